From an optimization exercise on the open Yosys and OpenROAD flow, aimed at small area, a short achievable clock period and few clock cycles per item; shortcuts taken in it are not production practice. At most, simulation tests tie the RTL to the original design; equivalence was not proved. Runs are listed by start time; runs that overlapped did not see each other's results, and the first one shown may already differ from the original design. Not every run is shown, and edits may drop behaviour that the tests do not exercise. No functional check of the RTL was part of runs 3 to 6 and 12 to 15. Power figures rest on the tool's default switching activity, not on a simulated workload.

### flow/config.mk
export PLATFORM = sky130hd
export DESIGN_NAME = brimet_alu
export DESIGN_NICKNAME = brimet_alu
export VERILOG_FILES = /design/flow/design.v
export SDC_FILE = /design/flow/constraint.sdc
export NUM_CORES = 4
export LEC_CHECK = 0
export CAP_MARGIN = 20
export CORE_MARGIN = 2
export CORE_UTILIZATION = 40
export SETUP_SLACK_MARGIN = 1.0
export SLEW_MARGIN = 20
### flow/constraint.sdc
create_clock -name core_clock -period 36.0 [get_ports {clk}]
set_input_delay 7.2000 -clock core_clock [delete_from_list [all_inputs] [get_ports {clk}]]
set_output_delay 7.2000 -clock core_clock [all_outputs]
set_load 0.01 [all_outputs]
### flow/design.v
module brimet_fma (
    input  wire [31:0] a,
    input  wire [31:0] b,
    input  wire [31:0] c,
    output reg  [31:0] r,
    output reg         ovf
);
    wire        az = (a[30:23] == 8'd0);
    wire        bz = (b[30:23] == 8'd0);
    wire        cz = (c[30:23] == 8'd0);
    wire [23:0] ma = az ? 24'd0 : {1'b1, a[22:0]};
    wire [23:0] mb = bz ? 24'd0 : {1'b1, b[22:0]};
    wire [23:0] mc = cz ? 24'd0 : {1'b1, c[22:0]};
    wire        sp = a[31] ^ b[31];
    wire        sc = c[31];
    wire        pz = az | bz;
    wire [47:0] p = ma * mb;
    reg  [47:0] pm;
    reg  signed [11:0] pe;
    always @* begin
        if (p[47]) begin
            pm = p;
            pe = $signed({4'd0, a[30:23]}) + $signed({4'd0, b[30:23]}) - 12'sd126;
        end else begin
            pm = {p[46:0], 1'b0};
            pe = $signed({4'd0, a[30:23]}) + $signed({4'd0, b[30:23]}) - 12'sd127;
        end
    end
    wire [47:0] cm = {mc, 24'd0};
    wire signed [11:0] ce = $signed({4'd0, c[30:23]});
    wire        prod_big = !pz && (cz || pe >= ce);
    wire [47:0] big_m = prod_big ? pm : cm;
    wire [47:0] sml_m = prod_big ? cm : pm;
    wire signed [11:0] big_e = prod_big ? pe : ce;
    wire signed [11:0] sml_e = prod_big ? ce : pe;
    wire        big_s = prod_big ? sp : sc;
    wire        sml_s = prod_big ? sc : sp;
    wire        sub   = big_s ^ sml_s;
    wire signed [11:0] ediff = big_e - sml_e;
    wire [5:0]  shamt = (ediff > 12'sd63) ? 6'd63 : (ediff < 12'sd0) ? 6'd0 : ediff[5:0];
    wire [50:0] big_w = {big_m, 3'b000};
    wire [113:0] sml_ext = {sml_m, 3'b000, 63'd0} >> shamt;
    wire [50:0] sml_w = {sml_ext[113:64], sml_ext[63] | (|sml_ext[62:0])};
    wire [51:0] sum = sub ? ({1'b0, big_w} - {1'b0, sml_w}) : ({1'b0, big_w} + {1'b0, sml_w});
    wire        neg = sub & sum[51];
    wire [51:0] mag = neg ? (~sum + 52'd1) : sum;
    wire        rsign = big_s ^ neg;
    reg  [5:0] lz;
    integer i;
    always @* begin
        lz = 6'd52;
        for (i = 0; i < 52; i = i + 1)
            if (mag[i]) lz = 6'd51 - i[5:0];
    end
    wire [51:0] norm = mag << lz;
    wire signed [11:0] te = big_e + 12'sd1 - $signed({6'd0, lz});
    wire [23:0] m24 = norm[51:28];
    wire        g24 = norm[27];
    wire        s24 = |norm[26:0];
    wire        i24 = g24 & (s24 | m24[0]);
    wire [24:0] r25 = {1'b0, m24} + {24'd0, i24};
    wire [22:0] m23 = norm[51:29];
    wire        g23 = norm[28];
    wire        s23 = |norm[27:0];
    wire        i23 = g23 & (s23 | m23[0]);
    reg signed [11:0] fe;
    always @* begin
        ovf = 1'b0;
        fe  = 12'sd0;
        if (mag == 52'd0) begin
            r = {(pz & cz) ? (sp & sc) : 1'b0, 31'd0};
        end else if (te >= 12'sd1) begin
            fe = r25[24] ? te + 12'sd1 : te;
            if (fe >= 12'sd255) begin
                ovf = 1'b1;
                r   = 32'h7FC0_0000;
            end else begin
                r = {rsign, fe[7:0], r25[24] ? 23'd0 : r25[22:0]};
            end
        end else if (te == 12'sd0 && (&m23) && i23) begin
            r = {rsign, 8'd1, 23'd0};
        end else begin
            r = {rsign, 31'd0};
        end
    end
endmodule
module brimet_alu (
    input  wire        clk,
    input  wire        rst,
    input  wire        in_valid,
    input  wire [7:0]  in_op,
    input  wire [13:0] in_imm,
    input  wire [31:0] in_a,
    input  wire [7:0]  in_aq,
    input  wire [31:0] in_b,
    input  wire [7:0]  in_bq,
    input  wire [31:0] in_d,
    input  wire [7:0]  in_dq,
    output reg         out_valid,
    output reg  [31:0] out_val,
    output reg  [7:0]  out_q
);
    localparam [7:0] OP_ADD   = 8'h06;
    localparam [7:0] OP_SUB   = 8'h07;
    localparam [7:0] OP_MUL   = 8'h08;
    localparam [7:0] OP_MAC   = 8'h09;
    localparam [7:0] OP_MIN   = 8'h0B;
    localparam [7:0] OP_MAX   = 8'h0C;
    localparam [7:0] OP_ABS   = 8'h0D;
    localparam [7:0] OP_CLAMP = 8'h0E;
    localparam [7:0] OP_SEL   = 8'h10;
    localparam [7:0] OP_QUAL  = 8'h1D;
    localparam [31:0] QNAN      = 32'h7FC0_0000;
    localparam [7:0]  Q_GOOD    = 8'hC0;
    localparam [7:0]  Q_UNCERT  = 8'h40;
    localparam [7:0]  Q_OVERRNG = 8'h03;
    function [1:0] qclass;
        input [7:0] q;
        begin
            qclass = (q[7:6] == 2'b11) ? 2'd3 : (q[7:6] == 2'b01) ? 2'd1 : 2'd0;
        end
    endfunction
    function [7:0] worse;
        input [7:0] q1;
        input [7:0] q2;
        begin
            if (qclass(q1) == 2'd0 && qclass(q2) == 2'd0)
                worse = q1;
            else if (qclass(q1) <= qclass(q2))
                worse = q1;
            else
                worse = q2;
        end
    endfunction
    function is_nan;
        input [31:0] v;
        begin
            is_nan = (v[30:23] == 8'hFF) && (v[22:0] != 23'd0);
        end
    endfunction
    function finite;
        input [31:0] v;
        begin
            finite = (v[30:23] != 8'hFF);
        end
    endfunction
    function [31:0] flush;
        input [31:0] v;
        begin
            flush = (v[30:23] == 8'd0) ? {v[31], 31'd0} : v;
        end
    endfunction
    function ge_half;
        input [31:0] v;
        begin
            ge_half = !v[31] && !is_nan(v) && (v[30:0] >= 31'h3F00_0000);
        end
    endfunction
    function [31:0] fkey;
        input [31:0] v;
        begin
            fkey = v[31] ? ~v : {1'b1, v[30:0]};
        end
    endfunction
    function [31:0] fmin;
        input [31:0] x;
        input [31:0] y;
        begin
            fmin = (fkey(x) <= fkey(y)) ? x : y;
        end
    endfunction
    function [31:0] fmax;
        input [31:0] x;
        input [31:0] y;
        begin
            fmax = (fkey(x) >= fkey(y)) ? x : y;
        end
    endfunction
    wire [31:0] fa = flush(in_a);
    wire [31:0] fb = flush(in_b);
    wire [31:0] fd = flush(in_d);
    reg  [31:0] fma_a, fma_b, fma_c;
    always @* begin
        case (in_op)
            OP_ADD:  begin fma_a = fa; fma_b = 32'h3F80_0000; fma_c = fb; end
            OP_SUB:  begin fma_a = fa; fma_b = 32'h3F80_0000; fma_c = {~fb[31], fb[30:0]}; end
            OP_MUL:  begin fma_a = fa; fma_b = fb;            fma_c = 32'h8000_0000; end
            default: begin fma_a = fa; fma_b = fb;            fma_c = fd; end
        endcase
    end
    wire [31:0] fma_r;
    wire        fma_ovf;
    brimet_fma u_fma (
        .a  (fma_a),
        .b  (fma_b),
        .c  (fma_c),
        .r  (fma_r),
        .ovf(fma_ovf)
    );
    reg [31:0] res_v;
    reg [7:0]  res_q;
    reg        bad;
    reg [31:0] t;
    reg [31:0] sel_v;
    always @* begin
        res_v = 32'd0;
        res_q = Q_GOOD;
        bad   = 1'b0;
        t     = 32'd0;
        sel_v = 32'd0;
        case (in_op)
            OP_ADD, OP_SUB, OP_MUL: begin
                res_v = fma_r;
                res_q = worse(in_aq, in_bq);
                bad   = !finite(in_a) || !finite(in_b) || fma_ovf;
            end
            OP_MAC: begin
                res_v = fma_r;
                res_q = worse(worse(in_aq, in_bq), in_dq);
                bad   = !finite(in_a) || !finite(in_b) || !finite(in_d) || fma_ovf;
            end
            OP_MIN: begin
                res_v = fmin(fa, fb);
                res_q = worse(in_aq, in_bq);
                bad   = is_nan(in_a) || is_nan(in_b) || !finite(res_v);
            end
            OP_MAX: begin
                res_v = fmax(fa, fb);
                res_q = worse(in_aq, in_bq);
                bad   = is_nan(in_a) || is_nan(in_b) || !finite(res_v);
            end
            OP_ABS: begin
                res_v = {1'b0, fa[30:0]};
                res_q = in_aq;
                bad   = !finite(in_a);
            end
            OP_CLAMP: begin
                t     = fmax(fd, fa);
                res_v = fmin(t, fb);
                res_q = worse(worse(in_dq, in_aq), in_bq);
                bad   = is_nan(in_d) || is_nan(in_a) || is_nan(in_b) ||
                        !finite(t) || !finite(res_v);
            end
            OP_SEL: begin
                if (ge_half(in_d)) begin
                    sel_v = in_a;
                    res_q = worse(in_dq, in_aq);
                end else begin
                    sel_v = in_b;
                    res_q = worse(in_dq, in_bq);
                end
                res_v = sel_v;
                bad   = !finite(sel_v);
            end
            OP_QUAL: begin
                res_v = in_d;
                case (in_imm[2:0])
                    3'd0: res_q = worse(in_aq, in_bq);
                    3'd1: res_q = in_aq;
                    3'd2: res_q = (in_dq == Q_GOOD && in_aq != Q_GOOD) ? Q_UNCERT : in_dq;
                    default: res_q = ge_half(in_a) ? {2'b00, in_imm[13:8]} : in_dq;
                endcase
            end
            default: begin
                res_v = 32'd0;
                res_q = Q_GOOD;
            end
        endcase
        if (bad) begin
            res_v = QNAN;
            res_q = Q_OVERRNG;
        end
    end
    always @(posedge clk) begin
        if (rst)
            out_valid <= 1'b0;
        else
            out_valid <= in_valid;
        out_val <= res_v;
        out_q   <= res_q;
    end
endmodule
### flow/run.sh
#!/bin/bash
# synth_recipe.tcl (not shown) runs the flow's synth.tcl, then flattens the netlist and writes it again
# the make line also repeats each setting of config.mk as NAME=value (left out here)
make -C /OpenROAD-flow-scripts/flow DESIGN_CONFIG=/design/flow/config.mk WORK_HOME=/design/flow/orfs CLKGATE_MAP_FILE= SYNTH_SCRIPT=/design/flow/synth_recipe.tcl finish
==> results of run 1 <==
worst max-delay path, delay by kind of cell:
kind | cells | cell delay (ns)
xor+xnor | 2 | 0.89
simple gates | 26 | 7.13
mux | 2 | 0.80
buf+inv | 18 | 3.97
compound gates | 34 | 9.21
fa+ha+maj | 11 | 4.86
timing repair:
action | in CTS | in global routing
pin swaps | 1 | 12
gates resized for setup | 8 | 102
setup endpoints to repair | 29 | 40
cloned | 0 | 1
setup buffers | 1 | 35
flip-flops by register name, summed over array words and instances, names as in the netlist:
| register | flops |
|---|---|
| out_q | 8 |
| out_val | 32 |
| out_valid | 1 |
final cells by class:
class                           count  area [um2]  share of cell area (%)
Sequential cell                    41         821                    1.40
Clock buffer                        6         139                   0.237
Tap cell                         1755        2200                    3.75
Clock inverter                      1        7.51                  0.0128
Multi-Input combinational cell   6215       48300                    82.5
Timing Repair Buffer              490        4250                    7.24
Inverter                          765        2880                    4.91
final timing paths:
kind                     endpoint  slack (ns)  cells past startpoint      from
worst max-delay path  out_val[18]        1.95                     93  in_b[23]
worst min-delay path    out_valid        7.43                      2       rst
metal layers:
layer / vias up / track usage, % / share of wire [%]
met3: 463 / 6.82 / 11
li1: 26360 / - / -
met5: - / 0 / 0.0052
met2: 3477 / 52.6 / 42
met4: 2 / 13.1 / 4.3
met1: 29153 / 50.9 / 43
metrics by stage:
stage	cell area (um2)	utilization, %
floorplan	53200	-
global placement	57600	43.7
detailed placement	57600	43.7
CTS	57800	43.9
global route	58600	44.5
finish	58600	44.5
cells in the mapped netlist, drive strengths merged (141+ instances only):
| master | count | share of area, % |
|---|---|---|
| ha | 426 | 10 |
| buf | 141 | 1.4 |
| a21oi | 413 | 3.9 |
| nand3 | 226 | 2.1 |
| inv | 762 | 5.4 |
| nor3 | 189 | 1.9 |
| and2 | 310 | 3.7 |
| nor2 | 601 | 4.2 |
| nand2 | 891 | 6.3 |
| o21ai | 400 | 3.8 |
| mux2i | 224 | 4.2 |
| fa | 485 | 18 |
| clkbuf | 328 | 2.3 |
| xnor2 | 228 | 3.8 |
logic make-up (layout without fill, tap and decap cells):
| family | after synthesis | after routing |
|---|---|---|
| flops | 41 | 41 |
| mux | 279 | 279 |
| simple gates | 2780 | 2780 |
| fa+ha+maj | 911 | 911 |
| xor+xnor | 325 | 325 |
| buf+inv | 1234 | 1262 |
| compound gates | 1920 | 1920 |
==> out/metrics.csv, run 1 <==
stage,metric,value,unit
routing,WL/cell,26.9,um
critical_path,"Slowest-stage cell, CP",nor3b_1,
sta,Fin Setup TNS,0,ns
yosys,adder-cell share of the synthesized area,28.2,%
yosys,post-synth cell types,135,
die,Die Y,369,um
sta,hold slack final,7.43,ns
critical_path,worst path arrival time,34.23,ns
placement,Post-DP HPWL,199,mm
final_layout,fillcell total,13767,
routing,post-route ant nets,0,
routing,vias per inst,6.41,
critical_path,most frequent cell on the critical path,buf_4,
routing,DR vias,59455,
die,Die Wd,369,um
yosys,Most used DFF post-synth,dfxtp_1,
routing,drc violations,0,
global_routing,vias in the first global route,56419,
min_path,Worst Hold Class,in -> reg,
sta,Final WS setup,1.95,ns
final_layout,share of cells above drive strength 1,8.55,%
global_routing,Global Route Usage Sum,35.6,%
yosys,synthesis warning total,2,
sta,final hold vios,0,
yosys,xor/xnor cell area share of the yosys netlist,5.37,%
routing,drt total wl,250,mm
global_routing,initial antenna violation count,4,
sta,relative slew slack,14.9,%
final_layout,"commonest non-fill, non-tap cell in the layout",nand2_1,
yosys,post-synthesis simple-gate area fraction,25.4,%
yosys,Mapped Area,53200,um2
global_routing,pin count of the biggest net entering global routing,70,
yosys,post-synthesis compound-gate area fraction,24.8,%
die,row cnt,133,
yosys,Yosys reg bits,41,
global_routing,first-pass GRT wire length,373,mm
sta,Setup-failing EPs final,0,
yosys,asr flop ratio synth,0,%
die,core area,132000,um2
clocking,CTS Buf Count,5,
die,top-level I/O count,186,
critical_path,Crit. End Element,flop,
final_layout,Area Growth Syn to Fin,10.1,%
clocking,number of H-tree levels,2,
yosys,Post-Syn Instances,7490,
final_layout,most frequent cells in the layout,"884 x nand2_1, 758 x inv_1, 580 x nor2_1",
final_layout,nets@finish,8574,
placement,PortBufs,180,
clocking,Hold Buf Count CTS,0,
die,full die area,136000,um2
yosys,largest family of logic cells by synthesized area,adder cells,
final_layout,fin cells,9273,
yosys,Syn Area/Cell,7.11,um2
routing,iteration count of the initial detailed-routing pass,6,
final_layout,Ant. Diodes,0,
critical_path,type of origin of the critical path,input port,
sta,post-layout min period,34.05,ns
outcome,status,no timing/DRC/antenna violations,
sta,RSZ-0062 raised after global routing,no,
sta,worst slew pin tran,1.24,ns
sta,fin. max-slew vios,0,
critical_path,max incr delay on CP,0.91,ns
placement,post-place setup slack,0.398,ns
die,Starting Density,40.4,%
sta,final worst path period share,94.6,%
critical_path,CP Max Fanout,24,
clocking,TritonCTS clock tree,built,
yosys,Post-synth EDFFs,0,
flow_run,Max-Cap Viols,0,
placement,GPL Wtd Cong,1.04,
yosys,post-synthesis mux area share,5.55,%
critical_path,CP Class,in -> reg,
routing,initial drt markers,7838,
clocking,"Clk pin slew, worst setup/hold paths",0.07,ns
clocking,clock sinks,41,
clocking,CTS Buffer Depth,2,
sta,maximum clock frequency,0.0294,GHz
yosys,post-synthesis sequential area ratio,1.54,%
global_routing,total gr overflow,0,
clocking,clock root buffer,clkbuf_16,
critical_path,Worst Path Required,36.18,ns
placement,Placed Cells,9229,
Testbench counts, summed over its fixed seeds: cycles 48,008, ops 48,000.
Power of run 1 is not shown: default switching activity piles up to over one toggle a cycle in this logic, so the estimate is an artifact.
==> inputs of run 2 (changes only) <==
==> flow/design.v (replaced) <==
module brimet_mul24 (
    input  wire [23:0] a,
    input  wire [23:0] b,
    output wire [47:0] p
);
    wire one0 = b[0] ^ 1'b0;
    wire two0 = (b[1] & ~b[0] & ~1'b0) | (~b[1] & b[0] & 1'b0);
    wire neg0 = b[1] & ~(b[0] & 1'b0);
    wire [24:0] ax0 = {1'b0, a} ^ {25{neg0}};
    wire [24:0] pp0;
    assign pp0[0] = (one0 & ax0[0]) | (two0 & neg0);
    assign pp0[1] = (one0 & ax0[1]) | (two0 & ax0[0]);
    assign pp0[2] = (one0 & ax0[2]) | (two0 & ax0[1]);
    assign pp0[3] = (one0 & ax0[3]) | (two0 & ax0[2]);
    assign pp0[4] = (one0 & ax0[4]) | (two0 & ax0[3]);
    assign pp0[5] = (one0 & ax0[5]) | (two0 & ax0[4]);
    assign pp0[6] = (one0 & ax0[6]) | (two0 & ax0[5]);
    assign pp0[7] = (one0 & ax0[7]) | (two0 & ax0[6]);
    assign pp0[8] = (one0 & ax0[8]) | (two0 & ax0[7]);
    assign pp0[9] = (one0 & ax0[9]) | (two0 & ax0[8]);
    assign pp0[10] = (one0 & ax0[10]) | (two0 & ax0[9]);
    assign pp0[11] = (one0 & ax0[11]) | (two0 & ax0[10]);
    assign pp0[12] = (one0 & ax0[12]) | (two0 & ax0[11]);
    assign pp0[13] = (one0 & ax0[13]) | (two0 & ax0[12]);
    assign pp0[14] = (one0 & ax0[14]) | (two0 & ax0[13]);
    assign pp0[15] = (one0 & ax0[15]) | (two0 & ax0[14]);
    assign pp0[16] = (one0 & ax0[16]) | (two0 & ax0[15]);
    assign pp0[17] = (one0 & ax0[17]) | (two0 & ax0[16]);
    assign pp0[18] = (one0 & ax0[18]) | (two0 & ax0[17]);
    assign pp0[19] = (one0 & ax0[19]) | (two0 & ax0[18]);
    assign pp0[20] = (one0 & ax0[20]) | (two0 & ax0[19]);
    assign pp0[21] = (one0 & ax0[21]) | (two0 & ax0[20]);
    assign pp0[22] = (one0 & ax0[22]) | (two0 & ax0[21]);
    assign pp0[23] = (one0 & ax0[23]) | (two0 & ax0[22]);
    assign pp0[24] = (one0 & ax0[24]) | (two0 & ax0[23]);
    wire one1 = b[2] ^ b[1];
    wire two1 = (b[3] & ~b[2] & ~b[1]) | (~b[3] & b[2] & b[1]);
    wire neg1 = b[3] & ~(b[2] & b[1]);
    wire [24:0] ax1 = {1'b0, a} ^ {25{neg1}};
    wire [24:0] pp1;
    assign pp1[0] = (one1 & ax1[0]) | (two1 & neg1);
    assign pp1[1] = (one1 & ax1[1]) | (two1 & ax1[0]);
    assign pp1[2] = (one1 & ax1[2]) | (two1 & ax1[1]);
    assign pp1[3] = (one1 & ax1[3]) | (two1 & ax1[2]);
    assign pp1[4] = (one1 & ax1[4]) | (two1 & ax1[3]);
    assign pp1[5] = (one1 & ax1[5]) | (two1 & ax1[4]);
    assign pp1[6] = (one1 & ax1[6]) | (two1 & ax1[5]);
    assign pp1[7] = (one1 & ax1[7]) | (two1 & ax1[6]);
    assign pp1[8] = (one1 & ax1[8]) | (two1 & ax1[7]);
    assign pp1[9] = (one1 & ax1[9]) | (two1 & ax1[8]);
    assign pp1[10] = (one1 & ax1[10]) | (two1 & ax1[9]);
    assign pp1[11] = (one1 & ax1[11]) | (two1 & ax1[10]);
    assign pp1[12] = (one1 & ax1[12]) | (two1 & ax1[11]);
    assign pp1[13] = (one1 & ax1[13]) | (two1 & ax1[12]);
    assign pp1[14] = (one1 & ax1[14]) | (two1 & ax1[13]);
    assign pp1[15] = (one1 & ax1[15]) | (two1 & ax1[14]);
    assign pp1[16] = (one1 & ax1[16]) | (two1 & ax1[15]);
    assign pp1[17] = (one1 & ax1[17]) | (two1 & ax1[16]);
    assign pp1[18] = (one1 & ax1[18]) | (two1 & ax1[17]);
    assign pp1[19] = (one1 & ax1[19]) | (two1 & ax1[18]);
    assign pp1[20] = (one1 & ax1[20]) | (two1 & ax1[19]);
    assign pp1[21] = (one1 & ax1[21]) | (two1 & ax1[20]);
    assign pp1[22] = (one1 & ax1[22]) | (two1 & ax1[21]);
    assign pp1[23] = (one1 & ax1[23]) | (two1 & ax1[22]);
    assign pp1[24] = (one1 & ax1[24]) | (two1 & ax1[23]);
    wire one2 = b[4] ^ b[3];
    wire two2 = (b[5] & ~b[4] & ~b[3]) | (~b[5] & b[4] & b[3]);
    wire neg2 = b[5] & ~(b[4] & b[3]);
    wire [24:0] ax2 = {1'b0, a} ^ {25{neg2}};
    wire [24:0] pp2;
    assign pp2[0] = (one2 & ax2[0]) | (two2 & neg2);
    assign pp2[1] = (one2 & ax2[1]) | (two2 & ax2[0]);
    assign pp2[2] = (one2 & ax2[2]) | (two2 & ax2[1]);
    assign pp2[3] = (one2 & ax2[3]) | (two2 & ax2[2]);
    assign pp2[4] = (one2 & ax2[4]) | (two2 & ax2[3]);
    assign pp2[5] = (one2 & ax2[5]) | (two2 & ax2[4]);
    assign pp2[6] = (one2 & ax2[6]) | (two2 & ax2[5]);
    assign pp2[7] = (one2 & ax2[7]) | (two2 & ax2[6]);
    assign pp2[8] = (one2 & ax2[8]) | (two2 & ax2[7]);
    assign pp2[9] = (one2 & ax2[9]) | (two2 & ax2[8]);
    assign pp2[10] = (one2 & ax2[10]) | (two2 & ax2[9]);
    assign pp2[11] = (one2 & ax2[11]) | (two2 & ax2[10]);
    assign pp2[12] = (one2 & ax2[12]) | (two2 & ax2[11]);
    assign pp2[13] = (one2 & ax2[13]) | (two2 & ax2[12]);
    assign pp2[14] = (one2 & ax2[14]) | (two2 & ax2[13]);
    assign pp2[15] = (one2 & ax2[15]) | (two2 & ax2[14]);
    assign pp2[16] = (one2 & ax2[16]) | (two2 & ax2[15]);
    assign pp2[17] = (one2 & ax2[17]) | (two2 & ax2[16]);
    assign pp2[18] = (one2 & ax2[18]) | (two2 & ax2[17]);
    assign pp2[19] = (one2 & ax2[19]) | (two2 & ax2[18]);
    assign pp2[20] = (one2 & ax2[20]) | (two2 & ax2[19]);
    assign pp2[21] = (one2 & ax2[21]) | (two2 & ax2[20]);
    assign pp2[22] = (one2 & ax2[22]) | (two2 & ax2[21]);
    assign pp2[23] = (one2 & ax2[23]) | (two2 & ax2[22]);
    assign pp2[24] = (one2 & ax2[24]) | (two2 & ax2[23]);
    wire one3 = b[6] ^ b[5];
    wire two3 = (b[7] & ~b[6] & ~b[5]) | (~b[7] & b[6] & b[5]);
    wire neg3 = b[7] & ~(b[6] & b[5]);
    wire [24:0] ax3 = {1'b0, a} ^ {25{neg3}};
    wire [24:0] pp3;
    assign pp3[0] = (one3 & ax3[0]) | (two3 & neg3);
    assign pp3[1] = (one3 & ax3[1]) | (two3 & ax3[0]);
    assign pp3[2] = (one3 & ax3[2]) | (two3 & ax3[1]);
    assign pp3[3] = (one3 & ax3[3]) | (two3 & ax3[2]);
    assign pp3[4] = (one3 & ax3[4]) | (two3 & ax3[3]);
    assign pp3[5] = (one3 & ax3[5]) | (two3 & ax3[4]);
    assign pp3[6] = (one3 & ax3[6]) | (two3 & ax3[5]);
    assign pp3[7] = (one3 & ax3[7]) | (two3 & ax3[6]);
    assign pp3[8] = (one3 & ax3[8]) | (two3 & ax3[7]);
    assign pp3[9] = (one3 & ax3[9]) | (two3 & ax3[8]);
    assign pp3[10] = (one3 & ax3[10]) | (two3 & ax3[9]);
    assign pp3[11] = (one3 & ax3[11]) | (two3 & ax3[10]);
    assign pp3[12] = (one3 & ax3[12]) | (two3 & ax3[11]);
    assign pp3[13] = (one3 & ax3[13]) | (two3 & ax3[12]);
    assign pp3[14] = (one3 & ax3[14]) | (two3 & ax3[13]);
    assign pp3[15] = (one3 & ax3[15]) | (two3 & ax3[14]);
    assign pp3[16] = (one3 & ax3[16]) | (two3 & ax3[15]);
    assign pp3[17] = (one3 & ax3[17]) | (two3 & ax3[16]);
    assign pp3[18] = (one3 & ax3[18]) | (two3 & ax3[17]);
    assign pp3[19] = (one3 & ax3[19]) | (two3 & ax3[18]);
    assign pp3[20] = (one3 & ax3[20]) | (two3 & ax3[19]);
    assign pp3[21] = (one3 & ax3[21]) | (two3 & ax3[20]);
    assign pp3[22] = (one3 & ax3[22]) | (two3 & ax3[21]);
    assign pp3[23] = (one3 & ax3[23]) | (two3 & ax3[22]);
    assign pp3[24] = (one3 & ax3[24]) | (two3 & ax3[23]);
    wire one4 = b[8] ^ b[7];
    wire two4 = (b[9] & ~b[8] & ~b[7]) | (~b[9] & b[8] & b[7]);
    wire neg4 = b[9] & ~(b[8] & b[7]);
    wire [24:0] ax4 = {1'b0, a} ^ {25{neg4}};
    wire [24:0] pp4;
    assign pp4[0] = (one4 & ax4[0]) | (two4 & neg4);
    assign pp4[1] = (one4 & ax4[1]) | (two4 & ax4[0]);
    assign pp4[2] = (one4 & ax4[2]) | (two4 & ax4[1]);
    assign pp4[3] = (one4 & ax4[3]) | (two4 & ax4[2]);
    assign pp4[4] = (one4 & ax4[4]) | (two4 & ax4[3]);
    assign pp4[5] = (one4 & ax4[5]) | (two4 & ax4[4]);
    assign pp4[6] = (one4 & ax4[6]) | (two4 & ax4[5]);
    assign pp4[7] = (one4 & ax4[7]) | (two4 & ax4[6]);
    assign pp4[8] = (one4 & ax4[8]) | (two4 & ax4[7]);
    assign pp4[9] = (one4 & ax4[9]) | (two4 & ax4[8]);
    assign pp4[10] = (one4 & ax4[10]) | (two4 & ax4[9]);
    assign pp4[11] = (one4 & ax4[11]) | (two4 & ax4[10]);
    assign pp4[12] = (one4 & ax4[12]) | (two4 & ax4[11]);
    assign pp4[13] = (one4 & ax4[13]) | (two4 & ax4[12]);
    assign pp4[14] = (one4 & ax4[14]) | (two4 & ax4[13]);
    assign pp4[15] = (one4 & ax4[15]) | (two4 & ax4[14]);
    assign pp4[16] = (one4 & ax4[16]) | (two4 & ax4[15]);
    assign pp4[17] = (one4 & ax4[17]) | (two4 & ax4[16]);
    assign pp4[18] = (one4 & ax4[18]) | (two4 & ax4[17]);
    assign pp4[19] = (one4 & ax4[19]) | (two4 & ax4[18]);
    assign pp4[20] = (one4 & ax4[20]) | (two4 & ax4[19]);
    assign pp4[21] = (one4 & ax4[21]) | (two4 & ax4[20]);
    assign pp4[22] = (one4 & ax4[22]) | (two4 & ax4[21]);
    assign pp4[23] = (one4 & ax4[23]) | (two4 & ax4[22]);
    assign pp4[24] = (one4 & ax4[24]) | (two4 & ax4[23]);
    wire one5 = b[10] ^ b[9];
    wire two5 = (b[11] & ~b[10] & ~b[9]) | (~b[11] & b[10] & b[9]);
    wire neg5 = b[11] & ~(b[10] & b[9]);
    wire [24:0] ax5 = {1'b0, a} ^ {25{neg5}};
    wire [24:0] pp5;
    assign pp5[0] = (one5 & ax5[0]) | (two5 & neg5);
    assign pp5[1] = (one5 & ax5[1]) | (two5 & ax5[0]);
    assign pp5[2] = (one5 & ax5[2]) | (two5 & ax5[1]);
    assign pp5[3] = (one5 & ax5[3]) | (two5 & ax5[2]);
    assign pp5[4] = (one5 & ax5[4]) | (two5 & ax5[3]);
    assign pp5[5] = (one5 & ax5[5]) | (two5 & ax5[4]);
    assign pp5[6] = (one5 & ax5[6]) | (two5 & ax5[5]);
    assign pp5[7] = (one5 & ax5[7]) | (two5 & ax5[6]);
    assign pp5[8] = (one5 & ax5[8]) | (two5 & ax5[7]);
    assign pp5[9] = (one5 & ax5[9]) | (two5 & ax5[8]);
    assign pp5[10] = (one5 & ax5[10]) | (two5 & ax5[9]);
    assign pp5[11] = (one5 & ax5[11]) | (two5 & ax5[10]);
    assign pp5[12] = (one5 & ax5[12]) | (two5 & ax5[11]);
    assign pp5[13] = (one5 & ax5[13]) | (two5 & ax5[12]);
    assign pp5[14] = (one5 & ax5[14]) | (two5 & ax5[13]);
    assign pp5[15] = (one5 & ax5[15]) | (two5 & ax5[14]);
    assign pp5[16] = (one5 & ax5[16]) | (two5 & ax5[15]);
    assign pp5[17] = (one5 & ax5[17]) | (two5 & ax5[16]);
    assign pp5[18] = (one5 & ax5[18]) | (two5 & ax5[17]);
    assign pp5[19] = (one5 & ax5[19]) | (two5 & ax5[18]);
    assign pp5[20] = (one5 & ax5[20]) | (two5 & ax5[19]);
    assign pp5[21] = (one5 & ax5[21]) | (two5 & ax5[20]);
    assign pp5[22] = (one5 & ax5[22]) | (two5 & ax5[21]);
    assign pp5[23] = (one5 & ax5[23]) | (two5 & ax5[22]);
    assign pp5[24] = (one5 & ax5[24]) | (two5 & ax5[23]);
    wire one6 = b[12] ^ b[11];
    wire two6 = (b[13] & ~b[12] & ~b[11]) | (~b[13] & b[12] & b[11]);
    wire neg6 = b[13] & ~(b[12] & b[11]);
    wire [24:0] ax6 = {1'b0, a} ^ {25{neg6}};
    wire [24:0] pp6;
    assign pp6[0] = (one6 & ax6[0]) | (two6 & neg6);
    assign pp6[1] = (one6 & ax6[1]) | (two6 & ax6[0]);
    assign pp6[2] = (one6 & ax6[2]) | (two6 & ax6[1]);
    assign pp6[3] = (one6 & ax6[3]) | (two6 & ax6[2]);
    assign pp6[4] = (one6 & ax6[4]) | (two6 & ax6[3]);
    assign pp6[5] = (one6 & ax6[5]) | (two6 & ax6[4]);
    assign pp6[6] = (one6 & ax6[6]) | (two6 & ax6[5]);
    assign pp6[7] = (one6 & ax6[7]) | (two6 & ax6[6]);
    assign pp6[8] = (one6 & ax6[8]) | (two6 & ax6[7]);
    assign pp6[9] = (one6 & ax6[9]) | (two6 & ax6[8]);
    assign pp6[10] = (one6 & ax6[10]) | (two6 & ax6[9]);
    assign pp6[11] = (one6 & ax6[11]) | (two6 & ax6[10]);
    assign pp6[12] = (one6 & ax6[12]) | (two6 & ax6[11]);
    assign pp6[13] = (one6 & ax6[13]) | (two6 & ax6[12]);
    assign pp6[14] = (one6 & ax6[14]) | (two6 & ax6[13]);
    assign pp6[15] = (one6 & ax6[15]) | (two6 & ax6[14]);
    assign pp6[16] = (one6 & ax6[16]) | (two6 & ax6[15]);
    assign pp6[17] = (one6 & ax6[17]) | (two6 & ax6[16]);
    assign pp6[18] = (one6 & ax6[18]) | (two6 & ax6[17]);
    assign pp6[19] = (one6 & ax6[19]) | (two6 & ax6[18]);
    assign pp6[20] = (one6 & ax6[20]) | (two6 & ax6[19]);
    assign pp6[21] = (one6 & ax6[21]) | (two6 & ax6[20]);
    assign pp6[22] = (one6 & ax6[22]) | (two6 & ax6[21]);
    assign pp6[23] = (one6 & ax6[23]) | (two6 & ax6[22]);
    assign pp6[24] = (one6 & ax6[24]) | (two6 & ax6[23]);
    wire one7 = b[14] ^ b[13];
    wire two7 = (b[15] & ~b[14] & ~b[13]) | (~b[15] & b[14] & b[13]);
    wire neg7 = b[15] & ~(b[14] & b[13]);
    wire [24:0] ax7 = {1'b0, a} ^ {25{neg7}};
    wire [24:0] pp7;
    assign pp7[0] = (one7 & ax7[0]) | (two7 & neg7);
    assign pp7[1] = (one7 & ax7[1]) | (two7 & ax7[0]);
    assign pp7[2] = (one7 & ax7[2]) | (two7 & ax7[1]);
    assign pp7[3] = (one7 & ax7[3]) | (two7 & ax7[2]);
    assign pp7[4] = (one7 & ax7[4]) | (two7 & ax7[3]);
    assign pp7[5] = (one7 & ax7[5]) | (two7 & ax7[4]);
    assign pp7[6] = (one7 & ax7[6]) | (two7 & ax7[5]);
    assign pp7[7] = (one7 & ax7[7]) | (two7 & ax7[6]);
    assign pp7[8] = (one7 & ax7[8]) | (two7 & ax7[7]);
    assign pp7[9] = (one7 & ax7[9]) | (two7 & ax7[8]);
    assign pp7[10] = (one7 & ax7[10]) | (two7 & ax7[9]);
    assign pp7[11] = (one7 & ax7[11]) | (two7 & ax7[10]);
    assign pp7[12] = (one7 & ax7[12]) | (two7 & ax7[11]);
    assign pp7[13] = (one7 & ax7[13]) | (two7 & ax7[12]);
    assign pp7[14] = (one7 & ax7[14]) | (two7 & ax7[13]);
    assign pp7[15] = (one7 & ax7[15]) | (two7 & ax7[14]);
    assign pp7[16] = (one7 & ax7[16]) | (two7 & ax7[15]);
    assign pp7[17] = (one7 & ax7[17]) | (two7 & ax7[16]);
    assign pp7[18] = (one7 & ax7[18]) | (two7 & ax7[17]);
    assign pp7[19] = (one7 & ax7[19]) | (two7 & ax7[18]);
    assign pp7[20] = (one7 & ax7[20]) | (two7 & ax7[19]);
    assign pp7[21] = (one7 & ax7[21]) | (two7 & ax7[20]);
    assign pp7[22] = (one7 & ax7[22]) | (two7 & ax7[21]);
    assign pp7[23] = (one7 & ax7[23]) | (two7 & ax7[22]);
    assign pp7[24] = (one7 & ax7[24]) | (two7 & ax7[23]);
    wire one8 = b[16] ^ b[15];
    wire two8 = (b[17] & ~b[16] & ~b[15]) | (~b[17] & b[16] & b[15]);
    wire neg8 = b[17] & ~(b[16] & b[15]);
    wire [24:0] ax8 = {1'b0, a} ^ {25{neg8}};
    wire [24:0] pp8;
    assign pp8[0] = (one8 & ax8[0]) | (two8 & neg8);
    assign pp8[1] = (one8 & ax8[1]) | (two8 & ax8[0]);
    assign pp8[2] = (one8 & ax8[2]) | (two8 & ax8[1]);
    assign pp8[3] = (one8 & ax8[3]) | (two8 & ax8[2]);
    assign pp8[4] = (one8 & ax8[4]) | (two8 & ax8[3]);
    assign pp8[5] = (one8 & ax8[5]) | (two8 & ax8[4]);
    assign pp8[6] = (one8 & ax8[6]) | (two8 & ax8[5]);
    assign pp8[7] = (one8 & ax8[7]) | (two8 & ax8[6]);
    assign pp8[8] = (one8 & ax8[8]) | (two8 & ax8[7]);
    assign pp8[9] = (one8 & ax8[9]) | (two8 & ax8[8]);
    assign pp8[10] = (one8 & ax8[10]) | (two8 & ax8[9]);
    assign pp8[11] = (one8 & ax8[11]) | (two8 & ax8[10]);
    assign pp8[12] = (one8 & ax8[12]) | (two8 & ax8[11]);
    assign pp8[13] = (one8 & ax8[13]) | (two8 & ax8[12]);
    assign pp8[14] = (one8 & ax8[14]) | (two8 & ax8[13]);
    assign pp8[15] = (one8 & ax8[15]) | (two8 & ax8[14]);
    assign pp8[16] = (one8 & ax8[16]) | (two8 & ax8[15]);
    assign pp8[17] = (one8 & ax8[17]) | (two8 & ax8[16]);
    assign pp8[18] = (one8 & ax8[18]) | (two8 & ax8[17]);
    assign pp8[19] = (one8 & ax8[19]) | (two8 & ax8[18]);
    assign pp8[20] = (one8 & ax8[20]) | (two8 & ax8[19]);
    assign pp8[21] = (one8 & ax8[21]) | (two8 & ax8[20]);
    assign pp8[22] = (one8 & ax8[22]) | (two8 & ax8[21]);
    assign pp8[23] = (one8 & ax8[23]) | (two8 & ax8[22]);
    assign pp8[24] = (one8 & ax8[24]) | (two8 & ax8[23]);
    wire one9 = b[18] ^ b[17];
    wire two9 = (b[19] & ~b[18] & ~b[17]) | (~b[19] & b[18] & b[17]);
    wire neg9 = b[19] & ~(b[18] & b[17]);
    wire [24:0] ax9 = {1'b0, a} ^ {25{neg9}};
    wire [24:0] pp9;
    assign pp9[0] = (one9 & ax9[0]) | (two9 & neg9);
    assign pp9[1] = (one9 & ax9[1]) | (two9 & ax9[0]);
    assign pp9[2] = (one9 & ax9[2]) | (two9 & ax9[1]);
    assign pp9[3] = (one9 & ax9[3]) | (two9 & ax9[2]);
    assign pp9[4] = (one9 & ax9[4]) | (two9 & ax9[3]);
    assign pp9[5] = (one9 & ax9[5]) | (two9 & ax9[4]);
    assign pp9[6] = (one9 & ax9[6]) | (two9 & ax9[5]);
    assign pp9[7] = (one9 & ax9[7]) | (two9 & ax9[6]);
    assign pp9[8] = (one9 & ax9[8]) | (two9 & ax9[7]);
    assign pp9[9] = (one9 & ax9[9]) | (two9 & ax9[8]);
    assign pp9[10] = (one9 & ax9[10]) | (two9 & ax9[9]);
    assign pp9[11] = (one9 & ax9[11]) | (two9 & ax9[10]);
    assign pp9[12] = (one9 & ax9[12]) | (two9 & ax9[11]);
    assign pp9[13] = (one9 & ax9[13]) | (two9 & ax9[12]);
    assign pp9[14] = (one9 & ax9[14]) | (two9 & ax9[13]);
    assign pp9[15] = (one9 & ax9[15]) | (two9 & ax9[14]);
    assign pp9[16] = (one9 & ax9[16]) | (two9 & ax9[15]);
    assign pp9[17] = (one9 & ax9[17]) | (two9 & ax9[16]);
    assign pp9[18] = (one9 & ax9[18]) | (two9 & ax9[17]);
    assign pp9[19] = (one9 & ax9[19]) | (two9 & ax9[18]);
    assign pp9[20] = (one9 & ax9[20]) | (two9 & ax9[19]);
    assign pp9[21] = (one9 & ax9[21]) | (two9 & ax9[20]);
    assign pp9[22] = (one9 & ax9[22]) | (two9 & ax9[21]);
    assign pp9[23] = (one9 & ax9[23]) | (two9 & ax9[22]);
    assign pp9[24] = (one9 & ax9[24]) | (two9 & ax9[23]);
    wire one10 = b[20] ^ b[19];
    wire two10 = (b[21] & ~b[20] & ~b[19]) | (~b[21] & b[20] & b[19]);
    wire neg10 = b[21] & ~(b[20] & b[19]);
    wire [24:0] ax10 = {1'b0, a} ^ {25{neg10}};
    wire [24:0] pp10;
    assign pp10[0] = (one10 & ax10[0]) | (two10 & neg10);
    assign pp10[1] = (one10 & ax10[1]) | (two10 & ax10[0]);
    assign pp10[2] = (one10 & ax10[2]) | (two10 & ax10[1]);
    assign pp10[3] = (one10 & ax10[3]) | (two10 & ax10[2]);
    assign pp10[4] = (one10 & ax10[4]) | (two10 & ax10[3]);
    assign pp10[5] = (one10 & ax10[5]) | (two10 & ax10[4]);
    assign pp10[6] = (one10 & ax10[6]) | (two10 & ax10[5]);
    assign pp10[7] = (one10 & ax10[7]) | (two10 & ax10[6]);
    assign pp10[8] = (one10 & ax10[8]) | (two10 & ax10[7]);
    assign pp10[9] = (one10 & ax10[9]) | (two10 & ax10[8]);
    assign pp10[10] = (one10 & ax10[10]) | (two10 & ax10[9]);
    assign pp10[11] = (one10 & ax10[11]) | (two10 & ax10[10]);
    assign pp10[12] = (one10 & ax10[12]) | (two10 & ax10[11]);
    assign pp10[13] = (one10 & ax10[13]) | (two10 & ax10[12]);
    assign pp10[14] = (one10 & ax10[14]) | (two10 & ax10[13]);
    assign pp10[15] = (one10 & ax10[15]) | (two10 & ax10[14]);
    assign pp10[16] = (one10 & ax10[16]) | (two10 & ax10[15]);
    assign pp10[17] = (one10 & ax10[17]) | (two10 & ax10[16]);
    assign pp10[18] = (one10 & ax10[18]) | (two10 & ax10[17]);
    assign pp10[19] = (one10 & ax10[19]) | (two10 & ax10[18]);
    assign pp10[20] = (one10 & ax10[20]) | (two10 & ax10[19]);
    assign pp10[21] = (one10 & ax10[21]) | (two10 & ax10[20]);
    assign pp10[22] = (one10 & ax10[22]) | (two10 & ax10[21]);
    assign pp10[23] = (one10 & ax10[23]) | (two10 & ax10[22]);
    assign pp10[24] = (one10 & ax10[24]) | (two10 & ax10[23]);
    wire one11 = b[22] ^ b[21];
    wire two11 = (b[23] & ~b[22] & ~b[21]) | (~b[23] & b[22] & b[21]);
    wire neg11 = b[23] & ~(b[22] & b[21]);
    wire [24:0] ax11 = {1'b0, a} ^ {25{neg11}};
    wire [24:0] pp11;
    assign pp11[0] = (one11 & ax11[0]) | (two11 & neg11);
    assign pp11[1] = (one11 & ax11[1]) | (two11 & ax11[0]);
    assign pp11[2] = (one11 & ax11[2]) | (two11 & ax11[1]);
    assign pp11[3] = (one11 & ax11[3]) | (two11 & ax11[2]);
    assign pp11[4] = (one11 & ax11[4]) | (two11 & ax11[3]);
    assign pp11[5] = (one11 & ax11[5]) | (two11 & ax11[4]);
    assign pp11[6] = (one11 & ax11[6]) | (two11 & ax11[5]);
    assign pp11[7] = (one11 & ax11[7]) | (two11 & ax11[6]);
    assign pp11[8] = (one11 & ax11[8]) | (two11 & ax11[7]);
    assign pp11[9] = (one11 & ax11[9]) | (two11 & ax11[8]);
    assign pp11[10] = (one11 & ax11[10]) | (two11 & ax11[9]);
    assign pp11[11] = (one11 & ax11[11]) | (two11 & ax11[10]);
    assign pp11[12] = (one11 & ax11[12]) | (two11 & ax11[11]);
    assign pp11[13] = (one11 & ax11[13]) | (two11 & ax11[12]);
    assign pp11[14] = (one11 & ax11[14]) | (two11 & ax11[13]);
    assign pp11[15] = (one11 & ax11[15]) | (two11 & ax11[14]);
    assign pp11[16] = (one11 & ax11[16]) | (two11 & ax11[15]);
    assign pp11[17] = (one11 & ax11[17]) | (two11 & ax11[16]);
    assign pp11[18] = (one11 & ax11[18]) | (two11 & ax11[17]);
    assign pp11[19] = (one11 & ax11[19]) | (two11 & ax11[18]);
    assign pp11[20] = (one11 & ax11[20]) | (two11 & ax11[19]);
    assign pp11[21] = (one11 & ax11[21]) | (two11 & ax11[20]);
    assign pp11[22] = (one11 & ax11[22]) | (two11 & ax11[21]);
    assign pp11[23] = (one11 & ax11[23]) | (two11 & ax11[22]);
    assign pp11[24] = (one11 & ax11[24]) | (two11 & ax11[23]);
    wire [23:0] pp12 = a & {24{b[23]}};
    wire w1 = ~neg0 ^ pp1[23];
    wire w2 = ~neg0 & pp1[23];
    wire w3 = pp1[24] ^ pp2[22];
    wire w4 = pp1[24] & pp2[22];
    wire w5 = pp0[16] ^ pp1[14];
    wire w6 = pp0[16] & pp1[14];
    wire w7 = pp0[17] ^ pp1[15];
    wire w8 = pp0[17] & pp1[15];
    wire w9, w10;
    brimet_fa uw9 (pp0[18], pp1[16], pp2[14], w9, w10);
    wire w11 = pp3[12] ^ pp4[10];
    wire w12 = pp3[12] & pp4[10];
    wire w13, w14;
    brimet_fa uw13 (pp0[19], pp1[17], pp2[15], w13, w14);
    wire w15 = pp3[13] ^ pp4[11];
    wire w16 = pp3[13] & pp4[11];
    wire w17, w18;
    brimet_fa uw17 (pp0[20], pp1[18], pp2[16], w17, w18);
    wire w19, w20;
    brimet_fa uw19 (pp3[14], pp4[12], pp5[10], w19, w20);
    wire w21 = pp6[8] ^ pp7[6];
    wire w22 = pp6[8] & pp7[6];
    wire w23, w24;
    brimet_fa uw23 (pp0[21], pp1[19], pp2[17], w23, w24);
    wire w25, w26;
    brimet_fa uw25 (pp3[15], pp4[13], pp5[11], w25, w26);
    wire w27 = pp6[9] ^ pp7[7];
    wire w28 = pp6[9] & pp7[7];
    wire w29, w30;
    brimet_fa uw29 (pp0[22], pp1[20], pp2[18], w29, w30);
    wire w31, w32;
    brimet_fa uw31 (pp3[16], pp4[14], pp5[12], w31, w32);
    wire w33, w34;
    brimet_fa uw33 (pp6[10], pp7[8], pp8[6], w33, w34);
    wire w35 = pp9[4] ^ pp10[2];
    wire w36 = pp9[4] & pp10[2];
    wire w37, w38;
    brimet_fa uw37 (pp0[23], pp1[21], pp2[19], w37, w38);
    wire w39, w40;
    brimet_fa uw39 (pp3[17], pp4[15], pp5[13], w39, w40);
    wire w41, w42;
    brimet_fa uw41 (pp6[11], pp7[9], pp8[7], w41, w42);
    wire w43 = pp9[5] ^ pp10[3];
    wire w44 = pp9[5] & pp10[3];
    wire w45, w46;
    brimet_fa uw45 (pp0[24], pp1[22], pp2[20], w45, w46);
    wire w47, w48;
    brimet_fa uw47 (pp3[18], pp4[16], pp5[14], w47, w48);
    wire w49, w50;
    brimet_fa uw49 (pp6[12], pp7[10], pp8[8], w49, w50);
    wire w51, w52;
    brimet_fa uw51 (pp9[6], pp10[4], pp11[2], w51, w52);
    wire w53, w54;
    brimet_fa uw53 (w1, pp2[21], pp3[19], w53, w54);
    wire w55, w56;
    brimet_fa uw55 (pp4[17], pp5[15], pp6[13], w55, w56);
    wire w57, w58;
    brimet_fa uw57 (pp7[11], pp8[9], pp9[7], w57, w58);
    wire w59, w60;
    brimet_fa uw59 (pp10[5], pp11[3], pp12[1], w59, w60);
    wire w61, w62;
    brimet_fa uw61 (w3, pp3[20], pp4[18], w61, w62);
    wire w63, w64;
    brimet_fa uw63 (pp5[16], pp6[14], pp7[12], w63, w64);
    wire w65, w66;
    brimet_fa uw65 (pp8[10], pp9[8], pp10[6], w65, w66);
    wire w67, w68;
    brimet_fa uw67 (pp11[4], pp12[2], 1'b1, w67, w68);
    wire w69, w70;
    brimet_fa uw69 (~neg1, pp2[23], pp3[21], w69, w70);
    wire w71, w72;
    brimet_fa uw71 (pp4[19], pp5[17], pp6[15], w71, w72);
    wire w73, w74;
    brimet_fa uw73 (pp7[13], pp8[11], pp9[9], w73, w74);
    wire w75, w76;
    brimet_fa uw75 (pp10[7], pp11[5], pp12[3], w75, w76);
    wire w77, w78;
    brimet_fa uw77 (pp2[24], pp3[22], pp4[20], w77, w78);
    wire w79, w80;
    brimet_fa uw79 (pp5[18], pp6[16], pp7[14], w79, w80);
    wire w81, w82;
    brimet_fa uw81 (pp8[12], pp9[10], pp10[8], w81, w82);
    wire w83 = pp11[6] ^ pp12[4];
    wire w84 = pp11[6] & pp12[4];
    wire w85, w86;
    brimet_fa uw85 (~neg2, pp3[23], pp4[21], w85, w86);
    wire w87, w88;
    brimet_fa uw87 (pp5[19], pp6[17], pp7[15], w87, w88);
    wire w89, w90;
    brimet_fa uw89 (pp8[13], pp9[11], pp10[9], w89, w90);
    wire w91, w92;
    brimet_fa uw91 (pp3[24], pp4[22], pp5[20], w91, w92);
    wire w93, w94;
    brimet_fa uw93 (pp6[18], pp7[16], pp8[14], w93, w94);
    wire w95 = pp9[12] ^ pp10[10];
    wire w96 = pp9[12] & pp10[10];
    wire w97, w98;
    brimet_fa uw97 (~neg3, pp4[23], pp5[21], w97, w98);
    wire w99, w100;
    brimet_fa uw99 (pp6[19], pp7[17], pp8[15], w99, w100);
    wire w101, w102;
    brimet_fa uw101 (pp4[24], pp5[22], pp6[20], w101, w102);
    wire w103 = pp7[18] ^ pp8[16];
    wire w104 = pp7[18] & pp8[16];
    wire w105, w106;
    brimet_fa uw105 (~neg4, pp5[23], pp6[21], w105, w106);
    wire w107 = pp5[24] ^ pp6[22];
    wire w108 = pp5[24] & pp6[22];
    wire w109 = pp0[10] ^ pp1[8];
    wire w110 = pp0[10] & pp1[8];
    wire w111 = pp0[11] ^ pp1[9];
    wire w112 = pp0[11] & pp1[9];
    wire w113, w114;
    brimet_fa uw113 (pp0[12], pp1[10], pp2[8], w113, w114);
    wire w115 = pp3[6] ^ pp4[4];
    wire w116 = pp3[6] & pp4[4];
    wire w117, w118;
    brimet_fa uw117 (pp0[13], pp1[11], pp2[9], w117, w118);
    wire w119 = pp3[7] ^ pp4[5];
    wire w120 = pp3[7] & pp4[5];
    wire w121, w122;
    brimet_fa uw121 (pp0[14], pp1[12], pp2[10], w121, w122);
    wire w123, w124;
    brimet_fa uw123 (pp3[8], pp4[6], pp5[4], w123, w124);
    wire w125 = pp6[2] ^ pp7[0];
    wire w126 = pp6[2] & pp7[0];
    wire w127, w128;
    brimet_fa uw127 (pp0[15], pp1[13], pp2[11], w127, w128);
    wire w129, w130;
    brimet_fa uw129 (pp3[9], pp4[7], pp5[5], w129, w130);
    wire w131 = pp6[3] ^ pp7[1];
    wire w132 = pp6[3] & pp7[1];
    wire w133, w134;
    brimet_fa uw133 (w5, pp2[12], pp3[10], w133, w134);
    wire w135, w136;
    brimet_fa uw135 (pp4[8], pp5[6], pp6[4], w135, w136);
    wire w137, w138;
    brimet_fa uw137 (pp7[2], pp8[0], neg8, w137, w138);
    wire w139, w140;
    brimet_fa uw139 (w7, pp2[13], pp3[11], w139, w140);
    wire w141, w142;
    brimet_fa uw141 (pp4[9], pp5[7], pp6[5], w141, w142);
    wire w143, w144;
    brimet_fa uw143 (pp7[3], pp8[1], w6, w143, w144);
    wire w145, w146;
    brimet_fa uw145 (w9, w11, pp5[8], w145, w146);
    wire w147, w148;
    brimet_fa uw147 (pp6[6], pp7[4], pp8[2], w147, w148);
    wire w149, w150;
    brimet_fa uw149 (pp9[0], neg9, w8, w149, w150);
    wire w151, w152;
    brimet_fa uw151 (w13, w15, pp5[9], w151, w152);
    wire w153, w154;
    brimet_fa uw153 (pp6[7], pp7[5], pp8[3], w153, w154);
    wire w155, w156;
    brimet_fa uw155 (pp9[1], w10, w12, w155, w156);
    wire w157, w158;
    brimet_fa uw157 (w17, w19, w21, w157, w158);
    wire w159, w160;
    brimet_fa uw159 (pp8[4], pp9[2], pp10[0], w159, w160);
    wire w161, w162;
    brimet_fa uw161 (neg10, w14, w16, w161, w162);
    wire w163, w164;
    brimet_fa uw163 (w23, w25, w27, w163, w164);
    wire w165, w166;
    brimet_fa uw165 (pp8[5], pp9[3], pp10[1], w165, w166);
    wire w167, w168;
    brimet_fa uw167 (w18, w20, w22, w167, w168);
    wire w169, w170;
    brimet_fa uw169 (w29, w31, w33, w169, w170);
    wire w171, w172;
    brimet_fa uw171 (w35, pp11[0], neg11, w171, w172);
    wire w173, w174;
    brimet_fa uw173 (w24, w26, w28, w173, w174);
    wire w175, w176;
    brimet_fa uw175 (w37, w39, w41, w175, w176);
    wire w177, w178;
    brimet_fa uw177 (w43, pp11[1], w30, w177, w178);
    wire w179, w180;
    brimet_fa uw179 (w32, w34, w36, w179, w180);
    wire w181, w182;
    brimet_fa uw181 (w45, w47, w49, w181, w182);
    wire w183, w184;
    brimet_fa uw183 (w51, pp12[0], w38, w183, w184);
    wire w185, w186;
    brimet_fa uw185 (w40, w42, w44, w185, w186);
    wire w187, w188;
    brimet_fa uw187 (w53, w55, w57, w187, w188);
    wire w189, w190;
    brimet_fa uw189 (w59, 1'b1, w46, w189, w190);
    wire w191, w192;
    brimet_fa uw191 (w48, w50, w52, w191, w192);
    wire w193, w194;
    brimet_fa uw193 (w61, w63, w65, w193, w194);
    wire w195, w196;
    brimet_fa uw195 (w67, w2, w54, w195, w196);
    wire w197, w198;
    brimet_fa uw197 (w56, w58, w60, w197, w198);
    wire w199, w200;
    brimet_fa uw199 (w69, w71, w73, w199, w200);
    wire w201, w202;
    brimet_fa uw201 (w75, w4, w62, w201, w202);
    wire w203, w204;
    brimet_fa uw203 (w64, w66, w68, w203, w204);
    wire w205, w206;
    brimet_fa uw205 (w77, w79, w81, w205, w206);
    wire w207, w208;
    brimet_fa uw207 (w83, 1'b1, w70, w207, w208);
    wire w209, w210;
    brimet_fa uw209 (w72, w74, w76, w209, w210);
    wire w211, w212;
    brimet_fa uw211 (w85, w87, w89, w211, w212);
    wire w213, w214;
    brimet_fa uw213 (pp11[7], pp12[5], w78, w213, w214);
    wire w215, w216;
    brimet_fa uw215 (w80, w82, w84, w215, w216);
    wire w217, w218;
    brimet_fa uw217 (w91, w93, w95, w217, w218);
    wire w219, w220;
    brimet_fa uw219 (pp11[8], pp12[6], 1'b1, w219, w220);
    wire w221, w222;
    brimet_fa uw221 (w86, w88, w90, w221, w222);
    wire w223, w224;
    brimet_fa uw223 (w97, w99, pp9[13], w223, w224);
    wire w225, w226;
    brimet_fa uw225 (pp10[11], pp11[9], pp12[7], w225, w226);
    wire w227, w228;
    brimet_fa uw227 (w92, w94, w96, w227, w228);
    wire w229, w230;
    brimet_fa uw229 (w101, w103, pp9[14], w229, w230);
    wire w231, w232;
    brimet_fa uw231 (pp10[12], pp11[10], pp12[8], w231, w232);
    wire w233, w234;
    brimet_fa uw233 (1'b1, w98, w100, w233, w234);
    wire w235, w236;
    brimet_fa uw235 (w105, pp7[19], pp8[17], w235, w236);
    wire w237, w238;
    brimet_fa uw237 (pp9[15], pp10[13], pp11[11], w237, w238);
    wire w239, w240;
    brimet_fa uw239 (pp12[9], w102, w104, w239, w240);
    wire w241, w242;
    brimet_fa uw241 (w107, pp7[20], pp8[18], w241, w242);
    wire w243, w244;
    brimet_fa uw243 (pp9[16], pp10[14], pp11[12], w243, w244);
    wire w245, w246;
    brimet_fa uw245 (pp12[10], 1'b1, w106, w245, w246);
    wire w247, w248;
    brimet_fa uw247 (~neg5, pp6[23], pp7[21], w247, w248);
    wire w249, w250;
    brimet_fa uw249 (pp8[19], pp9[17], pp10[15], w249, w250);
    wire w251, w252;
    brimet_fa uw251 (pp11[13], pp12[11], w108, w251, w252);
    wire w253, w254;
    brimet_fa uw253 (pp6[24], pp7[22], pp8[20], w253, w254);
    wire w255, w256;
    brimet_fa uw255 (pp9[18], pp10[16], pp11[14], w255, w256);
    wire w257 = pp12[12] ^ 1'b1;
    wire w258 = pp12[12] & 1'b1;
    wire w259, w260;
    brimet_fa uw259 (~neg6, pp7[23], pp8[21], w259, w260);
    wire w261, w262;
    brimet_fa uw261 (pp9[19], pp10[17], pp11[15], w261, w262);
    wire w263, w264;
    brimet_fa uw263 (pp7[24], pp8[22], pp9[20], w263, w264);
    wire w265 = pp10[18] ^ pp11[16];
    wire w266 = pp10[18] & pp11[16];
    wire w267, w268;
    brimet_fa uw267 (~neg7, pp8[23], pp9[21], w267, w268);
    wire w269 = pp8[24] ^ pp9[22];
    wire w270 = pp8[24] & pp9[22];
    wire w271 = pp0[6] ^ pp1[4];
    wire w272 = pp0[6] & pp1[4];
    wire w273 = pp0[7] ^ pp1[5];
    wire w274 = pp0[7] & pp1[5];
    wire w275, w276;
    brimet_fa uw275 (pp0[8], pp1[6], pp2[4], w275, w276);
    wire w277 = pp3[2] ^ pp4[0];
    wire w278 = pp3[2] & pp4[0];
    wire w279, w280;
    brimet_fa uw279 (pp0[9], pp1[7], pp2[5], w279, w280);
    wire w281 = pp3[3] ^ pp4[1];
    wire w282 = pp3[3] & pp4[1];
    wire w283, w284;
    brimet_fa uw283 (w109, pp2[6], pp3[4], w283, w284);
    wire w285, w286;
    brimet_fa uw285 (pp4[2], pp5[0], neg5, w285, w286);
    wire w287, w288;
    brimet_fa uw287 (w111, pp2[7], pp3[5], w287, w288);
    wire w289, w290;
    brimet_fa uw289 (pp4[3], pp5[1], w110, w289, w290);
    wire w291, w292;
    brimet_fa uw291 (w113, w115, pp5[2], w291, w292);
    wire w293, w294;
    brimet_fa uw293 (pp6[0], neg6, w112, w293, w294);
    wire w295, w296;
    brimet_fa uw295 (w117, w119, pp5[3], w295, w296);
    wire w297, w298;
    brimet_fa uw297 (pp6[1], w114, w116, w297, w298);
    wire w299, w300;
    brimet_fa uw299 (w121, w123, w125, w299, w300);
    wire w301, w302;
    brimet_fa uw301 (neg7, w118, w120, w301, w302);
    wire w303, w304;
    brimet_fa uw303 (w127, w129, w131, w303, w304);
    wire w305, w306;
    brimet_fa uw305 (w122, w124, w126, w305, w306);
    wire w307, w308;
    brimet_fa uw307 (w133, w135, w137, w307, w308);
    wire w309, w310;
    brimet_fa uw309 (w128, w130, w132, w309, w310);
    wire w311, w312;
    brimet_fa uw311 (w139, w141, w143, w311, w312);
    wire w313, w314;
    brimet_fa uw313 (w134, w136, w138, w313, w314);
    wire w315, w316;
    brimet_fa uw315 (w145, w147, w149, w315, w316);
    wire w317, w318;
    brimet_fa uw317 (w140, w142, w144, w317, w318);
    wire w319, w320;
    brimet_fa uw319 (w151, w153, w155, w319, w320);
    wire w321, w322;
    brimet_fa uw321 (w146, w148, w150, w321, w322);
    wire w323, w324;
    brimet_fa uw323 (w157, w159, w161, w323, w324);
    wire w325, w326;
    brimet_fa uw325 (w152, w154, w156, w325, w326);
    wire w327, w328;
    brimet_fa uw327 (w163, w165, w167, w327, w328);
    wire w329, w330;
    brimet_fa uw329 (w158, w160, w162, w329, w330);
    wire w331, w332;
    brimet_fa uw331 (w169, w171, w173, w331, w332);
    wire w333, w334;
    brimet_fa uw333 (w164, w166, w168, w333, w334);
    wire w335, w336;
    brimet_fa uw335 (w175, w177, w179, w335, w336);
    wire w337, w338;
    brimet_fa uw337 (w170, w172, w174, w337, w338);
    wire w339, w340;
    brimet_fa uw339 (w181, w183, w185, w339, w340);
    wire w341, w342;
    brimet_fa uw341 (w176, w178, w180, w341, w342);
    wire w343, w344;
    brimet_fa uw343 (w187, w189, w191, w343, w344);
    wire w345, w346;
    brimet_fa uw345 (w182, w184, w186, w345, w346);
    wire w347, w348;
    brimet_fa uw347 (w193, w195, w197, w347, w348);
    wire w349, w350;
    brimet_fa uw349 (w188, w190, w192, w349, w350);
    wire w351, w352;
    brimet_fa uw351 (w199, w201, w203, w351, w352);
    wire w353, w354;
    brimet_fa uw353 (w194, w196, w198, w353, w354);
    wire w355, w356;
    brimet_fa uw355 (w205, w207, w209, w355, w356);
    wire w357, w358;
    brimet_fa uw357 (w200, w202, w204, w357, w358);
    wire w359, w360;
    brimet_fa uw359 (w211, w213, w215, w359, w360);
    wire w361, w362;
    brimet_fa uw361 (w206, w208, w210, w361, w362);
    wire w363, w364;
    brimet_fa uw363 (w217, w219, w221, w363, w364);
    wire w365, w366;
    brimet_fa uw365 (w212, w214, w216, w365, w366);
    wire w367, w368;
    brimet_fa uw367 (w223, w225, w227, w367, w368);
    wire w369, w370;
    brimet_fa uw369 (w218, w220, w222, w369, w370);
    wire w371, w372;
    brimet_fa uw371 (w229, w231, w233, w371, w372);
    wire w373, w374;
    brimet_fa uw373 (w224, w226, w228, w373, w374);
    wire w375, w376;
    brimet_fa uw375 (w235, w237, w239, w375, w376);
    wire w377, w378;
    brimet_fa uw377 (w230, w232, w234, w377, w378);
    wire w379, w380;
    brimet_fa uw379 (w241, w243, w245, w379, w380);
    wire w381, w382;
    brimet_fa uw381 (w236, w238, w240, w381, w382);
    wire w383, w384;
    brimet_fa uw383 (w247, w249, w251, w383, w384);
    wire w385, w386;
    brimet_fa uw385 (w242, w244, w246, w385, w386);
    wire w387, w388;
    brimet_fa uw387 (w253, w255, w257, w387, w388);
    wire w389, w390;
    brimet_fa uw389 (w248, w250, w252, w389, w390);
    wire w391, w392;
    brimet_fa uw391 (w259, w261, pp12[13], w391, w392);
    wire w393, w394;
    brimet_fa uw393 (w254, w256, w258, w393, w394);
    wire w395, w396;
    brimet_fa uw395 (w263, w265, pp12[14], w395, w396);
    wire w397, w398;
    brimet_fa uw397 (1'b1, w260, w262, w397, w398);
    wire w399, w400;
    brimet_fa uw399 (w267, pp10[19], pp11[17], w399, w400);
    wire w401, w402;
    brimet_fa uw401 (pp12[15], w264, w266, w401, w402);
    wire w403, w404;
    brimet_fa uw403 (w269, pp10[20], pp11[18], w403, w404);
    wire w405, w406;
    brimet_fa uw405 (pp12[16], 1'b1, w268, w405, w406);
    wire w407, w408;
    brimet_fa uw407 (~neg8, pp9[23], pp10[21], w407, w408);
    wire w409, w410;
    brimet_fa uw409 (pp11[19], pp12[17], w270, w409, w410);
    wire w411, w412;
    brimet_fa uw411 (pp9[24], pp10[22], pp11[20], w411, w412);
    wire w413 = pp12[18] ^ 1'b1;
    wire w414 = pp12[18] & 1'b1;
    wire w415, w416;
    brimet_fa uw415 (~neg9, pp10[23], pp11[21], w415, w416);
    wire w417 = pp10[24] ^ pp11[22];
    wire w418 = pp10[24] & pp11[22];
    wire w419 = pp0[4] ^ pp1[2];
    wire w420 = pp0[4] & pp1[2];
    wire w421 = pp0[5] ^ pp1[3];
    wire w422 = pp0[5] & pp1[3];
    wire w423, w424;
    brimet_fa uw423 (w271, pp2[2], pp3[0], w423, w424);
    wire w425, w426;
    brimet_fa uw425 (w273, pp2[3], pp3[1], w425, w426);
    wire w427, w428;
    brimet_fa uw427 (w275, w277, neg4, w427, w428);
    wire w429, w430;
    brimet_fa uw429 (w279, w281, w276, w429, w430);
    wire w431, w432;
    brimet_fa uw431 (w283, w285, w280, w431, w432);
    wire w433, w434;
    brimet_fa uw433 (w287, w289, w284, w433, w434);
    wire w435, w436;
    brimet_fa uw435 (w291, w293, w288, w435, w436);
    wire w437, w438;
    brimet_fa uw437 (w295, w297, w292, w437, w438);
    wire w439, w440;
    brimet_fa uw439 (w299, w301, w296, w439, w440);
    wire w441, w442;
    brimet_fa uw441 (w303, w305, w300, w441, w442);
    wire w443, w444;
    brimet_fa uw443 (w307, w309, w304, w443, w444);
    wire w445, w446;
    brimet_fa uw445 (w311, w313, w308, w445, w446);
    wire w447, w448;
    brimet_fa uw447 (w315, w317, w312, w447, w448);
    wire w449, w450;
    brimet_fa uw449 (w319, w321, w316, w449, w450);
    wire w451, w452;
    brimet_fa uw451 (w323, w325, w320, w451, w452);
    wire w453, w454;
    brimet_fa uw453 (w327, w329, w324, w453, w454);
    wire w455, w456;
    brimet_fa uw455 (w331, w333, w328, w455, w456);
    wire w457, w458;
    brimet_fa uw457 (w335, w337, w332, w457, w458);
    wire w459, w460;
    brimet_fa uw459 (w339, w341, w336, w459, w460);
    wire w461, w462;
    brimet_fa uw461 (w343, w345, w340, w461, w462);
    wire w463, w464;
    brimet_fa uw463 (w347, w349, w344, w463, w464);
    wire w465, w466;
    brimet_fa uw465 (w351, w353, w348, w465, w466);
    wire w467, w468;
    brimet_fa uw467 (w355, w357, w352, w467, w468);
    wire w469, w470;
    brimet_fa uw469 (w359, w361, w356, w469, w470);
    wire w471, w472;
    brimet_fa uw471 (w363, w365, w360, w471, w472);
    wire w473, w474;
    brimet_fa uw473 (w367, w369, w364, w473, w474);
    wire w475, w476;
    brimet_fa uw475 (w371, w373, w368, w475, w476);
    wire w477, w478;
    brimet_fa uw477 (w375, w377, w372, w477, w478);
    wire w479, w480;
    brimet_fa uw479 (w379, w381, w376, w479, w480);
    wire w481, w482;
    brimet_fa uw481 (w383, w385, w380, w481, w482);
    wire w483, w484;
    brimet_fa uw483 (w387, w389, w384, w483, w484);
    wire w485, w486;
    brimet_fa uw485 (w391, w393, w388, w485, w486);
    wire w487, w488;
    brimet_fa uw487 (w395, w397, w392, w487, w488);
    wire w489, w490;
    brimet_fa uw489 (w399, w401, w396, w489, w490);
    wire w491, w492;
    brimet_fa uw491 (w403, w405, w400, w491, w492);
    wire w493, w494;
    brimet_fa uw493 (w407, w409, w404, w493, w494);
    wire w495, w496;
    brimet_fa uw495 (w411, w413, w408, w495, w496);
    wire w497, w498;
    brimet_fa uw497 (w415, pp12[19], w412, w497, w498);
    wire w499, w500;
    brimet_fa uw499 (w417, pp12[20], 1'b1, w499, w500);
    wire w501, w502;
    brimet_fa uw501 (~neg10, pp11[23], pp12[21], w501, w502);
    wire w503 = pp11[24] ^ pp12[22];
    wire w504 = pp11[24] & pp12[22];
    wire w505 = pp0[2] ^ pp1[0];
    wire w506 = pp0[2] & pp1[0];
    wire w507 = pp0[3] ^ pp1[1];
    wire w508 = pp0[3] & pp1[1];
    wire w509, w510;
    brimet_fa uw509 (w419, pp2[0], neg2, w509, w510);
    wire w511, w512;
    brimet_fa uw511 (w421, pp2[1], w420, w511, w512);
    wire w513, w514;
    brimet_fa uw513 (w423, neg3, w422, w513, w514);
    wire w515, w516;
    brimet_fa uw515 (w425, w272, w424, w515, w516);
    wire w517, w518;
    brimet_fa uw517 (w427, w274, w426, w517, w518);
    wire w519, w520;
    brimet_fa uw519 (w429, w278, w428, w519, w520);
    wire w521, w522;
    brimet_fa uw521 (w431, w282, w430, w521, w522);
    wire w523, w524;
    brimet_fa uw523 (w433, w286, w432, w523, w524);
    wire w525, w526;
    brimet_fa uw525 (w435, w290, w434, w525, w526);
    wire w527, w528;
    brimet_fa uw527 (w437, w294, w436, w527, w528);
    wire w529, w530;
    brimet_fa uw529 (w439, w298, w438, w529, w530);
    wire w531, w532;
    brimet_fa uw531 (w441, w302, w440, w531, w532);
    wire w533, w534;
    brimet_fa uw533 (w443, w306, w442, w533, w534);
    wire w535, w536;
    brimet_fa uw535 (w445, w310, w444, w535, w536);
    wire w537, w538;
    brimet_fa uw537 (w447, w314, w446, w537, w538);
    wire w539, w540;
    brimet_fa uw539 (w449, w318, w448, w539, w540);
    wire w541, w542;
    brimet_fa uw541 (w451, w322, w450, w541, w542);
    wire w543, w544;
    brimet_fa uw543 (w453, w326, w452, w543, w544);
    wire w545, w546;
    brimet_fa uw545 (w455, w330, w454, w545, w546);
    wire w547, w548;
    brimet_fa uw547 (w457, w334, w456, w547, w548);
    wire w549, w550;
    brimet_fa uw549 (w459, w338, w458, w549, w550);
    wire w551, w552;
    brimet_fa uw551 (w461, w342, w460, w551, w552);
    wire w553, w554;
    brimet_fa uw553 (w463, w346, w462, w553, w554);
    wire w555, w556;
    brimet_fa uw555 (w465, w350, w464, w555, w556);
    wire w557, w558;
    brimet_fa uw557 (w467, w354, w466, w557, w558);
    wire w559, w560;
    brimet_fa uw559 (w469, w358, w468, w559, w560);
    wire w561, w562;
    brimet_fa uw561 (w471, w362, w470, w561, w562);
    wire w563, w564;
    brimet_fa uw563 (w473, w366, w472, w563, w564);
    wire w565, w566;
    brimet_fa uw565 (w475, w370, w474, w565, w566);
    wire w567, w568;
    brimet_fa uw567 (w477, w374, w476, w567, w568);
    wire w569, w570;
    brimet_fa uw569 (w479, w378, w478, w569, w570);
    wire w571, w572;
    brimet_fa uw571 (w481, w382, w480, w571, w572);
    wire w573, w574;
    brimet_fa uw573 (w483, w386, w482, w573, w574);
    wire w575, w576;
    brimet_fa uw575 (w485, w390, w484, w575, w576);
    wire w577, w578;
    brimet_fa uw577 (w487, w394, w486, w577, w578);
    wire w579, w580;
    brimet_fa uw579 (w489, w398, w488, w579, w580);
    wire w581, w582;
    brimet_fa uw581 (w491, w402, w490, w581, w582);
    wire w583, w584;
    brimet_fa uw583 (w493, w406, w492, w583, w584);
    wire w585, w586;
    brimet_fa uw585 (w495, w410, w494, w585, w586);
    wire w587, w588;
    brimet_fa uw587 (w497, w414, w496, w587, w588);
    wire w589, w590;
    brimet_fa uw589 (w499, w416, w498, w589, w590);
    wire w591, w592;
    brimet_fa uw591 (w501, w418, w500, w591, w592);
    wire w593, w594;
    brimet_fa uw593 (w503, 1'b1, w502, w593, w594);
    wire w595, w596;
    brimet_fa uw595 (~neg11, pp12[23], w504, w595, w596);
    wire [47:0] r0 = {w595, w593, w591, w589, w587, w585, w583, w581, w579, w577, w575, w573, w571, w569, w567, w565, w563, w561, w559, w557, w555, w553, w551, w549, w547, w545, w543, w541, w539, w537, w535, w533, w531, w529, w527, w525, w523, w521, w519, w517, w515, w513, w511, w509, w507, w505, pp0[1], pp0[0]};
    wire [47:0] r1 = {w594, w592, w590, w588, w586, w584, w582, w580, w578, w576, w574, w572, w570, w568, w566, w564, w562, w560, w558, w556, w554, w552, w550, w548, w546, w544, w542, w540, w538, w536, w534, w532, w530, w528, w526, w524, w522, w520, w518, w516, w514, w512, w510, w508, w506, neg1, 1'b0, neg0};
    assign p = r0 + r1;
endmodule
module brimet_fa (input wire x, input wire y, input wire z, output wire s, output wire c);
    assign s = x ^ y ^ z;
    assign c = (x & y) | (x & z) | (y & z);
endmodule
module brimet_alu (
    input  wire        clk,
    input  wire        rst,
    input  wire        in_valid,
    input  wire [7:0]  in_op,
    input  wire [13:0] in_imm,
    input  wire [31:0] in_a,
    input  wire [7:0]  in_aq,
    input  wire [31:0] in_b,
    input  wire [7:0]  in_bq,
    input  wire [31:0] in_d,
    input  wire [7:0]  in_dq,
    output reg         out_valid,
    output reg  [31:0] out_val,
    output reg  [7:0]  out_q
);
    localparam [7:0] OP_ADD   = 8'h06;
    localparam [7:0] OP_SUB   = 8'h07;
    localparam [7:0] OP_MUL   = 8'h08;
    localparam [7:0] OP_MAC   = 8'h09;
    localparam [7:0] OP_MIN   = 8'h0B;
    localparam [7:0] OP_MAX   = 8'h0C;
    localparam [7:0] OP_ABS   = 8'h0D;
    localparam [7:0] OP_CLAMP = 8'h0E;
    localparam [7:0] OP_SEL   = 8'h10;
    localparam [7:0] OP_QUAL  = 8'h1D;
    localparam [31:0] QNAN      = 32'h7FC0_0000;
    localparam [7:0]  Q_GOOD    = 8'hC0;
    localparam [7:0]  Q_UNCERT  = 8'h40;
    localparam [7:0]  Q_OVERRNG = 8'h03;
    function [1:0] qclass;
        input [7:0] q;
        begin
            qclass = (q[7:6] == 2'b11) ? 2'd3 : (q[7:6] == 2'b01) ? 2'd1 : 2'd0;
        end
    endfunction
    function [7:0] worse;
        input [7:0] q1;
        input [7:0] q2;
        begin
            if (qclass(q1) == 2'd0 && qclass(q2) == 2'd0)
                worse = q1;
            else if (qclass(q1) <= qclass(q2))
                worse = q1;
            else
                worse = q2;
        end
    endfunction
    function is_nan;
        input [31:0] v;
        begin
            is_nan = (v[30:23] == 8'hFF) && (v[22:0] != 23'd0);
        end
    endfunction
    function finite;
        input [31:0] v;
        begin
            finite = (v[30:23] != 8'hFF);
        end
    endfunction
    function [31:0] flush;
        input [31:0] v;
        begin
            flush = (v[30:23] == 8'd0) ? {v[31], 31'd0} : v;
        end
    endfunction
    function ge_half;
        input [31:0] v;
        begin
            ge_half = !v[31] && !is_nan(v) && (v[30:0] >= 31'h3F00_0000);
        end
    endfunction
    function [31:0] fkey;
        input [31:0] v;
        begin
            fkey = v[31] ? ~v : {1'b1, v[30:0]};
        end
    endfunction
    reg        s0_valid;
    reg [7:0]  s0_op;
    reg [2:0]  s0_qsel;
    reg [5:0]  s0_qsub;
    reg [31:0] s0_a, s0_b, s0_d;
    reg [7:0]  s0_aq, s0_bq, s0_dq;
    always @(posedge clk) begin
        if (rst)
            s0_valid <= 1'b0;
        else
            s0_valid <= in_valid;
        s0_op   <= in_op;
        s0_qsel <= in_imm[2:0];
        s0_qsub <= in_imm[13:8];
        s0_a    <= in_a;
        s0_b    <= in_b;
        s0_d    <= in_d;
        s0_aq   <= in_aq;
        s0_bq   <= in_bq;
        s0_dq   <= in_dq;
    end
    wire op_add   = (s0_op == OP_ADD);
    wire op_sub   = (s0_op == OP_SUB);
    wire op_mul   = (s0_op == OP_MUL);
    wire op_mac   = (s0_op == OP_MAC);
    wire op_min   = (s0_op == OP_MIN);
    wire op_max   = (s0_op == OP_MAX);
    wire op_abs   = (s0_op == OP_ABS);
    wire op_clamp = (s0_op == OP_CLAMP);
    wire op_sel   = (s0_op == OP_SEL);
    wire op_qual  = (s0_op == OP_QUAL);
    wire op_as    = op_add | op_sub;
    wire op_fma   = op_as | op_mul | op_mac;
    wire [7:0]  ea  = s0_a[30:23];
    wire [7:0]  eb  = op_as ? 8'd127 : s0_b[30:23];
    wire [7:0]  ec  = op_as ? s0_b[30:23] : op_mac ? s0_d[30:23] : 8'd0;
    wire [22:0] fc  = op_mac ? s0_d[22:0] : s0_b[22:0];
    wire        az  = (ea == 8'd0);
    wire        bz  = (eb == 8'd0);
    wire        cz  = (ec == 8'd0);
    wire [23:0] ma  = az ? 24'd0 : {1'b1, s0_a[22:0]};
    wire [23:0] mb  = op_as ? 24'h80_0000 : bz ? 24'd0 : {1'b1, s0_b[22:0]};
    wire [23:0] mc  = cz ? 24'd0 : {1'b1, fc};
    wire        sp  = s0_a[31] ^ (s0_b[31] & ~op_as);
    wire        sc  = op_add ? s0_b[31] : op_sub ? ~s0_b[31] : op_mac ? s0_d[31] : 1'b1;
    wire        pz  = az | bz;
    wire [47:0] prod;
    brimet_mul24 u_mul (
        .a(ma),
        .b(mb),
        .p(prod)
    );
    wire signed [10:0] xab  = $signed({3'd0, ea}) + $signed({3'd0, eb}) - 11'sd100;
    wire signed [10:0] rraw = xab - $signed({3'd0, ec});
    reg  [6:0]  rsh;
    reg  signed [9:0] tb;
    always @* begin
        if (pz) begin
            rsh = 7'd0;
            tb  = $signed({2'd0, ec});
        end else if (cz) begin
            rsh = 7'd127;
            tb  = xab[9:0];
        end else if (rraw < 11'sd0) begin
            rsh = 7'd0;
            tb  = $signed({2'd0, ec});
        end else begin
            rsh = (rraw > 11'sd127) ? 7'd127 : rraw[6:0];
            tb  = xab[9:0];
        end
    end
    wire [7:0]  nlow = {1'b0, rsh} - 8'd51;
    reg  [23:0] lowmask;
    integer k;
    always @* begin
        for (k = 0; k < 24; k = k + 1)
            lowmask[k] = (rsh > 7'd51) && (nlow > k);
    end
    wire stk = |(mc & lowmask);
    wire [31:0] fa = flush(s0_a);
    wire [31:0] fb = flush(s0_b);
    wire [31:0] fd = flush(s0_d);
    wire ab_le = fkey(fa) <= fkey(fb);    
    wire da_ge = fkey(fd) >= fkey(fa);    
    wire db_le = fkey(fd) <= fkey(fb);
    wire [31:0] t_cl  = da_ge ? fd : fa;
    wire        tb_le = da_ge ? db_le : ab_le;
    wire [31:0] r_cl  = tb_le ? t_cl : fb;
    wire        d_ge  = ge_half(s0_d);
    wire        a_ge  = ge_half(s0_a);
    wire [31:0] sel_v = d_ge ? s0_a : s0_b;
    reg [31:0] o_v;
    reg [7:0]  o_q;
    reg        o_bad;
    always @* begin
        o_v   = 32'd0;
        o_q   = Q_GOOD;
        o_bad = 1'b0;
        case (s0_op)
            OP_ADD, OP_SUB, OP_MUL: begin
                o_q   = worse(s0_aq, s0_bq);
                o_bad = !finite(s0_a) || !finite(s0_b);
            end
            OP_MAC: begin
                o_q   = worse(worse(s0_aq, s0_bq), s0_dq);
                o_bad = !finite(s0_a) || !finite(s0_b) || !finite(s0_d);
            end
            OP_MIN: begin
                o_v   = ab_le ? fa : fb;
                o_q   = worse(s0_aq, s0_bq);
                o_bad = is_nan(s0_a) || is_nan(s0_b) || !finite(o_v);
            end
            OP_MAX: begin
                o_v   = ab_le ? fb : fa;
                o_q   = worse(s0_aq, s0_bq);
                o_bad = is_nan(s0_a) || is_nan(s0_b) || !finite(o_v);
            end
            OP_ABS: begin
                o_v   = {1'b0, fa[30:0]};
                o_q   = s0_aq;
                o_bad = !finite(s0_a);
            end
            OP_CLAMP: begin
                o_v   = r_cl;
                o_q   = worse(worse(s0_dq, s0_aq), s0_bq);
                o_bad = is_nan(s0_d) || is_nan(s0_a) || is_nan(s0_b) ||
                        !finite(t_cl) || !finite(r_cl);
            end
            OP_SEL: begin
                o_v   = sel_v;
                o_q   = d_ge ? worse(s0_dq, s0_aq) : worse(s0_dq, s0_bq);
                o_bad = !finite(sel_v);
            end
            OP_QUAL: begin
                o_v = s0_d;
                case (s0_qsel)
                    3'd0: o_q = worse(s0_aq, s0_bq);
                    3'd1: o_q = s0_aq;
                    3'd2: o_q = (s0_dq == Q_GOOD && s0_aq != Q_GOOD) ? Q_UNCERT : s0_dq;
                    default: o_q = a_ge ? {2'b00, s0_qsub} : s0_dq;
                endcase
            end
            default: begin
                o_v = 32'd0;
                o_q = Q_GOOD;
            end
        endcase
    end
    reg        s1_valid;
    reg        s1_fma;
    reg        s1_bad;
    reg [31:0] s1_v;
    reg [7:0]  s1_q;
    reg [47:0] s1_p;
    reg [23:0] s1_mc;
    reg [6:0]  s1_rsh;
    reg        s1_stk;
    reg signed [9:0] s1_tb;
    reg        s1_sp, s1_sc, s1_zs;
    always @(posedge clk) begin
        if (rst)
            s1_valid <= 1'b0;
        else
            s1_valid <= s0_valid;
        s1_fma <= op_fma;
        s1_bad <= o_bad;
        s1_v   <= o_v;
        s1_q   <= o_q;
        s1_p   <= prod;
        s1_mc  <= mc;
        s1_rsh <= rsh;
        s1_stk <= stk;
        s1_tb  <= tb;
        s1_sp  <= sp;
        s1_sc  <= sc;
        s1_zs  <= pz & cz & sp & sc;
    end
    wire [74:0] aw = ({s1_mc, 51'd0} >> s1_rsh) | {74'd0, s1_stk};
    wire [74:0] pw = {26'd0, s1_p, 1'b0};
    wire        esub = s1_sp ^ s1_sc;
    wire [75:0] sum = esub ? ({1'b0, aw} - {1'b0, pw}) : ({1'b0, aw} + {1'b0, pw});
    wire        neg = esub & sum[75];
    wire [74:0] mag = neg ? {26'd0, ~sum[48:0] + 49'd1} : sum[74:0];
    wire        rs  = neg ? s1_sp : s1_sc;
    reg        s2_valid;
    reg        s2_fma;
    reg        s2_bad;
    reg [31:0] s2_v;
    reg [7:0]  s2_q;
    reg [74:0] s2_mag;
    reg signed [9:0] s2_tb;
    reg        s2_rs, s2_zs;
    always @(posedge clk) begin
        if (rst)
            s2_valid <= 1'b0;
        else
            s2_valid <= s1_valid;
        s2_fma <= s1_fma;
        s2_bad <= s1_bad;
        s2_v   <= s1_v;
        s2_q   <= s1_q;
        s2_mag <= mag;
        s2_tb  <= s1_tb;
        s2_rs  <= rs;
        s2_zs  <= s1_zs;
    end
    reg [6:0] lz;
    integer i;
    always @* begin
        lz = 7'd75;
        for (i = 0; i < 75; i = i + 1)
            if (s2_mag[i]) lz = 7'd74 - i[6:0];
    end
    wire [74:0] norm = s2_mag << lz;
    wire signed [9:0] te = s2_tb - $signed({3'd0, lz});
    wire [23:0] m24 = norm[74:51];
    wire        g24 = norm[50];
    wire        t24 = |norm[49:0];
    wire        i24 = g24 & (t24 | m24[0]);
    wire [24:0] r25 = {1'b0, m24} + {24'd0, i24};
    wire signed [9:0] fe = te + $signed({9'd0, r25[24]});
    reg [31:0] fr;
    reg        ovf;
    always @* begin
        ovf = 1'b0;
        if (s2_mag == 75'd0) begin
            fr = {s2_zs, 31'd0};
        end else if (te >= 10'sd1) begin
            if (fe >= 10'sd255) begin
                ovf = 1'b1;
                fr  = QNAN;
            end else begin
                fr = {s2_rs, fe[7:0], r25[24] ? 23'd0 : r25[22:0]};
            end
        end else if (te == 10'sd0 && (&norm[74:52]) && norm[51]) begin
            fr = {s2_rs, 8'd1, 23'd0};
        end else begin
            fr = {s2_rs, 31'd0};
        end
    end
    wire bad = s2_bad | (s2_fma & ovf);
    always @(posedge clk) begin
        if (rst)
            out_valid <= 1'b0;
        else
            out_valid <= s2_valid;
        out_val <= bad ? QNAN : s2_fma ? fr : s2_v;
        out_q   <= bad ? Q_OVERRNG : s2_q;
    end
endmodule
--- a/flow/config.mk
+++ b/flow/config.mk
@@ -8,5 +8,6 @@
 export CAP_MARGIN = 20
 export CORE_MARGIN = 2
-export CORE_UTILIZATION = 40
-export SETUP_SLACK_MARGIN = 1.0
+export CORE_UTILIZATION = 50
 export SLEW_MARGIN = 20
+export SYNTH_HIERARCHICAL = 1
+export SYNTH_MINIMUM_KEEP_SIZE = 0
==> run 2 against run 1 <==
  * Cell count fell by 20%
  * Area after synthesis fell by 7.1%
  * Setup slack improved by 25 ns
  * Synthesized cell count fell by 17%
  * Global-route usage rose by 1.6 points
  * Still clean
  * Sequential share of layout area rose by 15 points
==> out/metrics.csv, run 2 <==
stage,metric,value,unit
critical_path,type of origin of the critical path,flop,
yosys,"top cells by area, synth","dfxtp_1 18%, fa_1 11%, xnor2_1 8.7%",
clocking,post-CTS setup buffers,0,
yosys,post-synthesis simple-gate area fraction,17.7,%
routing,drt total wl,195,mm
yosys,Post-Syn Instances,6181,
final_layout,max FFs per register,75,
routing,post-route ant nets,0,
yosys,Yosys top cell area share,18.0,%
yosys,Post-synth EDFFs,0,
placement,Post-DP HPWL,150,mm
min_path,Worst Hold Class,reg -> reg,
sta,Final WS setup,26.61,ns
yosys,largest family of logic cells by synthesized area,compound AO/OA/AOI/OAI gates,
final_layout,nets@finish,6818,
placement,GPL Wtd Cong,1.05,
global_routing,pin count of the biggest net entering global routing,76,
routing,WL/cell,26.3,um
yosys,post-synth cell types,111,
flow_run,Max-Cap Viols,0,
die,Starting Density,50.3,%
yosys,dominant cell type by area after synthesis,dfxtp_1,
global_routing,total gr overflow,0,
yosys,post-synthesis sequential area ratio,18.0,%
sta,final worst path period share,26.1,%
clocking,CTS Buf Count,50,
yosys,adder-cell share of the synthesized area,18.7,%
sta,worst slew pin tran,1.17,ns
critical_path,Worst Path Required,36.46,ns
clocking,clk latency of the worst-skew pair,0.67,ns
critical_path,Crit. End Element,flop,
yosys,post-synthesis mux area share,6.29,%
routing,DR vias,48310,
final_layout,fillcell total,9349,
yosys,Most used DFF post-synth,dfxtp_1,
final_layout,share of cells above drive strength 1,5.57,%
clocking,TritonCTS clock tree,built,
global_routing,first-pass GRT wire length,291,mm
routing,iteration count of the initial detailed-routing pass,8,
placement,PortBufs,180,
critical_path,worst path arrival time,9.85,ns
critical_path,CP Max Fanout,75,
clocking,Hold Buf Count CTS,0,
die,core area,98300,um2
sta,final hold vios,0,
sta,post-layout min period,9.39,ns
sta,RSZ-0062 raised after global routing,no,
routing,vias per inst,6.50,
final_layout,largest reg by FF count,s2_mag,
outcome,status,no timing/DRC/antenna violations,
sta,Fin Setup TNS,0,ns
yosys,xor/xnor cell area share of the yosys netlist,10.9,%
clocking,number of H-tree levels,2,
final_layout,multi-input logic area,38100,um2
die,top-level I/O count,186,
critical_path,max incr delay on CP,0.87,ns
yosys,synth cell count leaders,"622 x nand2_1, 492 x xnor2_1, 445 x dfxtp_1",
die,Die Wd,319,um
global_routing,initial antenna violation count,5,
die,Die Y,319,um
clocking,PostCTS Resize Cnt,0,
yosys,cell with the most instances after synthesis,nand2_1,
routing,initial drt markers,5657,
final_layout,Sequential Area,8910,um2
critical_path,CP Class,reg -> reg,
die,full die area,101000,um2
final_layout,"commonest non-fill, non-tap cell in the layout",nand2_1,
critical_path,r2r setup slk,26.61,ns
clocking,"Clk pin slew, worst setup/hold paths",0.07,ns
final_layout,Area Growth Syn to Fin,8.85,%
yosys,Syn Area/Cell,8.00,um2
routing,drc violations,0,
sta,relative slew slack,21.6,%
final_layout,most frequent cells in the layout,"621 x nand2_1, 491 x xnor2_1, 442 x dfxtp_1",
clocking,clock sinks,445,
clocking,clock root buffer,clkbuf_16,
yosys,asr flop ratio synth,0,%
yosys,synthesis warning total,7,
yosys,Mapped Area,49500,um2
yosys,post-synthesis compound-gate area fraction,23.2,%
global_routing,Global Route Usage Sum,37.2,%
clocking,CTS Buffer Depth,3,
yosys,Yosys reg bits,445,
sta,fin. max-slew vios,0,
final_layout,Largest regs,"s2_mag x75, s1_p x48",
critical_path,"Slowest-stage cell, CP",o21ai_0,
sta,maximum clock frequency,0.106,GHz
global_routing,vias in the first global route,46143,
sta,Setup-failing EPs final,0,
die,row cnt,115,
sta,Final Skew,0.0457,ns
placement,post-place setup slack,26.85,ns
## run 2: cell types whose count changed after synthesis, sizes merged, moves of 44 or more
cell    delta
ha       -115
inv      -529
o22ai    +245
xnor2    +264
o211ai    -94
dfxtp    +404
fa       -217
nand2    -269
a211oi    -44
nor3      -72
nor2     -158
and2     -252
nand3     -75
clkbuf    -47
## run 2: critical path, delay by kind of cell (launching register included)
family,cells,cell delay (ns)
adders and majority gates,2,0.32
AOI/OAI and AO/OA,10,3.95
DFF,1,0.42
buffers and inverters,4,1.30
and+or+nand+nor,12,2.95
xor gates and xnor gates,1,0.21
## run 2: area by class of cell
class | count | area share, %
Clock buffer | 66 | 2.62
Tap cell | 1287 | 2.99
Multi-Input combinational cell | 5089 | 70.8
Sequential cell | 445 | 16.6
Timing Repair Buffer | 272 | 4.64
Antenna cell | 4 | 0.0186
Inverter | 236 | 1.65
Clock inverter | 28 | 0.757
## run 2: worst paths after layout
check | depth (start not counted) | start | to
worst max-delay path | 29 | s2_mag[44] | out_val[6]
worst min-delay path | 0 | s1_tb[7] | s2_tb[7]
worst max register to register | 29 | s2_mag[44] | out_val[6]
worst min register to register | 0 | s1_tb[7] | s2_tb[7]
## run 2: logic make-up (layout without fill, tap and decap cells)
| kind of cell | count (synthesis) | count (layout) |
|---|---|---|
| compound gates | 1763 | 1763 |
| fa+ha+maj | 579 | 579 |
| simple gates | 1840 | 1840 |
| buf+inv | 656 | 602 |
| mux | 284 | 284 |
| flops | 445 | 445 |
| other cells | 1 | 14 |
| xor+xnor | 613 | 613 |
## run 2: Yosys stat by module, one instance, submodules excluded
module / flip-flops and latches / times used / cells
brimet_alu: 445 / 1 / 4583
brimet_mul24: 0 / 1 / 1334
brimet_fa: 0 / 264 / 1
## run 2: stage by stage
| step | util, % | hold slack (ns) | instance area (um2) | std cells |
|---|---|---|---|---|
| final | 54.8 | 0.296 | 53800 | 7427 |
| after global routing | 54.8 | 0.307 | 53800 | 7423 |
| after CTS | 54.7 | 0.292 | 53800 | 7419 |
| after detailed placement | 52.9 | 0.312 | 52000 | 7325 |
| after global placement | 52.9 | 0.310 | 52000 | 7325 |
| after floorplan | - | 0.310 | 49500 | 6190 |
## run 2: per-layer routing
layer	up-vias	part of all wire [%]	track usage (%)	wire length (um)
met3	558	8.7	6.23	17000
met2	2515	44	58.8	86600
li1	22156	-	-	-
met1	23079	41	48.7	79900
met4	2	5.9	19.7	11500
met5	-	0.021	0.331	40
Testbench counts for the RTL of run 2, summed over its fixed seeds: cycles 48,032, ops 48,000.
Power of run 2 is not shown: the default activity estimate is doubtful for this run.
==> inputs of run 3 (changes only) <==
--- a/flow/design.v
+++ b/flow/design.v
@@ -1049,4 +1049,5 @@
     reg        s0_valid;
     reg [7:0]  s0_op;
+    reg        s0_as;
     reg [2:0]  s0_qsel;
     reg [5:0]  s0_qsub;
@@ -1059,4 +1060,5 @@
             s0_valid <= in_valid;
         s0_op   <= in_op;
+        s0_as   <= (in_op[7:1] == 7'b0000011);    
         s0_qsel <= in_imm[2:0];
         s0_qsub <= in_imm[13:8];
@@ -1078,5 +1080,5 @@
     wire op_sel   = (s0_op == OP_SEL);
     wire op_qual  = (s0_op == OP_QUAL);
-    wire op_as    = op_add | op_sub;
+    wire op_as    = s0_as;
     wire op_fma   = op_as | op_mul | op_mac;
     wire [7:0]  ea  = s0_a[30:23];
@@ -1087,6 +1089,6 @@
     wire        bz  = (eb == 8'd0);
     wire        cz  = (ec == 8'd0);
-    wire [23:0] ma  = az ? 24'd0 : {1'b1, s0_a[22:0]};
-    wire [23:0] mb  = op_as ? 24'h80_0000 : bz ? 24'd0 : {1'b1, s0_b[22:0]};
+    wire [23:0] ma  = {1'b1, s0_a[22:0]};
+    wire [23:0] mb  = op_as ? 24'h80_0000 : {1'b1, s0_b[22:0]};
     wire [23:0] mc  = cz ? 24'd0 : {1'b1, fc};
     wire        sp  = s0_a[31] ^ (s0_b[31] & ~op_as);
@@ -1129,9 +1131,10 @@
     wire [31:0] fb = flush(s0_b);
     wire [31:0] fd = flush(s0_d);
-    wire ab_le = fkey(fa) <= fkey(fb);    
-    wire da_ge = fkey(fd) >= fkey(fa);    
-    wire db_le = fkey(fd) <= fkey(fb);
-    wire [31:0] t_cl  = da_ge ? fd : fa;
-    wire        tb_le = da_ge ? db_le : ab_le;
+    wire        da_lt, da_gt, tb_lt, tb_gt;
+    brimet_cmp31 u_cmp1 (.x(fd[30:0]), .y(fa[30:0]), .lt(da_lt), .gt(da_gt));
+    wire        da_ge = (fd[31] != fa[31]) ? fa[31] : fd[31] ? ~da_gt : ~da_lt;
+    wire [31:0] t_cl  = (op_clamp & da_ge) ? fd : fa;
+    brimet_cmp31 u_cmp2 (.x(t_cl[30:0]), .y(fb[30:0]), .lt(tb_lt), .gt(tb_gt));
+    wire        tb_le = (t_cl[31] != fb[31]) ? t_cl[31] : t_cl[31] ? ~tb_lt : ~tb_gt;
     wire [31:0] r_cl  = tb_le ? t_cl : fb;
     wire        d_ge  = ge_half(s0_d);
@@ -1155,10 +1158,10 @@
             end
             OP_MIN: begin
-                o_v   = ab_le ? fa : fb;
+                o_v   = tb_le ? fa : fb;
                 o_q   = worse(s0_aq, s0_bq);
                 o_bad = is_nan(s0_a) || is_nan(s0_b) || !finite(o_v);
             end
             OP_MAX: begin
-                o_v   = ab_le ? fb : fa;
+                o_v   = tb_le ? fb : fa;
                 o_q   = worse(s0_aq, s0_bq);
                 o_bad = is_nan(s0_a) || is_nan(s0_b) || !finite(o_v);
@@ -1198,5 +1201,4 @@
     reg        s1_fma;
     reg        s1_bad;
-    reg [31:0] s1_v;
     reg [7:0]  s1_q;
     reg [47:0] s1_p;
@@ -1205,5 +1207,5 @@
     reg        s1_stk;
     reg signed [9:0] s1_tb;
-    reg        s1_sp, s1_sc, s1_zs;
+    reg        s1_sp, s1_sc, s1_zs, s1_pz;
     always @(posedge clk) begin
         if (rst)
@@ -1213,26 +1215,54 @@
         s1_fma <= op_fma;
         s1_bad <= o_bad;
-        s1_v   <= o_v;
         s1_q   <= o_q;
         s1_p   <= prod;
-        s1_mc  <= mc;
+        s1_mc  <= op_fma ? mc : o_v[23:0];
         s1_rsh <= rsh;
         s1_stk <= stk;
-        s1_tb  <= tb;
+        s1_tb  <= op_fma ? tb : {2'b00, o_v[31:24]};
         s1_sp  <= sp;
         s1_sc  <= sc;
         s1_zs  <= pz & cz & sp & sc;
+        s1_pz  <= pz;
     end
-    wire [74:0] aw = ({s1_mc, 51'd0} >> s1_rsh) | {74'd0, s1_stk};
-    wire [74:0] pw = {26'd0, s1_p, 1'b0};
+    wire [24:0] al1 = s1_rsh[0] ? {1'b0, s1_mc} : {s1_mc, 1'b0};           
+    wire [26:0] al2 = s1_rsh[1] ? {2'b0, al1} : {al1, 2'b0};               
+    wire [30:0] al3 = s1_rsh[2] ? {4'b0, al2} : {al2, 4'b0};               
+    wire [38:0] al4 = s1_rsh[3] ? {8'b0, al3} : {al3, 8'b0};               
+    wire [54:0] al5 = s1_rsh[4] ? {16'b0, al4} : {al4, 16'b0};             
+    wire [74:0] al6 = s1_rsh[5] ? {32'b0, al5[54:12]} : {al5, 20'b0};      
+    wire [74:0] aw  = (s1_rsh[6] ? {64'b0, al6[74:64]} : al6) | {74'd0, s1_stk};
     wire        esub = s1_sp ^ s1_sc;
-    wire [75:0] sum = esub ? ({1'b0, aw} - {1'b0, pw}) : ({1'b0, aw} + {1'b0, pw});
-    wire        neg = esub & sum[75];
-    wire [74:0] mag = neg ? {26'd0, ~sum[48:0] + 49'd1} : sum[74:0];
+    wire [48:0] pw   = {s1_p, 1'b0} & {49{~s1_pz}};
+    wire [48:0] lo0, lo1;
+    wire        c0, c1;
+    brimet_cadd49 u_add (
+        .x (aw[48:0]),
+        .y (esub ? ~pw : pw),
+        .s0(lo0),
+        .s1(lo1),
+        .c0(c0),
+        .c1(c1)
+    );
+    wire [25:0] hi     = aw[74:49];
+    wire [25:0] hi_inc = hi + 26'd1;
+    wire [25:0] hi_dec = hi - 26'd1;
+    wire        hi_z   = (hi == 26'd0);
+    wire        neg = esub & ~c1 & hi_z;
+    reg  [74:0] mag;
+    always @* begin
+        if (!s1_fma)
+            mag = {43'd0, s1_tb[7:0], s1_mc};
+        else if (!esub)
+            mag = {c0 ? hi_inc : hi, lo0};
+        else if (neg)
+            mag = {26'd0, ~lo0};
+        else
+            mag = {c1 ? hi : hi_dec, lo1};
+    end
     wire        rs  = neg ? s1_sp : s1_sc;
     reg        s2_valid;
     reg        s2_fma;
     reg        s2_bad;
-    reg [31:0] s2_v;
     reg [7:0]  s2_q;
     reg [74:0] s2_mag;
@@ -1246,5 +1276,4 @@
         s2_fma <= s1_fma;
         s2_bad <= s1_bad;
-        s2_v   <= s1_v;
         s2_q   <= s1_q;
         s2_mag <= mag;
@@ -1253,16 +1282,30 @@
         s2_zs  <= s1_zs;
     end
-    reg [6:0] lz;
-    integer i;
-    always @* begin
-        lz = 7'd75;
-        for (i = 0; i < 75; i = i + 1)
-            if (s2_mag[i]) lz = 7'd74 - i[6:0];
-    end
-    wire [74:0] norm = s2_mag << lz;
+    wire [74:0] m0  = s2_mag;
+    wire        z64 = ~|m0[74:11];
+    wire [74:0] n1  = z64 ? {m0[10:0], 64'd0} : m0;                         
+    wire        z32 = ~|n1[74:43];
+    wire [55:0] n2  = z32 ? {n1[42:0], 13'd0} : n1[74:19];                  
+    wire        k32 = ~z32 & (|n1[18:0]);
+    wire        z16 = ~|n2[55:40];
+    wire [39:0] n3  = z16 ? n2[39:0] : n2[55:16];                           
+    wire        k16 = ~z16 & (|n2[15:0]);
+    wire        z8  = ~|n3[39:32];
+    wire [31:0] n4  = z8 ? n3[31:0] : n3[39:8];                             
+    wire        k8  = ~z8 & (|n3[7:0]);
+    wire        z4  = ~|n4[31:28];
+    wire [27:0] n5  = z4 ? n4[27:0] : n4[31:4];                             
+    wire        k4  = ~z4 & (|n4[3:0]);
+    wire        z2  = ~|n5[27:26];
+    wire [25:0] n6  = z2 ? n5[25:0] : n5[27:2];                             
+    wire        k2  = ~z2 & (|n5[1:0]);
+    wire        z1  = ~n6[25];
+    wire [24:0] n7  = z1 ? n6[24:0] : n6[25:1];                             
+    wire        k1  = ~z1 & n6[0];
+    wire        t24 = k32 | k16 | k8 | k4 | k2 | k1;
+    wire [6:0]  lz  = {z64, z32, z16, z8, z4, z2, z1};
     wire signed [9:0] te = s2_tb - $signed({3'd0, lz});
-    wire [23:0] m24 = norm[74:51];
-    wire        g24 = norm[50];
-    wire        t24 = |norm[49:0];
+    wire [23:0] m24 = n7[24:1];
+    wire        g24 = n7[0];
     wire        i24 = g24 & (t24 | m24[0]);
     wire [24:0] r25 = {1'b0, m24} + {24'd0, i24};
@@ -1272,5 +1315,5 @@
     always @* begin
         ovf = 1'b0;
-        if (s2_mag == 75'd0) begin
+        if (!n7[24]) begin
             fr = {s2_zs, 31'd0};
         end else if (te >= 10'sd1) begin
@@ -1281,5 +1324,5 @@
                 fr = {s2_rs, fe[7:0], r25[24] ? 23'd0 : r25[22:0]};
             end
-        end else if (te == 10'sd0 && (&norm[74:52]) && norm[51]) begin
+        end else if (te == 10'sd0 && (&n7[24:2]) && n7[1]) begin
             fr = {s2_rs, 8'd1, 23'd0};
         end else begin
@@ -1293,6 +1336,76 @@
         else
             out_valid <= s2_valid;
-        out_val <= bad ? QNAN : s2_fma ? fr : s2_v;
+        out_val <= bad ? QNAN : s2_fma ? fr : s2_mag[31:0];
         out_q   <= bad ? Q_OVERRNG : s2_q;
     end
 endmodule
+module brimet_cadd49 (
+    input  wire [48:0] x,
+    input  wire [48:0] y,
+    output wire [48:0] s0,
+    output wire [48:0] s1,
+    output wire        c0,
+    output wire        c1
+);
+    localparam integer N  = 49;
+    localparam integer LV = 6;
+    wire [N-1:0] gg [0:LV];
+    wire [N-1:0] pp [0:LV];
+    wire [N-1:0] p = x ^ y;
+    assign gg[0] = x & y;
+    assign pp[0] = p;
+    genvar l, i;
+    generate
+        for (l = 0; l < LV; l = l + 1) begin : lev
+            for (i = 0; i < N; i = i + 1) begin : bits
+                if (((i >> l) & 1) == 1) begin : comb
+                    assign gg[l+1][i] = gg[l][i] | (pp[l][i] & gg[l][((i >> l) << l) - 1]);
+                    assign pp[l+1][i] = pp[l][i] & pp[l][((i >> l) << l) - 1];
+                end else begin : pass
+                    assign gg[l+1][i] = gg[l][i];
+                    assign pp[l+1][i] = pp[l][i];
+                end
+            end
+        end
+    endgenerate
+    wire [N-1:0] gc = gg[LV];
+    wire [N-1:0] pc = pp[LV];
+    assign s0 = p ^ {gc[N-2:0], 1'b0};
+    assign s1 = p ^ {gc[N-2:0] | pc[N-2:0], 1'b1};
+    assign c0 = gc[N-1];
+    assign c1 = gc[N-1] | pc[N-1];
+endmodule
+module brimet_cmp31 (
+    input  wire [30:0] x,
+    input  wire [30:0] y,
+    output wire        lt,
+    output wire        gt
+);
+    wire [31:0] l0 = {1'b0, ~x & y};
+    wire [31:0] g0 = {1'b0, x & ~y};
+    wire [15:0] l1, g1;
+    wire [7:0]  l2, g2;
+    wire [3:0]  l3, g3;
+    wire [1:0]  l4, g4;
+    genvar i;
+    generate
+        for (i = 0; i < 16; i = i + 1) begin : a1
+            assign l1[i] = l0[2*i+1] | (~g0[2*i+1] & l0[2*i]);
+            assign g1[i] = g0[2*i+1] | (~l0[2*i+1] & g0[2*i]);
+        end
+        for (i = 0; i < 8; i = i + 1) begin : a2
+            assign l2[i] = l1[2*i+1] | (~g1[2*i+1] & l1[2*i]);
+            assign g2[i] = g1[2*i+1] | (~l1[2*i+1] & g1[2*i]);
+        end
+        for (i = 0; i < 4; i = i + 1) begin : a3
+            assign l3[i] = l2[2*i+1] | (~g2[2*i+1] & l2[2*i]);
+            assign g3[i] = g2[2*i+1] | (~l2[2*i+1] & g2[2*i]);
+        end
+        for (i = 0; i < 2; i = i + 1) begin : a4
+            assign l4[i] = l3[2*i+1] | (~g3[2*i+1] & l3[2*i]);
+            assign g4[i] = g3[2*i+1] | (~l3[2*i+1] & g3[2*i]);
+        end
+    endgenerate
+    assign lt = l4[1] | (~g4[1] & l4[0]);
+    assign gt = g4[1] | (~l4[1] & g4[0]);
+endmodule
--- a/flow/config.mk
+++ b/flow/config.mk
@@ -6,8 +6,8 @@
 export NUM_CORES = 4
 export LEC_CHECK = 0
-export CAP_MARGIN = 20
+export CAP_MARGIN = 50
 export CORE_MARGIN = 2
 export CORE_UTILIZATION = 50
-export SLEW_MARGIN = 20
+export SLEW_MARGIN = 70
 export SYNTH_HIERARCHICAL = 1
 export SYNTH_MINIMUM_KEEP_SIZE = 0
==> run 3 against run 2 <==
  * Design area decreased by 6.1%
  * Critical path depth is 8 higher
  * Critical endpoint is now out_val[14]
  * Area after synthesis is 9.5% lower
  * Clock skew decreased by 0.010 ns
  * Register-to-register slack worse by 0.55 ns
  * First-iteration DRC count is 21% lower
  * Fmax decreased by 5.6%
  * Hold slack improved by 0.023 ns
==> out/metrics.csv, run 3 <==
stage,metric,value,unit
outcome,status,no timing/DRC/antenna violations,
routing,drt total wl,168,mm
routing,initial drt markers,4458,
yosys,Yosys top cell area share,17.1,%
min_path,Worst Hold Class,reg -> reg,
yosys,Post-synth EDFFs,0,
final_layout,share of cells above drive strength 1,11.4,%
global_routing,vias in the first global route,41230,
placement,GPL Wtd Cong,1.00,
sta,RSZ-0062 raised after global routing,no,
final_layout,"commonest non-fill, non-tap cell in the layout",nand2_1,
min_path,HP Start,s1_q[3],
sta,Fin Setup TNS,0,ns
critical_path,CP Max Fanout,34,
clocking,clock root buffer,clkbuf_16,
routing,post-route ant nets,0,
final_layout,nets@finish,6191,
final_layout,Largest regs,"s2_mag x75, s1_p x48",
critical_path,start of the worst register-to-register path,s2_mag[40],
placement,Post-DP HPWL,130,mm
placement,PortBufs,180,
final_layout,Ant. Diodes,0,
critical_path,CP Class,reg -> reg,
final_layout,largest reg by FF count,s2_mag,
sta,Final Skew,0.0354,ns
flow_run,Max-Cap Viols,0,
die,Die Y,303,um
clocking,PostCTS Resize Cnt,0,
clocking,number of H-tree levels,2,
sta,final hold vios,0,
yosys,"top cells by area, synth","dfxtp_1 17%, fa_1 12%, xnor2_1 8.5%",
critical_path,most frequent cell on the critical path,buf_4,
critical_path,max incr delay on CP,0.59,ns
placement,post-place setup slack,26.22,ns
sta,relative slew slack,66.9,%
routing,DR vias,43518,
clocking,Hold Buf Count CTS,0,
routing,WL/cell,24.7,um
clocking,clock sinks,383,
critical_path,Worst Path Required,36.49,ns
final_layout,Area Growth Syn to Fin,13.0,%
yosys,post-synthesis sequential area ratio,17.1,%
clocking,post-CTS setup buffers,0,
yosys,synthesis warning total,8,
yosys,Most used DFF post-synth,dfxtp_1,
routing,drc violations,0,
sta,fin. max-slew vios,0,
final_layout,max FFs per register,75,
global_routing,first-pass GRT wire length,251,mm
yosys,Syn Area/Cell,7.96,um2
yosys,asr flop ratio synth,0,%
die,Starting Density,50.6,%
global_routing,initial antenna violation count,7,
yosys,post-synth cell types,120,
yosys,Post-Syn Instances,5621,
clocking,clk latency of the worst-skew pair,0.62,ns
sta,Final WS setup,26.05,ns
critical_path,"Slowest-stage cell, CP",or4_4,
critical_path,worst path arrival time,10.44,ns
sta,post-layout min period,9.95,ns
die,Die Wd,303,um
global_routing,Global Route Usage Sum,35.6,%
die,top-level I/O count,186,
yosys,Yosys reg bits,383,
routing,vias per inst,6.42,
critical_path,Crit. End Element,flop,
final_layout,fin cells,6778,
global_routing,total gr overflow,0,
sta,worst slew pin tran,0.494,ns
sta,Setup-failing EPs final,0,
global_routing,pin count of the biggest net entering global routing,68,
sta,final worst path period share,27.6,%
clocking,CTS Buf Count,43,
yosys,Mapped Area,44800,um2
die,full die area,91900,um2
placement,Placed Cells,6694,
yosys,synth cell count leaders,"541 x nand2_1, 435 x xnor2_1, 383 x dfxtp_1",
sta,maximum clock frequency,0.101,GHz
clocking,CTS Buffer Depth,3,
yosys,cell with the most instances after synthesis,nand2_1,
critical_path,type of origin of the critical path,flop,
routing,iteration count of the initial detailed-routing pass,6,
clocking,"Clk pin slew, worst setup/hold paths",0.07,ns
critical_path,Setup crit start,s2_mag[40],
yosys,dominant cell type by area after synthesis,dfxtp_1,
final_layout,most frequent cells in the layout,"538 x nand2_1, 426 x xnor2_1, 369 x dfxtp_1",
clocking,TritonCTS clock tree,built,
die,core area,88500,um2
die,row cnt,109,
==> run 3: per-stage QoR <==
step	hold slack [ns]	util, %	cell area (um2)
5_1_grt	0.332	57.1	50600
2_1_floorplan	0.310	-	44800
4_1_cts	0.321	56.7	50100
3_5_place_dp	0.313	55.0	48600
3_3_place_gp	0.311	53.3	47200
6_report	0.319	57.1	50600
==> run 3: layout make-up <==
type | instances | area [um2]
repair buffers | 305 | 2860
inverters | 219 | 907
clock inverters | 21 | 303
fillers | 8290 | 37900
multi-input cells | 4629 | 36200
well taps | 1165 | 1460
flip-flops and latches | 383 | 7680
clock buffers | 56 | 1190
==> run 3: critical path, delay by kind of cell, from the launching register on <==
kind	cells	cell delay [ns]
adders and majority gates	3	0.66
and+or+nand+nor	12	3.31
DFF	1	0.43
muxes	2	0.51
AOI/OAI and AO/OA	10	2.43
buffers and inverters	10	2.38
==> run 3: cells by family after synthesis <==
group                      after synthesis  synth area share, %
muxes                                  212                 5.28
xor gates and xnor gates               521                 10.2
buffers and inverters                  619                 5.49
adders and majority gates              508                 18.6
and+or+nand+nor                       1763                 19.5
DFF                                    383                 17.1
other                                    2               0.0168
AOI/OAI and AO/OA                     1613                 23.8
==> run 3: final timing paths <==
check                                    to  slack [ns]  depth (start not counted)
worst max-delay path            out_val[14]       26.05                         37
worst max register to register  out_val[14]       26.05                         37
worst min register to register      s2_q[3]        0.32                          0
worst min-delay path                s2_q[3]        0.32                          0
==> run 3: modules after synthesis (local to each module, per instance) <==
module	times used	cell area, um2	cells inside	flops+latches
brimet_alu	1	25400	3287	383
brimet_mul24	1	8880	1334	0
brimet_cadd49	1	3520	478	0
brimet_cmp31	2	845	129	0
brimet_fa	264	20.0	1	0
==> run 3: per-layer routing <==
layer / share of wire, % / GRT usage (%)
met3: 9.0 / 7.65
met2: 43 / 54.8
met5: 0.023 / 0
met1: 42 / 47.2
met4: 5.9 / 18.0
Power of run 3 is not shown: the default activity estimate is doubtful for this run.
==> inputs of run 4 (changes only) <==
==> flow/flow/run.sh (new file) <==
#!/bin/bash
# Standard ORFS layout of the design at the design's clock period and
# constraints; the only change is a larger setup margin for repair_timing,
# so that the resizer also works on paths well inside the clock period.
set -euo pipefail
bash standard.sh SETUP_SLACK_MARGIN=27 finish > standard_flow.log 2>&1
==> flow/standard.sh (new file) <==
#!/bin/bash
# synth_recipe.tcl (not shown) runs the flow's synth.tcl, then flattens the netlist and writes it again
# the make line also repeats each setting of config.mk as NAME=value (left out here)
make -C /OpenROAD-flow-scripts/flow DESIGN_CONFIG=/design/flow/config.mk WORK_HOME=/design/flow/orfs CLKGATE_MAP_FILE= SYNTH_SCRIPT=/design/flow/synth_recipe.tcl "${@:-finish}"
--- a/flow/config.mk
+++ b/flow/config.mk
@@ -6,8 +6,8 @@
 export NUM_CORES = 4
 export LEC_CHECK = 0
-export CAP_MARGIN = 50
+export CAP_MARGIN = 20
 export CORE_MARGIN = 2
 export CORE_UTILIZATION = 50
-export SLEW_MARGIN = 70
+export SLEW_MARGIN = 20
 export SYNTH_HIERARCHICAL = 1
 export SYNTH_MINIMUM_KEEP_SIZE = 0
removed: flow/run.sh
==> run 4 against run 3 <==
  * Still clean on timing, DRC and antenna
  * Global-route usage fell by 0.19 points
  * Highest routed layer unchanged
  * First-iteration DRC count fell by 2.1%
  * Non-clock buffer count fell by 23
  * Critical path type is now reg -> out
  * Via count fell by 0.93%
  * Hold slack improved by 0.0046 ns
  * Largest cell class unchanged
  * Synthesized cell count did not move
  * Register-to-register slack improved by 1.3 ns
  * Die area did not move
  * Routed wire length fell by 0.16%
==> out/metrics.csv, run 4 <==
stage,metric,value,unit
yosys,synth cell count leaders,"541 x nand2_1, 435 x xnor2_1, 383 x dfxtp_1",
critical_path,capture point of the worst path,out_val[9],
placement,GPL Wtd Cong,1.00,
placement,post-place setup slack,24.93,ns
yosys,asr flop ratio synth,0,%
global_routing,pin count of the biggest net entering global routing,78,
global_routing,initial antenna violation count,5,
die,row cnt,109,
critical_path,Crit. End Element,primary output,
global_routing,vias in the first global route,40451,
clocking,clock root buffer,clkbuf_16,
final_layout,fillcell total,8380,
sta,RSZ-0062 raised after global routing,no,
critical_path,CP Max Fanout,1,
critical_path,"Slowest-stage cell, CP",clkdlybuf4s50_1,
yosys,Yosys top cell area share,17.1,%
final_layout,"commonest non-fill, non-tap cell in the layout",nand2_1,
clocking,TritonCTS clock tree,built,
routing,iteration count of the initial detailed-routing pass,8,
clocking,clk latency of the worst-skew pair,0.62,ns
critical_path,max incr delay on CP,0.55,ns
final_layout,Sequential Area,7670,um2
flow_run,Max-Cap Viols,0,
final_layout,largest reg by FF count,s2_mag,
critical_path,Setup crit start,out_val[9],
final_layout,max FFs per register,75,
critical_path,Worst Path Required,28.80,ns
die,Die Y,303,um
critical_path,Critical R2R Capture,out_val[1],
clocking,number of H-tree levels,2,
critical_path,R2R depth,35,
yosys,Most used DFF post-synth,dfxtp_1,
die,Starting Density,50.6,%
sta,maximum clock frequency,0.115,GHz
critical_path,crit-path cells,clkdlybuf4s50_1,
clocking,"Clk pin slew, worst setup/hold paths",0.06,ns
sta,Final Skew,0.0350,ns
routing,vias per inst,6.38,
critical_path,Top delay family on crit path,buffers and inverters,
die,core area,88500,um2
routing,drc violations,0,
yosys,Yosys reg bits,383,
global_routing,total gr overflow,0,
routing,initial drt markers,4366,
sta,final worst path period share,24.1,%
routing,WL/cell,24.7,um
yosys,Mapped Area,44800,um2
sta,Setup-failing EPs final,0,
sta,Final WS setup,27.31,ns
critical_path,number of cells on the critical path,1,
final_layout,Largest regs,"s2_mag x75, s1_p x48",
clocking,clock sinks,383,
final_layout,nets@finish,6170,
die,top-level I/O count,186,
clocking,Hold Buf Count CTS,0,
outcome,status,no timing/DRC/antenna violations,
die,Die Wd,303,um
yosys,post-synthesis sequential area ratio,17.1,%
critical_path,start of the worst register-to-register path,s2_mag[1],
final_layout,Area Growth Syn to Fin,9.29,%
die,full die area,91900,um2
yosys,"top cells by area, synth","dfxtp_1 17%, fa_1 12%, xnor2_1 8.5%",
clocking,CTS Buffer Depth,3,
sta,final hold vios,0,
global_routing,Global Route Usage Sum,35.4,%
yosys,cell with the most instances after synthesis,nand2_1,
placement,Post-DP HPWL,128,mm
critical_path,CP bufs+invs,1,
routing,post-route ant nets,0,
yosys,synthesis warning total,8,
yosys,dominant cell type by area after synthesis,dfxtp_1,
sta,worst slew pin tran,1.12,ns
clocking,CTS Buf Count,43,
sta,post-layout min period,8.69,ns
global_routing,first-pass GRT wire length,249,mm
critical_path,type of origin of the critical path,flop,
sta,relative slew slack,25.0,%
routing,drt total wl,167,mm
final_layout,most frequent cells in the layout,"540 x nand2_1, 434 x xnor2_1, 380 x dfxtp_1",
min_path,Worst Hold Class,reg -> reg,
final_layout,multi-input logic area,34900,um2
routing,DR vias,43112,
sta,Fin Setup TNS,0,ns
critical_path,CP Class,reg -> out,
yosys,Post-Syn Instances,5621,
critical_path,worst path arrival time,1.49,ns
placement,PortBufs,180,
critical_path,r2r setup slk,27.33,ns
yosys,Post-synth EDFFs,0,
yosys,post-synth cell types,120,
sta,fin. max-slew vios,0,
yosys,Syn Area/Cell,7.96,um2
final_layout,share of cells above drive strength 1,7.44,%
==> run 4: changes by cell type in the layout (fill, tap and decap cells not counted), moves of 13 or more <==
| cell | change |
|---|---|
| nor2b_1 | +16 |
| mux2i_1 | +28 |
| nor4_2 | -13 |
| o22ai_1 | +16 |
| nor4_1 | +14 |
| buf_4 | +14 |
| o21ai_0 | +29 |
| a31oi_2 | -14 |
| a31oi_1 | +24 |
| o21ai_1 | -25 |
| mux2i_2 | -22 |
| a21oi_1 | +13 |
| o22ai_2 | -15 |
| nor2b_2 | -14 |
==> run 4: worst min path at each step <==
| stage | from | endpoint | cells past startpoint |
|---|---|---|---|
| floorplan | s1_bad | s2_bad | 0 |
| global route | s1_q[4] | s2_q[4] | 0 |
| CTS | s1_q[4] | s2_q[4] | 0 |
| detailed placement | s1_bad | s2_bad | 0 |
| global placement | s1_q[3] | s2_q[3] | 0 |
| finish | s1_q[4] | s2_q[4] | 0 |
==> run 4: timing repair <==
| item | in CTS | in global routing |
|---|---|---|
| endpoints found under the setup margin | 44 | 65 |
| pin swaps | 3 | 4 |
| setup buffers | 5 | 10 |
| gates cloned | 0 | 2 |
| resized for setup | 22 | 25 |
==> run 4: Yosys stat by module (local to each module, per instance) <==
module	cells	times used	flip-flops and latches	cell area [um2]
brimet_cadd49	478	1	0	3520
brimet_mul24	1334	1	0	8880
brimet_cmp31	129	2	0	845
brimet_alu	3287	1	383	25400
brimet_fa	1	264	0	20.0
==> run 4: cell families (layout without fill, tap and decap cells) <==
family | count (synthesis) | in the layout | synth area share, %
other | 2 | 13 | 0.0168
buffers and inverters | 619 | 580 | 5.49
flip-flops | 383 | 383 | 17.1
AND/OR/NAND/NOR | 1763 | 1763 | 19.5
multiplexers | 212 | 212 | 5.28
XOR/XNOR | 521 | 521 | 10.2
adder cells (fa/ha/maj) | 508 | 508 | 18.6
AO/OA/AOI/OAI | 1613 | 1614 | 23.8
==> run 4: through the flow <==
| step | instances | area, um2 | hold WS, ns | utilization, % |
|---|---|---|---|---|
| finish | 6759 | 48900 | 0.324 | 55.3 |
| global route | 6758 | 48900 | 0.326 | 55.3 |
| floorplan | 5631 | 44800 | 0.310 | - |
| detailed placement | 6663 | 47200 | 0.312 | 53.3 |
| global placement | 6663 | 47200 | 0.311 | 53.3 |
| CTS | 6746 | 48700 | 0.324 | 55.0 |
==> run 4: routing by layer <==
layer / track usage [%] / wire length (um) / up-vias
met1: 47.5 / 70000 / 20494
met4: 19.0 / 10300 / 6
met2: 53.5 / 72100 / 2136
met5: 0 / 45 / -
met3: 7.25 / 14900 / 449
li1: - / - / 20027
==> run 4: area by class of cell <==
class,count,share of cell area (%)
Antenna cell,1,0.00512
Clock buffer,53,2.36
Clock inverter,25,0.532
Inverter,219,1.73
Multi-Input combinational cell,4630,71.4
Sequential cell,383,15.7
Tap cell,1165,2.98
Timing Repair Buffer,282,5.31
Timing Repair inverter,1,0.0102
Power of run 4 is not shown: the default activity estimate is doubtful for this run.
==> inputs of run 5 (changes only) <==
--- a/flow/design.v
+++ b/flow/design.v
@@ -1128,22 +1128,22 @@
     end
     wire stk = |(mc & lowmask);
-    wire [31:0] fa = flush(s0_a);
-    wire [31:0] fb = flush(s0_b);
-    wire [31:0] fd = flush(s0_d);
     wire        da_lt, da_gt, tb_lt, tb_gt;
-    brimet_cmp31 u_cmp1 (.x(fd[30:0]), .y(fa[30:0]), .lt(da_lt), .gt(da_gt));
-    wire        da_ge = (fd[31] != fa[31]) ? fa[31] : fd[31] ? ~da_gt : ~da_lt;
-    wire [31:0] t_cl  = (op_clamp & da_ge) ? fd : fa;
-    brimet_cmp31 u_cmp2 (.x(t_cl[30:0]), .y(fb[30:0]), .lt(tb_lt), .gt(tb_gt));
-    wire        tb_le = (t_cl[31] != fb[31]) ? t_cl[31] : t_cl[31] ? ~tb_lt : ~tb_gt;
-    wire [31:0] r_cl  = tb_le ? t_cl : fb;
+    brimet_cmp31 u_cmp1 (.x(s0_d[30:0]), .y(s0_a[30:0]), .lt(da_lt), .gt(da_gt));
+    wire        da_ge = (s0_d[31] != s0_a[31]) ? s0_a[31] : s0_d[31] ? ~da_gt : ~da_lt;
+    wire        t_d   = op_qual | (op_clamp & da_ge);
+    wire [31:0] t_v   = t_d ? s0_d : s0_a;
+    brimet_cmp31 u_cmp2 (.x(t_v[30:0]), .y(s0_b[30:0]), .lt(tb_lt), .gt(tb_gt));
+    wire        tb_le = (t_v[31] != s0_b[31]) ? t_v[31] : t_v[31] ? ~tb_lt : ~tb_gt;
     wire        d_ge  = ge_half(s0_d);
     wire        a_ge  = ge_half(s0_a);
-    wire [31:0] sel_v = d_ge ? s0_a : s0_b;
-    reg [31:0] o_v;
+    wire        pick_t = op_sel ? d_ge : (op_abs | op_qual) ? 1'b1 : (tb_le ^ op_max);
+    wire [31:0] r_v    = pick_t ? t_v : s0_b;
+    wire        op_mm  = op_min | op_max | op_clamp | op_abs;
+    wire        op_byp = op_mm | op_sel | op_qual;
+    wire        r_sub  = op_mm & (r_v[30:23] == 8'd0);
+    wire [31:0] o_v    = {r_v[31] & ~op_abs, r_v[30:23], r_v[22:0] & {23{~r_sub}}} & {32{op_byp}};
     reg [7:0]  o_q;
     reg        o_bad;
     always @* begin
-        o_v   = 32'd0;
         o_q   = Q_GOOD;
         o_bad = 1'b0;
@@ -1157,32 +1157,22 @@
                 o_bad = !finite(s0_a) || !finite(s0_b) || !finite(s0_d);
             end
-            OP_MIN: begin
-                o_v   = tb_le ? fa : fb;
+            OP_MIN, OP_MAX: begin
                 o_q   = worse(s0_aq, s0_bq);
-                o_bad = is_nan(s0_a) || is_nan(s0_b) || !finite(o_v);
-            end
-            OP_MAX: begin
-                o_v   = tb_le ? fb : fa;
-                o_q   = worse(s0_aq, s0_bq);
-                o_bad = is_nan(s0_a) || is_nan(s0_b) || !finite(o_v);
+                o_bad = is_nan(s0_a) || is_nan(s0_b) || !finite(r_v);
             end
             OP_ABS: begin
-                o_v   = {1'b0, fa[30:0]};
                 o_q   = s0_aq;
                 o_bad = !finite(s0_a);
             end
             OP_CLAMP: begin
-                o_v   = r_cl;
                 o_q   = worse(worse(s0_dq, s0_aq), s0_bq);
                 o_bad = is_nan(s0_d) || is_nan(s0_a) || is_nan(s0_b) ||
-                        !finite(t_cl) || !finite(r_cl);
+                        !finite(t_v) || !finite(r_v);
             end
             OP_SEL: begin
-                o_v   = sel_v;
                 o_q   = d_ge ? worse(s0_dq, s0_aq) : worse(s0_dq, s0_bq);
-                o_bad = !finite(sel_v);
+                o_bad = !finite(r_v);
             end
             OP_QUAL: begin
-                o_v = s0_d;
                 case (s0_qsel)
                     3'd0: o_q = worse(s0_aq, s0_bq);
@@ -1193,5 +1183,4 @@
             end
             default: begin
-                o_v = 32'd0;
                 o_q = Q_GOOD;
             end
@@ -1218,11 +1207,11 @@
         s1_p   <= prod;
         s1_mc  <= op_fma ? mc : o_v[23:0];
-        s1_rsh <= rsh;
-        s1_stk <= stk;
+        s1_rsh <= op_fma ? rsh : 7'd51;
+        s1_stk <= op_fma & stk;
         s1_tb  <= op_fma ? tb : {2'b00, o_v[31:24]};
-        s1_sp  <= sp;
-        s1_sc  <= sc;
+        s1_sp  <= op_fma & sp;
+        s1_sc  <= op_fma & sc;
         s1_zs  <= pz & cz & sp & sc;
-        s1_pz  <= pz;
+        s1_pz  <= pz | ~op_fma;
     end
     wire [24:0] al1 = s1_rsh[0] ? {1'b0, s1_mc} : {s1_mc, 1'b0};           
@@ -1252,7 +1241,5 @@
     reg  [74:0] mag;
     always @* begin
-        if (!s1_fma)
-            mag = {43'd0, s1_tb[7:0], s1_mc};
-        else if (!esub)
+        if (!esub)
             mag = {c0 ? hi_inc : hi, lo0};
         else if (neg)
@@ -1305,10 +1292,22 @@
     wire        t24 = k32 | k16 | k8 | k4 | k2 | k1;
     wire [6:0]  lz  = {z64, z32, z16, z8, z4, z2, z1};
-    wire signed [9:0] te = s2_tb - $signed({3'd0, lz});
+    wire signed [10:0] tbx = {s2_tb[9], s2_tb};
+    wire signed [10:0] l1  = tbx - 11'sd1;       
+    wire signed [10:0] l2  = tbx - 11'sd255;     
+    wire signed [10:0] l3  = tbx - 11'sd254;     
+    wire [6:0]  l1s = l1[10] ? 7'd0 : (l1 > 11'sd127) ? 7'd127 : l1[6:0];
+    wire [6:0]  l2s = l2[10] ? 7'd0 : (l2 > 11'sd127) ? 7'd127 : l2[6:0];
+    wire        l3v = !l3[10] && (l3 <= 11'sd127);
+    wire        t0v = !tbx[10] && (tbx <= 11'sd127);
+    wire        te_pos = !l1[10] && (lz <= l1s);                  
+    wire        te_max = !l2[10] && (lz <= l2s);                  
+    wire        te_254 = l3v && (lz == l3[6:0]);                  
+    wire        te_0   = t0v && (lz == s2_tb[6:0]);               
     wire [23:0] m24 = n7[24:1];
     wire        g24 = n7[0];
     wire        i24 = g24 & (t24 | m24[0]);
     wire [24:0] r25 = {1'b0, m24} + {24'd0, i24};
-    wire signed [9:0] fe = te + $signed({9'd0, r25[24]});
+    wire [7:0]  te8 = s2_tb[7:0] - {1'b0, lz};
+    wire [7:0]  fe8 = te8 + {7'd0, r25[24]};
     reg [31:0] fr;
     reg        ovf;
@@ -1317,12 +1316,12 @@
         if (!n7[24]) begin
             fr = {s2_zs, 31'd0};
-        end else if (te >= 10'sd1) begin
-            if (fe >= 10'sd255) begin
+        end else if (te_pos) begin
+            if (te_max || (te_254 && r25[24])) begin
                 ovf = 1'b1;
                 fr  = QNAN;
             end else begin
-                fr = {s2_rs, fe[7:0], r25[24] ? 23'd0 : r25[22:0]};
+                fr = {s2_rs, fe8, r25[24] ? 23'd0 : r25[22:0]};
             end
-        end else if (te == 10'sd0 && (&n7[24:2]) && n7[1]) begin
+        end else if (te_0 && (&n7[24:2]) && n7[1]) begin
             fr = {s2_rs, 8'd1, 23'd0};
         end else begin
@@ -1336,5 +1335,5 @@
         else
             out_valid <= s2_valid;
-        out_val <= bad ? QNAN : s2_fma ? fr : s2_mag[31:0];
+        out_val <= bad ? QNAN : s2_fma ? fr : {s2_tb[7:0], s2_mag[23:0]};
         out_q   <= bad ? Q_OVERRNG : s2_q;
     end
--- a/flow/flow/run.sh
+++ b/flow/flow/run.sh
@@ -4,3 +4,3 @@
 # so that the resizer also works on paths well inside the clock period.
 set -euo pipefail
-bash standard.sh SETUP_SLACK_MARGIN=27 finish > standard_flow.log 2>&1
+bash standard.sh SETUP_SLACK_MARGIN=28.5 finish > standard_flow.log 2>&1
==> run 5 against run 4 <==
  * Still clean on timing, DRC and antenna
  * Die area is 1.3% lower
  * Setup slack better by 0.45 ns
  * Sequential share of layout area is 0.19 points lower
  * Critical endpoint is now out_val[10]
  * Highest routed layer unchanged
==> out/metrics.csv, run 5 <==
stage,metric,value,unit
outcome,status,no timing/DRC/antenna violations,
yosys,Post-Syn Instances,5344,
sta,worst slew pin tran,1.20,ns
sta,Final WS setup,27.76,ns
die,core area,87200,um2
sta,Fin Setup TNS,0,ns
clocking,CTS Buffer Depth,3,
placement,post-place setup slack,26.24,ns
critical_path,crit-path cells,buf_6,
routing,vias per inst,6.50,
global_routing,Global Route Usage Sum,35.8,%
die,row cnt,108,
yosys,post-synth cell types,138,
critical_path,Worst Path Required,28.80,ns
routing,DR vias,42679,
critical_path,CP Class,reg -> out,
die,Die Wd,301,um
sta,fin. max-slew vios,0,
final_layout,"Design Area, Final",49900,um2
yosys,Yosys reg bits,383,
critical_path,type of origin of the critical path,flop,
critical_path,Top delay family on crit path,flip-flops,
die,top-level I/O count,186,
critical_path,R2R depth,27,
critical_path,worst path arrival time,1.04,ns
yosys,cell with the most instances after synthesis,xnor2_1,
sta,final hold vios,0,
routing,iteration count of the initial detailed-routing pass,8,
min_path,WHS Path Cells,0,
final_layout,most frequent cells in the layout,"436 x xnor2_1, 389 x nand2_1, 376 x a21oi_1",
critical_path,CP bufs+invs,1,
global_routing,pin count of the biggest net entering global routing,65,
clocking,clock root buffer,clkbuf_16,
critical_path,Setup crit start,out_val[10],
routing,WL/cell,25.6,um
sta,RSZ-0062 raised after global routing,yes,
final_layout,Largest regs,"s2_mag x75, s1_p x48",
routing,drc violations,0,
clocking,Hold Buf Count CTS,0,
final_layout,share of cells above drive strength 1,12.7,%
final_layout,nets@finish,6015,
clocking,"Clk pin slew, worst setup/hold paths",0.06,ns
critical_path,start of the worst register-to-register path,s2_mag[55],
yosys,Mapped Area,44200,um2
yosys,synthesis warning total,8,
clocking,number of H-tree levels,2,
critical_path,"Slowest-stage cell, CP",dfxtp_2,
critical_path,max incr delay on CP,0.33,ns
critical_path,CP Max Fanout,1,
clocking,clock sinks,383,
global_routing,first-pass GRT wire length,251,mm
sta,Setup-failing EPs final,0,
yosys,"top cells by area, synth","dfxtp_1 17%, fa_1 12%, xnor2_1 8.7%",
yosys,asr flop ratio synth,0,%
routing,initial drt markers,5204,
routing,drt total wl,168,mm
die,Starting Density,50.7,%
global_routing,vias in the first global route,40249,
yosys,Syn Area/Cell,8.26,um2
yosys,dominant cell type by area after synthesis,dfxtp_1,
sta,final worst path period share,22.9,%
final_layout,largest reg by FF count,s2_mag,
global_routing,total gr overflow,0,
yosys,Most used DFF post-synth,dfxtp_1,
min_path,Worst Hold Class,reg -> reg,
routing,post-route ant nets,0,
sta,relative slew slack,20.2,%
flow_run,Max-Cap Viols,0,
clocking,clk latency of the worst-skew pair,0.61,ns
sta,post-layout min period,8.24,ns
yosys,post-synthesis sequential area ratio,17.4,%
placement,GPL Wtd Cong,1.01,
yosys,synth cell count leaders,"438 x xnor2_1, 398 x a21oi_1, 391 x nand2_1",
placement,PortBufs,180,
yosys,Yosys top cell area share,17.4,%
global_routing,initial antenna violation count,4,
clocking,CTS Buf Count,45,
final_layout,max FFs per register,75,
sta,hold slack final,0.318,ns
clocking,TritonCTS clock tree,built,
placement,Post-DP HPWL,126,mm
sta,Final Skew,0.0444,ns
sta,maximum clock frequency,0.121,GHz
die,full die area,90700,um2
critical_path,Crit. End Element,primary output,
final_layout,Area Growth Syn to Fin,13.0,%
min_path,HP Start,s1_bad,
critical_path,number of cells on the critical path,1,
final_layout,"commonest non-fill, non-tap cell in the layout",xnor2_1,
yosys,Post-synth EDFFs,0,
die,Die Y,301,um
placement,Area after DPL,46600,um2
run 5: cell count changes after synthesis, sizes merged, moves of 35 or more:
cell,change
a211oi,+51
a21oi,+95
and2,-70
clkbuf,-72
mux2i,-41
nand2,-149
nor2,-35
o21ai,-68
run 5: repair_timing:
item,4_1_cts,5_1_grt
resized for setup,349,137
pin swaps,13,22
setup buffers,22,42
cloned,8,4
setup endpoints to repair,192,173
run 5: kinds of logic after synthesis:
group	after synthesis	synth area share, %
buffers and inverters	547	5.15
flip-flops	383	17.4
other	2	0.0170
XOR/XNOR	522	10.4
AND/OR/NAND/NOR	1541	17.8
adder cells (fa/ha/maj)	532	19.5
multiplexers	192	5.30
AO/OA/AOI/OAI	1625	24.5
run 5: path summary, 6_finish.rpt:
path / end / slack, ns
max: out_val[10] / 27.76
min: s2_bad / 0.32
max reg2reg: out_val[30] / 28.70
min reg2reg: s2_bad / 0.32
run 5: layout make-up:
type	instances	area (um2)
Sequential cell	383	7730
Inverter	190	853
Tap cell	1155	1450
Timing Repair inverter	1	7.51
Clock buffer	55	1240
Timing Repair Buffer	328	3280
Clock inverter	27	225
Multi-Input combinational cell	4431	35100
Antenna cell	1	2.50
Fill cell	8135	37300
run 5: through the flow:
step / utilization [%] / std cells
2_1_floorplan: - / 5354
3_5_place_dp: 53.5 / 6411
4_1_cts: 56.1 / 6523
5_1_grt: 57.2 / 6571
3_3_place_gp: 53.5 / 6411
6_report: 57.2 / 6571
run 5: Yosys stat by module, one instance, submodules excluded:
module         flip-flops and latches  area (um2)  times used
brimet_alu                        383       24800           1
brimet_mul24                        0        8880           1
brimet_cadd49                       0        3540           1
brimet_cmp31                        0         845           2
brimet_fa                           0        20.0         264
run 5: metal layers:
layer  vias to the layer above  part of all wire (%)  GRT usage (%)
met4                         2                   5.4           16.2
met5                         -                0.0077              0
met3                       442                   8.9           6.25
met1                     20474                    42           47.7
li1                      19579                     -              -
met2                      2182                    44           56.4
Power of run 5 is not shown: the default activity estimate is doubtful for this run.
==> inputs of run 6 (changes only) <==
--- a/flow/design.v
+++ b/flow/design.v
@@ -963,5 +963,6 @@
     wire [47:0] r0 = {w595, w593, w591, w589, w587, w585, w583, w581, w579, w577, w575, w573, w571, w569, w567, w565, w563, w561, w559, w557, w555, w553, w551, w549, w547, w545, w543, w541, w539, w537, w535, w533, w531, w529, w527, w525, w523, w521, w519, w517, w515, w513, w511, w509, w507, w505, pp0[1], pp0[0]};
     wire [47:0] r1 = {w594, w592, w590, w588, w586, w584, w582, w580, w578, w576, w574, w572, w570, w568, w566, w564, w562, w560, w558, w556, w554, w552, w550, w548, w546, w544, w542, w540, w538, w536, w534, w532, w530, w528, w526, w524, w522, w520, w518, w516, w514, w512, w510, w508, w506, neg1, 1'b0, neg0};
-    assign p = r0 + r1;
+    wire        co;
+    brimet_add48 u_cpa (.x(r0), .y(r1), .s0(p), .c0(co));
 endmodule
 module brimet_fa (input wire x, input wire y, input wire z, output wire s, output wire c);
@@ -969,4 +970,387 @@
     assign c = (x & y) | (x & z) | (y & z);
 endmodule
+module brimet_add48 (
+    input  wire [47:0] x,
+    input  wire [47:0] y,
+    output wire [47:0] s0,
+    output wire        c0
+);
+    wire [47:0] g = x & y;
+    wire [47:0] p = x ^ y;
+    wire gn1 = g[1] | (p[1] & g[0]);
+    wire pn1 = p[1] & p[0];
+    wire gn2 = g[3] | (p[3] & g[2]);
+    wire pn2 = p[3] & p[2];
+    wire gn3 = g[5] | (p[5] & g[4]);
+    wire pn3 = p[5] & p[4];
+    wire gn4 = g[7] | (p[7] & g[6]);
+    wire pn4 = p[7] & p[6];
+    wire gn5 = g[9] | (p[9] & g[8]);
+    wire pn5 = p[9] & p[8];
+    wire gn6 = g[11] | (p[11] & g[10]);
+    wire pn6 = p[11] & p[10];
+    wire gn7 = g[13] | (p[13] & g[12]);
+    wire pn7 = p[13] & p[12];
+    wire gn8 = g[15] | (p[15] & g[14]);
+    wire pn8 = p[15] & p[14];
+    wire gn9 = g[17] | (p[17] & g[16]);
+    wire pn9 = p[17] & p[16];
+    wire gn10 = g[19] | (p[19] & g[18]);
+    wire pn10 = p[19] & p[18];
+    wire gn11 = g[21] | (p[21] & g[20]);
+    wire pn11 = p[21] & p[20];
+    wire gn12 = g[23] | (p[23] & g[22]);
+    wire pn12 = p[23] & p[22];
+    wire gn13 = g[25] | (p[25] & g[24]);
+    wire pn13 = p[25] & p[24];
+    wire gn14 = g[27] | (p[27] & g[26]);
+    wire pn14 = p[27] & p[26];
+    wire gn15 = g[29] | (p[29] & g[28]);
+    wire pn15 = p[29] & p[28];
+    wire gn16 = g[31] | (p[31] & g[30]);
+    wire pn16 = p[31] & p[30];
+    wire gn17 = g[33] | (p[33] & g[32]);
+    wire pn17 = p[33] & p[32];
+    wire gn18 = g[35] | (p[35] & g[34]);
+    wire pn18 = p[35] & p[34];
+    wire gn19 = g[37] | (p[37] & g[36]);
+    wire pn19 = p[37] & p[36];
+    wire gn20 = g[39] | (p[39] & g[38]);
+    wire pn20 = p[39] & p[38];
+    wire gn21 = g[41] | (p[41] & g[40]);
+    wire pn21 = p[41] & p[40];
+    wire gn22 = g[43] | (p[43] & g[42]);
+    wire pn22 = p[43] & p[42];
+    wire gn23 = g[45] | (p[45] & g[44]);
+    wire pn23 = p[45] & p[44];
+    wire gn24 = g[47] | (p[47] & g[46]);
+    wire pn24 = p[47] & p[46];
+    wire gn25 = gn2 | (pn2 & gn1);
+    wire pn25 = pn2 & pn1;
+    wire gn26 = gn4 | (pn4 & gn3);
+    wire pn26 = pn4 & pn3;
+    wire gn27 = gn6 | (pn6 & gn5);
+    wire pn27 = pn6 & pn5;
+    wire gn28 = gn8 | (pn8 & gn7);
+    wire pn28 = pn8 & pn7;
+    wire gn29 = gn10 | (pn10 & gn9);
+    wire pn29 = pn10 & pn9;
+    wire gn30 = gn12 | (pn12 & gn11);
+    wire pn30 = pn12 & pn11;
+    wire gn31 = gn14 | (pn14 & gn13);
+    wire pn31 = pn14 & pn13;
+    wire gn32 = gn16 | (pn16 & gn15);
+    wire pn32 = pn16 & pn15;
+    wire gn33 = gn18 | (pn18 & gn17);
+    wire pn33 = pn18 & pn17;
+    wire gn34 = gn20 | (pn20 & gn19);
+    wire pn34 = pn20 & pn19;
+    wire gn35 = gn22 | (pn22 & gn21);
+    wire pn35 = pn22 & pn21;
+    wire gn36 = gn24 | (pn24 & gn23);
+    wire pn36 = pn24 & pn23;
+    wire gn37 = gn26 | (pn26 & gn25);
+    wire pn37 = pn26 & pn25;
+    wire gn38 = gn28 | (pn28 & gn27);
+    wire pn38 = pn28 & pn27;
+    wire gn39 = gn30 | (pn30 & gn29);
+    wire pn39 = pn30 & pn29;
+    wire gn40 = gn32 | (pn32 & gn31);
+    wire pn40 = pn32 & pn31;
+    wire gn41 = gn34 | (pn34 & gn33);
+    wire pn41 = pn34 & pn33;
+    wire gn42 = gn36 | (pn36 & gn35);
+    wire pn42 = pn36 & pn35;
+    wire gn43 = gn38 | (pn38 & gn37);
+    wire pn43 = pn38 & pn37;
+    wire gn44 = gn40 | (pn40 & gn39);
+    wire pn44 = pn40 & pn39;
+    wire gn45 = gn42 | (pn42 & gn41);
+    wire pn45 = pn42 & pn41;
+    wire gn46 = gn44 | (pn44 & gn43);
+    wire pn46 = pn44 & pn43;
+    wire gn47 = gn45 | (pn45 & gn46);
+    wire pn47 = pn45 & pn46;
+    wire gn48 = gn39 | (pn39 & gn43);
+    wire pn48 = pn39 & pn43;
+    wire gn49 = gn41 | (pn41 & gn46);
+    wire pn49 = pn41 & pn46;
+    wire gn50 = gn27 | (pn27 & gn37);
+    wire pn50 = pn27 & pn37;
+    wire gn51 = gn29 | (pn29 & gn43);
+    wire pn51 = pn29 & pn43;
+    wire gn52 = gn31 | (pn31 & gn48);
+    wire pn52 = pn31 & pn48;
+    wire gn53 = gn33 | (pn33 & gn46);
+    wire pn53 = pn33 & pn46;
+    wire gn54 = gn35 | (pn35 & gn49);
+    wire pn54 = pn35 & pn49;
+    wire gn55 = gn3 | (pn3 & gn25);
+    wire pn55 = pn3 & pn25;
+    wire gn56 = gn5 | (pn5 & gn37);
+    wire pn56 = pn5 & pn37;
+    wire gn57 = gn7 | (pn7 & gn50);
+    wire pn57 = pn7 & pn50;
+    wire gn58 = gn9 | (pn9 & gn43);
+    wire pn58 = pn9 & pn43;
+    wire gn59 = gn11 | (pn11 & gn51);
+    wire pn59 = pn11 & pn51;
+    wire gn60 = gn13 | (pn13 & gn48);
+    wire pn60 = pn13 & pn48;
+    wire gn61 = gn15 | (pn15 & gn52);
+    wire pn61 = pn15 & pn52;
+    wire gn62 = gn17 | (pn17 & gn46);
+    wire pn62 = pn17 & pn46;
+    wire gn63 = gn19 | (pn19 & gn53);
+    wire pn63 = pn19 & pn53;
+    wire gn64 = gn21 | (pn21 & gn49);
+    wire pn64 = pn21 & pn49;
+    wire gn65 = gn23 | (pn23 & gn54);
+    wire pn65 = pn23 & pn54;
+    wire gn66 = g[2] | (p[2] & gn1);
+    wire pn66 = p[2] & pn1;
+    wire gn67 = g[4] | (p[4] & gn25);
+    wire pn67 = p[4] & pn25;
+    wire gn68 = g[6] | (p[6] & gn55);
+    wire pn68 = p[6] & pn55;
+    wire gn69 = g[8] | (p[8] & gn37);
+    wire pn69 = p[8] & pn37;
+    wire gn70 = g[10] | (p[10] & gn56);
+    wire pn70 = p[10] & pn56;
+    wire gn71 = g[12] | (p[12] & gn50);
+    wire pn71 = p[12] & pn50;
+    wire gn72 = g[14] | (p[14] & gn57);
+    wire pn72 = p[14] & pn57;
+    wire gn73 = g[16] | (p[16] & gn43);
+    wire pn73 = p[16] & pn43;
+    wire gn74 = g[18] | (p[18] & gn58);
+    wire pn74 = p[18] & pn58;
+    wire gn75 = g[20] | (p[20] & gn51);
+    wire pn75 = p[20] & pn51;
+    wire gn76 = g[22] | (p[22] & gn59);
+    wire pn76 = p[22] & pn59;
+    wire gn77 = g[24] | (p[24] & gn48);
+    wire pn77 = p[24] & pn48;
+    wire gn78 = g[26] | (p[26] & gn60);
+    wire pn78 = p[26] & pn60;
+    wire gn79 = g[28] | (p[28] & gn52);
+    wire pn79 = p[28] & pn52;
+    wire gn80 = g[30] | (p[30] & gn61);
+    wire pn80 = p[30] & pn61;
+    wire gn81 = g[32] | (p[32] & gn46);
+    wire pn81 = p[32] & pn46;
+    wire gn82 = g[34] | (p[34] & gn62);
+    wire pn82 = p[34] & pn62;
+    wire gn83 = g[36] | (p[36] & gn53);
+    wire pn83 = p[36] & pn53;
+    wire gn84 = g[38] | (p[38] & gn63);
+    wire pn84 = p[38] & pn63;
+    wire gn85 = g[40] | (p[40] & gn49);
+    wire pn85 = p[40] & pn49;
+    wire gn86 = g[42] | (p[42] & gn64);
+    wire pn86 = p[42] & pn64;
+    wire gn87 = g[44] | (p[44] & gn54);
+    wire pn87 = p[44] & pn54;
+    wire gn88 = g[46] | (p[46] & gn65);
+    wire pn88 = p[46] & pn65;
+    wire [47:0] gc = {gn47, gn88, gn65, gn87, gn54, gn86, gn64, gn85, gn49, gn84, gn63, gn83, gn53, gn82, gn62, gn81, gn46, gn80, gn61, gn79, gn52, gn78, gn60, gn77, gn48, gn76, gn59, gn75, gn51, gn74, gn58, gn73, gn43, gn72, gn57, gn71, gn50, gn70, gn56, gn69, gn37, gn68, gn55, gn67, gn25, gn66, gn1, g[0]};
+    assign s0 = p ^ {gc[46:0], 1'b0};
+    assign c0 = gc[47];
+endmodule
+module brimet_cadd49 (
+    input  wire [48:0] x,
+    input  wire [48:0] y,
+    output wire [48:0] s1,
+    output wire        c1,
+    output wire [48:0] s0,
+    output wire        c0
+);
+    wire [48:0] g = x & y;
+    wire [48:0] p = x ^ y;
+    wire gn1 = g[1] | (p[1] & g[0]);
+    wire pn1 = p[1] & p[0];
+    wire gn2 = g[3] | (p[3] & g[2]);
+    wire pn2 = p[3] & p[2];
+    wire gn3 = g[5] | (p[5] & g[4]);
+    wire pn3 = p[5] & p[4];
+    wire gn4 = g[7] | (p[7] & g[6]);
+    wire pn4 = p[7] & p[6];
+    wire gn5 = g[9] | (p[9] & g[8]);
+    wire pn5 = p[9] & p[8];
+    wire gn6 = g[11] | (p[11] & g[10]);
+    wire pn6 = p[11] & p[10];
+    wire gn7 = g[13] | (p[13] & g[12]);
+    wire pn7 = p[13] & p[12];
+    wire gn8 = g[15] | (p[15] & g[14]);
+    wire pn8 = p[15] & p[14];
+    wire gn9 = g[17] | (p[17] & g[16]);
+    wire pn9 = p[17] & p[16];
+    wire gn10 = g[19] | (p[19] & g[18]);
+    wire pn10 = p[19] & p[18];
+    wire gn11 = g[21] | (p[21] & g[20]);
+    wire pn11 = p[21] & p[20];
+    wire gn12 = g[23] | (p[23] & g[22]);
+    wire pn12 = p[23] & p[22];
+    wire gn13 = g[25] | (p[25] & g[24]);
+    wire pn13 = p[25] & p[24];
+    wire gn14 = g[27] | (p[27] & g[26]);
+    wire pn14 = p[27] & p[26];
+    wire gn15 = g[29] | (p[29] & g[28]);
+    wire pn15 = p[29] & p[28];
+    wire gn16 = g[31] | (p[31] & g[30]);
+    wire pn16 = p[31] & p[30];
+    wire gn17 = g[33] | (p[33] & g[32]);
+    wire pn17 = p[33] & p[32];
+    wire gn18 = g[35] | (p[35] & g[34]);
+    wire pn18 = p[35] & p[34];
+    wire gn19 = g[37] | (p[37] & g[36]);
+    wire pn19 = p[37] & p[36];
+    wire gn20 = g[39] | (p[39] & g[38]);
+    wire pn20 = p[39] & p[38];
+    wire gn21 = g[41] | (p[41] & g[40]);
+    wire pn21 = p[41] & p[40];
+    wire gn22 = g[43] | (p[43] & g[42]);
+    wire pn22 = p[43] & p[42];
+    wire gn23 = g[45] | (p[45] & g[44]);
+    wire pn23 = p[45] & p[44];
+    wire gn24 = g[47] | (p[47] & g[46]);
+    wire pn24 = p[47] & p[46];
+    wire gn25 = gn2 | (pn2 & gn1);
+    wire pn25 = pn2 & pn1;
+    wire gn26 = gn4 | (pn4 & gn3);
+    wire pn26 = pn4 & pn3;
+    wire gn27 = gn6 | (pn6 & gn5);
+    wire pn27 = pn6 & pn5;
+    wire gn28 = gn8 | (pn8 & gn7);
+    wire pn28 = pn8 & pn7;
+    wire gn29 = gn10 | (pn10 & gn9);
+    wire pn29 = pn10 & pn9;
+    wire gn30 = gn12 | (pn12 & gn11);
+    wire pn30 = pn12 & pn11;
+    wire gn31 = gn14 | (pn14 & gn13);
+    wire pn31 = pn14 & pn13;
+    wire gn32 = gn16 | (pn16 & gn15);
+    wire pn32 = pn16 & pn15;
+    wire gn33 = gn18 | (pn18 & gn17);
+    wire pn33 = pn18 & pn17;
+    wire gn34 = gn20 | (pn20 & gn19);
+    wire pn34 = pn20 & pn19;
+    wire gn35 = gn22 | (pn22 & gn21);
+    wire pn35 = pn22 & pn21;
+    wire gn36 = gn24 | (pn24 & gn23);
+    wire pn36 = pn24 & pn23;
+    wire gn37 = gn26 | (pn26 & gn25);
+    wire pn37 = pn26 & pn25;
+    wire gn38 = gn28 | (pn28 & gn27);
+    wire pn38 = pn28 & pn27;
+    wire gn39 = gn30 | (pn30 & gn29);
+    wire pn39 = pn30 & pn29;
+    wire gn40 = gn32 | (pn32 & gn31);
+    wire pn40 = pn32 & pn31;
+    wire gn41 = gn34 | (pn34 & gn33);
+    wire pn41 = pn34 & pn33;
+    wire gn42 = gn36 | (pn36 & gn35);
+    wire pn42 = pn36 & pn35;
+    wire gn43 = gn38 | (pn38 & gn37);
+    wire pn43 = pn38 & pn37;
+    wire gn44 = gn40 | (pn40 & gn39);
+    wire pn44 = pn40 & pn39;
+    wire gn45 = gn42 | (pn42 & gn41);
+    wire pn45 = pn42 & pn41;
+    wire gn46 = gn44 | (pn44 & gn43);
+    wire pn46 = pn44 & pn43;
+    wire gn47 = gn45 | (pn45 & gn46);
+    wire pn47 = pn45 & pn46;
+    wire gn48 = gn39 | (pn39 & gn43);
+    wire pn48 = pn39 & pn43;
+    wire gn49 = gn41 | (pn41 & gn46);
+    wire pn49 = pn41 & pn46;
+    wire gn50 = gn27 | (pn27 & gn37);
+    wire pn50 = pn27 & pn37;
+    wire gn51 = gn29 | (pn29 & gn43);
+    wire pn51 = pn29 & pn43;
+    wire gn52 = gn31 | (pn31 & gn48);
+    wire pn52 = pn31 & pn48;
+    wire gn53 = gn33 | (pn33 & gn46);
+    wire pn53 = pn33 & pn46;
+    wire gn54 = gn35 | (pn35 & gn49);
+    wire pn54 = pn35 & pn49;
+    wire gn55 = gn3 | (pn3 & gn25);
+    wire pn55 = pn3 & pn25;
+    wire gn56 = gn5 | (pn5 & gn37);
+    wire pn56 = pn5 & pn37;
+    wire gn57 = gn7 | (pn7 & gn50);
+    wire pn57 = pn7 & pn50;
+    wire gn58 = gn9 | (pn9 & gn43);
+    wire pn58 = pn9 & pn43;
+    wire gn59 = gn11 | (pn11 & gn51);
+    wire pn59 = pn11 & pn51;
+    wire gn60 = gn13 | (pn13 & gn48);
+    wire pn60 = pn13 & pn48;
+    wire gn61 = gn15 | (pn15 & gn52);
+    wire pn61 = pn15 & pn52;
+    wire gn62 = gn17 | (pn17 & gn46);
+    wire pn62 = pn17 & pn46;
+    wire gn63 = gn19 | (pn19 & gn53);
+    wire pn63 = pn19 & pn53;
+    wire gn64 = gn21 | (pn21 & gn49);
+    wire pn64 = pn21 & pn49;
+    wire gn65 = gn23 | (pn23 & gn54);
+    wire pn65 = pn23 & pn54;
+    wire gn66 = g[2] | (p[2] & gn1);
+    wire pn66 = p[2] & pn1;
+    wire gn67 = g[4] | (p[4] & gn25);
+    wire pn67 = p[4] & pn25;
+    wire gn68 = g[6] | (p[6] & gn55);
+    wire pn68 = p[6] & pn55;
+    wire gn69 = g[8] | (p[8] & gn37);
+    wire pn69 = p[8] & pn37;
+    wire gn70 = g[10] | (p[10] & gn56);
+    wire pn70 = p[10] & pn56;
+    wire gn71 = g[12] | (p[12] & gn50);
+    wire pn71 = p[12] & pn50;
+    wire gn72 = g[14] | (p[14] & gn57);
+    wire pn72 = p[14] & pn57;
+    wire gn73 = g[16] | (p[16] & gn43);
+    wire pn73 = p[16] & pn43;
+    wire gn74 = g[18] | (p[18] & gn58);
+    wire pn74 = p[18] & pn58;
+    wire gn75 = g[20] | (p[20] & gn51);
+    wire pn75 = p[20] & pn51;
+    wire gn76 = g[22] | (p[22] & gn59);
+    wire pn76 = p[22] & pn59;
+    wire gn77 = g[24] | (p[24] & gn48);
+    wire pn77 = p[24] & pn48;
+    wire gn78 = g[26] | (p[26] & gn60);
+    wire pn78 = p[26] & pn60;
+    wire gn79 = g[28] | (p[28] & gn52);
+    wire pn79 = p[28] & pn52;
+    wire gn80 = g[30] | (p[30] & gn61);
+    wire pn80 = p[30] & pn61;
+    wire gn81 = g[32] | (p[32] & gn46);
+    wire pn81 = p[32] & pn46;
+    wire gn82 = g[34] | (p[34] & gn62);
+    wire pn82 = p[34] & pn62;
+    wire gn83 = g[36] | (p[36] & gn53);
+    wire pn83 = p[36] & pn53;
+    wire gn84 = g[38] | (p[38] & gn63);
+    wire pn84 = p[38] & pn63;
+    wire gn85 = g[40] | (p[40] & gn49);
+    wire pn85 = p[40] & pn49;
+    wire gn86 = g[42] | (p[42] & gn64);
+    wire pn86 = p[42] & pn64;
+    wire gn87 = g[44] | (p[44] & gn54);
+    wire pn87 = p[44] & pn54;
+    wire gn88 = g[46] | (p[46] & gn65);
+    wire pn88 = p[46] & pn65;
+    wire gn89 = g[48] | (p[48] & gn47);
+    wire pn89 = p[48] & pn47;
+    wire [48:0] gc = {gn89, gn47, gn88, gn65, gn87, gn54, gn86, gn64, gn85, gn49, gn84, gn63, gn83, gn53, gn82, gn62, gn81, gn46, gn80, gn61, gn79, gn52, gn78, gn60, gn77, gn48, gn76, gn59, gn75, gn51, gn74, gn58, gn73, gn43, gn72, gn57, gn71, gn50, gn70, gn56, gn69, gn37, gn68, gn55, gn67, gn25, gn66, gn1, g[0]};
+    assign s0 = p ^ {gc[47:0], 1'b0};
+    assign c0 = gc[48];
+    wire [48:0] pc = {pn89, pn47, pn88, pn65, pn87, pn54, pn86, pn64, pn85, pn49, pn84, pn63, pn83, pn53, pn82, pn62, pn81, pn46, pn80, pn61, pn79, pn52, pn78, pn60, pn77, pn48, pn76, pn59, pn75, pn51, pn74, pn58, pn73, pn43, pn72, pn57, pn71, pn50, pn70, pn56, pn69, pn37, pn68, pn55, pn67, pn25, pn66, pn1, p[0]};
+    assign s1 = p ^ {gc[47:0] | pc[47:0], 1'b1};
+    assign c1 = gc[48] | pc[48];
+endmodule
 module brimet_alu (
     input  wire        clk,
@@ -1339,40 +1723,4 @@
     end
 endmodule
-module brimet_cadd49 (
-    input  wire [48:0] x,
-    input  wire [48:0] y,
-    output wire [48:0] s0,
-    output wire [48:0] s1,
-    output wire        c0,
-    output wire        c1
-);
-    localparam integer N  = 49;
-    localparam integer LV = 6;
-    wire [N-1:0] gg [0:LV];
-    wire [N-1:0] pp [0:LV];
-    wire [N-1:0] p = x ^ y;
-    assign gg[0] = x & y;
-    assign pp[0] = p;
-    genvar l, i;
-    generate
-        for (l = 0; l < LV; l = l + 1) begin : lev
-            for (i = 0; i < N; i = i + 1) begin : bits
-                if (((i >> l) & 1) == 1) begin : comb
-                    assign gg[l+1][i] = gg[l][i] | (pp[l][i] & gg[l][((i >> l) << l) - 1]);
-                    assign pp[l+1][i] = pp[l][i] & pp[l][((i >> l) << l) - 1];
-                end else begin : pass
-                    assign gg[l+1][i] = gg[l][i];
-                    assign pp[l+1][i] = pp[l][i];
-                end
-            end
-        end
-    endgenerate
-    wire [N-1:0] gc = gg[LV];
-    wire [N-1:0] pc = pp[LV];
-    assign s0 = p ^ {gc[N-2:0], 1'b0};
-    assign s1 = p ^ {gc[N-2:0] | pc[N-2:0], 1'b1};
-    assign c0 = gc[N-1];
-    assign c1 = gc[N-1] | pc[N-1];
-endmodule
 module brimet_cmp31 (
     input  wire [30:0] x,
==> flow/flow/run.sh (replaced) <==
#!/bin/bash
# Standard ORFS layout of the design at the design's clock period and
# constraints. Changes: a larger setup margin for repair_timing, so that the
# resizer also works on paths well inside the clock period, and port buffers
# of a plain buffer cell (every input and output port still gets one).
set -euo pipefail
bash standard.sh SETUP_SLACK_MARGIN=28.5 'BUFFER_PORTS_ARGS=-buffer_cell sky130_fd_sc_hd__buf_4' finish > standard_flow.log 2>&1
==> run 6 against run 5 <==
  * Hold slack gained 0.0065 ns
  * Sequential share of layout area grew 0.15 points
  * Synthesized cell count shrank 6.0%
  * Routed wire length shrank 3.7%
  * First-iteration DRC count shrank 22%
  * Setup slack lost 0.041 ns
  * Via count shrank 4.8%
  * Utilization shrank 0.15 points
  * Area after synthesis shrank 1.2%
  * Non-clock buffer count grew 22
  * Largest cell class unchanged
==> out/metrics.csv, run 6 <==
stage,metric,value,unit
outcome,status,no timing/DRC/antenna violations,
yosys,synthesis warning total,7,
die,Die Wd,299,um
critical_path,Worst Path Required,28.80,ns
critical_path,Setup crit start,out_val[16],
power,Power per Cell Area,89.9,nW/um2
yosys,Post-Syn Instances,5026,
min_path,Worst Hold Class,reg -> reg,
routing,drc violations,0,
clocking,TritonCTS clock tree,built,
critical_path,Crit. End Element,primary output,
yosys,Syn Area/Cell,8.68,um2
final_layout,fin cells,6315,
sta,post-layout min period,8.28,ns
final_layout,Ant. Diodes,0,
global_routing,Global Route Usage Sum,35.1,%
die,top-level I/O count,186,
routing,post-route ant nets,0,
critical_path,CP bufs+invs,1,
global_routing,GR peak layer,met2,
clocking,clock sinks,383,
sta,Setup-failing EPs final,0,
routing,iteration count of the initial detailed-routing pass,7,
clocking,CTS Buf Count,46,
global_routing,GR Layer Usage met3,5.22,%
final_layout,Largest regs,"s2_mag x75, s1_p x48",
final_layout,most frequent cells in the layout,"411 x xnor2_1, 339 x o22ai_1, 335 x dfxtp_1",
sta,worst slew pin tran,1.07,ns
routing,WL/cell,25.6,um
sta,final worst path period share,23.0,%
min_path,HP Start,s1_tb[1],
routing,vias per inst,6.43,
global_routing,vias in the first global route,38845,
routing,drt total wl,162,mm
placement,GPL Wtd Cong,1.02,
critical_path,r2r setup slk,28.50,ns
critical_path,R2R depth,29,
yosys,Mapped Area,43600,um2
critical_path,start of the worst register-to-register path,s0_a[1],
critical_path,Critical R2R Capture,s1_mc[8],
global_routing,first-pass GRT wire length,242,mm
global_routing,grt met2 use,54.5,%
power,leak pwr,19.7,nW
critical_path,type of origin of the critical path,flop,
sta,maximum clock frequency,0.121,GHz
clocking,"Clk pin slew, worst setup/hold paths",0.06,ns
final_layout,max FFs per register,75,
die,Die Y,299,um
routing,DR vias,40620,
sta,relative slew slack,28.7,%
sta,fin. max-slew vios,0,
min_path,WHS Path Cells,0,
critical_path,CP Class,reg -> out,
global_routing,initial antenna violation count,5,
final_layout,"commonest non-fill, non-tap cell in the layout",xnor2_1,
critical_path,Top delay family on crit path,flip-flops,
routing,initial drt markers,4057,
flow_run,Max-Cap Viols,0,
placement,Placed Cells,6134,
clocking,clk latency of the worst-skew pair,0.63,ns
final_layout,largest reg by FF count,s2_mag,
sta,Fin Setup TNS,0,ns
clocking,number of H-tree levels,2,
final_layout,Sequential Area,7730,um2
clocking,clock root buffer,clkbuf_16,
critical_path,worst path arrival time,1.08,ns
sta,final hold vios,0,
placement,PortBufs,180,
final_layout,share of cells above drive strength 1,16.9,%
die,full die area,89600,um2
power,peak supply drop,200,uV
die,core area,86600,um2
critical_path,CP Max Fanout,1,
critical_path,crit-path cells,buf_6,
die,row cnt,108,
critical_path,"Slowest-stage cell, CP",dfxtp_2,
sta,RSZ-0062 raised after global routing,yes,
critical_path,max incr delay on CP,0.36,ns
final_layout,Area Growth Syn to Fin,13.4,%
clocking,CTS Buffer Depth,3,
global_routing,met1 usage,46.4,%
min_path,Hold Path Sink,s2_tb[1],
placement,Post-DP HPWL,122,mm
final_layout,multi-input logic area,34500,um2
sta,Final Skew,0.0676,ns
final_layout,nets@finish,5803,
final_layout,fillcell total,7962,
global_routing,pin count of the biggest net entering global routing,90,
die,Starting Density,50.4,%
global_routing,total gr overflow,0,
## run 6: layer usage
metal	up-vias	wire length (um)
met2	1960	71300
met4	0	11100
met1	19637	65900
li1	18615	-
met5	-	0
met3	408	13500
## run 6: power by group
part           total, mW  leakage (nW)  switching (mW)  internal, mW
combinational       3.41          15.8            1.99          1.42
sequential         0.563          3.18          0.0375         0.525
clock              0.474         0.749           0.205         0.269
## run 6: metrics by stage
stage	setup WS [ns]	hold slack, ns	total power, mW	utilization, %	area [um2]
2_1_floorplan	28.07	0.310	2.82	-	43700
5_1_grt	27.70	0.329	4.83	57.1	49400
3_5_place_dp	26.99	0.312	3.71	52.7	45600
4_1_cts	27.68	0.325	4.28	56.0	48500
6_report	27.72	0.325	4.44	57.1	49400
3_3_place_gp	27.03	0.311	3.67	52.7	45600
## run 6: worst max path at each step
| stage | to | cells after the start |
|---|---|---|
| after floorplan | s0_as | 2 |
| after global placement | s2_mag[68] | 24 |
| after detailed placement | s2_mag[70] | 24 |
| after CTS | out_val[16] | 1 |
| after global routing | out_val[16] | 1 |
| final | out_val[16] | 1 |
## run 6: what timing repair did
action,4_1_cts,5_1_grt
pin swaps,12,25
endpoints found under the setup margin,202,159
setup buffers,37,44
cloned,12,3
hold buffers,0,0
resized for setup,203,120
## run 6: cell type report
cell class                      instances  share of cell area, %
Multi-Input combinational cell       4112                   69.8
Sequential cell                       383                   15.6
Timing Repair Buffer                  350                   6.42
Tap cell                             1155                   2.92
Clock buffer                           57                   2.55
Inverter                              226                   2.04
Clock inverter                         28                  0.572
Timing Repair inverter                  4                 0.0582
## run 6: worst reg2reg max path: cells and delay by family (launching register included)
family	cells	cell delay, ns
adders and majority gates	4	1.31
AOI/OAI and AO/OA	16	3.66
muxes	1	0.64
DFF	1	0.36
and+or+nand+nor	2	0.35
buffers and inverters	6	0.99
==> inputs of run 7 (changes only) <==
--- a/flow/design.v
+++ b/flow/design.v
@@ -1389,16 +1389,4 @@
         end
     endfunction
-    function [7:0] worse;
-        input [7:0] q1;
-        input [7:0] q2;
-        begin
-            if (qclass(q1) == 2'd0 && qclass(q2) == 2'd0)
-                worse = q1;
-            else if (qclass(q1) <= qclass(q2))
-                worse = q1;
-            else
-                worse = q2;
-        end
-    endfunction
     function is_nan;
         input [31:0] v;
@@ -1527,46 +1515,40 @@
     wire        r_sub  = op_mm & (r_v[30:23] == 8'd0);
     wire [31:0] o_v    = {r_v[31] & ~op_abs, r_v[30:23], r_v[22:0] & {23{~r_sub}}} & {32{op_byp}};
-    reg [7:0]  o_q;
+    wire [1:0] ca = qclass(s0_aq);
+    wire [1:0] cb = qclass(s0_bq);
+    wire [1:0] cd = qclass(s0_dq);
+    wire op_two  = op_add | op_sub | op_mul | op_min | op_max;
+    wire q_0     = op_qual & (s0_qsel == 3'd0);
+    wire q_1     = op_qual & (s0_qsel == 3'd1);
+    wire q_2     = op_qual & (s0_qsel == 3'd2);
+    wire q_3     = op_qual & (s0_qsel != 3'd0) & (s0_qsel != 3'd1) & (s0_qsel != 3'd2);
+    wire use_a   = op_two | op_mac | op_clamp | (op_sel & d_ge) | op_abs | q_0 | q_1;
+    wire use_b   = op_two | op_mac | op_clamp | (op_sel & ~d_ge) | q_0;
+    wire use_d   = op_mac | op_clamp | op_sel | q_2 | q_3;
+    wire d_first = op_clamp | op_sel;
+    wire d_ba    = d_first ? (cd <= ca) : (cd < ca);
+    wire d_bb    = d_first ? (cd <= cb) : (cd < cb);
+    wire pick_d  = use_d & (~use_a | d_ba) & (~use_b | d_bb);
+    wire pick_a  = ~pick_d & use_a & (~use_b | (ca <= cb));
+    wire pick_b  = ~pick_d & ~pick_a & use_b;
+    wire q2_unc  = q_2 & (s0_dq == Q_GOOD) & (s0_aq != Q_GOOD);
+    wire q3_sub  = q_3 & a_ge;
+    wire [7:0] o_q = q2_unc ? Q_UNCERT :
+                     q3_sub ? {2'b00, s0_qsub} :
+                     pick_d ? s0_dq :
+                     pick_a ? s0_aq :
+                     pick_b ? s0_bq : Q_GOOD;
     reg        o_bad;
     always @* begin
-        o_q   = Q_GOOD;
         o_bad = 1'b0;
         case (s0_op)
-            OP_ADD, OP_SUB, OP_MUL: begin
-                o_q   = worse(s0_aq, s0_bq);
-                o_bad = !finite(s0_a) || !finite(s0_b);
-            end
-            OP_MAC: begin
-                o_q   = worse(worse(s0_aq, s0_bq), s0_dq);
-                o_bad = !finite(s0_a) || !finite(s0_b) || !finite(s0_d);
-            end
-            OP_MIN, OP_MAX: begin
-                o_q   = worse(s0_aq, s0_bq);
-                o_bad = is_nan(s0_a) || is_nan(s0_b) || !finite(r_v);
-            end
-            OP_ABS: begin
-                o_q   = s0_aq;
-                o_bad = !finite(s0_a);
-            end
-            OP_CLAMP: begin
-                o_q   = worse(worse(s0_dq, s0_aq), s0_bq);
-                o_bad = is_nan(s0_d) || is_nan(s0_a) || is_nan(s0_b) ||
-                        !finite(t_v) || !finite(r_v);
-            end
-            OP_SEL: begin
-                o_q   = d_ge ? worse(s0_dq, s0_aq) : worse(s0_dq, s0_bq);
-                o_bad = !finite(r_v);
-            end
-            OP_QUAL: begin
-                case (s0_qsel)
-                    3'd0: o_q = worse(s0_aq, s0_bq);
-                    3'd1: o_q = s0_aq;
-                    3'd2: o_q = (s0_dq == Q_GOOD && s0_aq != Q_GOOD) ? Q_UNCERT : s0_dq;
-                    default: o_q = a_ge ? {2'b00, s0_qsub} : s0_dq;
-                endcase
-            end
-            default: begin
-                o_q = Q_GOOD;
-            end
+            OP_ADD, OP_SUB, OP_MUL: o_bad = !finite(s0_a) || !finite(s0_b);
+            OP_MAC:   o_bad = !finite(s0_a) || !finite(s0_b) || !finite(s0_d);
+            OP_MIN, OP_MAX: o_bad = is_nan(s0_a) || is_nan(s0_b) || !finite(r_v);
+            OP_ABS:   o_bad = !finite(s0_a);
+            OP_CLAMP: o_bad = is_nan(s0_d) || is_nan(s0_a) || is_nan(s0_b) ||
+                              !finite(t_v) || !finite(r_v);
+            OP_SEL:   o_bad = !finite(r_v);
+            default:  o_bad = 1'b0;
         endcase
     end
==> run 7 against run 6 <==
  * Still clean
  * Global-route usage down 0.74 points
  * Cell count down 0.78%
  * Clock power about the same
  * Power up 5.7%
  * First-iteration DRC count up 5.3%
  * Sequential power up 0.7%
  * Critical path depth unchanged
  * Clock-buffer cell count up 3
  * Critical path type unchanged
  * Largest cell class unchanged
==> out/metrics.csv, run 7 <==
stage,metric,value,unit
sta,maximum clock frequency,0.121,GHz
critical_path,R2R depth,28,
clocking,clk latency of the worst-skew pair,0.61,ns
die,Die Y,296,um
global_routing,pin count of the biggest net entering global routing,119,
yosys,Post-Syn Instances,4970,
sta,fin. max-slew vios,0,
critical_path,"Slowest-stage cell, CP",dfxtp_2,
min_path,Worst Hold Class,reg -> reg,
power,peak supply drop,357,uV
sta,post-layout min period,8.23,ns
critical_path,worst path arrival time,1.03,ns
routing,DR vias,40002,
clocking,clock root buffer,clkbuf_16,
final_layout,Largest regs,"s2_mag x75, s1_p x48",
critical_path,r2r setup slk,28.63,ns
critical_path,start of the worst register-to-register path,s0_a[0],
yosys,Mapped Area,42600,um2
clocking,clock sinks,383,
sta,Fin Setup TNS,0,ns
final_layout,fin cells,6266,
min_path,WHS Path Cells,0,
final_layout,most frequent cells in the layout,"409 x xnor2_1, 330 x nand2_1, 323 x dfxtp_1",
placement,GPL Wtd Cong,1.01,
global_routing,first-pass GRT wire length,232,mm
routing,drt total wl,155,mm
critical_path,CP bufs+invs,1,
die,row cnt,107,
clocking,number of H-tree levels,2,
yosys,synthesis warning total,7,
die,full die area,87500,um2
placement,Area after DPL,44700,um2
clocking,"Clk pin slew, worst setup/hold paths",0.06,ns
min_path,HP Start,s1_tb[1],
sta,Final Skew,0.0397,ns
die,top-level I/O count,186,
critical_path,max incr delay on CP,0.32,ns
die,core area,84700,um2
critical_path,Critical R2R Capture,s1_mc[20],
routing,drc violations,0,
placement,Post-DP HPWL,116,mm
yosys,Syn Area/Cell,8.57,um2
sta,worst slew pin tran,1.05,ns
placement,Placed Cells,6058,
sta,final worst path period share,22.9,%
sta,RSZ-0062 raised after global routing,yes,
flow_run,Max-Cap Viols,0,
final_layout,Ant. Diodes,0,
global_routing,total gr overflow,0,
critical_path,Top delay family on crit path,flip-flops,
routing,vias per inst,6.38,
die,Starting Density,50.3,%
global_routing,Global Route Usage Sum,34.3,%
power,Power per Cell Area,95.5,nW/um2
min_path,Hold Path Sink,s2_tb[1],
critical_path,Crit. End Element,primary output,
final_layout,largest reg by FF count,s2_mag,
routing,post-route ant nets,0,
placement,PortBufs,180,
sta,relative slew slack,29.2,%
outcome,status,no timing/DRC/antenna violations,
final_layout,nets@finish,5759,
final_layout,final core occ,58.1,%
critical_path,CP Max Fanout,1,
critical_path,CP Class,reg -> out,
final_layout,"commonest non-fill, non-tap cell in the layout",xnor2_1,
critical_path,type of origin of the critical path,flop,
clocking,CTS Buf Count,44,
clocking,TritonCTS clock tree,built,
clocking,CTS Buffer Depth,3,
routing,iteration count of the initial detailed-routing pass,6,
critical_path,Worst Path Required,28.80,ns
power,Power Total,4.70,mW
global_routing,initial antenna violation count,2,
die,Die Wd,296,um
final_layout,share of cells above drive strength 1,17.8,%
power,leak pwr,19.7,nW
critical_path,crit-path cells,buf_6,
final_layout,"Design Area, Final",49200,um2
routing,WL/cell,24.7,um
sta,Setup-failing EPs final,0,
global_routing,vias in the first global route,37395,
final_layout,max FFs per register,75,
routing,initial drt markers,4274,
sta,final hold vios,0,
clocking,Hold Buf Count CTS,0,
final_layout,Area Growth Syn to Fin,15.5,%
==> run 7: report_power, final <==
group          internal (mW)  switching (mW)
combinational           1.44            2.22
sequential             0.527          0.0400
clock                  0.279           0.194
==> run 7: repair_timing <==
| item | CTS | global route |
|---|---|---|
| setup endpoints to repair | 212 | 196 |
| setup buffers | 56 | 51 |
| pin swaps | 39 | 39 |
| gates resized for setup | 268 | 148 |
| gates cloned | 13 | 8 |
==> run 7: final cells by class <==
cell class | count | area [um2]
clock buffers | 60 | 1270
clock inverters | 20 | 264
fillers | 7816 | 35500
inverters | 208 | 903
multi-input cells | 4071 | 34000
flip-flops and latches | 383 | 7750
well taps | 1144 | 1430
repair buffers | 376 | 3560
repair inverters | 4 | 27.5
==> run 7: stage by stage <==
step	setup slack [ns]	hold slack, ns
final	27.77	0.322
after global routing	27.74	0.330
after CTS	27.73	0.325
after detailed placement	26.03	0.312
after global placement	26.06	0.311
after floorplan	28.07	0.310
==> run 7: how the worst max path moves through the flow <==
stage	startpoint	endpoint	slack (ns)	depth (start not counted)
6_report	out_val[30]	out_val[30]	27.77	1
5_1_grt	out_val[19]	out_val[19]	27.74	1
4_1_cts	out_val[30]	out_val[30]	27.73	1
3_5_place_dp	s2_mag[39]	out_val[30]	26.03	34
3_3_place_gp	s2_mag[31]	out_val[30]	26.06	34
2_1_floorplan	in_op[3]	s0_as	28.07	2
==> run 7: per-layer routing <==
layer | GRT usage [%] | up-vias | part of all wire (%)
met2 | 52.0 | 1959 | 43
li1 | - | 18377 | -
met5 | 0 | - | 0
met4 | 16.3 | 0 | 5.4
met1 | 48.3 | 19231 | 43
met3 | 4.69 | 435 | 8.0
Testbench counts for the RTL of run 7, summed over its fixed seeds: cycles 48,032, ops 48,000.
==> inputs of run 8 (changes only) <==
--- a/flow/design.v
+++ b/flow/design.v
@@ -1601,17 +1601,10 @@
     );
     wire [25:0] hi     = aw[74:49];
-    wire [25:0] hi_inc = hi + 26'd1;
-    wire [25:0] hi_dec = hi - 26'd1;
     wire        hi_z   = (hi == 26'd0);
-    wire        neg = esub & ~c1 & hi_z;
-    reg  [74:0] mag;
-    always @* begin
-        if (!esub)
-            mag = {c0 ? hi_inc : hi, lo0};
-        else if (neg)
-            mag = {26'd0, ~lo0};
-        else
-            mag = {c1 ? hi : hi_dec, lo1};
-    end
+    wire        neg    = esub & ~c1 & hi_z;
+    wire [25:0] hi_pm  = hi + {{25{esub}}, 1'b1};
+    wire        hi_cy  = esub ? ~c1 : c0;
+    wire [25:0] hi_r   = hi_cy ? hi_pm : hi;
+    wire [74:0] mag    = {hi_r & {26{~neg}}, (esub & ~neg) ? lo1 : (lo0 ^ {49{neg}})};
     wire        rs  = neg ? s1_sp : s1_sc;
     reg        s2_valid;
@@ -1658,22 +1651,13 @@
     wire        t24 = k32 | k16 | k8 | k4 | k2 | k1;
     wire [6:0]  lz  = {z64, z32, z16, z8, z4, z2, z1};
-    wire signed [10:0] tbx = {s2_tb[9], s2_tb};
-    wire signed [10:0] l1  = tbx - 11'sd1;       
-    wire signed [10:0] l2  = tbx - 11'sd255;     
-    wire signed [10:0] l3  = tbx - 11'sd254;     
-    wire [6:0]  l1s = l1[10] ? 7'd0 : (l1 > 11'sd127) ? 7'd127 : l1[6:0];
-    wire [6:0]  l2s = l2[10] ? 7'd0 : (l2 > 11'sd127) ? 7'd127 : l2[6:0];
-    wire        l3v = !l3[10] && (l3 <= 11'sd127);
-    wire        t0v = !tbx[10] && (tbx <= 11'sd127);
-    wire        te_pos = !l1[10] && (lz <= l1s);                  
-    wire        te_max = !l2[10] && (lz <= l2s);                  
-    wire        te_254 = l3v && (lz == l3[6:0]);                  
-    wire        te_0   = t0v && (lz == s2_tb[6:0]);               
+    wire signed [9:0] te = s2_tb - $signed({3'd0, lz});
+    wire        te_pos = (te >= 10'sd1);
+    wire        te_0   = (te == 10'sd0);
     wire [23:0] m24 = n7[24:1];
     wire        g24 = n7[0];
     wire        i24 = g24 & (t24 | m24[0]);
     wire [24:0] r25 = {1'b0, m24} + {24'd0, i24};
-    wire [7:0]  te8 = s2_tb[7:0] - {1'b0, lz};
-    wire [7:0]  fe8 = te8 + {7'd0, r25[24]};
+    wire signed [9:0] fe = te + $signed({9'd0, r25[24]});
+    wire [7:0]  fe8 = fe[7:0];
     reg [31:0] fr;
     reg        ovf;
@@ -1683,5 +1667,5 @@
             fr = {s2_zs, 31'd0};
         end else if (te_pos) begin
-            if (te_max || (te_254 && r25[24])) begin
+            if (fe >= 10'sd255) begin
                 ovf = 1'b1;
                 fr  = QNAN;
--- a/flow/flow/run.sh
+++ b/flow/flow/run.sh
@@ -5,3 +5,3 @@
 # of a plain buffer cell (every input and output port still gets one).
 set -euo pipefail
-bash standard.sh SETUP_SLACK_MARGIN=28.5 'BUFFER_PORTS_ARGS=-buffer_cell sky130_fd_sc_hd__buf_4' finish > standard_flow.log 2>&1
+bash standard.sh SETUP_SLACK_MARGIN=27.9 'BUFFER_PORTS_ARGS=-buffer_cell sky130_fd_sc_hd__buf_1' finish > standard_flow.log 2>&1
==> run 8 against run 7 <==
  * Sequential share of layout area grew 1.3 points
  * Sequential power shrank 1%
  * Global-route usage down 2.4 points
  * Critical path type unchanged
  * Highest routed layer unchanged
==> out/metrics.csv, run 8 <==
stage,metric,value,unit
final_layout,fin cells,5908,
clocking,number of H-tree levels,2,
routing,WL met3,11.1,mm
sta,Final WS setup,27.76,ns
sta,maximum clock frequency,0.121,GHz
die,Starting Density,50.4,%
flow_run,Max-Cap Viols,0,
die,full die area,84900,um2
clocking,CTS Buf Count,43,
clocking,Hold Buf Count CTS,0,
power,leak pwr,18.4,nW
routing,iteration count of the initial detailed-routing pass,8,
routing,drt total wl,140,mm
final_layout,share of cells above drive strength 1,10.8,%
yosys,Mapped Area,41300,um2
clocking,clock sinks,383,
routing,highest routing layer actually used,met4,
critical_path,max incr delay on CP,0.33,ns
critical_path,"Slowest-stage cell, CP",dfxtp_2,
routing,M1 wire length,61.4,mm
die,row cnt,105,
yosys,Syn Area/Cell,8.66,um2
yosys,synthesis warning total,7,
critical_path,CP Class,reg -> out,
final_layout,Largest regs,"s2_mag x75, s1_p x48",
placement,Post-DP HPWL,108,mm
placement,Placed Cells,5794,
die,Die Y,291,um
yosys,Post-Syn Instances,4766,
clocking,clock root buffer,clkbuf_16,
clocking,"Clk pin slew, worst setup/hold paths",0.07,ns
critical_path,CP bufs+invs,1,
critical_path,Top delay family on crit path,flip-flops,
placement,GPL Wtd Cong,0.999,
global_routing,first-pass GRT wire length,213,mm
routing,vias per inst,6.31,
critical_path,Worst Path Required,28.80,ns
critical_path,worst path arrival time,1.04,ns
global_routing,pin count of the biggest net entering global routing,80,
critical_path,CP Max Fanout,1,
sta,final worst path period share,22.9,%
sta,Fin Setup TNS,0,ns
final_layout,most frequent cells in the layout,"405 x xnor2_1, 361 x dfxtp_1, 324 x a21oi_1",
sta,final hold vios,0,
critical_path,type of origin of the critical path,flop,
clocking,CTS Buffer Depth,3,
routing,drc violations,0,
die,top-level I/O count,186,
final_layout,final core occ,54.9,%
sta,RSZ-0062 raised after global routing,yes,
global_routing,initial antenna violation count,1,
power,Power per Cell Area,99.6,nW/um2
final_layout,nets@finish,5469,
final_layout,"commonest non-fill, non-tap cell in the layout",xnor2_1,
min_path,Worst Hold Class,reg -> reg,
final_layout,largest reg by FF count,s2_mag,
routing,WL/cell,23.7,um
final_layout,Area Growth Syn to Fin,9.03,%
placement,Area after DPL,42500,um2
die,core area,82000,um2
final_layout,max FFs per register,75,
sta,worst slew pin tran,1.07,ns
global_routing,vias in the first global route,35382,
global_routing,total gr overflow,0,
die,Die Wd,291,um
sta,post-layout min period,8.24,ns
sta,fin. max-slew vios,0,
power,peak supply drop,433,uV
routing,post-route ant nets,0,
critical_path,crit-path cells,buf_6,
clocking,clk latency of the worst-skew pair,0.61,ns
sta,Setup-failing EPs final,0,
final_layout,"Design Area, Final",45000,um2
outcome,status,no timing/DRC/antenna violations,
clocking,TritonCTS clock tree,built,
placement,post-place setup slack,26.33,ns
routing,DR vias,37287,
routing,DR WL met2,61.2,mm
sta,relative slew slack,28.4,%
global_routing,Global Route Usage Sum,32.0,%
placement,PortBufs,180,
routing,initial drt markers,3827,
critical_path,Crit. End Element,primary output,
final_layout,fillcell total,7733,
sta,Final Skew,0.0268,ns
==> run 8: through the flow <==
step / hold slack (ns) / total power, mW
after floorplan: 0.310 / 2.73
after global placement: 0.311 / 3.87
after detailed placement: 0.312 / 3.90
after CTS: 0.327 / 4.41
after global routing: 0.330 / 4.87
final: 0.326 / 4.48
==> run 8: cell type report <==
type                       instances  area, um2  share of cell area (%)
antenna                            2       5.00                  0.0111
clock buffer                      51       1130                    2.50
clock inverter                    29        408                   0.906
inverter                         216        865                    1.92
multi-input combinational       3881      32000                    71.0
sequential                       383       7690                    17.1
tap                             1070       1340                    2.97
timing repair buffer             274       1590                    3.53
timing repair inverter             2       17.5                  0.0389
==> run 8: final timing paths <==
check                   start     endpoint  slack [ns]  depth (start not counted)
hold / removal       s1_tb[0]     s2_tb[0]        0.33                          0
setup reg to reg      s0_a[1]    s1_mc[11]       28.17                         28
setup / recovery  out_val[14]  out_val[14]       27.76                          1
hold reg to reg      s1_tb[0]     s2_tb[0]        0.33                          0
==> run 8: report_power, final <==
group | switching, mW | internal [mW]
registers | 0.0341 | 0.526
clock network | 0.196 | 0.280
logic | 2.13 | 1.32
==> run 8: repair_timing <==
| action | in CTS | in global routing |
|---|---|---|
| setup endpoints to repair | 117 | 120 |
| cloned | 0 | 5 |
| resized for setup | 113 | 111 |
| setup buffers | 9 | 18 |
| pin swaps | 5 | 13 |
==> run 8: layer usage <==
layer,global-route usage (%),vias up
li1,-,17323
met1,44.7,17921
met2,49.3,1705
met3,5.13,338
met4,12.8,0
met5,0,-
Testbench counts for the RTL of run 8, summed over its fixed seeds: cycles 48,032, ops 48,000.
==> inputs of run 9 (changes only) <==
--- a/flow/config.mk
+++ b/flow/config.mk
@@ -8,5 +8,6 @@
 export CAP_MARGIN = 20
 export CORE_MARGIN = 2
-export CORE_UTILIZATION = 50
+export CORE_UTILIZATION = 62
+export PLACE_DENSITY = 0.72
 export SLEW_MARGIN = 20
 export SYNTH_HIERARCHICAL = 1
==> run 9 against run 8 <==
  * Utilization increased by 13 points
  * Critical path type unchanged
  * Critical path depth unchanged
  * Highest routed layer is now met5
  * Largest cell class unchanged
  * Fmax about the same
  * Global-route usage increased by 6.9 points
  * Clock-buffer cell count increased by 8
  * Sequential share of layout area increased by 0.056 points
==> out/metrics.csv, run 9 <==
stage,metric,value,unit
routing,drt total wl,138,mm
final_layout,largest reg by FF count,s2_mag,
sta,RSZ-0062 raised after global routing,yes,
critical_path,r2r setup slk,28.09,ns
die,Die Y,262,um
clocking,"Clk pin slew, worst setup/hold paths",0.06,ns
die,Starting Density,62.7,%
clocking,clock sinks,383,
placement,GPL Wtd Cong,1.07,
sta,Final Skew,0.0340,ns
routing,WL/cell,24.1,um
outcome,status,no timing/DRC/antenna violations,
global_routing,initial antenna violation count,6,
yosys,Syn Area/Cell,8.66,um2
clocking,clk latency of the worst-skew pair,0.61,ns
placement,PortBufs,180,
critical_path,Top delay family on crit path,flip-flops,
yosys,Mapped Area,41300,um2
critical_path,CP bufs+invs,1,
global_routing,vias in the first global route,35408,
sta,fin. max-slew vios,0,
critical_path,Critical R2R Capture,s1_mc[9],
min_path,HP Start,s1_zs,
final_layout,max FFs per register,75,
die,row cnt,94,
routing,vias per inst,6.65,
placement,Placed Cells,5584,
placement,Post-DP HPWL,105,mm
sta,maximum clock frequency,0.121,GHz
clocking,CTS Buf Count,45,
critical_path,Worst Path Required,28.80,ns
final_layout,most frequent cells in the layout,"404 x xnor2_1, 362 x dfxtp_1, 327 x a21oi_1",
global_routing,first-pass GRT wire length,207,mm
clocking,CTS Buffer Depth,3,
clocking,clock root buffer,clkbuf_16,
critical_path,type of origin of the critical path,flop,
yosys,synthesis warning total,7,
final_layout,Area Growth Syn to Fin,8.66,%
critical_path,start of the worst register-to-register path,s0_a[0],
clocking,number of H-tree levels,2,
critical_path,max incr delay on CP,0.33,ns
die,Die Wd,262,um
yosys,Post-Syn Instances,4766,
sta,Fin Setup TNS,0,ns
final_layout,fin cells,5709,
routing,iteration count of the initial detailed-routing pass,9,
global_routing,Global Route Usage Sum,38.9,%
final_layout,share of cells above drive strength 1,10.7,%
final_layout,nets@finish,5473,
final_layout,Largest regs,"s2_mag x75, s1_p x48",
sta,Setup-failing EPs final,0,
critical_path,worst path arrival time,1.04,ns
sta,relative slew slack,28.8,%
global_routing,total gr overflow,0,
sta,worst slew pin tran,1.07,ns
sta,post-layout min period,8.24,ns
critical_path,"Slowest-stage cell, CP",dfxtp_2,
die,full die area,68700,um2
critical_path,Crit. End Element,primary output,
die,core area,65900,um2
min_path,Worst Hold Class,reg -> reg,
critical_path,CP Class,reg -> out,
sta,final worst path period share,22.9,%
routing,drc violations,0,
critical_path,crit-path cells,buf_6,
flow_run,Max-Cap Viols,0,
final_layout,"commonest non-fill, non-tap cell in the layout",xnor2_1,
routing,DR vias,37971,
routing,initial drt markers,4531,
clocking,TritonCTS clock tree,built,
die,top-level I/O count,186,
critical_path,CP Max Fanout,1,
min_path,WHS Path Cells,0,
min_path,Hold Path Sink,s2_zs,
critical_path,R2R depth,29,
sta,final hold vios,0,
global_routing,pin count of the biggest net entering global routing,65,
routing,post-route ant nets,0,
-- run 9: layer usage --
layer	up-vias	wire (um)	share of wire (%)	GRT usage [%]
li1	17324	-	-	-
met5	-	38	0.028	0
met4	6	7120	5.2	17.4
met1	18100	56300	41	52.9
met3	449	14300	10	8.31
met2	2092	60000	44	59.4
-- run 9: how the worst max path moves through the flow --
| stage | from | endpoint | cells after the start |
|---|---|---|---|
| after detailed placement | s2_mag[23] | out_val[20] | 32 |
| after floorplan | in_op[3] | s0_as | 2 |
| after CTS | out_val[3] | out_val[3] | 1 |
| final | out_val[5] | out_val[5] | 1 |
| after global placement | s2_mag[23] | out_val[21] | 32 |
| after global routing | out_val[5] | out_val[5] | 1 |
-- run 9: stage by stage --
step                      utilization [%]  area [um2]  hold WS, ns  setup WS [ns]
after floorplan                         -       41300        0.310          28.07
after global placement               64.0       42200        0.310          26.14
after detailed placement             64.0       42200        0.312          26.10
after CTS                            67.1       44200        0.308          27.75
after global routing                 68.1       44900        0.317          27.75
final                                68.1       44900        0.313          27.76
-- run 9: area by class of cell --
| type | instances | area (um2) |
|---|---|---|
| Clock inverter | 22 | 298 |
| Multi-Input combinational cell | 3881 | 32000 |
| Antenna cell | 6 | 15.0 |
| Clock buffer | 59 | 1240 |
| Inverter | 216 | 872 |
| Sequential cell | 383 | 7690 |
| Timing Repair Buffer | 278 | 1670 |
| Fill cell | 5506 | 21000 |
| Tap cell | 864 | 1080 |
-- run 9: timing repair --
item	in CTS	in global routing
hold buffers	0	0
gates resized for setup	115	115
setup buffers	15	19
pin swaps	8	10
setup endpoints to repair	116	119
gates cloned	1	3
Power of run 9 is not shown: the default activity estimate is doubtful for this run.
==> inputs of run 10 (changes only) <==
--- a/flow/design.v
+++ b/flow/design.v
@@ -1,11 +1,12 @@
 module brimet_mul24 (
-    input  wire [23:0] a,
-    input  wire [23:0] b,
+    input  wire [23:0] a,    
+    input  wire [23:0] b,    
     output wire [47:0] p
 );
+    wire [23:0] ah = {1'b1, a[22:0]};
     wire one0 = b[0] ^ 1'b0;
     wire two0 = (b[1] & ~b[0] & ~1'b0) | (~b[1] & b[0] & 1'b0);
     wire neg0 = b[1] & ~(b[0] & 1'b0);
-    wire [24:0] ax0 = {1'b0, a} ^ {25{neg0}};
+    wire [24:0] ax0 = {1'b0, ah} ^ {25{neg0}};
     wire [24:0] pp0;
     assign pp0[0] = (one0 & ax0[0]) | (two0 & neg0);
@@ -37,5 +38,5 @@
     wire two1 = (b[3] & ~b[2] & ~b[1]) | (~b[3] & b[2] & b[1]);
     wire neg1 = b[3] & ~(b[2] & b[1]);
-    wire [24:0] ax1 = {1'b0, a} ^ {25{neg1}};
+    wire [24:0] ax1 = {1'b0, ah} ^ {25{neg1}};
     wire [24:0] pp1;
     assign pp1[0] = (one1 & ax1[0]) | (two1 & neg1);
@@ -67,5 +68,5 @@
     wire two2 = (b[5] & ~b[4] & ~b[3]) | (~b[5] & b[4] & b[3]);
     wire neg2 = b[5] & ~(b[4] & b[3]);
-    wire [24:0] ax2 = {1'b0, a} ^ {25{neg2}};
+    wire [24:0] ax2 = {1'b0, ah} ^ {25{neg2}};
     wire [24:0] pp2;
     assign pp2[0] = (one2 & ax2[0]) | (two2 & neg2);
@@ -97,5 +98,5 @@
     wire two3 = (b[7] & ~b[6] & ~b[5]) | (~b[7] & b[6] & b[5]);
     wire neg3 = b[7] & ~(b[6] & b[5]);
-    wire [24:0] ax3 = {1'b0, a} ^ {25{neg3}};
+    wire [24:0] ax3 = {1'b0, ah} ^ {25{neg3}};
     wire [24:0] pp3;
     assign pp3[0] = (one3 & ax3[0]) | (two3 & neg3);
@@ -127,5 +128,5 @@
     wire two4 = (b[9] & ~b[8] & ~b[7]) | (~b[9] & b[8] & b[7]);
     wire neg4 = b[9] & ~(b[8] & b[7]);
-    wire [24:0] ax4 = {1'b0, a} ^ {25{neg4}};
+    wire [24:0] ax4 = {1'b0, ah} ^ {25{neg4}};
     wire [24:0] pp4;
     assign pp4[0] = (one4 & ax4[0]) | (two4 & neg4);
@@ -157,5 +158,5 @@
     wire two5 = (b[11] & ~b[10] & ~b[9]) | (~b[11] & b[10] & b[9]);
     wire neg5 = b[11] & ~(b[10] & b[9]);
-    wire [24:0] ax5 = {1'b0, a} ^ {25{neg5}};
+    wire [24:0] ax5 = {1'b0, ah} ^ {25{neg5}};
     wire [24:0] pp5;
     assign pp5[0] = (one5 & ax5[0]) | (two5 & neg5);
@@ -187,5 +188,5 @@
     wire two6 = (b[13] & ~b[12] & ~b[11]) | (~b[13] & b[12] & b[11]);
     wire neg6 = b[13] & ~(b[12] & b[11]);
-    wire [24:0] ax6 = {1'b0, a} ^ {25{neg6}};
+    wire [24:0] ax6 = {1'b0, ah} ^ {25{neg6}};
     wire [24:0] pp6;
     assign pp6[0] = (one6 & ax6[0]) | (two6 & neg6);
@@ -217,5 +218,5 @@
     wire two7 = (b[15] & ~b[14] & ~b[13]) | (~b[15] & b[14] & b[13]);
     wire neg7 = b[15] & ~(b[14] & b[13]);
-    wire [24:0] ax7 = {1'b0, a} ^ {25{neg7}};
+    wire [24:0] ax7 = {1'b0, ah} ^ {25{neg7}};
     wire [24:0] pp7;
     assign pp7[0] = (one7 & ax7[0]) | (two7 & neg7);
@@ -247,5 +248,5 @@
     wire two8 = (b[17] & ~b[16] & ~b[15]) | (~b[17] & b[16] & b[15]);
     wire neg8 = b[17] & ~(b[16] & b[15]);
-    wire [24:0] ax8 = {1'b0, a} ^ {25{neg8}};
+    wire [24:0] ax8 = {1'b0, ah} ^ {25{neg8}};
     wire [24:0] pp8;
     assign pp8[0] = (one8 & ax8[0]) | (two8 & neg8);
@@ -277,5 +278,5 @@
     wire two9 = (b[19] & ~b[18] & ~b[17]) | (~b[19] & b[18] & b[17]);
     wire neg9 = b[19] & ~(b[18] & b[17]);
-    wire [24:0] ax9 = {1'b0, a} ^ {25{neg9}};
+    wire [24:0] ax9 = {1'b0, ah} ^ {25{neg9}};
     wire [24:0] pp9;
     assign pp9[0] = (one9 & ax9[0]) | (two9 & neg9);
@@ -307,5 +308,5 @@
     wire two10 = (b[21] & ~b[20] & ~b[19]) | (~b[21] & b[20] & b[19]);
     wire neg10 = b[21] & ~(b[20] & b[19]);
-    wire [24:0] ax10 = {1'b0, a} ^ {25{neg10}};
+    wire [24:0] ax10 = {1'b0, ah} ^ {25{neg10}};
     wire [24:0] pp10;
     assign pp10[0] = (one10 & ax10[0]) | (two10 & neg10);
@@ -335,7 +336,7 @@
     assign pp10[24] = (one10 & ax10[24]) | (two10 & ax10[23]);
     wire one11 = b[22] ^ b[21];
-    wire two11 = (b[23] & ~b[22] & ~b[21]) | (~b[23] & b[22] & b[21]);
-    wire neg11 = b[23] & ~(b[22] & b[21]);
-    wire [24:0] ax11 = {1'b0, a} ^ {25{neg11}};
+    wire two11 = (1'b1 & ~b[22] & ~b[21]) | (~1'b1 & b[22] & b[21]);
+    wire neg11 = 1'b1 & ~(b[22] & b[21]);
+    wire [24:0] ax11 = {1'b0, ah} ^ {25{neg11}};
     wire [24:0] pp11;
     assign pp11[0] = (one11 & ax11[0]) | (two11 & neg11);
@@ -364,5 +365,5 @@
     assign pp11[23] = (one11 & ax11[23]) | (two11 & ax11[22]);
     assign pp11[24] = (one11 & ax11[24]) | (two11 & ax11[23]);
-    wire [23:0] pp12 = a & {24{b[23]}};
+    wire [23:0] pp12 = ah & {24{1'b1}};
     wire w1 = ~neg0 ^ pp1[23];
     wire w2 = ~neg0 & pp1[23];
--- a/flow/config.mk
+++ b/flow/config.mk
@@ -6,9 +6,9 @@
 export NUM_CORES = 4
 export LEC_CHECK = 0
-export CAP_MARGIN = 20
+export CAP_MARGIN = 0
 export CORE_MARGIN = 2
 export CORE_UTILIZATION = 62
 export PLACE_DENSITY = 0.72
-export SLEW_MARGIN = 20
+export SLEW_MARGIN = 0
 export SYNTH_HIERARCHICAL = 1
 export SYNTH_MINIMUM_KEEP_SIZE = 0
==> run 10 against run 9 <==
  * Critical path type unchanged
  * Die area decreased by 0.72%
  * Hold slack improved by 0.011 ns
  * Sequential cell count unchanged
  * Design area decreased by 1.7%
  * Critical endpoint is now out_q[2]
  * Largest cell class unchanged
  * Clock-buffer cell count decreased by 9
==> out/metrics.csv, run 10 <==
stage,metric,value,unit
min_path,Hold Path Sink,s2_q[4],
min_path,HP Start,s1_q[4],
placement,PortBufs,180,
flow_run,Max-Cap Viols,0,
clocking,TritonCTS clock tree,built,
final_layout,fillcell total,5501,
routing,iteration count of the initial detailed-routing pass,6,
die,Die Wd,261,um
yosys,Syn Area/Cell,8.71,um2
sta,fin. max-slew vios,0,
critical_path,r2r setup slk,28.12,ns
global_routing,first-pass GRT wire length,205,mm
global_routing,pin count of the biggest net entering global routing,79,
critical_path,Critical R2R Capture,s1_mc[4],
die,core area,65600,um2
global_routing,Global Route Usage Sum,38.8,%
global_routing,total gr overflow,0,
critical_path,start of the worst register-to-register path,s0_a[0],
critical_path,CP Class,reg -> out,
final_layout,largest reg by FF count,s2_mag,
final_layout,max FFs per register,75,
yosys,Post-Syn Instances,4707,
critical_path,max incr delay on CP,0.31,ns
routing,initial drt markers,4305,
final_layout,final core occ,67.2,%
sta,Final Skew,0.0442,ns
die,row cnt,94,
critical_path,CP Max Fanout,1,
routing,post-route ant nets,0,
sta,relative slew slack,28.4,%
clocking,clk latency of the worst-skew pair,0.61,ns
clocking,CTS Buf Count,41,
global_routing,vias in the first global route,34716,
sta,final worst path period share,22.9,%
sta,final hold vios,0,
routing,DR vias,37130,
sta,worst slew pin tran,1.07,ns
critical_path,crit-path cells,buf_2,
die,Starting Density,62.5,%
clocking,clock root buffer,clkbuf_16,
sta,maximum clock frequency,0.122,GHz
routing,drt total wl,135,mm
routing,drc violations,0,
final_layout,share of cells above drive strength 1,10.2,%
final_layout,multi-input logic area,31500,um2
critical_path,type of origin of the critical path,flop,
final_layout,Sequential Area,7690,um2
yosys,synthesis warning total,7,
critical_path,CP bufs+invs,1,
global_routing,initial antenna violation count,1,
final_layout,"commonest non-fill, non-tap cell in the layout",xnor2_1,
critical_path,worst path arrival time,1.03,ns
final_layout,Area Growth Syn to Fin,7.60,%
critical_path,Crit. End Element,primary output,
routing,vias per inst,6.60,
critical_path,Top delay family on crit path,flip-flops,
clocking,clock sinks,383,
sta,RSZ-0062 raised after global routing,yes,
placement,GPL Wtd Cong,1.01,
final_layout,most frequent cells in the layout,"379 x xnor2_1, 362 x dfxtp_1, 318 x a21oi_1",
critical_path,"Slowest-stage cell, CP",dfxtp_1,
outcome,status,no timing/DRC/antenna violations,
critical_path,R2R depth,30,
clocking,number of H-tree levels,2,
die,Die Y,261,um
sta,Setup-failing EPs final,0,
critical_path,Worst Path Required,28.80,ns
die,full die area,68200,um2
clocking,"Clk pin slew, worst setup/hold paths",0.06,ns
clocking,Hold Buf Count CTS,0,
min_path,Worst Hold Class,reg -> reg,
routing,WL/cell,24.0,um
final_layout,Largest regs,"s2_mag x75, s1_p x48",
die,top-level I/O count,186,
placement,Post-DP HPWL,104,mm
final_layout,nets@finish,5400,
sta,post-layout min period,8.23,ns
yosys,Mapped Area,41000,um2
min_path,WHS Path Cells,0,
sta,Fin Setup TNS,0,ns
clocking,CTS Buffer Depth,3,
-- run 10: cell count changes in the layout (fill, tap and decap cells not counted), moves of 17 or more --
| cell | previous run | this run |
|---|---|---|
| and2_1 | 53 | 23 |
| xnor2_1 | 404 | 379 |
| o211ai_1 | 33 | 50 |
| o22ai_1 | 303 | 267 |
| nand2_1 | 262 | 310 |
| a22o_1 | 31 | 14 |
| buf_4 | 90 | 72 |
| o32ai_1 | 28 | 9 |
| mux2i_1 | 99 | 129 |
| a221oi_1 | 14 | 57 |
| nand2b_1 | 85 | 67 |
-- run 10: cell type report --
cell class	instances	share of cell area (%)
diodes	1	0.00567
clock buffers	50	2.54
inverters	214	2.03
repair buffers	259	3.30
repair inverters	1	0.0113
well taps	864	2.45
multi-input cells	3831	71.4
flip-flops and latches	383	17.4
clock inverters	25	0.783
-- run 10: how the worst max path moves through the flow --
stage,start,end,cells past startpoint
floorplan,in_op[3],s0_as,2
global placement,s2_mag[52],out_val[8],31
detailed placement,s0_as,s1_p[39],23
CTS,out_q[2],out_q[2],1
global route,out_q[7],out_q[7],1
finish,out_q[2],out_q[2],1
-- run 10: timing repair --
action,in CTS,in global routing
pin swaps,1,5
gates resized for setup,79,99
setup endpoints to repair,135,195
setup buffers,2,6
gates cloned,3,1
-- run 10: per-stage QoR --
stage,instances,area [um2],worst slack [ns],hold slack (ns)
after floorplan,4717,41000,28.07,0.310
after global placement,5540,42000,26.95,0.310
after detailed placement,5540,42000,26.92,0.312
after CTS,5620,43700,27.74,0.325
after global routing,5627,44100,27.74,0.332
final,5628,44100,27.77,0.324
-- run 10: per-layer routing --
| metal | share of wire, % | track usage (%) | wire length [um] | vias to the layer above |
|---|---|---|---|---|
| met3 | 10 | 8.90 | 13900 | 365 |
| met1 | 42 | 53.7 | 56500 | 17676 |
| met2 | 43 | 58.2 | 58000 | 2018 |
| met4 | 4.9 | 16.9 | 6560 | 0 |
| li1 | - | - | - | 17071 |
| met5 | 0 | 0 | 0 | - |
Testbench counts for the RTL of run 10, summed over its fixed seeds: cycles 48,032, ops 48,000.
Power of run 10 is not shown: the default activity estimate is doubtful for this run.
==> inputs of run 11 (changes only) <==
--- a/flow/config.mk
+++ b/flow/config.mk
@@ -6,9 +6,8 @@
 export NUM_CORES = 4
 export LEC_CHECK = 0
-export CAP_MARGIN = 0
+export CAP_MARGIN = 20
 export CORE_MARGIN = 2
-export CORE_UTILIZATION = 62
-export PLACE_DENSITY = 0.72
-export SLEW_MARGIN = 0
+export CORE_UTILIZATION = 50
+export SLEW_MARGIN = 20
 export SYNTH_HIERARCHICAL = 1
 export SYNTH_MINIMUM_KEEP_SIZE = 0
==> run 11 against run 10 <==
  * Die area up 24%
  * Global-route usage down 7.0 points
  * Highest routed layer is now met5
  * Routed wire length grew 1.8%
  * Register-to-register slack better by 0.12 ns
  * Cell count grew 3.9%
  * Critical path type unchanged
==> out/metrics.csv, run 11 <==
stage,metric,value,unit
critical_path,Critical R2R Capture,s1_mc[19],
critical_path,R2R depth,30,
placement,GPL Wtd Cong,0.987,
critical_path,crit-path cells,buf_2,
global_routing,total gr overflow,0,
sta,relative slew slack,29.8,%
clocking,clock root buffer,clkbuf_16,
critical_path,CP Max Fanout,1,
critical_path,CP bufs+invs,1,
routing,vias per inst,6.27,
min_path,WHS Path Cells,0,
critical_path,max incr delay on CP,0.31,ns
critical_path,start of the worst register-to-register path,s0_a[0],
final_layout,multi-input logic area,31400,um2
routing,DR vias,36665,
placement,Post-DP HPWL,107,mm
routing,drt total wl,137,mm
final_layout,share of cells above drive strength 1,10.2,%
global_routing,Global Route Usage Sum,31.8,%
final_layout,largest reg by FF count,s2_mag,
die,Starting Density,50.2,%
clocking,TritonCTS clock tree,built,
sta,post-layout min period,8.24,ns
final_layout,Largest regs,"s2_mag x75, s1_p x48",
sta,RSZ-0062 raised after global routing,yes,
routing,DR WL met2,60.3,mm
die,row cnt,105,
global_routing,vias in the first global route,34757,
sta,Setup-failing EPs final,0,
final_layout,most frequent cells in the layout,"379 x xnor2_1, 367 x dfxtp_1, 317 x fa_1",
global_routing,pin count of the biggest net entering global routing,76,
placement,PortBufs,180,
min_path,Hold Path Sink,s2_fma,
min_path,HP Start,s1_fma,
final_layout,"commonest non-fill, non-tap cell in the layout",xnor2_1,
sta,worst slew pin tran,1.04,ns
clocking,clock sinks,383,
final_layout,fillcell total,7551,
critical_path,Crit. End Element,primary output,
final_layout,Sequential Area,7690,um2
die,top-level I/O count,186,
sta,Final Skew,0.0212,ns
critical_path,type of origin of the critical path,flop,
final_layout,"Design Area, Final",44400,um2
routing,WL met3,11.8,mm
sta,final hold vios,0,
flow_run,Max-Cap Viols,0,
routing,M1 wire length,60.1,mm
die,core area,81600,um2
final_layout,Ant. Diodes,0,
routing,iteration count of the initial detailed-routing pass,6,
die,full die area,84300,um2
placement,Area after DPL,42300,um2
outcome,status,no timing/DRC/antenna violations,
yosys,synthesis warning total,7,
routing,post-route ant nets,0,
yosys,Mapped Area,41000,um2
yosys,Post-Syn Instances,4707,
routing,WL/cell,23.5,um
die,Die Y,290,um
die,Die Wd,290,um
final_layout,nets@finish,5409,
critical_path,"Slowest-stage cell, CP",dfxtp_1,
critical_path,r2r setup slk,28.24,ns
critical_path,worst path arrival time,1.04,ns
sta,final worst path period share,22.9,%
final_layout,Area Growth Syn to Fin,8.31,%
clocking,CTS Buf Count,47,
min_path,Worst Hold Class,reg -> reg,
global_routing,first-pass GRT wire length,210,mm
routing,drc violations,0,
clocking,CTS Buffer Depth,3,
clocking,number of H-tree levels,2,
sta,fin. max-slew vios,0,
routing,initial drt markers,3571,
critical_path,CP Class,reg -> out,
critical_path,Worst Path Required,28.80,ns
clocking,Hold Buf Count CTS,0,
clocking,"Clk pin slew, worst setup/hold paths",0.06,ns
routing,highest routing layer actually used,met5,
yosys,Syn Area/Cell,8.71,um2
sta,Fin Setup TNS,0,ns
global_routing,initial antenna violation count,7,
clocking,clk latency of the worst-skew pair,0.61,ns
sta,maximum clock frequency,0.121,GHz
final_layout,max FFs per register,75,
critical_path,Top delay family on crit path,flip-flops,
[run 11: through the flow]
| stage | hold slack (ns) | util [%] | std cells | worst slack (ns) |
|---|---|---|---|---|
| after floorplan | 0.310 | - | 4717 | 28.07 |
| after global placement | 0.311 | 51.8 | 5751 | 27.02 |
| after detailed placement | 0.312 | 51.8 | 5751 | 27.03 |
| after CTS | 0.320 | 54.0 | 5838 | 27.72 |
| after global routing | 0.324 | 54.4 | 5846 | 27.72 |
| final | 0.318 | 54.4 | 5846 | 27.76 |
[run 11: worst max path at each step]
stage	from	end	slack (ns)	cells after the start
after global routing	out_q[6]	out_q[6]	27.72	1
after global placement	s2_mag[51]	out_val[17]	27.02	30
after CTS	out_q[0]	out_q[0]	27.72	1
after floorplan	in_op[3]	s0_as	28.07	2
final	out_val[26]	out_val[26]	27.76	1
after detailed placement	s2_mag[51]	out_val[17]	27.03	30
[run 11: final cells by class]
type                            count  share of cell area (%)
Clock buffer                       62                    2.98
Tap cell                         1070                    3.02
Inverter                          214                    2.01
Timing Repair Buffer              266                    3.33
Multi-Input combinational cell   3828                    70.8
Sequential cell                   383                    17.3
Clock inverter                     23                   0.550
[run 11: metal layers]
layer,up-vias,track usage (%)
met2,1628,49.4
li1,17082,-
met1,17673,44.7
met3,280,5.60
met4,2,10.9
met5,-,0
[run 11: timing repair]
item / 4_1_cts / 5_1_grt
setup buffers: 2 / 8
endpoints found under the setup margin: 120 / 124
gates resized for setup: 73 / 86
pin swaps: 1 / 3
Power of run 11 is not shown: the default activity estimate is doubtful for this run.
==> inputs of run 12 (changes only) <==
--- a/flow/design.v
+++ b/flow/design.v
@@ -1696,30 +1696,6 @@
     output wire        gt
 );
-    wire [31:0] l0 = {1'b0, ~x & y};
-    wire [31:0] g0 = {1'b0, x & ~y};
-    wire [15:0] l1, g1;
-    wire [7:0]  l2, g2;
-    wire [3:0]  l3, g3;
-    wire [1:0]  l4, g4;
-    genvar i;
-    generate
-        for (i = 0; i < 16; i = i + 1) begin : a1
-            assign l1[i] = l0[2*i+1] | (~g0[2*i+1] & l0[2*i]);
-            assign g1[i] = g0[2*i+1] | (~l0[2*i+1] & g0[2*i]);
-        end
-        for (i = 0; i < 8; i = i + 1) begin : a2
-            assign l2[i] = l1[2*i+1] | (~g1[2*i+1] & l1[2*i]);
-            assign g2[i] = g1[2*i+1] | (~l1[2*i+1] & g1[2*i]);
-        end
-        for (i = 0; i < 4; i = i + 1) begin : a3
-            assign l3[i] = l2[2*i+1] | (~g2[2*i+1] & l2[2*i]);
-            assign g3[i] = g2[2*i+1] | (~l2[2*i+1] & g2[2*i]);
-        end
-        for (i = 0; i < 2; i = i + 1) begin : a4
-            assign l4[i] = l3[2*i+1] | (~g3[2*i+1] & l3[2*i]);
-            assign g4[i] = g3[2*i+1] | (~l3[2*i+1] & g3[2*i]);
-        end
-    endgenerate
-    assign lt = l4[1] | (~g4[1] & l4[0]);
-    assign gt = g4[1] | (~l4[1] & g4[0]);
+    wire [31:0] d = {1'b0, x} - {1'b0, y};
+    assign lt = d[31];
+    assign gt = ~d[31] & (x != y);
 endmodule
--- a/flow/config.mk
+++ b/flow/config.mk
@@ -6,8 +6,10 @@
 export NUM_CORES = 4
 export LEC_CHECK = 0
-export CAP_MARGIN = 20
+export CAP_MARGIN = 0
 export CORE_MARGIN = 2
-export CORE_UTILIZATION = 50
-export SLEW_MARGIN = 20
+export CORE_UTILIZATION = 62
+export CTS_BUF_LIST = sky130_fd_sc_hd__clkbuf_8
+export PLACE_DENSITY = 0.72
+export SLEW_MARGIN = 0
 export SYNTH_HIERARCHICAL = 1
 export SYNTH_MINIMUM_KEEP_SIZE = 0
==> run 12 against run 11 <==
  * Hold slack improved by 0.0074 ns
  * Critical path type unchanged
  * Global-route usage is 8.3 points higher
  * Sequential cell count did not move
  * Critical path depth stayed put
  * Highest routed layer unchanged
  * Cell count decreased by 1.9%
  * Non-clock buffer count increased by 37
  * Setup slack lost 0.11 ns
  * Via count is 4.2% higher
==> out/metrics.csv, run 12 <==
stage,metric,value,unit
outcome,status,no timing/DRC/antenna violations,
clocking,Hold Buf Count CTS,0,
critical_path,worst path arrival time,1.15,ns
critical_path,crit-path cells,buf_6,
final_layout,Area Growth Syn to Fin,9.73,%
critical_path,Worst Path Required,28.80,ns
final_layout,share of cells above drive strength 1,12.1,%
final_layout,max FFs per register,75,
placement,GPL Wtd Cong,0.993,
placement,Post-DP HPWL,106,mm
routing,post-route ant nets,0,
critical_path,r2r setup slk,28.03,ns
routing,vias per inst,6.66,
final_layout,final core occ,68.6,%
placement,post-place setup slack,24.91,ns
critical_path,R2R depth,36,
clocking,number of H-tree levels,3,
clocking,clk latency of the worst-skew pair,0.70,ns
sta,post-layout min period,8.35,ns
final_layout,most frequent cells in the layout,"379 x xnor2_1, 355 x dfxtp_1, 319 x nor2_1",
yosys,Syn Area/Cell,8.69,um2
final_layout,fillcell total,5507,
yosys,Mapped Area,41000,um2
sta,Final WS setup,27.65,ns
die,Starting Density,62.5,%
yosys,Post-Syn Instances,4722,
sta,Final Skew,0.0356,ns
global_routing,initial antenna violation count,6,
die,core area,65600,um2
critical_path,CP bufs+invs,1,
global_routing,first-pass GRT wire length,210,mm
critical_path,CP Max Fanout,1,
critical_path,Crit. End Element,primary output,
routing,iteration count of the initial detailed-routing pass,9,
final_layout,Largest regs,"s2_mag x75, s1_p x48",
die,Die Wd,261,um
placement,Placed Cells,5544,
critical_path,start of the worst register-to-register path,s2_mag[11],
global_routing,Global Route Usage Sum,40.2,%
final_layout,"commonest non-fill, non-tap cell in the layout",xnor2_1,
clocking,"Clk pin slew, worst setup/hold paths",0.07,ns
critical_path,Critical R2R Capture,out_val[1],
min_path,HP Start,s1_fma,
sta,RSZ-0062 raised after global routing,yes,
routing,DR vias,38201,
clocking,CTS Buffer Depth,3,
final_layout,nets@finish,5544,
critical_path,CP Class,reg -> out,
sta,Fin Setup TNS,0,ns
min_path,Hold Path Sink,s2_fma,
placement,PortBufs,180,
routing,WL/cell,24.6,um
critical_path,"Slowest-stage cell, CP",dfxtp_2,
routing,drc violations,0,
global_routing,vias in the first global route,35630,
min_path,WHS Path Cells,0,
yosys,synthesis warning total,7,
global_routing,total gr overflow,0,
routing,drt total wl,141,mm
sta,relative slew slack,19.8,%
global_routing,pin count of the biggest net entering global routing,80,
clocking,CTS Buf Count,68,
sta,final hold vios,0,
die,top-level I/O count,186,
die,row cnt,94,
sta,worst slew pin tran,1.19,ns
critical_path,type of origin of the critical path,flop,
flow_run,Max-Cap Viols,0,
die,Die Y,261,um
sta,fin. max-slew vios,0,
routing,initial drt markers,4886,
sta,Setup-failing EPs final,0,
sta,final worst path period share,23.2,%
clocking,clock sinks,383,
clocking,clock root buffer,clkbuf_8,
min_path,Worst Hold Class,reg -> reg,
final_layout,fin cells,5733,
critical_path,max incr delay on CP,0.33,ns
final_layout,largest reg by FF count,s2_mag,
die,full die area,68200,um2
clocking,TritonCTS clock tree,built,
critical_path,Top delay family on crit path,flip-flops,
critical_path,Setup crit start,out_val[7],
sta,maximum clock frequency,0.120,GHz
==> run 12: changes by cell type in the layout (fill, tap and decap cells not counted), moves of 13 or more <==
| cell | delta |
|---|---|
| buf_4 | +25 |
| clkbuf_16 | -45 |
| clkbuf_8 | +76 |
| ha_1 | +60 |
| inv_1 | +53 |
| maj3_1 | -36 |
| nand2_1 | -13 |
| nand2b_1 | -38 |
| nor2_1 | +19 |
| nor2b_1 | -45 |
| o21ai_0 | +30 |
| o21ai_1 | -14 |
==> run 12: per-layer routing <==
layer / vias to the layer above / share of wire [%] / global-route usage [%]
met1: 18089 / 40 / 54.8
met5: - / 0.0064 / 0
li1: 17289 / - / -
met3: 470 / 12 / 11.8
met4: 2 / 5.2 / 17.9
met2: 2351 / 42 / 59.0
==> run 12: what timing repair did <==
action,4_1_cts,5_1_grt
pin swaps,5,19
gates resized for setup,130,142
endpoints found under the setup margin,174,189
setup buffers,19,32
cloned,8,4
==> run 12: worst max-delay path by stage <==
stage	cells after the start	to
floorplan	2	s0_as
global placement	35	out_val[15]
detailed placement	35	out_val[15]
CTS	1	out_val[7]
global route	29	s1_stk
finish	1	out_val[7]
==> run 12: cell type report <==
class / instances / area (um2) / area share [%]
tap: 864 / 1080 / 2.40
antenna: 3 / 7.51 / 0.0167
timing repair buffer: 303 / 1940 / 4.30
clock buffer: 85 / 1170 / 2.60
timing repair inverter: 1 / 5.00 / 0.0111
clock inverter: 38 / 352 / 0.781
multi-input combinational: 3808 / 31700 / 70.4
sequential: 383 / 7700 / 17.1
inverter: 248 / 1080 / 2.40
==> run 12: through the flow <==
stage	instance area, um2	hold slack, ns
finish	45000	0.325
global route	45000	0.337
CTS	44100	0.327
detailed placement	41900	0.313
global placement	41900	0.312
floorplan	41100	0.310
Power of run 12 is not shown: the default activity estimate is doubtful for this run.
==> inputs of run 13 (changes only) <==
--- a/flow/design.v
+++ b/flow/design.v
@@ -1354,4 +1354,109 @@
     assign c1 = gc[48] | pc[48];
 endmodule
+module brimet_inc24 (
+    input  wire [23:0] x,
+    input  wire        ci,
+    output wire [23:0] s,
+    output wire        co
+);
+    wire pa1 = x[1] & x[0];
+    wire pa2 = x[3] & x[2];
+    wire pa3 = x[5] & x[4];
+    wire pa4 = x[7] & x[6];
+    wire pa5 = x[9] & x[8];
+    wire pa6 = x[11] & x[10];
+    wire pa7 = x[13] & x[12];
+    wire pa8 = x[15] & x[14];
+    wire pa9 = x[17] & x[16];
+    wire pa10 = x[19] & x[18];
+    wire pa11 = x[21] & x[20];
+    wire pa12 = x[23] & x[22];
+    wire pa13 = pa2 & pa1;
+    wire pa14 = pa4 & pa3;
+    wire pa15 = pa6 & pa5;
+    wire pa16 = pa8 & pa7;
+    wire pa17 = pa10 & pa9;
+    wire pa18 = pa12 & pa11;
+    wire pa19 = pa14 & pa13;
+    wire pa20 = pa16 & pa15;
+    wire pa21 = pa18 & pa17;
+    wire pa22 = pa20 & pa19;
+    wire pa23 = pa21 & pa22;
+    wire pa24 = pa15 & pa19;
+    wire pa25 = pa17 & pa22;
+    wire pa26 = pa3 & pa13;
+    wire pa27 = pa5 & pa19;
+    wire pa28 = pa7 & pa24;
+    wire pa29 = pa9 & pa22;
+    wire pa30 = pa11 & pa25;
+    wire pa31 = x[2] & pa1;
+    wire pa32 = x[4] & pa13;
+    wire pa33 = x[6] & pa26;
+    wire pa34 = x[8] & pa19;
+    wire pa35 = x[10] & pa27;
+    wire pa36 = x[12] & pa24;
+    wire pa37 = x[14] & pa28;
+    wire pa38 = x[16] & pa22;
+    wire pa39 = x[18] & pa29;
+    wire pa40 = x[20] & pa25;
+    wire pa41 = x[22] & pa30;
+    wire [23:0] pc = {pa23, pa41, pa30, pa40, pa25, pa39, pa29, pa38, pa22, pa37, pa28, pa36, pa24, pa35, pa27, pa34, pa19, pa33, pa26, pa32, pa13, pa31, pa1, x[0]};
+    assign s  = x ^ ({pc[22:0], 1'b1} & {24{ci}});
+    assign co = pc[23] & ci;
+endmodule
+module brimet_inc26 (
+    input  wire [25:0] x,
+    input  wire        ci,
+    output wire [25:0] s,
+    output wire        co
+);
+    wire pa1 = x[1] & x[0];
+    wire pa2 = x[3] & x[2];
+    wire pa3 = x[5] & x[4];
+    wire pa4 = x[7] & x[6];
+    wire pa5 = x[9] & x[8];
+    wire pa6 = x[11] & x[10];
+    wire pa7 = x[13] & x[12];
+    wire pa8 = x[15] & x[14];
+    wire pa9 = x[17] & x[16];
+    wire pa10 = x[19] & x[18];
+    wire pa11 = x[21] & x[20];
+    wire pa12 = x[23] & x[22];
+    wire pa13 = x[25] & x[24];
+    wire pa14 = pa2 & pa1;
+    wire pa15 = pa4 & pa3;
+    wire pa16 = pa6 & pa5;
+    wire pa17 = pa8 & pa7;
+    wire pa18 = pa10 & pa9;
+    wire pa19 = pa12 & pa11;
+    wire pa20 = pa15 & pa14;
+    wire pa21 = pa17 & pa16;
+    wire pa22 = pa19 & pa18;
+    wire pa23 = pa21 & pa20;
+    wire pa24 = pa22 & pa23;
+    wire pa25 = pa16 & pa20;
+    wire pa26 = pa18 & pa23;
+    wire pa27 = pa3 & pa14;
+    wire pa28 = pa5 & pa20;
+    wire pa29 = pa7 & pa25;
+    wire pa30 = pa9 & pa23;
+    wire pa31 = pa11 & pa26;
+    wire pa32 = pa13 & pa24;
+    wire pa33 = x[2] & pa1;
+    wire pa34 = x[4] & pa14;
+    wire pa35 = x[6] & pa27;
+    wire pa36 = x[8] & pa20;
+    wire pa37 = x[10] & pa28;
+    wire pa38 = x[12] & pa25;
+    wire pa39 = x[14] & pa29;
+    wire pa40 = x[16] & pa23;
+    wire pa41 = x[18] & pa30;
+    wire pa42 = x[20] & pa26;
+    wire pa43 = x[22] & pa31;
+    wire pa44 = x[24] & pa24;
+    wire [25:0] pc = {pa32, pa44, pa24, pa43, pa31, pa42, pa26, pa41, pa30, pa40, pa23, pa39, pa29, pa38, pa25, pa37, pa28, pa36, pa20, pa35, pa27, pa34, pa14, pa33, pa1, x[0]};
+    assign s  = x ^ ({pc[24:0], 1'b1} & {26{ci}});
+    assign co = pc[25] & ci;
+endmodule
 module brimet_alu (
     input  wire        clk,
@@ -1604,5 +1709,8 @@
     wire        hi_z   = (hi == 26'd0);
     wire        neg    = esub & ~c1 & hi_z;
-    wire [25:0] hi_pm  = hi + {{25{esub}}, 1'b1};
+    wire [25:0] hi_pi;
+    wire        hi_pc;
+    brimet_inc26 u_hinc (.x(hi ^ {26{esub}}), .ci(1'b1), .s(hi_pi), .co(hi_pc));
+    wire [25:0] hi_pm  = hi_pi ^ {26{esub}};
     wire        hi_cy  = esub ? ~c1 : c0;
     wire [25:0] hi_r   = hi_cy ? hi_pm : hi;
@@ -1658,5 +1766,6 @@
     wire        g24 = n7[0];
     wire        i24 = g24 & (t24 | m24[0]);
-    wire [24:0] r25 = {1'b0, m24} + {24'd0, i24};
+    wire [24:0] r25;
+    brimet_inc24 u_rinc (.x(m24), .ci(i24), .s(r25[23:0]), .co(r25[24]));
     wire signed [9:0] fe = te + $signed({9'd0, r25[24]});
     wire [7:0]  fe8 = fe[7:0];
--- a/flow/config.mk
+++ b/flow/config.mk
@@ -9,5 +9,4 @@
 export CORE_MARGIN = 2
 export CORE_UTILIZATION = 62
-export CTS_BUF_LIST = sky130_fd_sc_hd__clkbuf_8
 export PLACE_DENSITY = 0.72
 export SLEW_MARGIN = 0
==> run 13 against run 12 <==
  * Still clean on timing, DRC and antenna
  * Sequential cell count is the same
  * Sequential share of layout area grew 0.20 points
  * Clock skew shrank 0.0066 ns
  * Global-route usage shrank 1.7 points
  * Area after synthesis shrank 1.8%
  * Design area shrank 1.2%
  * Hold slack gained 0.0015 ns
  * Utilization grew 0.52 points
  * Die area shrank 1.8%
  * Routed wire length shrank 4.5%
  * Critical path type unchanged
  * Critical endpoint is now out_val[31]
==> out/metrics.csv, run 13 <==
stage,metric,value,unit
critical_path,crit-path cells,buf_6,
flow_run,Max-Cap Viols,0,
final_layout,nets@finish,5409,
yosys,Mapped Area,40300,um2
sta,RSZ-0062 raised after global routing,yes,
outcome,status,no timing/DRC/antenna violations,
critical_path,type of origin of the critical path,flop,
yosys,Post-Syn Instances,4602,
global_routing,pin count of the biggest net entering global routing,82,
final_layout,fillcell total,5260,
die,Starting Density,62.6,%
placement,PortBufs,180,
final_layout,Area Growth Syn to Fin,10.4,%
routing,iteration count of the initial detailed-routing pass,6,
routing,DR vias,36425,
global_routing,first-pass GRT wire length,200,mm
final_layout,Ant. Diodes,0,
sta,post-layout min period,8.22,ns
clocking,clk latency of the worst-skew pair,0.59,ns
die,Die Wd,259,um
critical_path,Top delay family on crit path,flip-flops,
die,full die area,67000,um2
routing,WL/cell,24.1,um
min_path,Worst Hold Class,reg -> reg,
global_routing,total gr overflow,0,
routing,vias per inst,6.52,
critical_path,CP bufs+invs,1,
final_layout,"commonest non-fill, non-tap cell in the layout",xnor2_1,
clocking,CTS Buffer Depth,3,
global_routing,initial antenna violation count,2,
die,core area,64300,um2
clocking,Hold Buf Count CTS,0,
final_layout,multi-input logic area,31000,um2
die,Die Y,259,um
global_routing,vias in the first global route,33913,
critical_path,CP Max Fanout,1,
critical_path,Crit. End Element,primary output,
routing,post-route ant nets,0,
final_layout,Largest regs,"s2_mag x75, s1_p x48",
placement,Post-DP HPWL,102,mm
global_routing,GR peak layer,met2,
sta,Setup-failing EPs final,0,
final_layout,most frequent cells in the layout,"439 x xnor2_1, 360 x dfxtp_1, 325 x nor2_1",
clocking,clock sinks,383,
die,row cnt,93,
routing,drc violations,0,
die,top-level I/O count,186,
clocking,number of H-tree levels,2,
global_routing,met1 usage,52.8,%
sta,worst slew pin tran,1.17,ns
yosys,synthesis warning total,7,
sta,Fin Setup TNS,0,ns
critical_path,CP Class,reg -> out,
routing,initial drt markers,4070,
critical_path,max incr delay on CP,0.32,ns
sta,maximum clock frequency,0.122,GHz
final_layout,Sequential Area,7700,um2
sta,final hold vios,0,
final_layout,largest reg by FF count,s2_mag,
sta,Final Skew,0.0290,ns
yosys,Syn Area/Cell,8.75,um2
critical_path,Worst Path Required,28.80,ns
critical_path,worst path arrival time,1.02,ns
clocking,CTS Buf Count,42,
critical_path,"Slowest-stage cell, CP",dfxtp_2,
global_routing,grt met2 use,58.6,%
sta,relative slew slack,21.0,%
clocking,clock root buffer,clkbuf_16,
final_layout,max FFs per register,75,
clocking,"Clk pin slew, worst setup/hold paths",0.06,ns
final_layout,share of cells above drive strength 1,11.9,%
sta,fin. max-slew vios,0,
global_routing,Global Route Usage Sum,38.5,%
global_routing,GR Layer Usage met3,8.69,%
placement,GPL Wtd Cong,1.00,
routing,drt total wl,135,mm
clocking,TritonCTS clock tree,built,
sta,final worst path period share,22.8,%
-- run 13: per-layer routing --
metal | vias to the layer above | wire length, um
li1 | 16691 | -
met1 | 17315 | 55500
met2 | 2046 | 58200
met3 | 373 | 14100
met4 | 0 | 6650
met5 | - | 0
-- run 13: repair_timing --
item,4_1_cts,5_1_grt
endpoints found under the hold margin,0,0
resized for setup,129,137
setup buffers,13,66
pin swaps,6,22
endpoints found under the setup margin,147,163
cloned,7,11
-- run 13: layout make-up --
cell class / count / area share, %
clock buffer: 54 / 2.62
clock inverter: 23 / 0.611
inverter: 256 / 2.44
multi-input combinational: 3689 / 69.8
sequential: 383 / 17.3
tap: 855 / 2.41
timing repair buffer: 326 / 4.75
timing repair inverter: 4 / 0.0619
-- run 13: worst paths after layout --
| check | end | from | slack (ns) | cells after the start |
|---|---|---|---|---|
| hold reg to reg | s2_q[3] | s1_q[3] | 0.33 | 0 |
| setup reg to reg | out_val[23] | s2_mag[52] | 27.98 | 34 |
| hold / removal | s2_q[3] | s1_q[3] | 0.33 | 0 |
| setup / recovery | out_val[31] | out_val[31] | 27.78 | 1 |
-- run 13: per-stage QoR --
stage	hold slack, ns	setup WS (ns)	utilization, %	cell area, um2	cells
4_1_cts	0.327	27.74	67.2	43200	5513
3_5_place_dp	0.313	24.85	64.0	41200	5416
3_3_place_gp	0.311	24.74	64.0	41200	5416
6_report	0.327	27.78	69.1	44500	5590
2_1_floorplan	0.310	28.00	-	40300	4614
5_1_grt	0.335	27.76	69.1	44500	5590
Power of run 13 is not shown: the default activity estimate is doubtful for this run.
==> inputs of run 14 (changes only) <==
--- a/flow/config.mk
+++ b/flow/config.mk
@@ -9,4 +9,6 @@
 export CORE_MARGIN = 2
 export CORE_UTILIZATION = 62
+export CTS_CLUSTER_DIAMETER = 60
+export CTS_CLUSTER_SIZE = 30
 export PLACE_DENSITY = 0.72
 export SLEW_MARGIN = 0
==> run 14 against run 13 <==
  * Sequential share of layout area increased by 0.081 points
  * Still clean on timing, DRC and antenna
  * Largest cell class unchanged
  * Fmax decreased by 0.75%
  * Area after synthesis unchanged
  * Non-clock buffer count is 9 lower
==> out/metrics.csv, run 14 <==
stage,metric,value,unit
critical_path,"Slowest-stage cell, CP",dfxtp_1,
sta,fin. max-slew vios,0,
sta,final worst path period share,23.0,%
global_routing,Global Route Usage Sum,38.4,%
sta,worst slew pin tran,1.17,ns
placement,PortBufs,180,
sta,RSZ-0062 raised after global routing,yes,
routing,WL/cell,24.1,um
die,Die Y,259,um
die,Starting Density,62.6,%
clocking,TritonCTS clock tree,built,
critical_path,r2r setup slk,28.04,ns
die,top-level I/O count,186,
outcome,status,no timing/DRC/antenna violations,
final_layout,max FFs per register,75,
clocking,number of H-tree levels,1,
final_layout,Area Growth Syn to Fin,9.95,%
clocking,clock sinks,383,
min_path,WHS Path Cells,0,
critical_path,Crit. End Element,primary output,
sta,maximum clock frequency,0.121,GHz
final_layout,nets@finish,5388,
sta,Final Skew,0.0420,ns
final_layout,Ant. Diodes,0,
placement,GPL Wtd Cong,1.00,
yosys,Syn Area/Cell,8.75,um2
critical_path,CP Class,reg -> out,
global_routing,total gr overflow,0,
min_path,Hold Path Sink,s2_q[7],
critical_path,CP bufs+invs,1,
sta,final hold vios,0,
global_routing,pin count of the biggest net entering global routing,82,
critical_path,max incr delay on CP,0.33,ns
yosys,Post-Syn Instances,4602,
sta,Setup-failing EPs final,0,
clocking,clk latency of the worst-skew pair,0.63,ns
critical_path,crit-path cells,buf_2,
sta,relative slew slack,21.8,%
routing,DR vias,36283,
final_layout,largest reg by FF count,s2_mag,
global_routing,initial antenna violation count,1,
die,row cnt,93,
final_layout,Sequential Area,7700,um2
global_routing,vias in the first global route,33688,
routing,iteration count of the initial detailed-routing pass,8,
clocking,"Clk pin slew, worst setup/hold paths",0.10,ns
yosys,Mapped Area,40300,um2
routing,vias per inst,6.53,
final_layout,multi-input logic area,31100,um2
critical_path,Worst Path Required,28.80,ns
final_layout,most frequent cells in the layout,"439 x xnor2_1, 358 x dfxtp_1, 326 x nor2_1",
critical_path,CP Max Fanout,1,
final_layout,Largest regs,"s2_mag x75, s1_p x48",
clocking,CTS Buf Count,30,
global_routing,first-pass GRT wire length,200,mm
min_path,HP Start,s1_q[7],
routing,drt total wl,134,mm
die,full die area,67000,um2
critical_path,Top delay family on crit path,flip-flops,
final_layout,fillcell total,5274,
routing,drc violations,0,
sta,Fin Setup TNS,0,ns
critical_path,start of the worst register-to-register path,s2_mag[52],
sta,post-layout min period,8.28,ns
placement,Post-DP HPWL,102,mm
critical_path,R2R depth,30,
die,Die Wd,259,um
routing,post-route ant nets,0,
flow_run,Max-Cap Viols,0,
die,core area,64300,um2
clocking,clock root buffer,clkbuf_16,
critical_path,Critical R2R Capture,out_val[23],
min_path,Worst Hold Class,reg -> reg,
critical_path,worst path arrival time,1.08,ns
critical_path,type of origin of the critical path,flop,
yosys,synthesis warning total,7,
final_layout,"commonest non-fill, non-tap cell in the layout",xnor2_1,
final_layout,share of cells above drive strength 1,11.5,%
clocking,CTS Buffer Depth,3,
routing,initial drt markers,4291,
[run 14: what timing repair did]
item / CTS / global route
resized for setup: 126 / 149
hold buffers: 0 / 0
cloned: 7 / 11
setup buffers: 15 / 55
endpoints found under the setup margin: 147 / 163
pin swaps: 7 / 29
hold endpoints to repair: 0 / 0
[run 14: worst max path at each step]
stage	from	end	slack [ns]	cells after the start
global placement	s2_mag[35]	out_val[22]	24.74	27
CTS	out_val[29]	out_val[29]	27.70	1
floorplan	s2_mag[67]	out_val[31]	28.00	31
global route	out_val[3]	out_val[3]	27.69	1
detailed placement	s2_mag[35]	out_val[31]	24.85	27
finish	out_val[29]	out_val[29]	27.72	1
[run 14: metal layers]
metal | part of all wire (%) | global-route usage, %
met3 | 11 | 8.29
met1 | 41 | 53.0
met4 | 4.4 | 13.9
met2 | 44 | 59.5
met5 | 0.0097 | 0
[run 14: worst reg2reg max path: cells and delay by family (launching register included)]
kind / cells / cell delay [ns]
simple gates: 11 / 3.66
mux: 5 / 1.49
compound gates: 6 / 0.91
buf+inv: 5 / 0.90
fa+ha+maj: 2 / 0.39
flops: 1 / 0.36
xor+xnor: 1 / 0.21
[run 14: area by class of cell]
cell class	instances	share of cell area (%)
multi-input cells	3689	70.1
flip-flops and latches	383	17.4
repair buffers	317	4.65
inverters	256	2.47
well taps	855	2.42
clock buffers	31	1.75
clock inverters	25	1.12
repair inverters	4	0.0622
[run 14: through the flow]
step,cells,hold slack [ns],setup slack [ns],utilization [%],cell area (um2)
floorplan,4614,0.310,28.00,-,40300
global placement,5416,0.311,24.74,64.0,41200
detailed placement,5416,0.313,24.85,64.0,41200
CTS,5494,0.327,27.70,66.9,43100
global route,5560,0.331,27.69,68.8,44300
finish,5560,0.325,27.72,68.8,44300
Power of run 14 is not shown: the default activity estimate is doubtful for this run.
==> inputs of run 15 (changes only) <==
--- a/flow/flow/run.sh
+++ b/flow/flow/run.sh
@@ -5,3 +5,3 @@
 # of a plain buffer cell (every input and output port still gets one).
 set -euo pipefail
-bash standard.sh SETUP_SLACK_MARGIN=27.9 'BUFFER_PORTS_ARGS=-buffer_cell sky130_fd_sc_hd__buf_1' finish > standard_flow.log 2>&1
+bash standard.sh SETUP_SLACK_MARGIN=27.78 'BUFFER_PORTS_ARGS=-buffer_cell sky130_fd_sc_hd__buf_1' finish > standard_flow.log 2>&1
--- a/flow/config.mk
+++ b/flow/config.mk
@@ -9,6 +9,4 @@
 export CORE_MARGIN = 2
 export CORE_UTILIZATION = 62
-export CTS_CLUSTER_DIAMETER = 60
-export CTS_CLUSTER_SIZE = 30
 export PLACE_DENSITY = 0.72
 export SLEW_MARGIN = 0
==> run 15 against run 14 <==
  * Still clean on timing, DRC and antenna
  * Cell count is 0.20% lower
  * Largest cell class unchanged
  * Clock skew decreased by 0.014 ns
  * Critical path type unchanged
  * First-iteration DRC count decreased by 5.3%
  * Utilization decreased by 0.53 points
  * Sequential share of layout area increased by 0.12 points
  * Critical path depth is the same
==> out/metrics.csv, run 15 <==
stage,metric,value,unit
outcome,status,no timing/DRC/antenna violations,
final_layout,largest reg by FF count,s2_mag,
critical_path,CP Class,reg -> out,
yosys,synthesis warning total,7,
global_routing,first-pass GRT wire length,197,mm
critical_path,Critical R2R Capture,out_val[15],
sta,RSZ-0062 raised after global routing,yes,
placement,post-place setup slack,24.98,ns
yosys,Post-Syn Instances,4602,
routing,post-route ant nets,0,
critical_path,R2R depth,33,
sta,worst slew pin tran,1.19,ns
die,Die Wd,259,um
global_routing,initial antenna violation count,2,
critical_path,max incr delay on CP,0.31,ns
sta,relative slew slack,20.9,%
final_layout,most frequent cells in the layout,"439 x xnor2_1, 362 x dfxtp_1, 326 x nor2_1",
sta,fin. max-slew vios,0,
critical_path,"Slowest-stage cell, CP",dfxtp_1,
die,row cnt,93,
min_path,Worst Hold Class,reg -> reg,
global_routing,vias in the first global route,33592,
routing,drc violations,0,
sta,final hold vios,0,
final_layout,"commonest non-fill, non-tap cell in the layout",xnor2_1,
clocking,CTS Buffer Depth,3,
critical_path,Top delay family on crit path,flip-flops,
critical_path,Worst Path Required,28.80,ns
clocking,TritonCTS clock tree,built,
sta,Setup-failing EPs final,0,
yosys,Syn Area/Cell,8.75,um2
placement,PortBufs,180,
sta,maximum clock frequency,0.122,GHz
yosys,Mapped Area,40300,um2
routing,drt total wl,132,mm
min_path,Hold Path Sink,s2_q[6],
clocking,clock root buffer,clkbuf_16,
die,Die Y,259,um
critical_path,worst path arrival time,1.01,ns
min_path,WHS Path Cells,0,
critical_path,Crit. End Element,primary output,
final_layout,share of cells above drive strength 1,10.4,%
die,full die area,67000,um2
global_routing,pin count of the biggest net entering global routing,101,
min_path,HP Start,s1_q[6],
final_layout,max FFs per register,75,
global_routing,Global Route Usage Sum,37.9,%
die,core area,64300,um2
die,top-level I/O count,186,
routing,WL/cell,23.7,um
critical_path,CP Max Fanout,1,
critical_path,crit-path cells,buf_2,
flow_run,Max-Cap Viols,0,
sta,Fin Setup TNS,0,ns
global_routing,total gr overflow,0,
critical_path,start of the worst register-to-register path,s2_mag[52],
placement,Post-DP HPWL,100,mm
critical_path,r2r setup slk,27.96,ns
routing,initial drt markers,4064,
placement,GPL Wtd Cong,1.02,
final_layout,Largest regs,"s2_mag x75, s1_p x48",
sta,Final WS setup,27.79,ns
final_layout,Area Growth Syn to Fin,9.10,%
clocking,number of H-tree levels,2,
sta,Final Skew,0.0278,ns
routing,DR vias,36114,
final_layout,final core occ,68.3,%
die,Starting Density,62.6,%
routing,vias per inst,6.51,
clocking,"Clk pin slew, worst setup/hold paths",0.06,ns
sta,post-layout min period,8.21,ns
clocking,clk latency of the worst-skew pair,0.58,ns
clocking,CTS Buf Count,40,
critical_path,type of origin of the critical path,flop,
final_layout,nets@finish,5369,
sta,final worst path period share,22.8,%
routing,iteration count of the initial detailed-routing pass,6,
clocking,Hold Buf Count CTS,0,
clocking,clock sinks,383,
critical_path,CP bufs+invs,1,
## run 15: cell count changes in the layout (fill, tap and decap cells not counted), moves of 5 or more
| cell | delta |
|---|---|
| mux2i_1 | +6 |
| clkinv_16 | -7 |
| buf_4 | -26 |
| clkbuf_16 | +11 |
| clkbuf_8 | +5 |
| a22oi_2 | -6 |
| clkinv_8 | -7 |
| clkbuf_1 | +5 |
| buf_2 | +5 |
| a22oi_1 | +6 |
## run 15: layer usage
layer,routed length [um],vias up,track usage [%]
met5,0,-,0
met4,6100,0,16.3
met3,14100,324,8.80
met2,57300,2017,57.1
met1,54400,17175,52.1
li1,-,16598,-
## run 15: cell type report
| cell class | count | area [um2] |
|---|---|---|
| diodes | 3 | 7.51 |
| clock buffers | 50 | 1090 |
| clock inverters | 21 | 249 |
| fillers | 5363 | 20400 |
| inverters | 256 | 1060 |
| multi-input cells | 3684 | 30800 |
| flip-flops and latches | 383 | 7700 |
| well taps | 855 | 1070 |
| repair buffers | 295 | 1950 |
| repair inverters | 2 | 10.0 |
## run 15: worst max path at each step
stage          startpoint          end  slack [ns]  cells past startpoint
2_1_floorplan  s2_mag[67]  out_val[31]       27.80                     29
3_3_place_gp   s2_mag[15]  out_val[31]       25.06                     30
3_5_place_dp   s2_mag[15]  out_val[15]       24.98                     29
4_1_cts          out_q[6]     out_q[6]       27.76                      1
5_1_grt        s2_mag[52]  out_val[22]       27.68                     33
6_report         out_q[6]     out_q[6]       27.79                      1
## run 15: per-stage QoR
step / std cells / hold slack (ns) / instance area [um2]
finish: 5549 / 0.323 / 43900
global route: 5546 / 0.329 / 43900
CTS: 5505 / 0.324 / 43100
detailed placement: 5420 / 0.312 / 41200
global placement: 5420 / 0.311 / 41200
floorplan: 4614 / 0.310 / 40300
## run 15: repair_timing
| item | 4_1_cts | 5_1_grt |
|---|---|---|
| endpoints found under the setup margin | 146 | 152 |
| pin swaps | 4 | 22 |
| cloned | 5 | 9 |
| resized for setup | 119 | 104 |
| setup buffers | 9 | 32 |
Power of run 15 is not shown: the default activity estimate is doubtful for this run.
==> inputs of run 16 (changes only) <==
==> flow/design.v: back to that of run 10 <==
==> run 16 against run 15 <==
  * Register-to-register slack gained 0.02 ns
  * Non-clock buffer count fell by 35
  * Cell count is 1.4% higher
  * Via count up 2.6%
  * Synthesized cell count increased by 2.3%
  * Clock-buffer cell count unchanged
  * Critical endpoint is now out_q[2]
  * Still clean
  * Critical path depth did not move
  * Sequential cell count stayed put
  * Hold slack barely moved
  * Largest cell class unchanged
==> out/metrics.csv, run 16 <==
stage,metric,value,unit
die,top-level I/O count,186,
sta,relative slew slack,28.9,%
critical_path,crit-path cells,buf_2,
routing,initial drt markers,4382,
sta,final worst path period share,22.9,%
yosys,Post-Syn Instances,4707,
die,Starting Density,62.5,%
clocking,number of H-tree levels,2,
clocking,Hold Buf Count CTS,0,
final_layout,"Design Area, Final",43900,um2
final_layout,"commonest non-fill, non-tap cell in the layout",xnor2_1,
critical_path,"Slowest-stage cell, CP",dfxtp_1,
critical_path,CP Max Fanout,1,
critical_path,CP Class,reg -> out,
final_layout,fin cells,5629,
critical_path,R2R depth,18,
final_layout,nets@finish,5400,
min_path,WHS Path Cells,0,
critical_path,type of origin of the critical path,flop,
global_routing,pin count of the biggest net entering global routing,79,
sta,maximum clock frequency,0.121,GHz
sta,RSZ-0062 raised after global routing,yes,
sta,fin. max-slew vios,0,
yosys,Syn Area/Cell,8.71,um2
routing,iteration count of the initial detailed-routing pass,7,
sta,final hold vios,0,
yosys,synthesis warning total,7,
sta,Setup-failing EPs final,0,
final_layout,most frequent cells in the layout,"379 x xnor2_1, 362 x dfxtp_1, 318 x a21oi_1",
critical_path,Worst Path Required,28.80,ns
routing,drc violations,0,
final_layout,share of cells above drive strength 1,9.85,%
placement,Post-DP HPWL,104,mm
critical_path,number of cells on the critical path,1,
critical_path,max incr delay on CP,0.31,ns
placement,Area after DPL,42000,um2
clocking,"Clk pin slew, worst setup/hold paths",0.06,ns
sta,Fin Setup TNS,0,ns
sta,Final Skew,0.0417,ns
routing,WL/cell,24.0,um
die,core area,65600,um2
global_routing,initial antenna violation count,2,
critical_path,Top delay family on crit path,flip-flops,
global_routing,Global Route Usage Sum,38.8,%
die,Die Y,261,um
final_layout,Largest regs,"s2_mag x75, s1_p x48",
sta,post-layout min period,8.23,ns
global_routing,total gr overflow,0,
routing,drt total wl,135,mm
clocking,TritonCTS clock tree,built,
flow_run,Max-Cap Viols,0,
critical_path,CP bufs+invs,1,
placement,GPL Wtd Cong,1.01,
placement,PortBufs,180,
outcome,status,no timing/DRC/antenna violations,
placement,Placed Cells,5540,
final_layout,Area Growth Syn to Fin,7.22,%
clocking,CTS Buffer Depth,3,
yosys,Mapped Area,41000,um2
sta,worst slew pin tran,1.06,ns
final_layout,largest reg by FF count,s2_mag,
clocking,clk latency of the worst-skew pair,0.60,ns
critical_path,worst path arrival time,1.03,ns
clocking,clock sinks,383,
clocking,CTS Buf Count,41,
min_path,Worst Hold Class,reg -> reg,
die,Die Wd,261,um
global_routing,vias in the first global route,34684,
routing,vias per inst,6.58,
die,row cnt,94,
die,full die area,68200,um2
routing,post-route ant nets,0,
clocking,clock root buffer,clkbuf_16,
routing,DR vias,37062,
final_layout,max FFs per register,75,
critical_path,Crit. End Element,primary output,
global_routing,first-pass GRT wire length,205,mm
## run 16: layout make-up
class	instances	area, um2
tap	864	1080
antenna	2	5.00
clock inverter	25	345
clock buffer	50	1120
multi-input combinational	3830	31400
timing repair buffer	260	1450
fill	5512	21700
sequential	383	7690
timing repair inverter	1	5.00
inverter	214	873
## run 16: timing repair
action,CTS,global route
setup buffers,2,7
pin swaps,1,2
gates resized for setup,69,76
endpoints found under the setup margin,112,185
cloned,1,2
## run 16: path summary, 6_finish.rpt
path                               start       end  slack (ns)
worst min register to register   s1_q[4]   s2_q[4]        0.32
worst min-delay path             s1_q[4]   s2_q[4]        0.32
worst max register to register     s0_as  s1_p[46]       27.98
worst max-delay path            out_q[2]  out_q[2]       27.77
## run 16: per-layer routing
layer | GRT usage (%) | part of all wire, % | vias up
met5 | 0 | 0 | -
met1 | 53.6 | 42 | 17633
met3 | 8.80 | 10 | 345
met2 | 58.2 | 43 | 2011
met4 | 17.0 | 4.7 | 0
li1 | - | - | 17073
## run 16: stage by stage
stage | utilization, % | hold slack [ns] | setup slack [ns]
CTS | 66.5 | 0.325 | 27.74
global placement | 64.0 | 0.310 | 26.95
floorplan | - | 0.310 | 28.07
global route | 67.0 | 0.332 | 27.56
detailed placement | 64.0 | 0.312 | 26.92
finish | 67.0 | 0.323 | 27.77
Testbench counts for the RTL of run 16, summed over its fixed seeds: cycles 48,032, ops 48,000.
Power of run 16 is not shown: the default activity estimate is doubtful for this run.

-- static timing again, ports no longer ideal --
No port has a modelled driver above. Below, the same layouts with a new extraction and two added sets of constraints. Step 1: set_driving_cell puts a clkbuf_16 on clk and a buf_2 on each other input, an assumption about the parent block. Step 2 also shifts input and output timing later by t, the mid clock arrival at the registers, as if the neighbouring blocks saw the same clock. a / b / c = ideal ports / drivers / drivers and shift; a / b = the first two.
run | shift t [ns] | setup slack, ns | hold WS [ns] | worst register clock-pin slew, ns
run 1 | 0.376 | 1.951 / 1.985 / 1.609 | 7.427 / 7.406 / 7.782 | 0.08 / 0.08
run 2 | 0.728 | 26.607 / 26.607 / 26.607 | 0.296 / 0.296 / 0.296 | 0.07 / 0.07
run 3 | 0.677 | 26.053 / 26.053 / 26.053 | 0.319 / 0.319 / 0.319 | 0.07 / 0.07
run 4 | 0.681 | 27.309 / 27.234 / 27.326 | 0.324 / 0.324 / 0.324 | 0.07 / 0.07
run 5 | 0.658 | 27.760 / 27.687 / 27.881 | 0.318 / 0.318 / 0.318 | 0.07 / 0.07
run 6 | 0.655 | 27.720 / 27.656 / 27.942 | 0.325 / 0.325 / 0.325 | 0.08 / 0.08
run 7 | 0.661 | 27.765 / 27.696 / 27.864 | 0.322 / 0.322 / 0.322 | 0.07 / 0.07
run 8 | 0.666 | 27.759 / 27.686 / 27.871 | 0.326 / 0.326 / 0.326 | 0.07 / 0.07
run 9 | 0.665 | 27.760 / 27.692 / 27.858 | 0.313 / 0.313 / 0.313 | 0.07 / 0.07
run 10 | 0.649 | 27.770 / 27.704 / 27.880 | 0.324 / 0.324 / 0.324 | 0.07 / 0.07
run 11 | 0.673 | 27.763 / 27.694 / 27.846 | 0.318 / 0.318 / 0.318 | 0.06 / 0.06
run 12 | 0.748 | 27.654 / 27.588 / 27.843 | 0.325 / 0.325 / 0.325 | 0.07 / 0.07
run 13 | 0.643 | 27.784 / 27.716 / 27.897 | 0.327 / 0.327 / 0.327 | 0.07 / 0.07
run 14 | 0.671 | 27.722 / 27.657 / 27.896 | 0.325 / 0.325 / 0.325 | 0.10 / 0.10
run 15 | 0.636 | 27.788 / 27.720 / 27.894 | 0.323 / 0.323 / 0.323 | 0.07 / 0.07
run 16 | 0.649 | 27.768 / 27.703 / 27.873 | 0.323 / 0.323 / 0.323 | 0.07 / 0.07
After both steps every run listed still meets setup and hold. The setup slack of run 1, which loses most, moves by +0.034 ns with the drivers and by -0.342 ns with both steps.
